What follows belongs to an exercise in optimizing a design on an open flow for small area, a short achievable clock period and few clock cycles per item; a production flow would make more cautious choices. At most, simulation tests tie the RTL to the original design; equivalence was not proved. Order is by start time. A run may have started before the one above it ended, and the first run may already hold edits. Some runs may be left out. An edit can pass the tests and still lose a function that they never use. For runs 6 and 7, only the layout was checked, not whether the RTL still works. Power figures rest on the tool's default switching activity, not on a simulated workload.

[config.mk]
export PLATFORM = sky130hd
export DESIGN_NAME = bs_encoder
export DESIGN_NICKNAME = bs_encoder
export VERILOG_FILES = /design/flow/design.v
export SDC_FILE = /design/flow/constraint.sdc
export NUM_CORES = 4
export LEC_CHECK = 0
export CAP_MARGIN = 20
export CORE_MARGIN = 2
export CORE_UTILIZATION = 40
export SLEW_MARGIN = 20
[constraint.sdc]
create_clock -name core_clock -period 14.0 [get_ports {clk}]
set_input_delay 2.8000 -clock core_clock [delete_from_list [all_inputs] [get_ports {clk}]]
set_output_delay 2.8000 -clock core_clock [all_outputs]
set_load 0.01 [all_outputs]
[design.v]
module bsenc_conv (
    input  wire [31:0] x,        
    input  wire [7:0]  scale,    
    input  wire [1:0]  fmt,      
    input  wire        rm,       
    output reg  [7:0]  code,     
    output reg         of        
);
    localparam FMT_BSI4 = 2'd0;
    localparam FMT_BSI8 = 2'd1;
    localparam FMT_BSF8 = 2'd2;
    wire        sgn  = x[31];
    wire [7:0]  ef   = x[30:23];
    wire [22:0] mf   = x[22:0];
    wire        zero = (ef == 8'd0) && (mf == 23'd0);
    reg [4:0] lz;
    integer i;
    always @(*) begin
        lz = 5'd23;
        for (i = 0; i < 23; i = i + 1)
            if (mf[i]) lz = 5'd22 - i[4:0];
    end
    reg [23:0]       sig;
    reg signed [9:0] ex;
    always @(*) begin
        if (ef != 8'd0) begin
            sig = {1'b1, mf};
            ex  = {2'b00, ef};
        end else begin
            sig = {1'b0, mf} << (lz + 5'd1);
            ex  = 10'sd0 - $signed({5'b0, lz});    
        end
    end
    wire signed [9:0] d  = ex - $signed({2'b00, scale});    
    wire signed [9:0] te = (d < -10'sd6) ? -10'sd6 : d;
    reg signed [10:0] sh_full;
    always @(*) begin
        if (fmt == FMT_BSF8)
            sh_full = 11'sd20 + te - d;                  
        else
            sh_full = 11'sd23 - d;                       
    end
    wire [4:0] sh = (sh_full > 11'sd25) ? 5'd25 : sh_full[4:0];
    wire [48:0] wide  = {sig, 25'd0} >> sh;
    wire [23:0] kept  = wide[48:25];
    wire        guard = wide[24];
    wire        stick = |wide[23:0];
    wire        rup   = (rm == 1'b0) && guard && (stick || kept[0]);
    wire [8:0]  n     = {1'b0, kept[7:0]} + {8'd0, rup};
    reg [7:0] fmag;
    always @(*) begin
        code = 8'd0;
        of   = 1'b0;
        fmag = 8'd0;
        if (!zero) begin
            case (fmt)
                FMT_BSI4: begin
                    if (n > 9'd7) begin
                        of = 1'b1;
                        code[3:0] = sgn ? 4'h9 : 4'h7;
                    end else begin
                        code[3:0] = sgn ? (4'd0 - n[3:0]) : n[3:0];
                    end
                end
                FMT_BSI8: begin
                    if (n > 9'd127) begin
                        of = 1'b1;
                        code = sgn ? 8'h81 : 8'h7F;
                    end else begin
                        code = sgn ? (8'd0 - n[7:0]) : n[7:0];
                    end
                end
                FMT_BSF8: begin
                    fmag = {te[4:0] + 5'd6, 3'b000} + n[7:0];
                    if (fmag >= 8'd127) begin
                        of = 1'b1;
                        code = {sgn, 7'h7E};
                    end else if (fmag == 8'd0) begin
                        code = 8'h00;
                    end else begin
                        code = {sgn, fmag[6:0]};
                    end
                end
                default: code = 8'd0;
            endcase
        end
    end
endmodule
module bs_encoder (
    input  wire         clk,
    input  wire         rst,         
    input  wire         in_valid,
    output wire         in_ready,
    input  wire [31:0]  in_data,     
    input  wire [1:0]   in_fmt,      
    input  wire         in_rm,       
    output wire         out_valid,
    input  wire         out_ready,
    output wire [7:0]   out_scale,
    output wire [255:0] out_data,
    output wire         out_of
);
    localparam S_COLLECT = 2'd0;
    localparam S_CONVERT = 2'd1;
    localparam S_OUTPUT  = 2'd2;
    reg [1:0]  state;
    reg [4:0]  cnt;             
    reg [31:0] buf_q [0:31];    
    reg [1:0]  fmt_q;
    reg        rm_q;
    reg [7:0]  max_e;           
    reg        any_nz;          
    reg        any_special;     
    reg [7:0]   scale_q;
    reg [255:0] data_q;
    reg         of_q;
    assign in_ready  = (state == S_COLLECT);
    assign out_valid = (state == S_OUTPUT);
    assign out_scale = scale_q;
    assign out_data  = data_q;
    assign out_of    = of_q;
    wire in_fire = in_valid && in_ready;
    reg [3:0] k;
    always @(*) begin
        case (fmt_q)
            2'd0:    k = 4'd2;
            2'd1:    k = 4'd6;
            default: k = 4'd8;
        endcase
    end
    wire [7:0] scale_w = !any_nz ? 8'd127 :
                         (max_e > {4'd0, k}) ? (max_e - {4'd0, k}) : 8'd0;
    wire [7:0] conv_code;
    wire       conv_of;
    bsenc_conv u_conv (
        .x     (buf_q[cnt]),
        .scale (scale_w),
        .fmt   (fmt_q),
        .rm    (rm_q),
        .code  (conv_code),
        .of    (conv_of)
    );
    always @(posedge clk) begin
        if (in_fire)
            buf_q[cnt] <= in_data;
    end
    always @(posedge clk) begin
        if (rst) begin
            state       <= S_COLLECT;
            cnt         <= 5'd0;
            fmt_q       <= 2'd0;
            rm_q        <= 1'b0;
            max_e       <= 8'd0;
            any_nz      <= 1'b0;
            any_special <= 1'b0;
            scale_q     <= 8'd0;
            data_q      <= 256'd0;
            of_q        <= 1'b0;
        end else begin
            case (state)
                S_COLLECT: begin
                    if (in_fire) begin
                        if (cnt == 5'd0) begin
                            fmt_q       <= in_fmt;
                            rm_q        <= in_rm;
                            max_e       <= in_data[30:23];
                            any_nz      <= (in_data[30:0] != 31'd0);
                            any_special <= (in_data[30:23] == 8'hFF);
                        end else begin
                            if (in_data[30:23] > max_e)
                                max_e <= in_data[30:23];
                            if (in_data[30:0] != 31'd0)
                                any_nz <= 1'b1;
                            if (in_data[30:23] == 8'hFF)
                                any_special <= 1'b1;
                        end
                        cnt <= cnt + 5'd1;
                        if (cnt == 5'd31) begin
                            state  <= S_CONVERT;
                            data_q <= 256'd0;
                            of_q   <= 1'b0;
                        end
                    end
                end
                S_CONVERT: begin
                    if (!any_special) begin
                        if (fmt_q == 2'd0)
                            data_q[cnt*4 +: 4] <= conv_code[3:0];
                        else
                            data_q[cnt*8 +: 8] <= conv_code;
                        if (conv_of)
                            of_q <= 1'b1;
                    end
                    cnt <= cnt + 5'd1;
                    if (cnt == 5'd31) begin
                        state   <= S_OUTPUT;
                        scale_q <= any_special ? 8'hFF : scale_w;
                    end
                end
                S_OUTPUT: begin
                    if (out_ready)
                        state <= S_COLLECT;
                end
                default: state <= S_COLLECT;
            endcase
        end
    end
endmodule
[run.sh]
#!/bin/bash
# synth_recipe.tcl (not shown) runs the flow's synth.tcl, then flattens the netlist and writes it again
# the make line also repeats each setting of config.mk as NAME=value (left out here)
make -C /OpenROAD-flow-scripts/flow DESIGN_CONFIG=/design/flow/config.mk WORK_HOME=/design/flow/orfs CLKGATE_MAP_FILE= SYNTH_SCRIPT=/design/flow/synth_recipe.tcl finish
==> flow_summary.json, run 1 <==
{
  "synth_cells": 5167,
  "relative_slew_slack_pct": 17.1,
  "design.portCount": 306,
  "postRouteAntennaNets": 0,
  "numClockSinks": 1314,
  "synth_flop_cell": "edfxtp_1",
  "startpoint_kind_of_the_worst_setup_timing_path": "register",
  "crit_fanout": 15,
  "cts_hold_repair.buffers": 0,
  "drt-met1-wl_mm": 96.5,
  "cap_viol_max_count": 0,
  "detailroute.wirelength.met2_mm": 107,
  "synth_edf_count": 1024,
  "grt_pass1_vias": 46200,
  "worst-endpoint-arrival_ns": 14.15,
  "detail_route.vias_per_cell": 6.37,
  "fill_cells": 13600,
  "timing.critical_path.mode_cell": "buf_4",
  "synth_cell_type_count": 124,
  "pin_count_of_the_biggest_net_entering_global_routing": 133,
  "number_of_search_and_repair_iterations_in_the_first_detailed_routing_pass": 7,
  "synth_sequential_area_ratio_pct": 58.4,
  "floorplan.die_area_sq_um": 160000,
  "postPlaceCellArea_sq_um": 70400,
  "routed_wire_length_per_instance_um": 30.4,
  "hold_viol": 0,
  "total_cts_buffers": 141,
  "dr.first_iter.drc_count": 7150,
  "dp_hpwl_mm": 148,
  "global_route.usage.total_pct": 28.7,
  "highest-signal-layer": "met5",
  "cp_slowest_cell": "or4b_2",
  "async_reset_ff_share_pct": 0,
  "leakage_nw": 24.6,
  "r2r-end": "data_q[125]$_SDFFE_PP0P_",
  "cpPeakStageDelay_ns": 0.63,
  "clk_root_buffer_cell": "clkbuf_16",
  "routed-wl-met3_mm": 24.4,
  "stdcell_area_sq_um": 76100,
  "global_route_wire_length_before_repair_mm": 335,
  "vdd_drop_max_uv": 146,
  "period_needed_ns": 13.46,
  "maxClockFrequency_mhz": 74.3,
  "tritoncts": "built",
  "rrSetupSlack_ns": 0.54,
  "cp_data_required_time_ns": 14.70,
  "post_synth_instance_area_sq_um": 62600,
  "status": "timing/DRC/antenna clean",
  "finish.net_count": 5816,
  "crit_type": "reg -> reg",
  "timing.critical_path.to_type": "register",
  "die_width_um": 400,
  "synth_area_per_cell_sq_um": 12.1,
  "grt_overflow": 0,
  "grt_antenna_before_repair": 12,
  "tightestPinTransition_ns": 1.24,
  "worstHoldPathType": "reg -> reg",
  "route.detailed.drc": 0,
  "timing.final.max_slew_violations": 0,
  "worst_case_clock_skew_ns": 0.0831,
  "yosys_warnings": 2,
  "floorplan.core_area_sq_um": 156000,
  "placement.io_buffers": 305,
  "crit_path_end": "data_q[125]$_SDFFE_PP0P_",
  "placed_cells_incl_taps": 7586,
  "route.final.wire_length_mm": 239,
  "flow.area_growth_from_synthesis_pct": 21.5,
  "initial_core_utilization_pct": 40.2,
  "cts.reportedPaths.clkPinSlew_ns": 0.06,
  "place.gp.congestion": 0.998,
  "fin_crit_sh_pct": 96.1,
  "vias": 50200,
  "power_density_nw_per_um2": 169,
  "synth_fp_nets": 5261,
  "clock_latency_reported_for_the_late_side_of_the_worst_skew_pair_ns": 0.81,
  "maximum_buffer_depth_of_the_clock_tree": 3,
  "setup_viol_count_final": 0,
  "rr_worst_depth": 60,
  "drive_gt1_share_pct": 16.0,
  "ys_seq_elements": 1314,
  "die_span_in_y_um": 400,
  "num_rows": 145,
  "cts.htree.levels": 4,
  "layout_commonest_cell": "edfxtp_1",
  "fin_cells": 7887,
  "leading_cell_types_in_the_layout_fill_and_taps_excluded": "edfxtp_1 (1,024), mux2i_1 (470), buf_4 (376)"
}
[cells in the mapped netlist (all sizes together), types with 33 or more instances]
library cell	instances	area share, %
edfxtp	1024	49
mux2i	474	7.6
nor2	413	2.5
nand2	340	2.0
a22oi	313	3.8
dfxtp	290	9.3
a21oi	270	2.2
o21ai	229	1.8
nand3	196	1.6
clkbuf	178	1.1
buf	170	1.8
nor3	78	0.66
a211oi	68	0.83
a221oi	67	0.95
inv	66	0.40
o211ai	56	0.67
nand4	53	0.61
ha	51	1.0
a21o	42	0.50
mux4	42	1.5
a31oi	38	0.42
nor4	36	0.46
nand2b	33	0.33
[final cells by class]
class	count	area, sq um	area share [%]
clock buffer	181	3770	4.95
sequential	1314	36600	48.1
antenna	5	12.5	0.0164
timing repair buffer	759	7400	9.73
multi-input combinational	3437	24700	32.5
inverter	69	259	0.340
tap	2058	2570	3.38
clock inverter	64	781	1.03
[layer usage]
metal	up-vias	GRT usage [%]
li1	21500	-
met2	3039	43.4
met3	616	5.55
met5	-	0
met1	25100	39.9
met4	10	12.6
[cell families (layout without fill, tap and decap cells)]
family,count (synthesis),after routing,synth area share (%)
and+or+nand+nor,1336,1336,10.3
DFF,1314,1314,58.4
xor gates and xnor gates,32,32,0.460
other,1,6,0.00599
buffers and inverters,417,1073,3.28
muxes,530,530,9.34
adders and majority gates,55,55,1.15
AOI/OAI and AO/OA,1482,1483,17.1
[critical path, delay by kind of cell, from the launching register on]
family                   cells  cell delay (ns)
AO/OA/AOI/OAI               23             4.51
XOR/XNOR                     2             0.24
adder cells (fa/ha/maj)      5             1.41
buffers and inverters       12             2.15
flip-flops                   1             0.46
multiplexers                 1             0.21
AND/OR/NAND/NOR             17             4.36
[stage by stage]
| step | setup WS, ns | total power (W) | util [%] | hold WS (ns) | TNS, ns |
|---|---|---|---|---|---|
| 6_report | 0.542 | 0.0128 | 48.8 | 0.453 | 0 |
| 4_1_cts | 0.0519 | 0.0125 | 48.1 | 0.453 | 0 |
| 5_1_grt | -0.0592 | 0.0133 | 48.8 | 0.485 | -0.521 |
| 3_3_place_gp | 0.174 | 0.00882 | 45.2 | 0.434 | 0 |
| 3_5_place_dp | 0.0915 | 0.00882 | 45.2 | 0.445 | 0 |
| 2_1_floorplan | 0.190 | 0.00680 | - | 0.463 | 0 |
[report_power, final]
part           switching [W]  leakage [nW]  internal (W)  total [W]
Combinational        0.00294          10.8       0.00197    0.00491
Clock                0.00162          2.21       0.00208    0.00370
Sequential         0.0000114          11.6       0.00422    0.00423
[registers in the layout (all words and copies together), names as in the netlist, named ones only]
signal and flops:
state 2, buf_q 1024, any_nz 1, rm_q 1, of_q 1, data_q 256, fmt_q 2, any_special 1
max_e 8, cnt 5, scale_q 8
[worst min path at each step]
stage                        startpoint                       end  slack, ns  depth (start not counted)
2_1_floorplan  data_q[251]$_SDFFE_PP0P_  data_q[251]$_SDFFE_PP0P_       0.46                          2
3_3_place_gp   data_q[251]$_SDFFE_PP0P_  data_q[251]$_SDFFE_PP0P_       0.43                          2
3_5_place_dp   data_q[251]$_SDFFE_PP0P_  data_q[251]$_SDFFE_PP0P_       0.44                          2
4_1_cts        data_q[251]$_SDFFE_PP0P_  data_q[251]$_SDFFE_PP0P_       0.45                          2
5_1_grt        data_q[251]$_SDFFE_PP0P_  data_q[251]$_SDFFE_PP0P_       0.48                          2
6_report       data_q[184]$_SDFFE_PP0P_  data_q[184]$_SDFFE_PP0P_       0.45                          2
[repair_timing]
item                                    in CTS  in global routing
endpoints found under the setup margin       0                257
gates resized for setup                      0                 97
setup buffers                                0                 38
Testbench counts, summed over its fixed seeds: cycles 99,840, items 1,536.
==> inputs of run 2 (changes only) <==
==> design.v (replaced) <==
module bsenc_comp (
    input  wire [31:0] x,
    output wire [17:0] c
);
    wire [7:0]  ef = x[30:23];
    wire [22:0] mf = x[22:0];
    reg [4:0] lz;
    integer i;
    always @(*) begin
        lz = 5'd23;
        for (i = 0; i < 23; i = i + 1)
            if (mf[i]) lz = 5'd22 - i[4:0];
    end
    wire        norm = (ef != 8'd0);
    wire [22:0] nf   = mf << (lz + 5'd1);
    wire [8:0]  e    = norm ? ({1'b0, ef} + 9'd32) :
                       (mf == 23'd0) ? 9'd0 : (9'd32 - {4'd0, lz});
    wire [6:0]  m    = norm ? mf[22:16] : nf[22:16];
    wire        st   = norm ? (|mf[15:0]) : (|nf[15:0]);
    assign c = {x[31], e, m, st};
endmodule
module bsenc_align (
    input  wire [17:0] c,
    input  wire [8:0]  sb,
    input  wire        f8,       
    output wire        sgn,
    output wire [6:0]  kept,
    output wire        g,
    output wire        st,
    output wire [3:0]  te6
);
    wire [8:0]  e  = c[16:8];
    wire signed [10:0] rr = $signed({2'b00, sb}) - $signed({2'b00, e});
    wire        lo = (rr < 11'sd4);
    wire signed [10:0] r  = (f8 && lo) ? 11'sd4 : rr;
    wire [3:0]  rc = (r > 11'sd9) ? 4'd9 : r[3:0];
    wire [15:0] w  = {1'b1, c[7:1], 8'd0} >> rc;
    assign sgn  = c[17];
    assign kept = w[14:8];
    assign g    = w[7];
    assign st   = (|w[6:0]) | c[0];
    wire [10:0] t = 11'sd4 - rr;
    assign te6  = (f8 && lo) ? t[3:0] : 4'd0;
endmodule
module bsenc_round (
    input  wire        sgn,
    input  wire [6:0]  kept,
    input  wire        g,
    input  wire        st,
    input  wire [3:0]  te6,
    input  wire [1:0]  fmt,
    input  wire        rm,
    input  wire        zero,     
    output reg  [7:0]  code,
    output reg         of
);
    wire       rup = !rm && g && (st || kept[0]);
    wire [7:0] v   = ({1'b0, kept} ^ {8{sgn}}) + {7'd0, sgn ^ rup};
    wire [4:0] n   = {1'b0, kept[3:0]} + {4'd0, rup};
    wire [7:0] fm  = {1'b0, te6, 3'b000} + {3'd0, n};
    always @(*) begin
        code = 8'd0;
        of   = 1'b0;
        if (!zero) begin
            case (fmt)
                2'd0: begin
                    of   = (kept[2:0] == 3'd7) && rup;
                    code = of ? (sgn ? 8'h09 : 8'h07) : {4'd0, v[3:0]};
                end
                2'd1: begin
                    of   = (kept == 7'd127) && rup;
                    code = of ? (sgn ? 8'h81 : 8'h7F) : v;
                end
                default: begin
                    of   = (fm >= 8'd127);
                    code = of ? {sgn, 7'h7E} : (fm == 8'd0) ? 8'h00 : {sgn, fm[6:0]};
                end
            endcase
        end
    end
endmodule
module bs_encoder (
    input  wire         clk,
    input  wire         rst,         
    input  wire         in_valid,
    output wire         in_ready,
    input  wire [31:0]  in_data,     
    input  wire [1:0]   in_fmt,      
    input  wire         in_rm,       
    output wire         out_valid,
    input  wire         out_ready,
    output wire [7:0]   out_scale,
    output wire [255:0] out_data,
    output wire         out_of
);
    reg         in_ready_q;
    reg         i_v;             
    reg [31:0]  i_d;
    reg [1:0]   i_fmt;
    reg         i_rm;
    reg [575:0] ring;            
    reg [4:0]   ph;              
    reg         ob_v;            
    reg [4:0]   c;               
    reg [4:0]   k;               
    reg [7:0]   rmax;            
    reg         rnz;             
    reg         rsp;             
    reg [8:0]   sb;              
    reg [7:0]   sblk;            
    reg         spblk;           
    reg [1:0]   fblk;
    reg         rblk;
    reg         a_v;             
    reg [4:0]   a_idx;
    reg         a_sgn;
    reg [6:0]   a_kept;
    reg         a_g, a_st;
    reg [3:0]   a_te6;
    reg [1:0]   a_fmt;
    reg         a_rm;
    reg         a_zero;
    reg         k_v;             
    reg [7:0]   k_code;
    reg         k_of;
    reg         k_m4;
    reg         ov;              
    reg [255:0] od;
    reg [7:0]   oscale;
    reg         oof;
    assign in_ready  = in_ready_q;
    assign out_valid = ov;
    assign out_data  = od;
    assign out_scale = oscale;
    assign out_of    = oof;
    wire in_fire = in_valid && in_ready_q;
    wire freeze  = ov && a_v && (a_idx != 5'd0);
    wire conv    = ob_v && (ph == c) && !freeze;
    wire resync  = !ob_v && (k == 5'd0);
    wire ins     = i_v && (resync || ((ph == k) && (!ob_v || (c != k) || conv)));
    wire done_in = ins && (k == 5'd31);
    wire [17:0] cin;
    bsenc_comp u_comp (.x(i_d), .c(cin));
    wire [17:0] q31 = ring[575:558];
    wire [7:0] ief = i_d[30:23];
    wire [7:0] mx  = (k == 5'd0 || ief > rmax) ? ief : rmax;
    wire       nz  = (k != 5'd0 && rnz) || (i_d[30:0] != 31'd0);
    wire       sp  = (k != 5'd0 && rsp) || (ief == 8'hFF);
    reg  [7:0] kk;
    always @(*) begin
        case (i_fmt)
            2'd0:    kk = 8'd2;
            2'd1:    kk = 8'd6;
            default: kk = 8'd8;
        endcase
    end
    wire [7:0] s_new  = !nz ? 8'd127 : (mx > kk) ? (mx - kk) : 8'd0;
    wire [8:0] sb_new = {1'b0, s_new} + ((i_fmt == 2'd2) ? 9'd30 : 9'd39);
    wire       al_sgn, al_g, al_st;
    wire [6:0] al_kept;
    wire [3:0] al_te6;
    bsenc_align u_align (
        .c(q31), .sb(sb), .f8(fblk == 2'd2),
        .sgn(al_sgn), .kept(al_kept), .g(al_g), .st(al_st), .te6(al_te6)
    );
    wire [7:0] code;
    wire       cof;
    bsenc_round u_round (
        .sgn(a_sgn), .kept(a_kept), .g(a_g), .st(a_st), .te6(a_te6),
        .fmt(a_fmt), .rm(a_rm), .zero(a_zero), .code(code), .of(cof)
    );
    wire a_m4 = (a_fmt == 2'd0);
    wire kw   = k_v && !ov;                               
    wire aw   = a_v && (a_idx != 5'd0) && !ov;            
    wire       ov_n    = ov ? !out_ready : (aw && a_idx == 5'd31);
    wire       av_n    = conv || (a_v && freeze);
    wire [4:0] aidx_n  = conv ? c : a_idx;
    wire       iv_n    = (i_v && !ins) || in_fire;
    wire [4:0] ph_n    = (ins && resync) ? 5'd1 : ph + 5'd1;
    wire       obv_n   = done_in || (ob_v && !(conv && c == 5'd31));
    wire [4:0] c_n     = done_in ? 5'd0 : conv ? c + 5'd1 : c;
    wire [4:0] k_n     = done_in ? 5'd0 : ins ? k + 5'd1 : k;
    wire       frz_n   = ov_n && av_n && (aidx_n != 5'd0);
    wire       conv_n  = obv_n && (ph_n == c_n) && !frz_n;
    wire       rsy_n   = !obv_n && (k_n == 5'd0);
    wire       ins_n   = rsy_n || ((ph_n == k_n) && (!obv_n || (c_n != k_n) || conv_n));
    wire       ready_n = !iv_n || ins_n;
    always @(posedge clk) begin
        ring <= {ring[557:0], ins ? cin : q31};
        if (in_ready_q) begin
            i_d   <= in_data;
            i_fmt <= in_fmt;
            i_rm  <= in_rm;
        end
        if (ins) begin
            rmax <= mx;
            rnz  <= nz;
            rsp  <= sp;
        end
        if (done_in) begin
            sb    <= sb_new;
            sblk  <= s_new;
            spblk <= sp;
            fblk  <= i_fmt;
            rblk  <= i_rm;
        end
        if (conv) begin
            a_idx  <= c;
            a_sgn  <= al_sgn;
            a_kept <= al_kept;
            a_g    <= al_g;
            a_st   <= al_st;
            a_te6  <= al_te6;
            a_fmt  <= fblk;
            a_rm   <= rblk;
            a_zero <= spblk;
        end
        if (conv && c == 5'd31)
            oscale <= spblk ? 8'hFF : sblk;
        if (a_v && a_idx == 5'd0) begin
            k_code <= code;
            k_of   <= cof;
            k_m4   <= a_m4;
        end
        if (kw)
            oof <= k_of || (aw && cof);
        else if (aw)
            oof <= oof || cof;
    end
    always @(posedge clk) begin
        if (rst) begin
            in_ready_q <= 1'b1;
            i_v        <= 1'b0;
            ph         <= 5'd0;
            ob_v       <= 1'b0;
            c          <= 5'd0;
            k          <= 5'd0;
            a_v        <= 1'b0;
            k_v        <= 1'b0;
            ov         <= 1'b0;
        end else begin
            in_ready_q <= ready_n;
            i_v        <= iv_n;
            ph         <= ph_n;
            ob_v       <= obv_n;
            c          <= c_n;
            k          <= k_n;
            a_v        <= av_n;
            k_v        <= (a_v && a_idx == 5'd0) || (k_v && !kw);
            ov         <= ov_n;
        end
    end
    wire [3:0] d_lo   = code[3:0];
    wire [3:0] d_odd  = a_m4 ? code[3:0] : code[7:4];
    wire [3:0] d_hlo  = a_m4 ? 4'd0 : code[3:0];
    wire [3:0] d_hodd = a_m4 ? 4'd0 : code[7:4];
    integer j;
    always @(posedge clk) begin
        for (j = 0; j < 64; j = j + 1) begin
            if (j == 0) begin
                if (kw) od[3:0] <= k_code[3:0];
            end else if (j == 1) begin
                if (kw && !k_m4)
                    od[7:4] <= k_code[7:4];
                else if (aw && a_m4 && a_idx == 5'd1)
                    od[7:4] <= code[3:0];
            end else if (j == 32) begin
                if (kw && k_m4)
                    od[131:128] <= 4'd0;
                else if (aw && !a_m4 && a_idx == 5'd16)
                    od[131:128] <= code[3:0];
            end else if (j < 32) begin
                if (aw && (a_m4 ? (a_idx == j) : (a_idx == (j >> 1))))
                    od[4*j +: 4] <= (j & 1) ? d_odd : d_lo;
            end else begin
                if (aw && (a_m4 ? (a_idx == j - 32) : (a_idx == (j >> 1))))
                    od[4*j +: 4] <= (j & 1) ? d_hodd : d_hlo;
            end
        end
    end
endmodule
==> run 2 against run 1 <==
  * Still clean
  * Die area shrank 51%
  * Global-route usage shrank 11 points
  * Non-clock buffer count shrank 431
  * Fmax grew 140%
  * Count of clock-buffer cells in the layout shrank 54
  * Sequential share of layout area grew 13 points
  * Register-to-register slack gained 7.9 ns
  * Power shrank 53%
  * Critical path type unchanged
  * Largest power group is now registers
==> flow_summary.json, run 2 <==
{
  "status": "timing/DRC/antenna clean",
  "worst_case_clock_skew_ns": 0.0193,
  "fin_crit_sh_pct": 40.0,
  "finish.net_count": 2594,
  "synth_sequential_area_ratio_pct": 74.9,
  "floorplan.core_area_sq_um": 75600,
  "initial_core_utilization_pct": 40.3,
  "synth_commonest_cells": "dfxtp_1 (606), edfxtp_1 (355), nor2_1 (142)",
  "cts.htree.levels": 3,
  "synth_compound_gate_area_share_pct": 7.91,
  "crit_type": "reg -> reg",
  "cts.reportedPaths.clkPinSlew_ns": 0.06,
  "tritoncts": "built",
  "synthMuxAreaShare_pct": 2.18,
  "maximum_buffer_depth_of_the_clock_tree": 3,
  "async_reset_ff_share_pct": 0,
  "number_of_search_and_repair_iterations_in_the_first_detailed_routing_pass": 5,
  "largest_register_by_flop_count": "ring",
  "finalSetupTns_ns": 0,
  "relative_slew_slack_pct": 28.9,
  "leakage_nw": 14.1,
  "global_route_wire_length_before_repair_mm": 105,
  "dr.first_iter.drc_count": 1486,
  "flip_flop_count_of_the_largest_register_all_copies_and_words_added": 576,
  "route.final.wire_length_mm": 69.6,
  "synth_cell_type_count": 98,
  "power_density_nw_per_um2": 160,
  "ys_seq_elements": 961,
  "timing.critical_path.to_type": "register",
  "cp_slowest_cell": "nor4b_1",
  "postRouteAntennaNets": 0,
  "vdd_drop_max_uv": 116,
  "detail_route.vias_per_cell": 5.08,
  "synth_cells": 2183,
  "numClockSinks": 961,
  "yosys_warnings": 3,
  "worst-endpoint-arrival_ns": 5.98,
  "critical_path_buf_inv_count": 3,
  "biggestRegsByFlops": "ring (576), od (256), i_d (32)",
  "placement.io_buffers": 305,
  "cp_data_required_time_ns": 14.37,
  "synth_area_per_cell_sq_um": 13.9,
  "grt_setup_unrepaired": "no",
  "tightestPinTransition_ns": 1.06,
  "die_span_in_y_um": 280,
  "cp_cell_sequence": "inv_1 -> ha_1 -> nor4b_1 -> nor4_1 -> a31o_1 -> a31oi_4 -> o21ai_0 -> ha_1 -> a21o_1 -> a21o_1 -> o21ai_0 -> and4_1 -> mux2i_1 -> inv_1 -> o21ai_0 -> ha_1 -> inv_1 -> a41oi_1 -> o21ai_1 -> a31oi_1 -> o21ai_1 -> xnor2_1",
  "crit_fanout": 15,
  "cts.repair_timing.setup_buffer_count": 0,
  "num_rows": 101,
  "period_needed_ns": 5.60,
  "clock_latency_reported_for_the_late_side_of_the_worst_skew_pair_ns": 0.64,
  "synth_fp_nets": 2265,
  "hold_viol": 0,
  "synth_comb_area_leader": "simple AND/OR/NAND/NOR gates",
  "grt_antenna_before_repair": 0,
  "total_cts_buffers": 91,
  "cpPeakStageDelay_ns": 0.63,
  "finalCoreUtilization_pct": 49.7,
  "post_synth_fa_ha_maj_area_fraction_pct": 1.82,
  "die_width_um": 280,
  "post-synth-top-area-cell": "dfxtp_1",
  "routed_wire_length_per_instance_um": 19.5,
  "dp_hpwl_mm": 48.6,
  "grt_pass1_vias": 17500,
  "startpoint_kind_of_the_worst_setup_timing_path": "register",
  "global_route.usage.total_pct": 17.4,
  "design.portCount": 306,
  "vias": 18100,
  "place.gp.congestion": 0.916,
  "yosys-top-cells-area": "dfxtp_1 (40%), edfxtp_1 (35%), a21oi_1 (1.8%)",
  "postCtsResizedCells": 0,
  "flow.area_growth_from_synthesis_pct": 23.5,
  "cts_hold_repair.buffers": 0,
  "maxClockFrequency_mhz": 178,
  "placed_cells_incl_taps": 3397,
  "fin_cells": 3568,
  "fill_cells": 6443,
  "cap_viol_max_count": 0,
  "yosysMostFrequentCell": "dfxtp_1",
  "timing.final.max_slew_violations": 0,
  "synth_flop_cell": "dfxtp_1",
  "setup_viol_count_final": 0,
  "synthSimpleGateAreaFrac_pct": 9.14,
  "floorplan.die_area_sq_um": 78300,
  "synth_edf_count": 355,
  "route.detailed.drc": 0,
  "grt_overflow": 0,
  "diodes": 0,
  "crit_family": "compound AO/OA/AOI/OAI gates",
  "leading_cell_types_in_the_layout_fill_and_taps_excluded": "dfxtp_1 (603), edfxtp_1 (355), clkdlybuf4s50_1 (305)",
  "drive_gt1_share_pct": 9.69,
  "clk_root_buffer_cell": "clkbuf_16",
  "synthXorXnorAreaFrac_pct": 1.86,
  "pin_count_of_the_biggest_net_entering_global_routing": 53,
  "worstHoldPathType": "reg -> reg",
  "post_synth_instance_area_sq_um": 30400,
  "layout_commonest_cell": "dfxtp_1",
  "yosysTopAreaCellShare_pct": 39.9
}
run 2: cell types whose count changed in the layout (fill, tap and decap cells not counted), sizes merged, moves of 235 or more:
cell	delta
nand2	-235
a22oi	-295
mux2i	-446
buf	-430
nor2	-270
dfxtp	+316
edfxtp	-669
run 2: area by class of cell:
class | count | area (sq um) | area share (%)
well taps | 978 | 1220 | 3.26
clock buffers | 127 | 2630 | 7.01
multi-input cells | 1060 | 7030 | 18.7
flip-flops and latches | 961 | 22800 | 60.7
repair buffers | 328 | 3230 | 8.58
inverters | 70 | 264 | 0.703
clock inverters | 44 | 400 | 1.07
run 2: layer usage:
| layer | track usage [%] | part of all wire, % | routed length, um |
|---|---|---|---|
| met1 | 22.5 | 43 | 30000 |
| met5 | 0 | 0 | 0 |
| met2 | 29.2 | 48 | 33300 |
| met3 | 3.11 | 6.1 | 4250 |
| met4 | 6.42 | 2.9 | 1990 |
run 2: logic make-up (layout without fill, tap and decap cells):
kind of cell,Yosys count,after routing
AOI/OAI and AO/OA,361,361
buffers and inverters,162,569
xor gates and xnor gates,63,63
muxes,50,50
and+or+nand+nor,543,543
adders and majority gates,43,43
DFF,961,961
run 2: stage by stage:
stage	power [W]	setup WS [ns]	hold slack, ns	cell area (sq um)
after floorplan	0.00351	9.32	0.310	30400
final	0.00599	8.40	0.314	37600
after detailed placement	0.00364	8.50	0.312	34500
after CTS	0.00607	8.48	0.315	37600
after global placement	0.00364	8.64	0.310	34500
after global routing	0.00624	8.05	0.318	37600
run 2: path summary, 6_finish.rpt:
path                    start          endpoint  slack, ns  cells past startpoint
max           k[0]$_SDFF_PP0_   sb[7]$_DFFE_PP_       8.40                     22
min          ring[47]$_DFF_P_  ring[65]$_DFF_P_       0.31                      0
max reg2reg   k[0]$_SDFF_PP0_   sb[7]$_DFFE_PP_       8.40                     22
min reg2reg  ring[47]$_DFF_P_  ring[65]$_DFF_P_       0.31                      0
run 2: report_power, final:
group | total [W] | internal [W] | switching [W] | leakage (nW)
registers | 0.00319 | 0.00311 | 0.0000790 | 8.29
clock network | 0.00240 | 0.00137 | 0.00103 | 1.53
logic | 0.000399 | 0.000157 | 0.000242 | 4.31
run 2: worst reg2reg max path: cells and delay by family, from the launching register on:
family,cells,cell delay (ns)
compound gates,11,2.35
xor+xnor,1,0.14
fa+ha+maj,3,0.76
buf+inv,3,0.33
flops,1,0.41
mux,1,0.36
simple gates,3,0.99
Testbench counts for the RTL of run 2, summed over its fixed seeds: cycles 49,432, items 1,536.
==> inputs of run 3 (changes only) <==
--- a/design.v
+++ b/design.v
@@ -1,9 +1,6 @@
-module bsenc_comp (
-    input  wire [31:0] x,
-    output wire [17:0] c
-);
-    wire [7:0]  ef = x[30:23];
-    wire [22:0] mf = x[22:0];
-    reg [4:0] lz;
+module bsenc_lzc (
+    input  wire [22:0] mf,
+    output reg  [4:0]  lz
+);
     integer i;
     always @(*) begin
@@ -12,8 +9,16 @@
             if (mf[i]) lz = 5'd22 - i[4:0];
     end
+endmodule
+module bsenc_comp (
+    input  wire [31:0] x,
+    input  wire [4:0]  lz,
+    output wire [17:0] c
+);
+    wire [7:0]  ef = x[30:23];
+    wire [22:0] mf = x[22:0];
     wire        norm = (ef != 8'd0);
     wire [22:0] nf   = mf << (lz + 5'd1);
     wire [8:0]  e    = norm ? ({1'b0, ef} + 9'd32) :
-                       (mf == 23'd0) ? 9'd0 : (9'd32 - {4'd0, lz});
+                       (lz == 5'd23) ? 9'd0 : (9'd32 - {4'd0, lz});
     wire [6:0]  m    = norm ? mf[22:16] : nf[22:16];
     wire        st   = norm ? (|mf[15:0]) : (|nf[15:0]);
@@ -94,7 +99,9 @@
     output wire         out_of
 );
-    reg         in_ready_q;
+    reg         in_ready_q;      
+    reg         in_busy_q;       
     reg         i_v;             
     reg [31:0]  i_d;
+    reg [4:0]   i_lz;            
     reg [1:0]   i_fmt;
     reg         i_rm;
@@ -104,9 +111,8 @@
     reg [4:0]   c;               
     reg [4:0]   k;               
-    reg [7:0]   rmax;            
+    reg [8:0]   rf;              
     reg         rnz;             
     reg         rsp;             
     reg [8:0]   sb;              
-    reg [7:0]   sblk;            
     reg         spblk;           
     reg [1:0]   fblk;
@@ -121,4 +127,9 @@
     reg         a_rm;
     reg         a_zero;
+    reg         b_v;             
+    reg [4:0]   b_idx;
+    reg [7:0]   b_code;
+    reg         b_of;
+    reg         b_m4;
     reg         k_v;             
     reg [7:0]   k_code;
@@ -126,14 +137,15 @@
     reg         k_m4;
     reg         ov;              
+    reg         ov_p;            
     reg [255:0] od;
     reg [7:0]   oscale;
     reg         oof;
     assign in_ready  = in_ready_q;
-    assign out_valid = ov;
+    assign out_valid = ov_p;
     assign out_data  = od;
     assign out_scale = oscale;
     assign out_of    = oof;
-    wire in_fire = in_valid && in_ready_q;
-    wire freeze  = ov && a_v && (a_idx != 5'd0);
+    wire in_fire = in_valid && !in_busy_q;
+    wire freeze  = ov && b_v && (b_idx != 5'd0);
     wire conv    = ob_v && (ph == c) && !freeze;
     wire resync  = !ob_v && (k == 5'd0);
@@ -141,20 +153,25 @@
     wire done_in = ins && (k == 5'd31);
     wire [17:0] cin;
-    bsenc_comp u_comp (.x(i_d), .c(cin));
+    bsenc_comp u_comp (.x(i_d), .lz(i_lz), .c(cin));
+    wire [4:0] lz_in;
+    bsenc_lzc u_lzc (.mf(in_data[22:0]), .lz(lz_in));
     wire [17:0] q31 = ring[575:558];
     wire [7:0] ief = i_d[30:23];
-    wire [7:0] mx  = (k == 5'd0 || ief > rmax) ? ief : rmax;
-    wire       nz  = (k != 5'd0 && rnz) || (i_d[30:0] != 31'd0);
-    wire       sp  = (k != 5'd0 && rsp) || (ief == 8'hFF);
-    reg  [7:0] kk;
+    reg  [7:0] kk;               
+    reg  [8:0] ck;               
+    reg  [8:0] cc;               
     always @(*) begin
         case (i_fmt)
-            2'd0:    kk = 8'd2;
-            2'd1:    kk = 8'd6;
-            default: kk = 8'd8;
+            2'd0:    begin kk = 8'd2; ck = 9'd37; cc = 9'd39; end
+            2'd1:    begin kk = 8'd6; ck = 9'd33; cc = 9'd39; end
+            default: begin kk = 8'd8; ck = 9'd22; cc = 9'd30; end
         endcase
     end
-    wire [7:0] s_new  = !nz ? 8'd127 : (mx > kk) ? (mx - kk) : 8'd0;
-    wire [8:0] sb_new = {1'b0, s_new} + ((i_fmt == 2'd2) ? 9'd30 : 9'd39);
+    wire [8:0] f_e    = (ief > kk) ? ({1'b0, ief} + ck) : cc;
+    wire [8:0] cand   = (k == 5'd0 || f_e > rf) ? f_e : rf;
+    wire       nz     = (k != 5'd0 && rnz) || (i_d[30:0] != 31'd0);
+    wire       sp     = (k != 5'd0 && rsp) || (ief == 8'hFF);
+    wire [8:0] sb_new = nz ? cand : (9'd127 + cc);
+    wire [8:0] s_blk  = sb - ((fblk == 2'd2) ? 9'd30 : 9'd39);
     wire       al_sgn, al_g, al_st;
     wire [6:0] al_kept;
@@ -170,10 +187,9 @@
         .fmt(a_fmt), .rm(a_rm), .zero(a_zero), .code(code), .of(cof)
     );
-    wire a_m4 = (a_fmt == 2'd0);
     wire kw   = k_v && !ov;                               
-    wire aw   = a_v && (a_idx != 5'd0) && !ov;            
-    wire       ov_n    = ov ? !out_ready : (aw && a_idx == 5'd31);
-    wire       av_n    = conv || (a_v && freeze);
-    wire [4:0] aidx_n  = conv ? c : a_idx;
+    wire bw   = b_v && (b_idx != 5'd0) && !ov;            
+    wire       ov_n    = ov ? !out_ready : (bw && b_idx == 5'd31);
+    wire       bv_n    = freeze ? b_v : a_v;
+    wire [4:0] bidx_n  = freeze ? b_idx : a_idx;
     wire       iv_n    = (i_v && !ins) || in_fire;
     wire [4:0] ph_n    = (ins && resync) ? 5'd1 : ph + 5'd1;
@@ -181,5 +197,5 @@
     wire [4:0] c_n     = done_in ? 5'd0 : conv ? c + 5'd1 : c;
     wire [4:0] k_n     = done_in ? 5'd0 : ins ? k + 5'd1 : k;
-    wire       frz_n   = ov_n && av_n && (aidx_n != 5'd0);
+    wire       frz_n   = ov_n && bv_n && (bidx_n != 5'd0);
     wire       conv_n  = obv_n && (ph_n == c_n) && !frz_n;
     wire       rsy_n   = !obv_n && (k_n == 5'd0);
@@ -188,11 +204,12 @@
     always @(posedge clk) begin
         ring <= {ring[557:0], ins ? cin : q31};
-        if (in_ready_q) begin
+        if (!in_busy_q) begin
             i_d   <= in_data;
+            i_lz  <= lz_in;
             i_fmt <= in_fmt;
             i_rm  <= in_rm;
         end
         if (ins) begin
-            rmax <= mx;
+            rf   <= cand;
             rnz  <= nz;
             rsp  <= sp;
@@ -200,10 +217,9 @@
         if (done_in) begin
             sb    <= sb_new;
-            sblk  <= s_new;
             spblk <= sp;
             fblk  <= i_fmt;
             rblk  <= i_rm;
         end
-        if (conv) begin
+        if (!freeze) begin
             a_idx  <= c;
             a_sgn  <= al_sgn;
@@ -217,18 +233,25 @@
         end
         if (conv && c == 5'd31)
-            oscale <= spblk ? 8'hFF : sblk;
-        if (a_v && a_idx == 5'd0) begin
-            k_code <= code;
-            k_of   <= cof;
-            k_m4   <= a_m4;
+            oscale <= spblk ? 8'hFF : s_blk[7:0];
+        if (!freeze) begin
+            b_idx  <= a_idx;
+            b_code <= code;
+            b_of   <= cof;
+            b_m4   <= (a_fmt == 2'd0);
+        end
+        if (b_v && b_idx == 5'd0) begin
+            k_code <= b_code;
+            k_of   <= b_of;
+            k_m4   <= b_m4;
         end
         if (kw)
-            oof <= k_of || (aw && cof);
-        else if (aw)
-            oof <= oof || cof;
+            oof <= k_of || (bw && b_of);
+        else if (bw)
+            oof <= oof || b_of;
     end
     always @(posedge clk) begin
         if (rst) begin
             in_ready_q <= 1'b1;
+            in_busy_q  <= 1'b0;
             i_v        <= 1'b0;
             ph         <= 5'd0;
@@ -237,8 +260,11 @@
             k          <= 5'd0;
             a_v        <= 1'b0;
+            b_v        <= 1'b0;
             k_v        <= 1'b0;
             ov         <= 1'b0;
+            ov_p       <= 1'b0;
         end else begin
             in_ready_q <= ready_n;
+            in_busy_q  <= !ready_n;
             i_v        <= iv_n;
             ph         <= ph_n;
@@ -246,13 +272,15 @@
             c          <= c_n;
             k          <= k_n;
-            a_v        <= av_n;
-            k_v        <= (a_v && a_idx == 5'd0) || (k_v && !kw);
+            a_v        <= conv || (a_v && freeze);
+            b_v        <= bv_n;
+            k_v        <= (b_v && b_idx == 5'd0) || (k_v && !kw);
             ov         <= ov_n;
-        end
-    end
-    wire [3:0] d_lo   = code[3:0];
-    wire [3:0] d_odd  = a_m4 ? code[3:0] : code[7:4];
-    wire [3:0] d_hlo  = a_m4 ? 4'd0 : code[3:0];
-    wire [3:0] d_hodd = a_m4 ? 4'd0 : code[7:4];
+            ov_p       <= ov_n;
+        end
+    end
+    wire [3:0] d_lo   = b_code[3:0];
+    wire [3:0] d_odd  = b_m4 ? b_code[3:0] : b_code[7:4];
+    wire [3:0] d_hlo  = b_m4 ? 4'd0 : b_code[3:0];
+    wire [3:0] d_hodd = b_m4 ? 4'd0 : b_code[7:4];
     integer j;
     always @(posedge clk) begin
@@ -263,16 +291,16 @@
                 if (kw && !k_m4)
                     od[7:4] <= k_code[7:4];
-                else if (aw && a_m4 && a_idx == 5'd1)
-                    od[7:4] <= code[3:0];
+                else if (bw && b_m4 && b_idx == 5'd1)
+                    od[7:4] <= b_code[3:0];
             end else if (j == 32) begin
                 if (kw && k_m4)
                     od[131:128] <= 4'd0;
-                else if (aw && !a_m4 && a_idx == 5'd16)
-                    od[131:128] <= code[3:0];
+                else if (bw && !b_m4 && b_idx == 5'd16)
+                    od[131:128] <= b_code[3:0];
             end else if (j < 32) begin
-                if (aw && (a_m4 ? (a_idx == j) : (a_idx == (j >> 1))))
+                if (bw && (b_m4 ? (b_idx == j) : (b_idx == (j >> 1))))
                     od[4*j +: 4] <= (j & 1) ? d_odd : d_lo;
             end else begin
-                if (aw && (a_m4 ? (a_idx == j - 32) : (a_idx == (j >> 1))))
+                if (bw && (b_m4 ? (b_idx == j - 32) : (b_idx == (j >> 1))))
                     od[4*j +: 4] <= (j & 1) ? d_hodd : d_hlo;
             end
==> run 3 against run 2 <==
  * Clock power about the same
  * Critical path depth decreased by 3
  * Routed wire length decreased by 5.0%
  * Still clean
  * Area after synthesis decreased by 0.13%
  * Worst hold slack got worse by 0.0017 ns
  * Sequential share of layout area increased by 1.1 points
  * Power decreased by 0.48%
  * Register-to-register slack improved by 0.68 ns
  * Synthesized cell count decreased by 3.1%
  * Highest routed layer unchanged
  * Cell area increased by 0.12%
==> flow_summary.json, run 3 <==
{
  "global_route.usage.total_pct": 16.7,
  "setup_viol_count_final": 0,
  "design.portCount": 306,
  "postRouteAntennaNets": 0,
  "initial_core_utilization_pct": 40.2,
  "cts_hold_repair.buffers": 0,
  "rrSetupSlack_ns": 9.08,
  "vias": 17500,
  "leakage_nw": 14.1,
  "final.setup.worst_slack_ns": 9.08,
  "holdPathStages": 0,
  "timing.critical_path.mode_cell": "o21a_1",
  "route.detailed.drc": 0,
  "postCtsResizedCells": 0,
  "cts.htree.levels": 3,
  "floorplan.die_area_sq_um": 78200,
  "grt_antenna_before_repair": 1,
  "switching_share_pct": 21.4,
  "vdd_drop_max_uv": 97.2,
  "crit_type": "reg -> reg",
  "worst_min_path_start": "ring[349]$_DFF_P_",
  "grt_setup_unrepaired": "no",
  "sequential_power_share_pct": 54.0,
  "crit_fanout": 9,
  "grt_overflow": 0,
  "die_span_in_y_um": 280,
  "number_of_search_and_repair_iterations_in_the_first_detailed_routing_pass": 6,
  "synth_area_per_cell_sq_um": 14.4,
  "synth_cells": 2115,
  "cp_slowest_cell": "o211ai_1",
  "detail_route.vias_per_cell": 4.97,
  "clock_latency_reported_for_the_late_side_of_the_worst_skew_pair_ns": 0.65,
  "synth_sequential_area_ratio_pct": 76.4,
  "die_width_um": 280,
  "hold_ep": "ring[367]$_DFF_P_",
  "routed_wire_length_per_instance_um": 18.8,
  "synth_edf_count": 368,
  "num_rows": 101,
  "cts.reportedPaths.clkPinSlew_ns": 0.06,
  "dp_hpwl_mm": 47.2,
  "finalCoreUtilization_pct": 49.8,
  "yosysMostFrequentCell": "dfxtp_1",
  "yosys_warnings": 3,
  "relative_slew_slack_pct": 29.3,
  "leading_cell_types_in_the_layout_fill_and_taps_excluded": "dfxtp_1 (608), edfxtp_1 (368), clkdlybuf4s50_1 (305)",
  "power_report.internal_total_w": 0.00469,
  "power_density_nw_per_um2": 159,
  "finalSetupTns_ns": 0,
  "pin_count_of_the_biggest_net_entering_global_routing": 47,
  "yosys-top-cells-area": "dfxtp_1 (40%), edfxtp_1 (36%), a21oi_1 (1.9%)",
  "flow.area_growth_from_synthesis_pct": 23.8,
  "global_route_wire_length_before_repair_mm": 101,
  "comb_power_share_pct": 5.3,
  "cpPeakStageDelay_ns": 0.65,
  "placement.io_buffers": 305,
  "worst_case_clock_skew_ns": 0.0249,
  "finish.net_count": 2550,
  "pwr-share-clk_pct": 40.7,
  "post-synth-top-area-cell": "dfxtp_1",
  "status": "timing/DRC/antenna clean",
  "biggestRegsByFlops": "ring (576), od (256), i_d (32)",
  "async_reset_ff_share_pct": 0,
  "cp_data_required_time_ns": 14.46,
  "period_needed_ns": 4.92,
  "startpoint_kind_of_the_worst_setup_timing_path": "register",
  "layout_commonest_cell": "dfxtp_1",
  "synth_flop_cell": "dfxtp_1",
  "total_cts_buffers": 93,
  "ys_seq_elements": 976,
  "fin_crit_sh_pct": 35.2,
  "tritoncts": "built",
  "maximum_buffer_depth_of_the_clock_tree": 3,
  "rr_startpoint": "i_fmt[1]$_DFFE_PN_",
  "clk_root_buffer_cell": "clkbuf_16",
  "yosysTopAreaCellShare_pct": 40.1,
  "hold_viol": 0,
  "synth_fp_nets": 2202,
  "tightestPinTransition_ns": 1.05,
  "dr.first_iter.drc_count": 1577,
  "flip_flop_count_of_the_largest_register_all_copies_and_words_added": 576,
  "synth_cell_type_count": 88,
  "dp_worst_setup_slack_ns": 9.15,
  "power_switching_w": 0.00128,
  "critical_path_buf_inv_count": 1,
  "post_synth_instance_area_sq_um": 30400,
  "worstHoldPathType": "reg -> reg",
  "place.gp.congestion": 0.839,
  "cp_cell_sequence": "inv_1 -> nand2_1 -> ha_1 -> nor2b_1 -> o21ai_0 -> nand2b_1 -> a21oi_1 -> nand2b_1 -> ha_1 -> nor2b_1 -> o21a_1 -> o21a_1 -> o21a_1 -> o21a_1 -> o21a_1 -> o21a_1 -> o211ai_1 -> a21boi_0 -> o31ai_1",
  "floorplan.core_area_sq_um": 75600,
  "timing.critical_path.to_type": "register",
  "rr_worst_depth": 19,
  "cts.repair_timing.setup_buffer_count": 0,
  "largest_register_by_flop_count": "ring",
  "cap_viol_max_count": 0,
  "crit_family": "compound AO/OA/AOI/OAI gates",
  "synth_commonest_cells": "dfxtp_1 (608), edfxtp_1 (368), nor2_1 (137)",
  "fin_cells": 3513,
  "r2r-end": "sb[0]$_DFFE_PP_",
  "timing.final.max_slew_violations": 0,
  "numClockSinks": 976,
  "route.final.wire_length_mm": 66.1,
  "worst-endpoint-arrival_ns": 5.39,
  "grt_pass1_vias": 16700,
  "drive_gt1_share_pct": 9.12,
  "maxClockFrequency_mhz": 203,
  "placed_cells_incl_taps": 3345
}
==> run 3: cell types whose count changed after synthesis, sizes merged, moves of 9 or more <==
cell / before / now
nand3: 41 / 31
edfxtp: 355 / 368
inv: 68 / 57
a211oi: 25 / 16
mux2: 10 / 20
xnor2: 29 / 38
a22oi: 18 / 5
nor2b: 26 / 38
or2: 18 / 6
nand2: 105 / 94
buf: 29 / 20
==> run 3: worst max-delay path by stage <==
stage,startpoint,endpoint,cells past startpoint
5_1_grt,i_fmt[1]$_DFFE_PN_,sb[1]$_DFFE_PP_,19
4_1_cts,i_fmt[1]$_DFFE_PN_,sb[0]$_DFFE_PP_,19
3_3_place_gp,i_fmt[1]$_DFFE_PN_,sb[0]$_DFFE_PP_,19
2_1_floorplan,i_fmt[1]$_DFFE_PN_,sb[0]$_DFFE_PP_,19
6_report,i_fmt[1]$_DFFE_PN_,sb[0]$_DFFE_PP_,19
3_5_place_dp,i_fmt[1]$_DFFE_PN_,sb[0]$_DFFE_PP_,19
==> run 3: metrics by stage <==
step	cell area (sq um)	hold slack (ns)	total power, W
floorplan	30400	0.310	0.00349
global placement	34500	0.310	0.00359
detailed placement	34600	0.312	0.00360
CTS	37600	0.318	0.00603
global route	37600	0.322	0.00622
finish	37600	0.312	0.00597
==> run 3: cells by family after synthesis <==
| family | share of synthesized area, % |
|---|---|
| flip-flops | 76.4 |
| XOR/XNOR | 1.99 |
| adder cells (fa/ha/maj) | 2.03 |
| buffers and inverters | 1.80 |
| AO/OA/AOI/OAI | 6.79 |
| AND/OR/NAND/NOR | 8.23 |
| multiplexers | 2.75 |
==> run 3: power by group through the flow <==
stage	sequential, W	clock, W	combinational, W
floorplan	0.00325	0	0.000241
global placement	0.00328	0	0.000312
detailed placement	0.00328	0	0.000315
CTS	0.00322	0.00249	0.000317
global route	0.00324	0.00263	0.000352
finish	0.00322	0.00243	0.000318
==> run 3: cell type report <==
cell class	count	area, sq um
Fill cell	6380	38000
Sequential cell	976	23200
Multi-Input combinational cell	1002	6660
Timing Repair Buffer	332	3250
Clock buffer	129	2710
Tap cell	978	1220
Clock inverter	37	327
Inverter	58	218
Antenna cell	1	2.50
==> run 3: worst register-to-register path, cell delays in order (launching register included) <==
cell	delay (ns)
edfxtp_1	0.48
inv_1	0.28
nand2_1	0.10
ha_1	0.34
nor2b_1	0.15
o21ai_0	0.13
nand2b_1	0.07
a21oi_1	0.44
nand2b_1	0.21
ha_1	0.24
nor2b_1	0.13
o21a_1	0.16
o21a_1	0.16
o21a_1	0.16
o21a_1	0.17
o21a_1	0.16
o21a_1	0.18
o211ai_1	0.65
a21boi_0	0.28
o31ai_1	0.25
==> run 3: routing by layer <==
metal	global-route usage [%]	up-vias	part of all wire [%]
li1	-	8249	-
met2	27.4	659	47
met4	5.10	0	2.1
met1	22.3	8440	44
met3	3.42	104	6.6
met5	0	-	0
Testbench counts for the RTL of run 3, summed over its fixed seeds: cycles 49,440, items 1,536.
==> inputs of run 4 (changes only) <==
--- a/config.mk
+++ b/config.mk
@@ -9,3 +9,4 @@
 export CORE_MARGIN = 2
 export CORE_UTILIZATION = 40
+export CTS_BUF_LIST = sky130_fd_sc_hd__clkbuf_8
 export SLEW_MARGIN = 20
==> run 4 against run 3 <==
  * Still clean
  * Sequential power about the same
  * Die area unchanged
  * Non-clock buffer count unchanged
  * Cell area increased by 0.69%
  * Flip-flop and latch count unchanged
  * Utilization increased by 0.34 points
  * Synthesized cell count unchanged
  * Clock power increased by 3%
  * Area after synthesis unchanged
  * Combinational power about the same
  * Final cell count increased by 3.1%
  * Fmax decreased by 0.64%
  * Critical endpoint unchanged
  * Largest power group unchanged
==> flow_summary.json, run 4 <==
{
  "synth_area_per_cell_sq_um": 14.4,
  "finalCoreUtilization_pct": 50.1,
  "leading_cell_types_in_the_layout_fill_and_taps_excluded": "dfxtp_1 (608), edfxtp_1 (368), clkdlybuf4s50_1 (305)",
  "numClockSinks": 976,
  "yosys-top-cells-area": "dfxtp_1 (40%), edfxtp_1 (36%), a21oi_1 (1.9%)",
  "cp_data_required_time_ns": 14.59,
  "grt_antenna_before_repair": 2,
  "global_route.usage.total_pct": 16.9,
  "pwr-share-clk_pct": 41.4,
  "flip_flop_count_of_the_largest_register_all_copies_and_words_added": 576,
  "async_reset_ff_share_pct": 0,
  "die_span_in_y_um": 280,
  "cts_hold_repair.buffers": 0,
  "maxClockFrequency_mhz": 202,
  "worst_min_path_start": "ring[455]$_DFF_P_",
  "p_total_w": 0.00604,
  "floorplan.die_area_sq_um": 78200,
  "fin_hold_ws_ns": 0.308,
  "ys_seq_elements": 976,
  "worstHoldPathType": "reg -> reg",
  "cpPeakStageDelay_ns": 0.64,
  "yosysMostFrequentCell": "dfxtp_1",
  "post_synth_instance_area_sq_um": 30400,
  "total_cts_buffers": 150,
  "clock_latency_reported_for_the_late_side_of_the_worst_skew_pair_ns": 0.80,
  "postCtsResizedCells": 0,
  "r2r-end": "sb[0]$_DFFE_PP_",
  "route.final.wire_length_mm": 66.6,
  "biggestRegsByFlops": "ring (576), od (256), i_d (32)",
  "fill_cells": 6415,
  "leakage_nw": 14.5,
  "setup_viol_count_final": 0,
  "routed_wire_length_per_instance_um": 18.4,
  "tritoncts": "built",
  "design.portCount": 306,
  "place.gp.congestion": 0.839,
  "grt_overflow": 0,
  "maximum_buffer_depth_of_the_clock_tree": 3,
  "cts.repair_timing.setup_buffer_count": 0,
  "num_rows": 101,
  "finalSetupTns_ns": 0,
  "rr_startpoint": "i_fmt[1]$_DFFE_PN_",
  "crit_type": "reg -> reg",
  "grt_setup_unrepaired": "no",
  "route.detailed.drc": 0,
  "cp_slowest_cell": "o211ai_1",
  "post-synth-top-area-cell": "dfxtp_1",
  "clk_root_buffer_cell": "clkbuf_8",
  "floorplan.core_area_sq_um": 75600,
  "grt_pass1_vias": 17200,
  "yosysTopAreaCellShare_pct": 40.1,
  "switching_share_pct": 21.9,
  "cp_cell_sequence": "inv_1 -> nand2_1 -> ha_1 -> nor2b_1 -> o21ai_0 -> nand2b_1 -> a21oi_1 -> nand2b_1 -> ha_1 -> nor2b_1 -> o21a_1 -> o21a_1 -> o21a_1 -> o21a_1 -> o21a_1 -> o21a_1 -> o211ai_1 -> a21boi_0 -> o31ai_1",
  "yosys_warnings": 3,
  "synth_fp_nets": 2202,
  "timing.critical_path.mode_cell": "o21a_1",
  "postRouteAntennaNets": 0,
  "number_of_search_and_repair_iterations_in_the_first_detailed_routing_pass": 5,
  "worst_case_clock_skew_ns": 0.0465,
  "layout_commonest_cell": "dfxtp_1",
  "dp_hpwl_mm": 47.2,
  "synth_sequential_area_ratio_pct": 76.4,
  "period_needed_ns": 4.96,
  "power_report.internal_total_w": 0.00471,
  "relative_slew_slack_pct": 27.1,
  "vdd_drop_max_uv": 98.8,
  "critical_path_buf_inv_count": 1,
  "dr.first_iter.drc_count": 1406,
  "largest_register_by_flop_count": "ring",
  "power_switching_w": 0.00132,
  "rr_worst_depth": 19,
  "worst-endpoint-arrival_ns": 5.54,
  "tightestPinTransition_ns": 1.09,
  "hold_viol": 0,
  "cts.reportedPaths.clkPinSlew_ns": 0.06,
  "comb_power_share_pct": 5.2,
  "pin_count_of_the_biggest_net_entering_global_routing": 47,
  "timing.critical_path.to_type": "register",
  "synth_commonest_cells": "dfxtp_1 (608), edfxtp_1 (368), nor2_1 (137)",
  "synth_cells": 2115,
  "drive_gt1_share_pct": 11.6,
  "synth_edf_count": 368,
  "hold_ep": "ring[473]$_DFF_P_",
  "die_width_um": 280,
  "synth_cell_type_count": 88,
  "placement.io_buffers": 305,
  "global_route_wire_length_before_repair_mm": 102,
  "rrSetupSlack_ns": 9.04,
  "finish.net_count": 2607,
  "crit_family": "compound AO/OA/AOI/OAI gates",
  "status": "timing/DRC/antenna clean",
  "holdPathStages": 0,
  "detail_route.vias_per_cell": 4.89,
  "initial_core_utilization_pct": 40.2,
  "cts.htree.levels": 4,
  "vias": 17700,
  "cap_viol_max_count": 0,
  "flow.area_growth_from_synthesis_pct": 24.6,
  "fin_crit_sh_pct": 35.4,
  "startpoint_kind_of_the_worst_setup_timing_path": "register",
  "sequential_power_share_pct": 53.3,
  "crit_fanout": 9,
  "timing.final.max_slew_violations": 0,
  "power_density_nw_per_um2": 159,
  "synth_flop_cell": "dfxtp_1"
}
## run 4: cell counts after synthesis
No cell type changed its count.
## run 4: power by group through the flow
stage | logic, W | registers, W | clock network [W]
6_report | 0.000317 | 0.00322 | 0.00250
5_1_grt | 0.000352 | 0.00324 | 0.00272
4_1_cts | 0.000317 | 0.00322 | 0.00259
3_5_place_dp | 0.000315 | 0.00328 | 0
3_3_place_gp | 0.000312 | 0.00328 | 0
2_1_floorplan | 0.000241 | 0.00325 | 0
## run 4: through the flow
step           instance area, sq um  instances  setup WS (ns)
2_1_floorplan                 30400       2115           9.88
3_3_place_gp                  34500       3344           9.23
3_5_place_dp                  34600       3345           9.15
4_1_cts                       37900       3621           9.07
5_1_grt                       37900       3623           8.68
6_report                      37900       3623           9.04
## run 4: per-layer routing
| layer | GRT usage [%] | part of all wire, % | vias up |
|---|---|---|---|
| met2 | 27.2 | 47 | 651 |
| met4 | 6.07 | 2.1 | 2 |
| li1 | - | - | 8408 |
| met1 | 22.0 | 44 | 8555 |
| met5 | 0 | 0.021 | - |
| met3 | 4.78 | 6.8 | 93 |
## run 4: worst max-delay path by stage
stage | endpoint | cells after the start | slack [ns] | startpoint
2_1_floorplan | sb[0]$_DFFE_PP_ | 19 | 9.88 | i_fmt[1]$_DFFE_PN_
3_3_place_gp | sb[0]$_DFFE_PP_ | 19 | 9.23 | i_fmt[1]$_DFFE_PN_
3_5_place_dp | sb[0]$_DFFE_PP_ | 19 | 9.15 | i_fmt[1]$_DFFE_PN_
4_1_cts | sb[0]$_DFFE_PP_ | 19 | 9.07 | i_fmt[1]$_DFFE_PN_
5_1_grt | sb[1]$_DFFE_PP_ | 19 | 8.68 | i_fmt[1]$_DFFE_PN_
6_report | sb[0]$_DFFE_PP_ | 19 | 9.04 | i_fmt[1]$_DFFE_PN_
## run 4: final cells by class
class	instances	area, sq um	share of cell area [%]
Timing Repair Buffer	332	3250	8.59
Clock buffer	170	2340	6.18
Inverter	58	218	0.575
Tap cell	978	1220	3.23
Sequential cell	976	23200	61.3
Multi-Input combinational cell	1002	6650	17.6
Clock inverter	106	965	2.55
Antenna cell	1	2.50	0.00661
## run 4: cells by family (layout without fill, tap and decap cells)
family,count (synthesis),count (layout),synth area share [%]
xor+xnor,69,69,1.99
fa+ha+maj,48,48,2.03
mux,64,64,2.75
simple gates,503,503,8.23
compound gates,318,318,6.79
flops,976,976,76.4
other cells,0,1,0
buf+inv,137,666,1.80
==> inputs of run 5 (changes only) <==
==> flow/run.sh (new file) <==
#!/bin/bash
# Standard layout, with plain buffers (not delay cells) on the ports.
set -euo pipefail
export BUFFER_PORTS_ARGS="-buffer_cell sky130_fd_sc_hd__buf_1"
bash standard.sh > standard.log 2>&1
==> standard.sh (new file) <==
#!/bin/bash
# synth_recipe.tcl (not shown) runs the flow's synth.tcl, then flattens the netlist and writes it again
# the make line also repeats each setting of config.mk as NAME=value (left out here)
make -C /OpenROAD-flow-scripts/flow DESIGN_CONFIG=/design/flow/config.mk WORK_HOME=/design/flow/orfs CLKGATE_MAP_FILE= SYNTH_SCRIPT=/design/flow/synth_recipe.tcl "${@:-finish}"
--- a/config.mk
+++ b/config.mk
@@ -9,4 +9,3 @@
 export CORE_MARGIN = 2
 export CORE_UTILIZATION = 40
-export CTS_BUF_LIST = sky130_fd_sc_hd__clkbuf_8
 export SLEW_MARGIN = 20
removed: run.sh
==> run 5 against run 4 <==
  * Fmax fell by 0.14%
  * Critical path depth unchanged
  * Clock power decreased by 2%
  * Worst setup slack worse by 0.0069 ns
  * Global-route usage down 1.1 points
  * Routed wire length shrank 4.8%
  * Synthesized cell count stayed put
  * Critical path type unchanged
  * Critical endpoint unchanged
==> flow_summary.json, run 5 <==
{
  "die_width_um": 280,
  "design.portCount": 306,
  "diodes": 0,
  "cp_cell_sequence": "inv_1 -> nand2_1 -> ha_1 -> nor2b_1 -> o21ai_0 -> nand2b_1 -> a21oi_1 -> nand2b_1 -> ha_1 -> nor2b_1 -> o21a_1 -> o21a_1 -> o21a_1 -> o21a_1 -> o21a_1 -> o21a_1 -> o211ai_1 -> a21boi_0 -> o31ai_1",
  "floorplan.core_area_sq_um": 75600,
  "place.gp.congestion": 0.862,
  "route.detailed.drc": 0,
  "setup_viol_count_final": 0,
  "finish.net_count": 2545,
  "number_of_search_and_repair_iterations_in_the_first_detailed_routing_pass": 5,
  "cts.reportedPaths.clkPinSlew_ns": 0.06,
  "synth_flop_cell": "dfxtp_1",
  "leading_cell_types_in_the_layout_fill_and_taps_excluded": "dfxtp_1 (608), edfxtp_1 (368), buf_1 (304)",
  "tritoncts": "built",
  "route.final.wire_length_mm": 63.4,
  "global_route.usage.total_pct": 15.8,
  "crit_type": "reg -> reg",
  "fin_crit_sh_pct": 35.4,
  "crit_family": "compound AO/OA/AOI/OAI gates",
  "critical_path_buf_inv_count": 1,
  "cp_data_required_time_ns": 14.46,
  "maximum_buffer_depth_of_the_clock_tree": 3,
  "period_needed_ns": 4.96,
  "hold_viol": 0,
  "maxClockFrequency_mhz": 202,
  "routed_wire_length_per_instance_um": 18.1,
  "synth_commonest_cells": "dfxtp_1 (608), edfxtp_1 (368), nor2_1 (137)",
  "cpPeakStageDelay_ns": 0.64,
  "global_route_wire_length_before_repair_mm": 96.2,
  "worstHoldPathType": "reg -> reg",
  "initial_core_utilization_pct": 40.2,
  "worst-endpoint-arrival_ns": 5.42,
  "synth_sequential_area_ratio_pct": 76.4,
  "flip_flop_count_of_the_largest_register_all_copies_and_words_added": 576,
  "post-synth-top-area-cell": "dfxtp_1",
  "postCtsResizedCells": 0,
  "ys_seq_elements": 976,
  "synth_cell_type_count": 88,
  "biggestRegsByFlops": "ring (576), od (256), i_d (32)",
  "total_cts_buffers": 92,
  "synth_fp_nets": 2202,
  "yosysMostFrequentCell": "dfxtp_1",
  "startpoint_kind_of_the_worst_setup_timing_path": "register",
  "fill_cells": 6630,
  "die_span_in_y_um": 280,
  "synth_area_per_cell_sq_um": 14.4,
  "cts.repair_timing.setup_buffer_count": 0,
  "placement.io_buffers": 305,
  "cap_viol_max_count": 0,
  "vdd_drop_max_uv": 118,
  "timing.final.max_slew_violations": 0,
  "stdcell_area_sq_um": 35700,
  "layout_commonest_cell": "dfxtp_1",
  "detail_route.vias_per_cell": 4.91,
  "num_rows": 101,
  "grt_overflow": 0,
  "grt_setup_unrepaired": "no",
  "leakage_nw": 13.3,
  "dp_hpwl_mm": 44.7,
  "vias": 17300,
  "p_total_w": 0.00598,
  "postRouteAntennaNets": 0,
  "relative_slew_slack_pct": 20.6,
  "status": "timing/DRC/antenna clean",
  "largest_register_by_flop_count": "ring",
  "clock_latency_reported_for_the_late_side_of_the_worst_skew_pair_ns": 0.65,
  "async_reset_ff_share_pct": 0,
  "dr.first_iter.drc_count": 1337,
  "yosys-top-cells-area": "dfxtp_1 (40%), edfxtp_1 (36%), a21oi_1 (1.9%)",
  "cts_hold_repair.buffers": 0,
  "finalSetupTns_ns": 0,
  "tightestPinTransition_ns": 1.18,
  "flow.area_growth_from_synthesis_pct": 17.5,
  "grt_pass1_vias": 16400,
  "postPlaceCellArea_sq_um": 32600,
  "yosysTopAreaCellShare_pct": 40.1,
  "drive_gt1_share_pct": 9.55,
  "post_synth_instance_area_sq_um": 30400,
  "yosys_warnings": 3,
  "power_density_nw_per_um2": 168,
  "synth_edf_count": 368,
  "cp_slowest_cell": "o211ai_1",
  "floorplan.die_area_sq_um": 78200,
  "cts.htree.levels": 3,
  "worst_case_clock_skew_ns": 0.0374,
  "crit_fanout": 9,
  "grt_antenna_before_repair": 2,
  "clk_root_buffer_cell": "clkbuf_16",
  "fin_hold_ws_ns": 0.320,
  "timing.critical_path.to_type": "register",
  "pin_count_of_the_biggest_net_entering_global_routing": 47,
  "timing.critical_path.mode_cell": "o21a_1",
  "synth_cells": 2115,
  "numClockSinks": 976
}
-- run 5: stage by stage --
stage          utilization (%)  instances  worst slack, ns
6_report                  47.3       3513             9.04
5_1_grt                   47.3       3513             8.70
4_1_cts                   47.2       3513             9.07
3_5_place_dp              43.2       3342             9.10
3_3_place_gp              43.2       3341             9.23
2_1_floorplan                -       2115             9.88
-- run 5: kinds of logic (layout without fill, tap and decap cells) --
family	after synthesis	after routing	share of synthesized area [%]
multiplexers	64	64	2.75
AO/OA/AOI/OAI	318	318	6.79
adder cells (fa/ha/maj)	48	48	2.03
AND/OR/NAND/NOR	503	503	8.23
buffers and inverters	137	557	1.80
XOR/XNOR	69	69	1.99
flip-flops	976	976	76.4
-- run 5: worst paths after layout --
path / slack [ns] / from / cells after the start / to
max: 9.04 / i_fmt[1]$_DFFE_PN_ / 19 / sb[0]$_DFFE_PP_
min: 0.32 / ring[146]$_DFF_P_ / 0 / ring[164]$_DFF_P_
max reg2reg: 9.04 / i_fmt[1]$_DFFE_PN_ / 19 / sb[0]$_DFFE_PP_
min reg2reg: 0.32 / ring[146]$_DFF_P_ / 0 / ring[164]$_DFF_P_
-- run 5: metal layers --
layer / share of wire (%) / vias to the layer above / global-route usage [%]
met2: 45 / 589 / 24.4
met5: 0.033 / - / 0
met1: 44 / 8270 / 21.1
met3: 6.7 / 144 / 3.99
met4: 4.0 / 4 / 7.08
li1: - / 8243 / -
-- run 5: cell type report --
cell class	instances	area, sq um	area share (%)
clock buffer	123	2610	7.29
clock inverter	48	457	1.28
inverter	58	218	0.610
multi-input combinational	1002	6670	18.7
sequential	976	23200	65.0
tap	978	1220	3.43
timing repair buffer	328	1320	3.69
-- run 5: report_power, final --
| part | total [W] | switching [W] | internal, W |
|---|---|---|---|
| Sequential | 0.00322 | 0.0000706 | 0.00315 |
| Clock | 0.00246 | 0.00104 | 0.00142 |
| Combinational | 0.000309 | 0.000179 | 0.000130 |
-- run 5: worst reg2reg max path: stages, from the launching register on --
cell	delay (ns)
edfxtp_1	0.50
inv_1	0.28
nand2_1	0.10
ha_1	0.34
nor2b_1	0.16
o21ai_0	0.15
nand2b_1	0.08
a21oi_1	0.43
nand2b_1	0.23
ha_1	0.25
nor2b_1	0.13
o21a_1	0.16
o21a_1	0.16
o21a_1	0.17
o21a_1	0.16
o21a_1	0.17
o21a_1	0.18
o211ai_1	0.64
a21boi_0	0.24
o31ai_1	0.24
==> inputs of run 6 (changes only) <==
--- a/design.v
+++ b/design.v
@@ -18,9 +18,9 @@
     wire [22:0] mf = x[22:0];
     wire        norm = (ef != 8'd0);
-    wire [22:0] nf   = mf << (lz + 5'd1);
+    wire [22:0] nf   = mf << lz;             
     wire [8:0]  e    = norm ? ({1'b0, ef} + 9'd32) :
                        (lz == 5'd23) ? 9'd0 : (9'd32 - {4'd0, lz});
-    wire [6:0]  m    = norm ? mf[22:16] : nf[22:16];
-    wire        st   = norm ? (|mf[15:0]) : (|nf[15:0]);
+    wire [6:0]  m    = norm ? mf[22:16] : nf[21:15];
+    wire        st   = norm ? (|mf[15:0]) : (|nf[14:0]);
     assign c = {x[31], e, m, st};
 endmodule
@@ -36,15 +36,16 @@
 );
     wire [8:0]  e  = c[16:8];
-    wire signed [10:0] rr = $signed({2'b00, sb}) - $signed({2'b00, e});
-    wire        lo = (rr < 11'sd4);
-    wire signed [10:0] r  = (f8 && lo) ? 11'sd4 : rr;
-    wire [3:0]  rc = (r > 11'sd9) ? 4'd9 : r[3:0];
-    wire [15:0] w  = {1'b1, c[7:1], 8'd0} >> rc;
+    wire [9:0]  rr = {1'b0, sb} - {1'b0, e};     
+    wire        big = !rr[9] && ((rr[8:4] != 5'd0) || (rr[3:0] > 4'd9));
+    wire        lo  = rr[9] || (rr[8:2] == 7'd0);
+    wire [15:0] s1  = {1'b1, c[7:1], 8'd0} >> rr[3:0];
+    wire [15:0] s4  = {4'd0, 1'b1, c[7:1], 4'd0};
+    wire [15:0] w   = (f8 && lo) ? s4 : s1;
     assign sgn  = c[17];
-    assign kept = w[14:8];
-    assign g    = w[7];
-    assign st   = (|w[6:0]) | c[0];
-    wire [10:0] t = 11'sd4 - rr;
-    assign te6  = (f8 && lo) ? t[3:0] : 4'd0;
+    assign kept = big ? 7'd0 : w[14:8];
+    assign g    = big ? 1'b0 : w[7];
+    assign st   = big || (|w[6:0]) || c[0];
+    wire [3:0] t = 4'd4 - rr[3:0];
+    assign te6  = (f8 && lo) ? t : 4'd0;
 endmodule
 module bsenc_round (
@@ -111,4 +112,9 @@
     reg [4:0]   c;               
     reg [4:0]   k;               
+    reg         pk;              
+    reg         pc;              
+    reg         cnek;            
+    reg         frz;             
+    reg [7:0]   rmax;            
     reg [8:0]   rf;              
     reg         rnz;             
@@ -119,4 +125,5 @@
     reg         rblk;
     reg         a_v;             
+    reg         a_nz;            
     reg [4:0]   a_idx;
     reg         a_sgn;
@@ -128,4 +135,5 @@
     reg         a_zero;
     reg         b_v;             
+    reg         b_nz;            
     reg [4:0]   b_idx;
     reg [7:0]   b_code;
@@ -136,6 +144,6 @@
     reg         k_of;
     reg         k_m4;
-    reg         ov;              
     reg         ov_p;            
+    reg         ov_n_q;          
     reg [255:0] od;
     reg [7:0]   oscale;
@@ -147,8 +155,9 @@
     assign out_of    = oof;
     wire in_fire = in_valid && !in_busy_q;
-    wire freeze  = ov && b_v && (b_idx != 5'd0);
-    wire conv    = ob_v && (ph == c) && !freeze;
+    wire ov      = !ov_n_q;
+    wire freeze  = frz;          
+    wire conv    = ob_v && pc && !freeze;
     wire resync  = !ob_v && (k == 5'd0);
-    wire ins     = i_v && (resync || ((ph == k) && (!ob_v || (c != k) || conv)));
+    wire ins     = i_v && (resync || (pk && (!ob_v || cnek || conv)));
     wire done_in = ins && (k == 5'd31);
     wire [17:0] cin;
@@ -169,5 +178,7 @@
     end
     wire [8:0] f_e    = (ief > kk) ? ({1'b0, ief} + ck) : cc;
-    wire [8:0] cand   = (k == 5'd0 || f_e > rf) ? f_e : rf;
+    wire       gt     = (k == 5'd0) || (ief > rmax);
+    wire [7:0] mx     = gt ? ief : rmax;
+    wire [8:0] cand   = gt ? f_e : rf;
     wire       nz     = (k != 5'd0 && rnz) || (i_d[30:0] != 31'd0);
     wire       sp     = (k != 5'd0 && rsp) || (ief == 8'hFF);
@@ -188,8 +199,7 @@
     );
     wire kw   = k_v && !ov;                               
-    wire bw   = b_v && (b_idx != 5'd0) && !ov;            
+    wire bw   = b_nz && !ov;                              
     wire       ov_n    = ov ? !out_ready : (bw && b_idx == 5'd31);
-    wire       bv_n    = freeze ? b_v : a_v;
-    wire [4:0] bidx_n  = freeze ? b_idx : a_idx;
+    wire       bnz_n   = freeze ? b_nz : a_nz;
     wire       iv_n    = (i_v && !ins) || in_fire;
     wire [4:0] ph_n    = (ins && resync) ? 5'd1 : ph + 5'd1;
@@ -197,8 +207,11 @@
     wire [4:0] c_n     = done_in ? 5'd0 : conv ? c + 5'd1 : c;
     wire [4:0] k_n     = done_in ? 5'd0 : ins ? k + 5'd1 : k;
-    wire       frz_n   = ov_n && bv_n && (bidx_n != 5'd0);
-    wire       conv_n  = obv_n && (ph_n == c_n) && !frz_n;
+    wire       frz_n   = ov_n && bnz_n;
+    wire       pc_n    = (ph_n == c_n);
+    wire       pk_n    = (ph_n == k_n);
+    wire       cnek_n  = (c_n != k_n);
+    wire       conv_n  = obv_n && pc_n && !frz_n;
     wire       rsy_n   = !obv_n && (k_n == 5'd0);
-    wire       ins_n   = rsy_n || ((ph_n == k_n) && (!obv_n || (c_n != k_n) || conv_n));
+    wire       ins_n   = rsy_n || (pk_n && (!obv_n || cnek_n || conv_n));
     wire       ready_n = !iv_n || ins_n;
     always @(posedge clk) begin
@@ -212,4 +225,5 @@
         if (ins) begin
             rf   <= cand;
+            rmax <= mx;
             rnz  <= nz;
             rsp  <= sp;
@@ -261,6 +275,12 @@
             a_v        <= 1'b0;
             b_v        <= 1'b0;
+            a_nz       <= 1'b0;
+            b_nz       <= 1'b0;
+            frz        <= 1'b0;
+            pk         <= 1'b1;
+            pc         <= 1'b1;
+            cnek       <= 1'b0;
             k_v        <= 1'b0;
-            ov         <= 1'b0;
+            ov_n_q     <= 1'b1;
             ov_p       <= 1'b0;
         end else begin
@@ -273,7 +293,13 @@
             k          <= k_n;
             a_v        <= conv || (a_v && freeze);
-            b_v        <= bv_n;
+            b_v        <= freeze ? b_v : a_v;
+            a_nz       <= freeze ? a_nz : (conv && c != 5'd0);
+            b_nz       <= bnz_n;
+            frz        <= frz_n;
+            pk         <= pk_n;
+            pc         <= pc_n;
+            cnek       <= cnek_n;
             k_v        <= (b_v && b_idx == 5'd0) || (k_v && !kw);
-            ov         <= ov_n;
+            ov_n_q     <= !ov_n;
             ov_p       <= ov_n;
         end
==> flow/run.sh (replaced) <==
#!/bin/bash
# Standard layout, with plain buffers (not delay cells) on the ports and a
# clock tree of fewer, smaller buffers without dummy loads.
set -euo pipefail
export BUFFER_PORTS_ARGS="-buffer_cell sky130_fd_sc_hd__buf_1"
export CTS_ARGS="-sink_clustering_enable -repair_clock_nets -dont_use_dummy_load -sink_clustering_size 30 -sink_clustering_max_diameter 80 -buf_list sky130_fd_sc_hd__clkbuf_16 -root_buf sky130_fd_sc_hd__clkbuf_16"
bash standard.sh > standard.log 2>&1
==> run 6 against run 5 <==
  * Flip-flop and latch count grew 15
  * Power down 9.9%
  * Fmax grew 22%
  * Final cell count fell by 6.0%
  * Cell area is 5.7% lower
  * Clock skew up 0.041 ns
  * Critical endpoint is now out_data[6]
  * Largest power group unchanged
==> flow_summary.json, run 6 <==
{
  "status": "timing/DRC/antenna clean",
  "largest_register_by_flop_count": "ring",
  "maximum_buffer_depth_of_the_clock_tree": 3,
  "finalCoreUtilization_pct": 45.1,
  "drive_gt1_share_pct": 5.75,
  "grt_most_used_layer": "met2",
  "flip_flop_count_of_the_largest_register_all_copies_and_words_added": 576,
  "cp_slowest_cell": "edfxtp_1",
  "total_cts_buffers": 45,
  "finish.net_count": 2424,
  "fill_cells": 6617,
  "cts.repair_timing.setup_buffer_count": 0,
  "critical_path_depth": 1,
  "synth_sequential_area_ratio_pct": 78.0,
  "yosysMostFrequentCell": "dfxtp_1",
  "synth_fp_nets": 2120,
  "detail_route.vias_per_cell": 4.90,
  "rrSetupSlack_ns": 10.37,
  "ys_seq_elements": 991,
  "yosysTopAreaCellShare_pct": 40.3,
  "synth_flop_cell": "dfxtp_1",
  "route.detailed.drc": 0,
  "async_reset_ff_share_pct": 0,
  "vias": 16200,
  "hold_viol": 0,
  "tightestPinTransition_ns": 1.12,
  "cap_viol_max_count": 0,
  "die_span_in_y_um": 279,
  "initial_core_utilization_pct": 40.6,
  "synth_commonest_cells": "dfxtp_1 (610), edfxtp_1 (381), nor2_1 (115)",
  "yosys_warnings": 3,
  "critical_path_buf_inv_count": 1,
  "postCtsResizedCells": 0,
  "crit_type": "reg -> out",
  "worst-endpoint-arrival_ns": 1.28,
  "num_rows": 100,
  "pin_count_of_the_biggest_net_entering_global_routing": 51,
  "cts.htree.levels": 2,
  "placement.io_buffers": 305,
  "place.gp.congestion": 0.857,
  "worst_case_clock_skew_ns": 0.0781,
  "met1_usage_pct": 19.9,
  "floorplan.core_area_sq_um": 74700,
  "grt_overflow": 0,
  "routed_wire_length_per_instance_um": 18.2,
  "crit_path_start": "od[6]$_DFFE_PP_",
  "p_total_w": 0.00539,
  "crit_path_end": "out_data[6]",
  "flow.area_growth_from_synthesis_pct": 11.1,
  "synth_cell_type_count": 88,
  "grt_setup_unrepaired": "no",
  "clk_root_buffer_cell": "clkbuf_16",
  "groute.layer.met2.usage_pct": 25.7,
  "postPlaceCellArea_sq_um": 32500,
  "cpPeakStageDelay_ns": 0.47,
  "relative_slew_slack_pct": 24.8,
  "period_needed_ns": 4.08,
  "cts.reportedPaths.clkPinSlew_ns": 0.10,
  "maxClockFrequency_mhz": 245,
  "yosys-top-cells-area": "dfxtp_1 (40%), edfxtp_1 (38%), ha_1 (2.0%)",
  "setup_viol_count_final": 0,
  "leakage_nw": 12.3,
  "worstHoldPathType": "reg -> reg",
  "biggestRegsByFlops": "ring (576), od (256), i_d (32)",
  "layout_commonest_cell": "dfxtp_1",
  "dp_worst_setup_slack_ns": 9.74,
  "synth_area_per_cell_sq_um": 14.9,
  "seq_area_sq_um": 23700,
  "route.final.wire_length_mm": 60.2,
  "timing.final.max_slew_violations": 0,
  "fin_crit_sh_pct": 29.1,
  "dr.first_iter.drc_count": 1263,
  "design.portCount": 306,
  "final.setup.worst_slack_ns": 9.92,
  "rr_worst_depth": 11,
  "die_width_um": 279,
  "stdcell_area_sq_um": 33700,
  "multi_input_comb_area_sq_um": 6180,
  "grt_pass1_vias": 15800,
  "timing.critical_path.to_type": "output pin",
  "postRouteAntennaNets": 0,
  "rr_startpoint": "k[0]$_SDFF_PP0_",
  "grt.met3_usage_pct": 2.37,
  "finalSetupTns_ns": 0,
  "dp_hpwl_mm": 42.9,
  "cp_data_required_time_ns": 11.20,
  "cts_hold_repair.buffers": 0,
  "clock_latency_reported_for_the_late_side_of_the_worst_skew_pair_ns": 0.61,
  "crit_fanout": 1,
  "synth_edf_count": 381,
  "diodes": 0,
  "floorplan.die_area_sq_um": 78000,
  "synth_cells": 2030,
  "global_route.usage.total_pct": 15.2,
  "r2r-end": "in_ready_q$_SDFF_PP1_",
  "startpoint_kind_of_the_worst_setup_timing_path": "register",
  "crit_family": "flip-flops",
  "global_route_wire_length_before_repair_mm": 92.4,
  "power_density_nw_per_um2": 160,
  "post-synth-top-area-cell": "dfxtp_1",
  "leading_cell_types_in_the_layout_fill_and_taps_excluded": "dfxtp_1 (610), edfxtp_1 (381), buf_1 (305)",
  "post_synth_instance_area_sq_um": 30300,
  "tritoncts": "built",
  "numClockSinks": 991,
  "cp_cell_sequence": "buf_1",
  "grt_antenna_before_repair": 0,
  "number_of_search_and_repair_iterations_in_the_first_detailed_routing_pass": 5,
  "vdd_drop_max_uv": 105
}
run 6: changes by cell type after synthesis, moves of 6 or more:
cell | before | now
mux2_2 | 19 | 13
nand2b_1 | 22 | 28
a21oi_1 | 115 | 109
mux2i_1 | 30 | 42
nor3_1 | 73 | 33
edfxtp_1 | 368 | 381
nand2_1 | 94 | 114
xnor2_1 | 38 | 29
xor2_1 | 31 | 21
clkbuf_1 | 57 | 48
o21ai_0 | 58 | 46
nor2_1 | 137 | 115
run 6: cell families (layout without fill, tap and decap cells):
kind of cell    after synthesis  in the layout  share of synthesized area, %
simple gates                455            455                          7.54
flops                       991            991                          78.0
compound gates              286            286                          6.15
xor+xnor                     50             50                          1.44
fa+ha+maj                    51             51                          2.15
mux                          71             71                          3.06
buf+inv                     126            428                          1.63
run 6: worst min path at each step:
stage	startpoint	end	slack (ns)	cells past startpoint
floorplan	ring[82]$_DFF_P_	ring[100]$_DFF_P_	0.31	0
global placement	ring[322]$_DFF_P_	ring[340]$_DFF_P_	0.31	0
detailed placement	ring[106]$_DFF_P_	ring[124]$_DFF_P_	0.31	0
CTS	ring[4]$_DFF_P_	ring[22]$_DFF_P_	0.27	0
global route	ring[4]$_DFF_P_	ring[22]$_DFF_P_	0.27	0
finish	ring[4]$_DFF_P_	ring[22]$_DFF_P_	0.28	0
run 6: where the power goes:
part / switching, W / internal, W
registers: 0.000143 / 0.00343
logic: 0.000269 / 0.000187
clock network: 0.000789 / 0.000576
total: 0.00120 / 0.00419
run 6: per-stage QoR:
step	hold WS, ns	std cells
2_1_floorplan	0.310	2030
3_3_place_gp	0.310	3256
3_5_place_dp	0.312	3256
4_1_cts	0.275	3301
5_1_grt	0.275	3301
6_report	0.276	3301
run 6: final cells by class:
cell class / count / area share [%]
well taps: 969 / 3.60
flip-flops and latches: 991 / 70.2
repair buffers: 324 / 3.82
inverters: 59 / 0.657
multi-input cells: 913 / 18.4
clock buffers: 45 / 3.34
run 6: layer usage:
| layer | routed length (um) | vias up |
|---|---|---|
| met5 | 0 | - |
| met4 | 1960 | 0 |
| met3 | 2760 | 108 |
| met2 | 28700 | 465 |
| met1 | 26800 | 7857 |
| li1 | - | 7760 |
==> inputs of run 7 (changes only) <==
==> flow/run.sh (replaced) <==
#!/bin/bash
# Standard layout, with plain buffers (not delay cells) on the ports and a
# clock tree of fewer, smaller buffers without dummy loads.
set -euo pipefail
export BUFFER_PORTS_ARGS="-buffer_cell sky130_fd_sc_hd__buf_1"
export CTS_ARGS="-sink_clustering_enable -repair_clock_nets -dont_use_dummy_load -sink_clustering_size 16 -sink_clustering_max_diameter 60 -buf_list sky130_fd_sc_hd__clkbuf_8 -root_buf sky130_fd_sc_hd__clkbuf_16"
bash standard.sh > standard.log 2>&1
==> run 7 against run 6 <==
  * First-iteration DRC count decreased by 1.2%
  * Worst setup slack improved by 0.045 ns
  * Final cell count increased by 0.91%
  * Clock power about the same
  * Clock skew decreased by 0.021 ns
  * Critical endpoint unchanged
==> flow_summary.json, run 7 <==
{
  "status": "timing/DRC/antenna clean",
  "startpoint_kind_of_the_worst_setup_timing_path": "register",
  "placed_cells_incl_taps": 3256,
  "die_span_in_y_um": 279,
  "fin_cells": 3331,
  "cap_viol_max_count": 0,
  "grt_antenna_before_repair": 0,
  "fin_crit_sh_pct": 28.8,
  "maximum_buffer_depth_of_the_clock_tree": 3,
  "hold_viol": 0,
  "cp_cell_sequence": "buf_1",
  "post-synth-top-area-cell": "dfxtp_1",
  "crit_type": "reg -> out",
  "vias": 16300,
  "grt_setup_unrepaired": "no",
  "leakage_nw": 12.3,
  "p_total_w": 0.00538,
  "floorplan.die_area_sq_um": 78000,
  "maxClockFrequency_mhz": 248,
  "routed_wire_length_per_instance_um": 18.3,
  "grt_pass1_vias": 16100,
  "worst_case_clock_skew_ns": 0.0571,
  "num_rows": 100,
  "tritoncts": "built",
  "yosysMostFrequentCell": "dfxtp_1",
  "post_synth_instance_area_sq_um": 30300,
  "clk_root_buffer_cell": "clkbuf_16",
  "fill_cells": 6643,
  "number_of_search_and_repair_iterations_in_the_first_detailed_routing_pass": 7,
  "async_reset_ff_share_pct": 0,
  "yosys_warnings": 3,
  "synth_flop_cell": "dfxtp_1",
  "vdd_drop_max_uv": 81.3,
  "die_width_um": 279,
  "synth_sequential_area_ratio_pct": 78.0,
  "cts.reportedPaths.clkPinSlew_ns": 0.09,
  "drive_gt1_share_pct": 6.94,
  "yosysTopAreaCellShare_pct": 40.3,
  "placement.io_buffers": 305,
  "global_route_wire_length_before_repair_mm": 93.5,
  "cp_slowest_cell": "edfxtp_1",
  "total_cts_buffers": 75,
  "synth_cell_type_count": 88,
  "synth_edf_count": 381,
  "setup_viol_count_final": 0,
  "flip_flop_count_of_the_largest_register_all_copies_and_words_added": 576,
  "largest_register_by_flop_count": "ring",
  "global_route.usage.total_pct": 15.4,
  "cts_hold_repair.buffers": 0,
  "finalSetupTns_ns": 0,
  "critical_path_buf_inv_count": 1,
  "relative_slew_slack_pct": 24.5,
  "dr.first_iter.drc_count": 1248,
  "numClockSinks": 991,
  "crit_fanout": 1,
  "dp_hpwl_mm": 42.9,
  "detail_route.vias_per_cell": 4.90,
  "ys_seq_elements": 991,
  "clock_latency_reported_for_the_late_side_of_the_worst_skew_pair_ns": 0.59,
  "postCtsResizedCells": 0,
  "floorplan.core_area_sq_um": 74700,
  "flow.area_growth_from_synthesis_pct": 11.1,
  "cts.htree.levels": 3,
  "synth_fp_nets": 2120,
  "yosys-top-cells-area": "dfxtp_1 (40%), edfxtp_1 (38%), ha_1 (2.0%)",
  "place.gp.congestion": 0.857,
  "cpPeakStageDelay_ns": 0.47,
  "tightestPinTransition_ns": 1.12,
  "route.final.wire_length_mm": 60.8,
  "pin_count_of_the_biggest_net_entering_global_routing": 51,
  "diodes": 0,
  "synth_area_per_cell_sq_um": 14.9,
  "leading_cell_types_in_the_layout_fill_and_taps_excluded": "dfxtp_1 (610), edfxtp_1 (381), buf_1 (305)",
  "timing.critical_path.to_type": "output pin",
  "timing.final.max_slew_violations": 0,
  "initial_core_utilization_pct": 40.6,
  "layout_commonest_cell": "dfxtp_1",
  "grt_overflow": 0,
  "synth_commonest_cells": "dfxtp_1 (610), edfxtp_1 (381), nor2_1 (115)",
  "period_needed_ns": 4.04,
  "power_density_nw_per_um2": 160,
  "worst-endpoint-arrival_ns": 1.24,
  "design.portCount": 306,
  "cp_data_required_time_ns": 11.20,
  "route.detailed.drc": 0,
  "synth_cells": 2030,
  "crit_family": "flip-flops",
  "postRouteAntennaNets": 0,
  "cts.repair_timing.setup_buffer_count": 0,
  "biggestRegsByFlops": "ring (576), od (256), i_d (32)",
  "finish.net_count": 2454,
  "worstHoldPathType": "reg -> reg"
}
-- run 7: cell counts after synthesis --
Identical to the previous run, type by type.
-- run 7: metal layers --
metal  vias up  wire, um  GRT usage (%)  share of wire (%)
met2       507     28900           25.7                 47
met1      7893     26800           19.9                 44
met3       107      3170           2.74                5.2
li1       7817         -              -                  -
met4         0      2000           6.40                3.3
met5         -         0              0                  0
-- run 7: metrics by stage --
stage	hold slack, ns	util (%)	worst slack (ns)	cell area, sq um
after floorplan	0.310	-	10.05	30300
after global placement	0.310	43.6	9.70	32500
after detailed placement	0.312	43.6	9.74	32500
after CTS	0.279	45.1	9.89	33700
after global routing	0.286	45.1	9.91	33700
final	0.287	45.1	9.96	33700
-- run 7: cell type report --
cell class	count	area (sq um)	area share (%)
multi-input combinational	913	6180	18.4
timing repair buffer	324	1290	3.82
inverter	59	221	0.657
clock buffer	75	1130	3.36
tap	969	1210	3.60
sequential	991	23700	70.2
-- run 7: cell families (layout without fill, tap and decap cells) --
logic type | after synthesis | in the layout | share of synthesized area, %
DFF | 991 | 991 | 78.0
and+or+nand+nor | 455 | 455 | 7.54
AOI/OAI and AO/OA | 286 | 286 | 6.15
buffers and inverters | 126 | 458 | 1.63
muxes | 71 | 71 | 3.06
adders and majority gates | 51 | 51 | 2.15
xor gates and xnor gates | 50 | 50 | 1.44
-- run 7: path summary, 6_finish.rpt --
kind / from / end / slack (ns) / depth (start not counted)
max: od[6]$_DFFE_PP_ / out_data[6] / 9.96 / 1
min: ring[9]$_DFF_P_ / ring[27]$_DFF_P_ / 0.29 / 0
min reg2reg: ring[9]$_DFF_P_ / ring[27]$_DFF_P_ / 0.29 / 0
max reg2reg: k[0]$_SDFF_PP0_ / in_busy_q$_SDFF_PP0_ / 10.33 / 11
-- run 7: power by group --
part | switching [W] | internal, W | total [W]
clock | 0.000807 | 0.000541 | 0.00135
sequential | 0.000143 | 0.00343 | 0.00357
combinational | 0.000269 | 0.000187 | 0.000457
total | 0.00122 | 0.00416 | 0.00538
==> inputs of run 8 (changes only) <==
--- a/design.v
+++ b/design.v
@@ -29,4 +29,6 @@
     input  wire [8:0]  sb,
     input  wire        f8,       
+    input  wire        rm,       
+    input  wire        zero,     
     output wire        sgn,
     output wire [6:0]  kept,
@@ -43,9 +45,9 @@
     wire [15:0] w   = (f8 && lo) ? s4 : s1;
     assign sgn  = c[17];
-    assign kept = big ? 7'd0 : w[14:8];
-    assign g    = big ? 1'b0 : w[7];
+    assign kept = (big || zero) ? 7'd0 : w[14:8];
+    assign g    = (big || zero || rm) ? 1'b0 : w[7];
     assign st   = big || (|w[6:0]) || c[0];
     wire [3:0] t = 4'd4 - rr[3:0];
-    assign te6  = (f8 && lo) ? t : 4'd0;
+    assign te6  = (f8 && lo && !zero) ? t : 4'd0;
 endmodule
 module bsenc_round (
@@ -56,10 +58,8 @@
     input  wire [3:0]  te6,
     input  wire [1:0]  fmt,
-    input  wire        rm,
-    input  wire        zero,     
     output reg  [7:0]  code,
     output reg         of
 );
-    wire       rup = !rm && g && (st || kept[0]);
+    wire       rup = g && (st || kept[0]);      
     wire [7:0] v   = ({1'b0, kept} ^ {8{sgn}}) + {7'd0, sgn ^ rup};
     wire [4:0] n   = {1'b0, kept[3:0]} + {4'd0, rup};
@@ -68,5 +68,5 @@
         code = 8'd0;
         of   = 1'b0;
-        if (!zero) begin
+        begin
             case (fmt)
                 2'd0: begin
@@ -117,5 +117,4 @@
     reg         frz;             
     reg [7:0]   rmax;            
-    reg [8:0]   rf;              
     reg         rnz;             
     reg         rsp;             
@@ -126,5 +125,4 @@
     reg         a_v;             
     reg         a_nz;            
-    reg [4:0]   a_idx;
     reg         a_sgn;
     reg [6:0]   a_kept;
@@ -132,9 +130,7 @@
     reg [3:0]   a_te6;
     reg [1:0]   a_fmt;
-    reg         a_rm;
-    reg         a_zero;
     reg         b_v;             
     reg         b_nz;            
-    reg [4:0]   b_idx;
+    reg [4:0]   b_idx;           
     reg [7:0]   b_code;
     reg         b_of;
@@ -177,8 +173,9 @@
         endcase
     end
-    wire [8:0] f_e    = (ief > kk) ? ({1'b0, ief} + ck) : cc;
     wire       gt     = (k == 5'd0) || (ief > rmax);
     wire [7:0] mx     = gt ? ief : rmax;
-    wire [8:0] cand   = gt ? f_e : rf;
+    wire [8:0] f_e    = (ief > kk) ? ({1'b0, ief} + ck) : cc;
+    wire [8:0] f_r    = (rmax > kk) ? ({1'b0, rmax} + ck) : cc;
+    wire [8:0] cand   = gt ? f_e : f_r;
     wire       nz     = (k != 5'd0 && rnz) || (i_d[30:0] != 31'd0);
     wire       sp     = (k != 5'd0 && rsp) || (ief == 8'hFF);
@@ -189,5 +186,5 @@
     wire [3:0] al_te6;
     bsenc_align u_align (
-        .c(q31), .sb(sb), .f8(fblk == 2'd2),
+        .c(q31), .sb(sb), .f8(fblk == 2'd2), .rm(rblk), .zero(spblk),
         .sgn(al_sgn), .kept(al_kept), .g(al_g), .st(al_st), .te6(al_te6)
     );
@@ -196,5 +193,5 @@
     bsenc_round u_round (
         .sgn(a_sgn), .kept(a_kept), .g(a_g), .st(a_st), .te6(a_te6),
-        .fmt(a_fmt), .rm(a_rm), .zero(a_zero), .code(code), .of(cof)
+        .fmt(a_fmt), .code(code), .of(cof)
     );
     wire kw   = k_v && !ov;                               
@@ -224,5 +221,4 @@
         end
         if (ins) begin
-            rf   <= cand;
             rmax <= mx;
             rnz  <= nz;
@@ -236,5 +232,4 @@
         end
         if (!freeze) begin
-            a_idx  <= c;
             a_sgn  <= al_sgn;
             a_kept <= al_kept;
@@ -243,11 +238,8 @@
             a_te6  <= al_te6;
             a_fmt  <= fblk;
-            a_rm   <= rblk;
-            a_zero <= spblk;
         end
         if (conv && c == 5'd31)
             oscale <= spblk ? 8'hFF : s_blk[7:0];
         if (!freeze) begin
-            b_idx  <= a_idx;
             b_code <= code;
             b_of   <= cof;
@@ -275,4 +267,5 @@
             a_v        <= 1'b0;
             b_v        <= 1'b0;
+            b_idx      <= 5'd31;
             a_nz       <= 1'b0;
             b_nz       <= 1'b0;
@@ -294,4 +287,6 @@
             a_v        <= conv || (a_v && freeze);
             b_v        <= freeze ? b_v : a_v;
+            if (!freeze && a_v)
+                b_idx  <= b_idx + 5'd1;
             a_nz       <= freeze ? a_nz : (conv && c != 5'd0);
             b_nz       <= bnz_n;
==> flow/run.sh (replaced) <==
#!/bin/bash
set -euo pipefail
export BUFFER_PORTS_ARGS="-buffer_cell sky130_fd_sc_hd__buf_1"
export CTS_ARGS="-sink_clustering_enable -repair_clock_nets -dont_use_dummy_load -sink_clustering_size 16 -sink_clustering_max_diameter 60 -buf_list sky130_fd_sc_hd__clkbuf_8 -root_buf sky130_fd_sc_hd__clkbuf_16"
export SETUP_SLACK_MARGIN=10.3
bash standard.sh > standard.log 2>&1
==> run 8 against run 7 <==
  * Still clean on timing, DRC and antenna
  * Fmax hardly changed
  * Clock skew grew 0.021 ns
  * Utilization grew 0.54 points
  * Clock power barely moved
  * Power shrank 3.3%
  * First-iteration DRC count shrank 5.0%
  * Sequential share of layout area shrank 2.3 points
  * Critical path type unchanged
  * Largest power group unchanged
==> flow_summary.json, run 8 <==
{
  "status": "timing/DRC/antenna clean",
  "largest_register_by_flop_count": "ring",
  "synth_area_per_cell_sq_um": 14.6,
  "postRouteAntennaNets": 0,
  "yosys_warnings": 3,
  "seq_area_sq_um": 23100,
  "cp_data_required_time_ns": 11.20,
  "yosysMostFrequentCell": "dfxtp_1",
  "total_cts_buffers": 79,
  "leakage_nw": 13.1,
  "finalSetupTns_ns": 0,
  "rrSetupSlack_ns": 10.53,
  "tritoncts": "built",
  "flow.area_growth_from_synthesis_pct": 13.0,
  "number_of_search_and_repair_iterations_in_the_first_detailed_routing_pass": 5,
  "grt_setup_unrepaired": "yes",
  "tightestPinTransition_ns": 1.08,
  "synth_commonest_cells": "dfxtp_1 (615), edfxtp_1 (360), nand2_1 (131)",
  "clk_root_buffer_cell": "clkbuf_16",
  "critical_path_buf_inv_count": 1,
  "detail_route.vias_per_cell": 4.97,
  "maxClockFrequency_mhz": 248,
  "cpPeakStageDelay_ns": 0.50,
  "synth_cells": 2067,
  "synth_sequential_area_ratio_pct": 76.7,
  "num_rows": 100,
  "synth_flop_cell": "dfxtp_1",
  "cts.reportedPaths.clkPinSlew_ns": 0.09,
  "pin_count_of_the_biggest_net_entering_global_routing": 66,
  "async_reset_ff_share_pct": 0,
  "crit_path_start": "oscale[7]$_SDFFCE_PP1P_",
  "numClockSinks": 975,
  "route.final.wire_length_mm": 62.9,
  "grt_overflow": 0,
  "pwr-share-clk_pct": 26.3,
  "flip_flop_count_of_the_largest_register_all_copies_and_words_added": 576,
  "crit_family": "flip-flops",
  "diodes": 0,
  "crit_fanout": 1,
  "synth_edf_count": 360,
  "post-synth-top-area-cell": "dfxtp_1",
  "biggestRegsByFlops": "ring (576), od (256), i_d (32)",
  "power_density_nw_per_um2": 153,
  "yosys-top-cells-area": "dfxtp_1 (41%), edfxtp_1 (36%), ha_1 (2.5%)",
  "global_route_wire_length_before_repair_mm": 94.5,
  "worst_case_clock_skew_ns": 0.0784,
  "sequential_power_share_pct": 65.9,
  "critical_path_depth": 1,
  "grt_pass1_vias": 16300,
  "place.gp.congestion": 0.862,
  "switching_share_pct": 22.5,
  "rr_worst_depth": 11,
  "cp_slowest_cell": "edfxtp_1",
  "vias": 16800,
  "r2r-end": "in_ready_q$_SDFF_PP1_",
  "relative_slew_slack_pct": 28.1,
  "timing.final.max_slew_violations": 0,
  "yosysTopAreaCellShare_pct": 40.9,
  "fill_cells": 6648,
  "dp_hpwl_mm": 44.5,
  "design.portCount": 306,
  "clock_latency_reported_for_the_late_side_of_the_worst_skew_pair_ns": 0.59,
  "floorplan.core_area_sq_um": 74600,
  "rr_startpoint": "k[0]$_SDFF_PP0_",
  "crit_type": "reg -> out",
  "routed_wire_length_per_instance_um": 18.6,
  "worst-endpoint-arrival_ns": 1.24,
  "grt_antenna_before_repair": 0,
  "cap_viol_max_count": 0,
  "setup_viol_count_final": 0,
  "timing.critical_path.to_type": "output pin",
  "vdd_drop_max_uv": 89.9,
  "cp_cell_sequence": "clkbuf_2",
  "placement.io_buffers": 305,
  "layout_commonest_cell": "dfxtp_1",
  "worstHoldPathType": "reg -> reg",
  "hold_viol": 0,
  "global_route.usage.total_pct": 15.7,
  "synth_cell_type_count": 78,
  "floorplan.die_area_sq_um": 77500,
  "post_synth_instance_area_sq_um": 30100,
  "multi_input_comb_area_sq_um": 6580,
  "finish.net_count": 2516,
  "dr.first_iter.drc_count": 1185,
  "drive_gt1_share_pct": 16.9,
  "ys_seq_elements": 975,
  "die_span_in_y_um": 278,
  "fin_crit_sh_pct": 28.8,
  "power_report.internal_total_w": 0.00403,
  "cts.htree.levels": 3,
  "comb_power_share_pct": 7.8,
  "route.detailed.drc": 0,
  "finalCoreUtilization_pct": 45.6,
  "initial_core_utilization_pct": 40.4,
  "die_width_um": 278,
  "leading_cell_types_in_the_layout_fill_and_taps_excluded": "dfxtp_1 (610), edfxtp_1 (360), clkbuf_2 (170)",
  "synth_fp_nets": 2170,
  "startpoint_kind_of_the_worst_setup_timing_path": "register",
  "maximum_buffer_depth_of_the_clock_tree": 3,
  "crit_path_end": "out_scale[7]",
  "period_needed_ns": 4.04,
  "power_switching_w": 0.00117
}
-- run 8: cell count changes after synthesis, moves of 11 or more --
cell	before	now
a21oi_1	109	120
o21ai_0	46	61
edfxtp_1	381	360
ha_1	49	61
nand2_1	114	131
nor2_1	115	95
-- run 8: timing repair --
action / 4_1_cts / 5_1_grt
endpoints found under the setup margin: 267 / 276
setup buffers: 2 / 5
pin swaps: 0 / 8
hold buffers: 0 / 0
gates resized for setup: 83 / 197
gates cloned: 0 / 1
-- run 8: routing by layer --
metal  global-route usage (%)  up-vias  routed length [um]
li1                         -     7962                   -
met1                     20.2     8090               27300
met2                     26.4      624               29900
met3                     2.98      136                3550
met4                     6.01        0                2190
met5                        0        -                   0
-- run 8: final cells by class --
class | instances | area share, %
Sequential cell | 975 | 67.9
Multi-Input combinational cell | 969 | 19.3
Timing Repair Buffer | 325 | 4.97
Inverter | 63 | 0.706
Clock buffer | 79 | 3.49
Tap cell | 969 | 3.56
-- run 8: worst min-delay path by stage --
| stage | startpoint | depth (start not counted) | end |
|---|---|---|---|
| after floorplan | ring[82]$_DFF_P_ | 0 | ring[100]$_DFF_P_ |
| after global placement | ring[151]$_DFF_P_ | 0 | ring[169]$_DFF_P_ |
| after detailed placement | ring[474]$_DFF_P_ | 0 | ring[492]$_DFF_P_ |
| after CTS | ring[214]$_DFF_P_ | 0 | ring[232]$_DFF_P_ |
| after global routing | ring[214]$_DFF_P_ | 0 | ring[232]$_DFF_P_ |
| final | ring[214]$_DFF_P_ | 0 | ring[232]$_DFF_P_ |
-- run 8: power by group through the flow --
stage               sequential (W)  combinational (W)  clock, W
floorplan                  0.00343           0.000306         0
global placement           0.00349           0.000393         0
detailed placement         0.00349           0.000396         0
CTS                        0.00343           0.000398   0.00143
global route               0.00347           0.000449   0.00153
finish                     0.00343           0.000408   0.00137
-- run 8: logic make-up (layout without fill, tap and decap cells) --
group / Yosys count / in the layout / share of synthesized area, %
multiplexers: 71 / 71 / 2.98
flip-flops: 975 / 975 / 76.7
adder cells (fa/ha/maj): 64 / 64 / 2.73
XOR/XNOR: 57 / 57 / 1.68
AO/OA/AOI/OAI: 316 / 316 / 6.57
AND/OR/NAND/NOR: 460 / 461 / 7.71
buffers and inverters: 124 / 467 / 1.59
-- run 8: metrics by stage --
step / setup slack [ns] / cell area, sq um / hold slack [ns] / cells / total power, W
after floorplan: 10.11 / 30200 / 0.310 / 2067 / 0.00373
after global placement: 9.72 / 32400 / 0.310 / 3293 / 0.00388
after detailed placement: 9.78 / 32400 / 0.312 / 3293 / 0.00389
after CTS: 9.92 / 33700 / 0.265 / 3374 / 0.00526
after global routing: 9.92 / 34000 / 0.263 / 3380 / 0.00544
final: 9.96 / 34000 / 0.266 / 3380 / 0.00520
Testbench counts for the RTL of run 8, summed over its fixed seeds: cycles 49,440, items 1,536.
==> inputs of run 9 (changes only) <==
==> flow/run.sh (replaced) <==
#!/bin/bash
# Standard layout, with plain buffers (not delay cells) on the ports and a
# clock tree of fewer, smaller buffers without dummy loads.
set -euo pipefail
export BUFFER_PORTS_ARGS="-buffer_cell sky130_fd_sc_hd__buf_1"
export CTS_ARGS="-sink_clustering_enable -repair_clock_nets -dont_use_dummy_load -sink_clustering_size 16 -sink_clustering_max_diameter 60 -buf_list sky130_fd_sc_hd__clkbuf_8 -root_buf sky130_fd_sc_hd__clkbuf_16"
bash standard.sh > standard.log 2>&1
==> run 9 against run 8 <==
  * Register-to-register slack worse by 0.18 ns
  * Cell area down 1.6%
  * Global-route usage down 0.092 points
  * Sequential share of layout area up 1.1 points
  * Still clean
  * Sequential power about the same
  * Highest routed layer unchanged
  * Largest cell class unchanged
  * Fmax up 0.76%
  * Worst hold slack better by 0.0030 ns
==> flow_summary.json, run 9 <==
{
  "status": "timing/DRC/antenna clean",
  "grt_overflow": 0,
  "synthXorXnorAreaFrac_pct": 1.68,
  "ys_seq_elements": 975,
  "flow.area_growth_from_synthesis_pct": 11.2,
  "biggestRegsByFlops": "ring (576), od (256), i_d (32)",
  "setup_viol_count_final": 0,
  "finalSetupTns_ns": 0,
  "synth_fp_nets": 2170,
  "global_route.usage.total_pct": 15.6,
  "synth_commonest_cells": "dfxtp_1 (615), edfxtp_1 (360), nand2_1 (131)",
  "r2r-end": "in_ready_q$_SDFF_PP1_",
  "rr_startpoint": "k[0]$_SDFF_PP0_",
  "worstHoldPathType": "reg -> reg",
  "hold_ep": "ring[326]$_DFF_P_",
  "crit_family": "flip-flops",
  "cts.reportedPaths.clkPinSlew_ns": 0.09,
  "relative_slew_slack_pct": 22.5,
  "hold_viol": 0,
  "routed_wire_length_per_instance_um": 18.3,
  "postRouteAntennaNets": 0,
  "startpoint_kind_of_the_worst_setup_timing_path": "register",
  "cp_data_required_time_ns": 11.20,
  "route.detailed.drc": 0,
  "async_reset_ff_share_pct": 0,
  "rrSetupSlack_ns": 10.35,
  "yosys_warnings": 3,
  "power_density_nw_per_um2": 154,
  "synth_cell_type_count": 78,
  "grt_antenna_before_repair": 0,
  "yosysMostFrequentCell": "dfxtp_1",
  "worst-endpoint-arrival_ns": 1.21,
  "clk_root_buffer_cell": "clkbuf_16",
  "cpPeakStageDelay_ns": 0.47,
  "tritoncts": "built",
  "maxClockFrequency_mhz": 250,
  "timing.final.max_slew_violations": 0,
  "critical_path_buf_inv_count": 1,
  "floorplan.core_area_sq_um": 74600,
  "synth_area_per_cell_sq_um": 14.6,
  "crit_fanout": 1,
  "post_synth_instance_area_sq_um": 30100,
  "synthSimpleGateAreaFrac_pct": 7.71,
  "holdPathStages": 0,
  "synth_compound_gate_area_share_pct": 6.57,
  "number_of_search_and_repair_iterations_in_the_first_detailed_routing_pass": 5,
  "dp_hpwl_mm": 43.9,
  "grt_pass1_vias": 16200,
  "synthMuxAreaShare_pct": 2.98,
  "vdd_drop_max_uv": 86.7,
  "timing.critical_path.to_type": "output pin",
  "tightestPinTransition_ns": 1.15,
  "synth_comb_area_leader": "simple AND/OR/NAND/NOR gates",
  "flip_flop_count_of_the_largest_register_all_copies_and_words_added": 576,
  "floorplan.die_area_sq_um": 77500,
  "detail_route.vias_per_cell": 4.94,
  "worst_case_clock_skew_ns": 0.0574,
  "numClockSinks": 975,
  "post_synth_fa_ha_maj_area_fraction_pct": 2.73,
  "cap_viol_max_count": 0,
  "num_rows": 100,
  "synth_sequential_area_ratio_pct": 76.7,
  "largest_register_by_flop_count": "ring",
  "fin_crit_sh_pct": 28.6,
  "synth_flop_cell": "dfxtp_1",
  "layout_commonest_cell": "dfxtp_1",
  "grt_setup_unrepaired": "no",
  "fill_cells": 6734,
  "rr_worst_depth": 11,
  "place.gp.congestion": 0.885,
  "clock_latency_reported_for_the_late_side_of_the_worst_skew_pair_ns": 0.59,
  "drive_gt1_share_pct": 6.21,
  "leakage_nw": 12.3,
  "crit_type": "reg -> out",
  "period_needed_ns": 4.01,
  "dr.first_iter.drc_count": 1107,
  "worst_min_path_start": "ring[308]$_DFF_P_",
  "cp_slowest_cell": "edfxtp_1",
  "die_width_um": 278,
  "cts.repair_timing.setup_buffer_count": 0,
  "initial_core_utilization_pct": 40.4,
  "maximum_buffer_depth_of_the_clock_tree": 3,
  "route.final.wire_length_mm": 61.8,
  "post-synth-top-area-cell": "dfxtp_1",
  "synth_cells": 2067,
  "vias": 16600,
  "cp_cell_sequence": "buf_1",
  "total_cts_buffers": 77,
  "cts_hold_repair.buffers": 0,
  "diodes": 0,
  "fin_hold_ws_ns": 0.269,
  "global_route_wire_length_before_repair_mm": 94.1,
  "postCtsResizedCells": 0,
  "cts.htree.levels": 3,
  "leading_cell_types_in_the_layout_fill_and_taps_excluded": "dfxtp_1 (615), edfxtp_1 (360), buf_1 (305)",
  "design.portCount": 306,
  "synth_edf_count": 360,
  "placement.io_buffers": 305,
  "die_span_in_y_um": 278,
  "finish.net_count": 2505,
  "pin_count_of_the_biggest_net_entering_global_routing": 66,
  "yosys-top-cells-area": "dfxtp_1 (41%), edfxtp_1 (36%), ha_1 (2.5%)",
  "yosysTopAreaCellShare_pct": 40.9
}
[run 9: cell types whose count changed in the layout (fill, tap and decap cells not counted), sizes merged]
cell      previous run  this run
clkbuf             249        77
buf                155       317
clkinvlp             1         0
inv                 60        61
nor2                97        96
[run 9: cell families (layout without fill, tap and decap cells)]
group           Yosys count  in the layout
compound gates          316            316
xor+xnor                 57             57
fa+ha+maj                64             64
buf+inv                 124            457
flops                   975            975
mux                      71             71
simple gates            460            460
[run 9: layer usage]
metal | vias up | share of wire, % | GRT usage [%]
met5 | - | 0 | 0
met4 | 0 | 3.2 | 5.82
met3 | 126 | 5.7 | 2.85
met2 | 559 | 47 | 26.4
met1 | 8012 | 44 | 20.1
li1 | 7945 | - | -
[run 9: layout make-up]
type / instances / area [sq um] / share of cell area, %
flip-flops and latches: 975 / 23100 / 69.0
well taps: 969 / 1210 / 3.62
multi-input cells: 968 / 6540 / 19.5
inverters: 63 / 236 / 0.706
repair buffers: 317 / 1240 / 3.71
clock buffers: 77 / 1160 / 3.46
[run 9: where the power goes]
part	internal, W	switching (W)	leakage (nW)
clock network	0.000552	0.000792	0.600
logic	0.000163	0.000235	3.16
registers	0.00330	0.000129	8.52
total	0.00401	0.00116	12.3
[run 9: worst max path at each step]
stage                            start                     to  slack, ns  cells past startpoint
2_1_floorplan               in_data[3]  i_lz[1]$_SDFFCE_PP0N_      10.05                      8
3_3_place_gp                in_data[3]  i_lz[1]$_SDFFCE_PP0N_       9.66                      9
3_5_place_dp                in_data[4]  i_lz[1]$_SDFFCE_PP0N_       9.74                      9
4_1_cts        oscale[7]$_SDFFCE_PP1P_           out_scale[7]       9.94                      1
5_1_grt        oscale[7]$_SDFFCE_PP1P_           out_scale[7]       9.90                      1
6_report       oscale[7]$_SDFFCE_PP1P_           out_scale[7]       9.99                      1
[run 9: stage by stage]
stage / setup WS [ns] / util, % / instances / cell area (sq um) / power [W]
global placement: 9.66 / 43.4 / 3291 / 32300 / 0.00388
global route: 9.90 / 44.9 / 3369 / 33500 / 0.00542
finish: 9.99 / 44.9 / 3369 / 33500 / 0.00517
floorplan: 10.05 / - / 2067 / 30100 / 0.00373
detailed placement: 9.74 / 43.4 / 3291 / 32300 / 0.00389
CTS: 9.94 / 44.9 / 3368 / 33500 / 0.00524
==> inputs of run 10 (changes only) <==
--- a/config.mk
+++ b/config.mk
@@ -8,4 +8,5 @@
 export CAP_MARGIN = 20
 export CORE_MARGIN = 2
-export CORE_UTILIZATION = 40
+export CORE_UTILIZATION = 65
+export PLACE_DENSITY = 0.75
 export SLEW_MARGIN = 20
==> run 10 against run 9 <==
  * Via count grew 1.9%
  * Flip-flop and latch count is the same
  * Die area shrank 38%
  * Worst hold slack gained 0.030 ns
  * Clock skew is essentially flat
  * First-iteration DRC count grew 19%
  * Utilization grew 27 points
  * Critical endpoint is now out_data[116]
  * Non-clock buffer count is the same
  * Clock power is essentially flat
  * Sequential share of layout area grew 1.1 points
  * Largest cell class unchanged
  * Routed wire length shrank 2.4%
  * Power shrank 0.65%
==> flow_summary.json, run 10 <==
{
  "final.setup.worst_slack_ns": 9.99,
  "num_rows": 78,
  "dp_hpwl_mm": 42.7,
  "synth_area_per_cell_sq_um": 14.6,
  "routed_wire_length_per_instance_um": 20.1,
  "global_route_wire_length_before_repair_mm": 91.5,
  "post_synth_instance_area_sq_um": 30100,
  "finalSetupTns_ns": 0,
  "clk_root_buffer_cell": "clkbuf_16",
  "cts.reportedPaths.clkPinSlew_ns": 0.10,
  "crit_fanout": 1,
  "clock_latency_reported_for_the_late_side_of_the_worst_skew_pair_ns": 0.59,
  "worst-endpoint-arrival_ns": 1.21,
  "global_route.usage.total_pct": 25.1,
  "synth_cells": 2067,
  "tritoncts": "built",
  "cp_slowest_cell": "edfxtp_1",
  "largest_register_by_flop_count": "ring",
  "place.gp.congestion": 0.888,
  "synth_fp_nets": 2170,
  "grt_overflow": 0,
  "startpoint_kind_of_the_worst_setup_timing_path": "register",
  "fill_cells": 3009,
  "synth_edf_count": 360,
  "initial_core_utilization_pct": 66.1,
  "route.final.wire_length_mm": 60.3,
  "cpPeakStageDelay_ns": 0.37,
  "floorplan.die_area_sq_um": 48100,
  "period_needed_ns": 4.01,
  "grt_setup_unrepaired": "no",
  "yosys-top-cells-area": "dfxtp_1 (41%), edfxtp_1 (36%), ha_1 (2.5%)",
  "crit_type": "reg -> out",
  "die_span_in_y_um": 219,
  "ys_seq_elements": 975,
  "rr_startpoint": "k[0]$_SDFF_PP0_",
  "synth_commonest_cells": "dfxtp_1 (615), edfxtp_1 (360), nand2_1 (131)",
  "cp_data_required_time_ns": 11.20,
  "maxClockFrequency_mhz": 250,
  "r2r-end": "in_ready_q$_SDFF_PP1_",
  "placement.io_buffers": 305,
  "flip_flop_count_of_the_largest_register_all_copies_and_words_added": 576,
  "biggestRegsByFlops": "ring (576), od (256), i_d (32)",
  "cts_hold_repair.buffers": 0,
  "maximum_buffer_depth_of_the_clock_tree": 3,
  "worstHoldPathType": "reg -> reg",
  "rrSetupSlack_ns": 10.36,
  "crit_family": "flip-flops",
  "finish.net_count": 2501,
  "cp_cell_sequence": "buf_1",
  "relative_slew_slack_pct": 29.1,
  "leading_cell_types_in_the_layout_fill_and_taps_excluded": "dfxtp_1 (615), edfxtp_1 (360), buf_1 (304)",
  "pin_count_of_the_biggest_net_entering_global_routing": 58,
  "synth_flop_cell": "dfxtp_1",
  "post-synth-top-area-cell": "dfxtp_1",
  "seq_area_sq_um": 23100,
  "yosys_warnings": 3,
  "die_width_um": 219,
  "postRouteAntennaNets": 0,
  "vdd_drop_max_uv": 133,
  "dp_worst_setup_slack_ns": 9.67,
  "total_cts_buffers": 73,
  "status": "timing/DRC/antenna clean",
  "layout_commonest_cell": "dfxtp_1",
  "floorplan.core_area_sq_um": 45600,
  "drive_gt1_share_pct": 6.09,
  "worst_case_clock_skew_ns": 0.0579,
  "leakage_nw": 12.3,
  "grt_antenna_before_repair": 0,
  "yosysTopAreaCellShare_pct": 40.9,
  "critical_path_buf_inv_count": 1,
  "tightestPinTransition_ns": 1.06,
  "critical_path_depth": 1,
  "route.detailed.drc": 0,
  "vias": 17000,
  "yosysMostFrequentCell": "dfxtp_1",
  "grt_pass1_vias": 16200,
  "setup_viol_count_final": 0,
  "cts.repair_timing.setup_buffer_count": 0,
  "power_density_nw_per_um2": 156,
  "crit_path_end": "out_data[116]",
  "postCtsResizedCells": 0,
  "dr.first_iter.drc_count": 1317,
  "fin_crit_sh_pct": 28.6,
  "diodes": 0,
  "numClockSinks": 975,
  "hold_viol": 0,
  "design.portCount": 306,
  "rr_worst_depth": 11,
  "synth_sequential_area_ratio_pct": 76.7,
  "async_reset_ff_share_pct": 0,
  "synth_cell_type_count": 78,
  "detail_route.vias_per_cell": 5.66,
  "flow.area_growth_from_synthesis_pct": 9.51,
  "timing.final.max_slew_violations": 0,
  "multi_input_comb_area_sq_um": 6540,
  "crit_path_start": "od[116]$_DFFE_PP_",
  "cap_viol_max_count": 0,
  "timing.critical_path.to_type": "output pin",
  "number_of_search_and_repair_iterations_in_the_first_detailed_routing_pass": 6,
  "cts.htree.levels": 3
}
[run 10: report_power, final]
group | switching (W) | internal, W | leakage [nW] | total (W)
clock | 0.000782 | 0.000528 | 0.571 | 0.00131
sequential | 0.000136 | 0.00330 | 8.52 | 0.00343
combinational | 0.000229 | 0.000163 | 3.16 | 0.000392
total | 0.00115 | 0.00399 | 12.3 | 0.00514
[run 10: cell families (layout without fill, tap and decap cells)]
logic type | count (synthesis) | in the layout | share of synthesized area, %
and+or+nand+nor | 460 | 460 | 7.71
xor gates and xnor gates | 57 | 57 | 1.68
DFF | 975 | 975 | 76.7
buffers and inverters | 124 | 453 | 1.59
adders and majority gates | 64 | 64 | 2.73
muxes | 71 | 71 | 2.98
AOI/OAI and AO/OA | 316 | 316 | 6.57
[run 10: cell type report]
cell class	count	share of cell area (%)
inverter	63	0.717
tap	600	2.28
timing repair buffer	317	3.77
clock buffer	73	3.35
multi-input combinational	968	19.8
sequential	975	70.1
[run 10: layer usage]
metal | GRT usage [%] | routed length, um | up-vias
met5 | 0 | 0 | -
met4 | 10.1 | 2060 | 0
met3 | 4.02 | 3910 | 150
met2 | 42.3 | 29200 | 774
met1 | 32.6 | 25100 | 8107
li1 | - | - | 7930
[run 10: worst min-delay path by stage]
| stage | start | endpoint | slack [ns] | depth (start not counted) |
|---|---|---|---|---|
| finish | ring[247]$_DFF_P_ | ring[265]$_DFF_P_ | 0.30 | 0 |
| global route | ring[176]$_DFF_P_ | ring[194]$_DFF_P_ | 0.29 | 0 |
| CTS | ring[247]$_DFF_P_ | ring[265]$_DFF_P_ | 0.30 | 0 |
| detailed placement | ring[135]$_DFF_P_ | ring[153]$_DFF_P_ | 0.31 | 0 |
| global placement | ring[71]$_DFF_P_ | ring[89]$_DFF_P_ | 0.31 | 0 |
| floorplan | ring[82]$_DFF_P_ | ring[100]$_DFF_P_ | 0.31 | 0 |
[run 10: stage by stage]
stage                     utilization, %  hold WS [ns]  cells  instance area (sq um)  total power [W]
after floorplan                        -         0.310   2067                  30100          0.00373
after global placement              69.9         0.310   2921                  31900          0.00387
after detailed placement            69.9         0.312   2922                  31900          0.00388
after CTS                           72.4         0.303   2995                  33000          0.00517
after global routing                72.4         0.293   2996                  33000          0.00535
final                               72.4         0.299   2996                  33000          0.00514
==> inputs of run 11 (changes only) <==
==> flow/run.sh (replaced) <==
#!/bin/bash
# Standard layout, with plain buffers (not delay cells) on the ports and a
# clock tree of fewer, smaller buffers without dummy loads.
set -euo pipefail
export BUFFER_PORTS_ARGS="-buffer_cell sky130_fd_sc_hd__buf_1"
export CTS_ARGS="-sink_clustering_enable -repair_clock_nets -dont_use_dummy_load -sink_clustering_size 12 -sink_clustering_max_diameter 40 -buf_list sky130_fd_sc_hd__clkbuf_4 -root_buf sky130_fd_sc_hd__clkbuf_16"
bash standard.sh > standard.log 2>&1
--- a/config.mk
+++ b/config.mk
@@ -8,5 +8,4 @@
 export CAP_MARGIN = 20
 export CORE_MARGIN = 2
-export CORE_UTILIZATION = 65
-export PLACE_DENSITY = 0.75
+export CORE_UTILIZATION = 40
 export SLEW_MARGIN = 20
==> run 11 against run 10 <==
  * Fmax fell by 0.55%
  * Via count decreased by 0.83%
  * Area after synthesis stayed put
  * Flip-flop and latch count unchanged
  * Global-route usage shrank 9.4 points
  * Non-clock buffer count unchanged
==> flow_summary.json, run 11 <==
{
  "status": "timing/DRC/antenna clean",
  "floorplan.core_area_sq_um": 74600,
  "diodes": 0,
  "routed_wire_length_per_instance_um": 18.2,
  "fin_crit_sh_pct": 28.8,
  "postRouteAntennaNets": 0,
  "synth_fp_nets": 2170,
  "leakage_nw": 12.3,
  "synth_cell_type_count": 78,
  "drive_gt1_share_pct": 7.44,
  "placement.io_buffers": 305,
  "detail_route.vias_per_cell": 4.95,
  "fin_hold_ws_ns": 0.259,
  "fin_cells": 3401,
  "cts_hold_repair.buffers": 0,
  "synth_cells": 2067,
  "yosys_warnings": 3,
  "cap_viol_max_count": 0,
  "die_span_in_y_um": 278,
  "grt.met3_usage_pct": 3.08,
  "num_rows": 100,
  "cp_data_required_time_ns": 11.20,
  "finalSetupTns_ns": 0,
  "startpoint_kind_of_the_worst_setup_timing_path": "register",
  "design.portCount": 306,
  "critical_path_buf_inv_count": 1,
  "hold_viol": 0,
  "global_route_wire_length_before_repair_mm": 94.2,
  "post-synth-top-area-cell": "dfxtp_1",
  "yosysMostFrequentCell": "dfxtp_1",
  "post_synth_instance_area_sq_um": 30100,
  "crit_type": "reg -> out",
  "pin_count_of_the_biggest_net_entering_global_routing": 66,
  "yosysTopAreaCellShare_pct": 40.9,
  "synth_sequential_area_ratio_pct": 76.7,
  "grt_pass1_vias": 16400,
  "clock_latency_reported_for_the_late_side_of_the_worst_skew_pair_ns": 0.60,
  "postPlaceCellArea_sq_um": 32300,
  "cts.repair_timing.setup_buffer_count": 0,
  "power_density_nw_per_um2": 152,
  "number_of_search_and_repair_iterations_in_the_first_detailed_routing_pass": 7,
  "grt_antenna_before_repair": 0,
  "floorplan.die_area_sq_um": 77500,
  "crit_family": "flip-flops",
  "place.gp.congestion": 0.885,
  "flip_flop_count_of_the_largest_register_all_copies_and_words_added": 576,
  "global_route.usage.total_pct": 15.6,
  "fill_cells": 6774,
  "maximum_buffer_depth_of_the_clock_tree": 3,
  "cp_cell_sequence": "buf_1",
  "vias": 16800,
  "synth_area_per_cell_sq_um": 14.6,
  "yosys-top-cells-area": "dfxtp_1 (41%), edfxtp_1 (36%), ha_1 (2.5%)",
  "finish.net_count": 2537,
  "grt_overflow": 0,
  "total_cts_buffers": 109,
  "worst_case_clock_skew_ns": 0.0679,
  "grt_most_used_layer": "met2",
  "timing.final.max_slew_violations": 0,
  "largest_register_by_flop_count": "ring",
  "route.final.wire_length_mm": 61.7,
  "initial_core_utilization_pct": 40.4,
  "cts.htree.levels": 3,
  "cts.reportedPaths.clkPinSlew_ns": 0.11,
  "route.detailed.drc": 0,
  "cp_slowest_cell": "edfxtp_1",
  "dp_hpwl_mm": 43.9,
  "synth_flop_cell": "dfxtp_1",
  "maxClockFrequency_mhz": 248,
  "ys_seq_elements": 975,
  "tightestPinTransition_ns": 1.17,
  "cpPeakStageDelay_ns": 0.48,
  "die_width_um": 278,
  "numClockSinks": 975,
  "dr.first_iter.drc_count": 1073,
  "setup_viol_count_final": 0,
  "tritoncts": "built",
  "crit_fanout": 1,
  "layout_commonest_cell": "dfxtp_1",
  "relative_slew_slack_pct": 21.1,
  "synth_commonest_cells": "dfxtp_1 (615), edfxtp_1 (360), nand2_1 (131)",
  "async_reset_ff_share_pct": 0,
  "met1_usage_pct": 19.9,
  "clk_root_buffer_cell": "clkbuf_16",
  "placed_cells_incl_taps": 3291,
  "vdd_drop_max_uv": 75.5,
  "groute.layer.met2.usage_pct": 26.2,
  "biggestRegsByFlops": "ring (576), od (256), i_d (32)",
  "flow.area_growth_from_synthesis_pct": 10.6,
  "postCtsResizedCells": 0,
  "synth_edf_count": 360,
  "timing.critical_path.to_type": "output pin",
  "leading_cell_types_in_the_layout_fill_and_taps_excluded": "dfxtp_1 (615), edfxtp_1 (360), buf_1 (305)",
  "worstHoldPathType": "reg -> reg",
  "stdcell_area_sq_um": 33300,
  "worst-endpoint-arrival_ns": 1.23,
  "grt_setup_unrepaired": "no",
  "period_needed_ns": 4.03
}
-- run 11: cell counts after synthesis --
No cell type changed its count.
-- run 11: cells by family (layout without fill, tap and decap cells) --
kind of cell	count (synthesis)	count (layout)	share of synthesized area [%]
simple gates	460	460	7.71
fa+ha+maj	64	64	2.73
xor+xnor	57	57	1.68
compound gates	316	316	6.57
flops	975	975	76.7
buf+inv	124	489	1.59
mux	71	71	2.98
-- run 11: final timing paths --
check	startpoint	end	slack, ns	cells past startpoint
min reg2reg	ring[123]$_DFF_P_	ring[141]$_DFF_P_	0.26	0
max	oscale[7]$_SDFFCE_PP1P_	out_scale[7]	9.97	1
min	ring[123]$_DFF_P_	ring[141]$_DFF_P_	0.26	0
max reg2reg	k[0]$_SDFF_PP0_	in_ready_q$_SDFF_PP1_	10.38	11
-- run 11: area by class of cell --
cell class	instances	area, sq um	share of cell area [%]
Sequential cell	975	23100	69.4
Multi-Input combinational cell	968	6540	19.6
Clock buffer	109	976	2.93
Timing Repair Buffer	317	1240	3.73
Tap cell	969	1210	3.64
Inverter	63	236	0.710
-- run 11: through the flow --
| stage | total power [W] | util, % | setup WS [ns] |
|---|---|---|---|
| after floorplan | 0.00373 | - | 10.05 |
| after global placement | 0.00388 | 43.4 | 9.66 |
| after detailed placement | 0.00389 | 43.4 | 9.74 |
| after CTS | 0.00513 | 44.7 | 9.91 |
| after global routing | 0.00531 | 44.7 | 9.84 |
| final | 0.00506 | 44.7 | 9.97 |
-- run 11: where the power goes --
part | switching (W) | internal (W) | leakage (nW)
sequential | 0.000129 | 0.00330 | 8.52
clock | 0.000787 | 0.000448 | 0.571
combinational | 0.000235 | 0.000163 | 3.16
total | 0.00115 | 0.00391 | 12.3
-- run 11: worst register-to-register path: stages, from the launching register on --
cell and delay [ns]:
dfxtp_1 0.51, inv_1 0.16, ha_1 0.24, nor4b_2 0.21, and2_1 0.31, nor2_8 0.51, inv_2 0.29, a32o_2 0.37
xor2_1 0.19, nor4_4 0.26, a31oi_1 0.15, a311o_1 0.34
-- run 11: layer usage --
layer,up-vias,wire (um)
li1,8059,-
met1,8026,27000
met2,622,29300
met3,114,3550
met4,0,1850
met5,-,0
==> inputs of run 12 (changes only) <==
--- a/design.v
+++ b/design.v
@@ -13,18 +13,23 @@
     input  wire [31:0] x,
     input  wire [4:0]  lz,
-    output wire [17:0] c
+    input  wire        f8,       
+    output wire [16:0] c
 );
     wire [7:0]  ef = x[30:23];
     wire [22:0] mf = x[22:0];
     wire        norm = (ef != 8'd0);
+    wire        zero = !norm && (lz == 5'd23);
     wire [22:0] nf   = mf << lz;             
-    wire [8:0]  e    = norm ? ({1'b0, ef} + 9'd32) :
-                       (lz == 5'd23) ? 9'd0 : (9'd32 - {4'd0, lz});
-    wire [6:0]  m    = norm ? mf[22:16] : nf[21:15];
-    wire        st   = norm ? (|mf[15:0]) : (|nf[14:0]);
-    assign c = {x[31], e, m, st};
+    wire [22:0] fr   = norm ? mf : {nf[21:0], 1'b0};
+    wire [8:0]  e9   = norm ? ({1'b0, ef} + 9'd32) :
+                       zero ? 9'd0 : (9'd32 - {4'd0, lz});
+    wire [16:0] cf   = {x[31], e9[7:0], fr[22:19], 2'b00, e9[8], |fr[18:0]};
+    wire        tiny = !norm && (lz > 5'd1);
+    wire [7:0]  e8   = norm ? (ef + 8'd1) : {7'd0, !lz[0]};
+    wire [16:0] ci   = tiny ? {x[31], 16'd0} : {x[31], e8, fr[22:16], |fr[15:0]};
+    assign c = f8 ? cf : ci;
 endmodule
 module bsenc_align (
-    input  wire [17:0] c,
+    input  wire [16:0] c,
     input  wire [8:0]  sb,
     input  wire        f8,       
@@ -37,12 +42,13 @@
     output wire [3:0]  te6
 );
-    wire [8:0]  e  = c[16:8];
+    wire [8:0]  e  = {f8 && c[1], c[15:8]};
+    wire [7:0]  sg = {1'b1, c[7:2], c[1] && !f8};
     wire [9:0]  rr = {1'b0, sb} - {1'b0, e};     
     wire        big = !rr[9] && ((rr[8:4] != 5'd0) || (rr[3:0] > 4'd9));
     wire        lo  = rr[9] || (rr[8:2] == 7'd0);
-    wire [15:0] s1  = {1'b1, c[7:1], 8'd0} >> rr[3:0];
-    wire [15:0] s4  = {4'd0, 1'b1, c[7:1], 4'd0};
+    wire [15:0] s1  = {sg, 8'd0} >> rr[3:0];
+    wire [15:0] s4  = {4'd0, sg, 4'd0};
     wire [15:0] w   = (f8 && lo) ? s4 : s1;
-    assign sgn  = c[17];
+    assign sgn  = c[16];
     assign kept = (big || zero) ? 7'd0 : w[14:8];
     assign g    = (big || zero || rm) ? 1'b0 : w[7];
@@ -107,5 +113,5 @@
     reg [1:0]   i_fmt;
     reg         i_rm;
-    reg [575:0] ring;            
+    reg [543:0] ring;            
     reg [4:0]   ph;              
     reg         ob_v;            
@@ -157,9 +163,9 @@
     wire ins     = i_v && (resync || (pk && (!ob_v || cnek || conv)));
     wire done_in = ins && (k == 5'd31);
-    wire [17:0] cin;
-    bsenc_comp u_comp (.x(i_d), .lz(i_lz), .c(cin));
+    wire [16:0] cin;
+    bsenc_comp u_comp (.x(i_d), .lz(i_lz), .f8(i_fmt == 2'd2), .c(cin));
     wire [4:0] lz_in;
     bsenc_lzc u_lzc (.mf(in_data[22:0]), .lz(lz_in));
-    wire [17:0] q31 = ring[575:558];
+    wire [16:0] q31 = ring[543:527];
     wire [7:0] ief = i_d[30:23];
     reg  [7:0] kk;               
@@ -168,6 +174,6 @@
     always @(*) begin
         case (i_fmt)
-            2'd0:    begin kk = 8'd2; ck = 9'd37; cc = 9'd39; end
-            2'd1:    begin kk = 8'd6; ck = 9'd33; cc = 9'd39; end
+            2'd0:    begin kk = 8'd2; ck = 9'd6;  cc = 9'd8;  end
+            2'd1:    begin kk = 8'd6; ck = 9'd2;  cc = 9'd8;  end
             default: begin kk = 8'd8; ck = 9'd22; cc = 9'd30; end
         endcase
@@ -181,5 +187,5 @@
     wire       sp     = (k != 5'd0 && rsp) || (ief == 8'hFF);
     wire [8:0] sb_new = nz ? cand : (9'd127 + cc);
-    wire [8:0] s_blk  = sb - ((fblk == 2'd2) ? 9'd30 : 9'd39);
+    wire [8:0] s_blk  = sb - ((fblk == 2'd2) ? 9'd30 : 9'd8);
     wire       al_sgn, al_g, al_st;
     wire [6:0] al_kept;
@@ -213,5 +219,5 @@
     wire       ready_n = !iv_n || ins_n;
     always @(posedge clk) begin
-        ring <= {ring[557:0], ins ? cin : q31};
+        ring <= {ring[526:0], ins ? cin : q31};
         if (!in_busy_q) begin
             i_d   <= in_data;
==> flow/run.sh (replaced) <==
#!/bin/bash
# Standard layout, with plain buffers (not delay cells) on the ports and a
# clock tree of fewer, smaller buffers without dummy loads.
set -euo pipefail
export BUFFER_PORTS_ARGS="-buffer_cell sky130_fd_sc_hd__buf_1"
export CTS_ARGS="-sink_clustering_enable -repair_clock_nets -dont_use_dummy_load -sink_clustering_size 16 -sink_clustering_max_diameter 60 -buf_list sky130_fd_sc_hd__clkbuf_8 -root_buf sky130_fd_sc_hd__clkbuf_16"
bash standard.sh > standard.log 2>&1
==> run 12 against run 11 <==
  * Routed wire length is 0.15% lower
  * Final cell count fell by 1.4%
  * Fmax fell by 0.51%
  * Combinational power grew 14%
  * Sequential power about the same
  * Sequential share of layout area is 1.1 points lower
==> flow_summary.json, run 12 <==
{
  "timing.final.max_slew_violations": 0,
  "tritoncts": "built",
  "ys_seq_elements": 943,
  "leakage_nw": 12.0,
  "postPlaceCellArea_sq_um": 31800,
  "grt_setup_unrepaired": "no",
  "synth_commonest_cells": "dfxtp_1 (583), edfxtp_1 (360), nand2_1 (134)",
  "clk_root_buffer_cell": "clkbuf_16",
  "place.gp.congestion": 0.872,
  "flow.area_growth_from_synthesis_pct": 11.1,
  "cts.repair_timing.setup_buffer_count": 0,
  "dr.first_iter.drc_count": 1411,
  "worst_case_clock_skew_ns": 0.0548,
  "synth_edf_count": 360,
  "timing.critical_path.to_type": "output pin",
  "design.portCount": 306,
  "crit_fanout": 1,
  "grt_antenna_before_repair": 2,
  "post-synth-top-area-cell": "dfxtp_1",
  "yosysMostFrequentCell": "dfxtp_1",
  "clock_latency_reported_for_the_late_side_of_the_worst_skew_pair_ns": 0.59,
  "grt_overflow": 0,
  "flip_flop_count_of_the_largest_register_all_copies_and_words_added": 544,
  "synthMuxAreaShare_pct": 2.86,
  "grt_most_used_layer": "met2",
  "die_span_in_y_um": 276,
  "power_density_nw_per_um2": 157,
  "layout_commonest_cell": "dfxtp_1",
  "synthSimpleGateAreaFrac_pct": 8.18,
  "crit_type": "reg -> out",
  "route.detailed.drc": 0,
  "leading_cell_types_in_the_layout_fill_and_taps_excluded": "dfxtp_1 (583), edfxtp_1 (360), buf_1 (305)",
  "total_cts_buffers": 74,
  "largest_register_by_flop_count": "ring",
  "floorplan.core_area_sq_um": 73200,
  "post_synth_instance_area_sq_um": 29700,
  "global_route_wire_length_before_repair_mm": 94.7,
  "die_width_um": 276,
  "worstHoldPathType": "reg -> reg",
  "critical_path_buf_inv_count": 1,
  "synth_sequential_area_ratio_pct": 75.8,
  "pin_count_of_the_biggest_net_entering_global_routing": 64,
  "numClockSinks": 943,
  "finish.net_count": 2497,
  "synth_cell_type_count": 74,
  "synth_area_per_cell_sq_um": 14.3,
  "synth_flop_cell": "dfxtp_1",
  "synth_cells": 2079,
  "number_of_search_and_repair_iterations_in_the_first_detailed_routing_pass": 6,
  "setup_viol_count_final": 0,
  "cap_viol_max_count": 0,
  "tightestPinTransition_ns": 1.13,
  "floorplan.die_area_sq_um": 76300,
  "synth_fp_nets": 2178,
  "yosys_warnings": 3,
  "relative_slew_slack_pct": 23.9,
  "worst-endpoint-arrival_ns": 1.25,
  "cts.reportedPaths.clkPinSlew_ns": 0.09,
  "stdcell_area_sq_um": 32900,
  "post_synth_fa_ha_maj_area_fraction_pct": 2.63,
  "cp_cell_sequence": "buf_1",
  "routed_wire_length_per_instance_um": 18.4,
  "yosysTopAreaCellShare_pct": 39.4,
  "postCtsResizedCells": 0,
  "maxClockFrequency_mhz": 247,
  "finalSetupTns_ns": 0,
  "num_rows": 99,
  "period_needed_ns": 4.05,
  "placement.io_buffers": 305,
  "yosys-top-cells-area": "dfxtp_1 (39%), edfxtp_1 (36%), ha_1 (2.4%)",
  "status": "timing/DRC/antenna clean",
  "synth_comb_area_leader": "simple AND/OR/NAND/NOR gates",
  "vdd_drop_max_uv": 82.0,
  "startpoint_kind_of_the_worst_setup_timing_path": "register",
  "cpPeakStageDelay_ns": 0.33,
  "grt.met3_usage_pct": 3.56,
  "postRouteAntennaNets": 0,
  "detail_route.vias_per_cell": 4.99,
  "cts.htree.levels": 3,
  "hold_viol": 0,
  "diodes": 0,
  "fin_crit_sh_pct": 28.9,
  "cp_data_required_time_ns": 11.20,
  "met1_usage_pct": 20.8,
  "global_route.usage.total_pct": 15.9,
  "drive_gt1_share_pct": 5.76,
  "crit_family": "flip-flops",
  "initial_core_utilization_pct": 40.5,
  "vias": 16700,
  "route.final.wire_length_mm": 61.7,
  "dp_hpwl_mm": 44.1,
  "cts_hold_repair.buffers": 0,
  "cp_slowest_cell": "edfxtp_1",
  "maximum_buffer_depth_of_the_clock_tree": 3,
  "synthXorXnorAreaFrac_pct": 1.71,
  "grt_pass1_vias": 16200,
  "async_reset_ff_share_pct": 0,
  "biggestRegsByFlops": "ring (544), od (256), i_d (32)",
  "synth_compound_gate_area_share_pct": 7.08,
  "groute.layer.met2.usage_pct": 25.5
}
[run 12: kinds of logic after synthesis]
group           count (synthesis)
fa+ha+maj                      60
xor+xnor                       58
simple gates                  492
buf+inv                       132
compound gates                328
flops                         943
mux                            66
[run 12: final timing paths]
kind	depth (start not counted)	slack (ns)	to	start
setup / recovery	1	9.95	out_data[0]	od[0]$_DFFE_PP_
hold / removal	0	0.26	ring[242]$_DFF_P_	ring[225]$_DFF_P_
setup reg to reg	13	10.02	in_busy_q$_SDFF_PP0_	k[0]$_SDFF_PP0_
hold reg to reg	0	0.26	ring[242]$_DFF_P_	ring[225]$_DFF_P_
[run 12: final cells by class]
| cell class | instances | area, sq um |
|---|---|---|
| Timing Repair Buffer | 317 | 1230 |
| Sequential cell | 943 | 22500 |
| Inverter | 58 | 218 |
| Clock buffer | 74 | 1120 |
| Multi-Input combinational cell | 1004 | 6680 |
| Fill cell | 6617 | 40300 |
| Tap cell | 959 | 1200 |
[run 12: through the flow]
step	total power (W)	worst slack [ns]	cells	hold slack (ns)	util, %
after floorplan	0.00375	10.05	2079	0.310	-
after CTS	0.00524	9.90	3355	0.264	45.0
after global routing	0.00544	9.76	3355	0.276	45.0
after detailed placement	0.00393	9.73	3281	0.312	43.4
final	0.00516	9.95	3355	0.262	45.0
after global placement	0.00392	9.67	3281	0.310	43.4
[run 12: layer usage]
| metal | vias to the layer above | routed length, um |
|---|---|---|
| li1 | 7965 | - |
| met1 | 8071 | 27600 |
| met2 | 575 | 28000 |
| met3 | 122 | 3630 |
| met4 | 2 | 2390 |
| met5 | - | 10 |
[run 12: power breakdown]
part	internal (W)	switching, W	total (W)
logic	0.000181	0.000274	0.000455
registers	0.00326	0.000149	0.00341
clock network	0.000533	0.000762	0.00130
total	0.00398	0.00118	0.00516
Testbench counts for the RTL of run 12, summed over its fixed seeds: cycles 49,440, items 1,536.
==> inputs of run 13 (changes only) <==
--- a/config.mk
+++ b/config.mk
@@ -6,4 +6,5 @@
 export NUM_CORES = 4
 export LEC_CHECK = 0
+export ABC_AREA = 1
 export CAP_MARGIN = 20
 export CORE_MARGIN = 2
==> run 13 against run 12 <==
  * Critical endpoint unchanged
  * Global-route usage decreased by 0.16 points
  * Critical path type unchanged
  * Final cell count up 5.6%
  * Flip-flop and latch count unchanged
  * Utilization grew 0.30 points
  * Still clean
  * Via count fell by 0.63%
  * Synthesized cell count increased by 7.9%
  * Sequential power fell by 2%
==> flow_summary.json, run 13 <==
{
  "die_width_um": 274,
  "diodes": 0,
  "place.gp.congestion": 0.888,
  "grt_setup_unrepaired": "no",
  "rrSetupSlack_ns": 10.78,
  "total_cts_buffers": 74,
  "pin_count_of_the_biggest_net_entering_global_routing": 43,
  "crit_family": "flip-flops",
  "crit_type": "reg -> out",
  "detail_route.vias_per_cell": 4.69,
  "synth_fp_nets": 2342,
  "num_rows": 98,
  "hold_ep": "ring[460]$_DFF_P_",
  "yosys_warnings": 3,
  "worst_case_clock_skew_ns": 0.0645,
  "cap_viol_max_count": 0,
  "vdd_drop_max_uv": 82.2,
  "leading_cell_types_in_the_layout_fill_and_taps_excluded": "dfxtp_1 (583), edfxtp_1 (360), nand2_1 (323)",
  "rr_worst_depth": 14,
  "synth_area_per_cell_sq_um": 13.0,
  "finalSetupTns_ns": 0,
  "grt_pass1_vias": 16000,
  "flow.area_growth_from_synthesis_pct": 11.6,
  "fin_crit_sh_pct": 29.0,
  "power_density_nw_per_um2": 155,
  "biggestRegsByFlops": "ring (544), od (256), i_d (32)",
  "yosys-top-cells-area": "dfxtp_1 (40%), edfxtp_1 (37%), nand2_1 (4.2%)",
  "leakage_nw": 12.9,
  "multi_input_comb_area_sq_um": 5720,
  "r2r-end": "ring[0]$_DFF_P_",
  "critical_path_buf_inv_count": 1,
  "status": "timing/DRC/antenna clean",
  "cp_slowest_cell": "edfxtp_1",
  "route.detailed.drc": 0,
  "synth_edf_count": 360,
  "floorplan.core_area_sq_um": 71900,
  "clock_latency_reported_for_the_late_side_of_the_worst_skew_pair_ns": 0.57,
  "relative_slew_slack_pct": 28.9,
  "crit_fanout": 1,
  "postCtsResizedCells": 0,
  "cp_cell_sequence": "buf_1",
  "synth_flop_cell": "dfxtp_1",
  "layout_commonest_cell": "dfxtp_1",
  "global_route.usage.total_pct": 15.7,
  "timing.final.max_slew_violations": 0,
  "synth_cell_type_count": 58,
  "die_span_in_y_um": 274,
  "synth_commonest_cells": "dfxtp_1 (583), edfxtp_1 (360), nand2_1 (323)",
  "worst-endpoint-arrival_ns": 1.26,
  "cts.reportedPaths.clkPinSlew_ns": 0.09,
  "synth_sequential_area_ratio_pct": 77.1,
  "async_reset_ff_share_pct": 0,
  "holdPathStages": 0,
  "flip_flop_count_of_the_largest_register_all_copies_and_words_added": 544,
  "numClockSinks": 943,
  "cp_data_required_time_ns": 11.20,
  "initial_core_utilization_pct": 40.6,
  "largest_register_by_flop_count": "ring",
  "post-synth-top-area-cell": "dfxtp_1",
  "period_needed_ns": 4.06,
  "setup_viol_count_final": 0,
  "cts.htree.levels": 3,
  "cts_hold_repair.buffers": 0,
  "maxClockFrequency_mhz": 246,
  "floorplan.die_area_sq_um": 75000,
  "hold_viol": 0,
  "placement.io_buffers": 305,
  "ys_seq_elements": 943,
  "vias": 16600,
  "timing.critical_path.to_type": "output pin",
  "drive_gt1_share_pct": 5.28,
  "postRouteAntennaNets": 0,
  "fill_cells": 6562,
  "tightestPinTransition_ns": 1.06,
  "startpoint_kind_of_the_worst_setup_timing_path": "register",
  "clk_root_buffer_cell": "clkbuf_16",
  "worstHoldPathType": "reg -> reg",
  "finish.net_count": 2694,
  "yosysTopAreaCellShare_pct": 40.0,
  "seq_area_sq_um": 22500,
  "synth_cells": 2243,
  "cts.repair_timing.setup_buffer_count": 0,
  "yosysMostFrequentCell": "dfxtp_1",
  "grt_overflow": 0,
  "design.portCount": 306,
  "p_total_w": 0.00506,
  "global_route_wire_length_before_repair_mm": 91.1,
  "cpPeakStageDelay_ns": 0.48,
  "dr.first_iter.drc_count": 1154,
  "grt_antenna_before_repair": 0,
  "post_synth_instance_area_sq_um": 29100,
  "dp_hpwl_mm": 43.7,
  "number_of_search_and_repair_iterations_in_the_first_detailed_routing_pass": 6,
  "route.final.wire_length_mm": 59.8,
  "rr_startpoint": "i_lz[0]$_SDFFCE_PP0N_",
  "worst_min_path_start": "ring[443]$_DFF_P_",
  "routed_wire_length_per_instance_um": 16.9,
  "tritoncts": "built",
  "maximum_buffer_depth_of_the_clock_tree": 3
}
[run 13: cell types whose count changed after synthesis, sizes merged, moves of 18 or more]
cell	previous run	this run
nand2	134	335
inv	54	202
nand3	36	88
nor2	117	162
nor2b	45	0
o21ai	71	113
a21oi	110	69
mux2i	41	5
clkbuf	62	30
nand2b	32	0
xnor2	37	18
nor3	32	50
[run 13: report_power, final]
part           internal (W)  switching [W]
Combinational      0.000141       0.000279
Clock              0.000534       0.000769
Sequential          0.00321       0.000129
[run 13: worst max-delay path by stage]
stage	start	end	cells past startpoint
global route	od[131]$_SDFFE_PP0P_	out_data[131]	1
CTS	od[4]$_DFFE_PP_	out_data[4]	1
finish	od[0]$_DFFE_PP_	out_data[0]	1
floorplan	in_data[1]	i_lz[0]$_SDFFCE_PP0N_	22
global placement	in_data[1]	i_lz[0]$_SDFFCE_PP0N_	23
detailed placement	in_data[1]	i_lz[0]$_SDFFCE_PP0N_	23
[run 13: kinds of logic after synthesis]
group / Yosys count / synth area share, %
AOI/OAI and AO/OA: 248 / 4.97
adders and majority gates: 60 / 2.68
muxes: 5 / 0.172
xor gates and xnor gates: 53 / 1.62
DFF: 943 / 77.1
and+or+nand+nor: 687 / 10.1
buffers and inverters: 247 / 3.29
[run 13: metal layers]
metal	GRT usage [%]	vias up	share of wire [%]
met4	5.21	0	2.8
li1	-	8173	-
met3	2.78	108	5.8
met2	26.9	571	48
met1	20.1	7778	44
met5	0	-	0
[run 13: cell type report]
cell class / instances / area share [%]
Sequential cell: 943 / 69.1
Multi-Input combinational cell: 1053 / 17.6
Timing Repair Buffer: 318 / 3.86
Tap cell: 950 / 3.65
Clock buffer: 74 / 3.44
Inverter: 205 / 2.36
[run 13: metrics by stage]
step / area, sq um / instances / utilization [%] / hold slack, ns / setup WS [ns]
after floorplan: 29100 / 2243 / - / 0.310 / 10.02
after global placement: 31400 / 3467 / 43.7 / 0.310 / 9.74
after detailed placement: 31400 / 3467 / 43.7 / 0.312 / 9.77
after CTS: 32500 / 3541 / 45.2 / 0.255 / 9.90
after global routing: 32500 / 3543 / 45.3 / 0.262 / 9.91
final: 32500 / 3543 / 45.3 / 0.260 / 9.94
==> inputs of run 14 (changes only) <==
--- a/design.v
+++ b/design.v
@@ -121,4 +121,7 @@
     reg         pc;              
     reg         cnek;            
+    reg         k31;             
+    reg         k0;              
+    reg         c31;             
     reg         frz;             
     reg [7:0]   rmax;            
@@ -160,7 +163,7 @@
     wire freeze  = frz;          
     wire conv    = ob_v && pc && !freeze;
-    wire resync  = !ob_v && (k == 5'd0);
+    wire resync  = !ob_v && k0;
     wire ins     = i_v && (resync || (pk && (!ob_v || cnek || conv)));
-    wire done_in = ins && (k == 5'd31);
+    wire done_in = ins && k31;
     wire [16:0] cin;
     bsenc_comp u_comp (.x(i_d), .lz(i_lz), .f8(i_fmt == 2'd2), .c(cin));
@@ -179,11 +182,11 @@
         endcase
     end
-    wire       gt     = (k == 5'd0) || (ief > rmax);
+    wire       gt     = k0 || (ief > rmax);
     wire [7:0] mx     = gt ? ief : rmax;
     wire [8:0] f_e    = (ief > kk) ? ({1'b0, ief} + ck) : cc;
     wire [8:0] f_r    = (rmax > kk) ? ({1'b0, rmax} + ck) : cc;
     wire [8:0] cand   = gt ? f_e : f_r;
-    wire       nz     = (k != 5'd0 && rnz) || (i_d[30:0] != 31'd0);
-    wire       sp     = (k != 5'd0 && rsp) || (ief == 8'hFF);
+    wire       nz     = (!k0 && rnz) || (i_d[30:0] != 31'd0);
+    wire       sp     = (!k0 && rsp) || (ief == 8'hFF);
     wire [8:0] sb_new = nz ? cand : (9'd127 + cc);
     wire [8:0] s_blk  = sb - ((fblk == 2'd2) ? 9'd30 : 9'd8);
@@ -207,13 +210,17 @@
     wire       iv_n    = (i_v && !ins) || in_fire;
     wire [4:0] ph_n    = (ins && resync) ? 5'd1 : ph + 5'd1;
-    wire       obv_n   = done_in || (ob_v && !(conv && c == 5'd31));
+    wire       obv_n   = done_in || (ob_v && !(conv && c31));
     wire [4:0] c_n     = done_in ? 5'd0 : conv ? c + 5'd1 : c;
     wire [4:0] k_n     = done_in ? 5'd0 : ins ? k + 5'd1 : k;
     wire       frz_n   = ov_n && bnz_n;
-    wire       pc_n    = (ph_n == c_n);
-    wire       pk_n    = (ph_n == k_n);
-    wire       cnek_n  = (c_n != k_n);
+    wire [4:0] ph1     = ph + 5'd1;
+    wire       pc_n    = conv || done_in || (ph1 == c);
+    wire       pk_n    = ins || (ph1 == k);
+    wire       c1nek   = (c + 5'd1 != k);
+    wire       cnek1   = (c != k + 5'd1);
+    wire       cnek_n  = !done_in && ((conv && !ins) ? c1nek : (!conv && ins) ? cnek1 : cnek);
+    wire       k0_n    = done_in || (k0 && !ins);
     wire       conv_n  = obv_n && pc_n && !frz_n;
-    wire       rsy_n   = !obv_n && (k_n == 5'd0);
+    wire       rsy_n   = !obv_n && k0_n;
     wire       ins_n   = rsy_n || (pk_n && (!obv_n || cnek_n || conv_n));
     wire       ready_n = !iv_n || ins_n;
@@ -245,5 +252,5 @@
             a_fmt  <= fblk;
         end
-        if (conv && c == 5'd31)
+        if (conv && c31)
             oscale <= spblk ? 8'hFF : s_blk[7:0];
         if (!freeze) begin
@@ -280,4 +287,7 @@
             pc         <= 1'b1;
             cnek       <= 1'b0;
+            k31        <= 1'b0;
+            k0         <= 1'b1;
+            c31        <= 1'b0;
             k_v        <= 1'b0;
             ov_n_q     <= 1'b1;
@@ -301,4 +311,7 @@
             pc         <= pc_n;
             cnek       <= cnek_n;
+            k31        <= (k_n == 5'd31);
+            k0         <= k0_n;
+            c31        <= (c_n == 5'd31);
             k_v        <= (b_v && b_idx == 5'd0) || (k_v && !kw);
             ov_n_q     <= !ov_n;
==> run 14 against run 13 <==
  * Synthesized cell count up 0.40%
  * Final cell count up 0.54%
  * Non-clock buffer count up 3
  * Highest routed layer unchanged
  * Count of clock-buffer cells in the layout unchanged
  * Clock skew down 0.0026 ns
  * Critical path depth unchanged
  * Worst setup slack worse by 0.0089 ns
  * Critical path type unchanged
  * Area after synthesis up 0.26%
==> flow_summary.json, run 14 <==
{
  "status": "timing/DRC/antenna clean",
  "synth_flop_cell": "dfxtp_1",
  "cts.repair_timing.setup_buffer_count": 0,
  "cp_slowest_cell": "edfxtp_1",
  "total_cts_buffers": 74,
  "initial_core_utilization_pct": 40.3,
  "synth_fp_nets": 2348,
  "fin_crit_sh_pct": 29.0,
  "die_span_in_y_um": 274,
  "cts_hold_repair.buffers": 0,
  "finalCoreUtilization_pct": 45.0,
  "design.portCount": 306,
  "vdd_drop_max_uv": 73.3,
  "dp_hpwl_mm": 45.8,
  "cp_cell_sequence": "buf_1",
  "global_route.usage.total_pct": 16.4,
  "period_needed_ns": 4.07,
  "layout_commonest_cell": "dfxtp_1",
  "largest_register_by_flop_count": "ring",
  "biggestRegsByFlops": "ring (544), od (256), i_d (32)",
  "clock_latency_reported_for_the_late_side_of_the_worst_skew_pair_ns": 0.58,
  "worst_case_clock_skew_ns": 0.0620,
  "leakage_nw": 12.8,
  "route.detailed.drc": 0,
  "diodes": 0,
  "flow.area_growth_from_synthesis_pct": 11.7,
  "synth_cells": 2252,
  "setup_viol_count_final": 0,
  "grt_setup_unrepaired": "no",
  "cap_viol_max_count": 0,
  "grt_pass1_vias": 16300,
  "yosysMostFrequentCell": "dfxtp_1",
  "synth_area_per_cell_sq_um": 13.0,
  "cts.reportedPaths.clkPinSlew_ns": 0.10,
  "cpPeakStageDelay_ns": 0.38,
  "crit_family": "flip-flops",
  "seq_area_sq_um": 22500,
  "post_synth_instance_area_sq_um": 29200,
  "crit_fanout": 1,
  "worstHoldPathType": "reg -> reg",
  "synth_edf_count": 360,
  "finish.net_count": 2701,
  "place.gp.congestion": 0.901,
  "crit_type": "reg -> out",
  "detail_route.vias_per_cell": 4.73,
  "placement.io_buffers": 305,
  "ys_seq_elements": 946,
  "synth_commonest_cells": "dfxtp_1 (586), edfxtp_1 (360), nand2_1 (299)",
  "drive_gt1_share_pct": 5.11,
  "synth_sequential_area_ratio_pct": 77.1,
  "dr.first_iter.drc_count": 1333,
  "timing.final.max_slew_violations": 0,
  "yosysTopAreaCellShare_pct": 40.1,
  "fill_cells": 6680,
  "worst-endpoint-arrival_ns": 1.27,
  "timing.critical_path.to_type": "output pin",
  "flip_flop_count_of_the_largest_register_all_copies_and_words_added": 544,
  "critical_path_buf_inv_count": 1,
  "die_width_um": 274,
  "maximum_buffer_depth_of_the_clock_tree": 3,
  "grt_overflow": 0,
  "tightestPinTransition_ns": 1.08,
  "pin_count_of_the_biggest_net_entering_global_routing": 42,
  "finalSetupTns_ns": 0,
  "clk_root_buffer_cell": "clkbuf_16",
  "yosys-top-cells-area": "dfxtp_1 (40%), edfxtp_1 (37%), nand2_1 (3.8%)",
  "relative_slew_slack_pct": 27.4,
  "post-synth-top-area-cell": "dfxtp_1",
  "hold_viol": 0,
  "fin_hold_ws_ns": 0.258,
  "numClockSinks": 946,
  "num_rows": 99,
  "yosys_warnings": 3,
  "async_reset_ff_share_pct": 0,
  "cts.htree.levels": 3,
  "cp_data_required_time_ns": 11.20,
  "vias": 16900,
  "floorplan.die_area_sq_um": 75200,
  "grt_antenna_before_repair": 0,
  "leading_cell_types_in_the_layout_fill_and_taps_excluded": "dfxtp_1 (586), edfxtp_1 (360), buf_1 (305)",
  "route.final.wire_length_mm": 62.1,
  "synth_cell_type_count": 58,
  "global_route_wire_length_before_repair_mm": 94.6,
  "power_density_nw_per_um2": 141,
  "startpoint_kind_of_the_worst_setup_timing_path": "register",
  "multi_input_comb_area_sq_um": 5690,
  "maxClockFrequency_mhz": 246,
  "number_of_search_and_repair_iterations_in_the_first_detailed_routing_pass": 6,
  "postRouteAntennaNets": 0,
  "routed_wire_length_per_instance_um": 17.4,
  "floorplan.core_area_sq_um": 72600,
  "tritoncts": "built",
  "postCtsResizedCells": 0
}
==> run 14: path summary, 6_finish.rpt <==
| path | start | endpoint | slack [ns] | cells after the start |
|---|---|---|---|---|
| max | oscale[3]$_SDFFCE_PP1P_ | out_scale[3] | 9.93 | 1 |
| min | ring[366]$_DFF_P_ | ring[383]$_DFF_P_ | 0.26 | 0 |
| max reg2reg | ob_v$_SDFF_PP0_ | in_ready_q$_SDFF_PP1_ | 10.86 | 11 |
| min reg2reg | ring[366]$_DFF_P_ | ring[383]$_DFF_P_ | 0.26 | 0 |
==> run 14: final cells by class <==
cell class                      count  area share [%]
Tap cell                          959            3.68
Inverter                          217            2.50
Timing Repair Buffer              321            3.88
Multi-Input combinational cell   1045            17.4
Clock buffer                       74            3.43
Sequential cell                   946            69.1
==> run 14: kinds of logic (layout without fill, tap and decap cells) <==
family,count (synthesis),in the layout,share of synthesized area [%]
flops,946,946,77.1
simple gates,645,645,9.45
compound gates,293,293,5.90
buf+inv,261,612,3.43
fa+ha+maj,57,57,2.54
xor+xnor,47,47,1.43
mux,3,3,0.103
==> run 14: per-layer routing <==
metal	part of all wire (%)	GRT usage (%)	up-vias
met2	48	28.1	537
met5	0	0	-
met4	3.0	5.61	0
li1	-	-	8246
met3	6.5	3.48	123
met1	43	20.6	7957
==> run 14: power by group <==
part           leakage (nW)  internal (W)  total, W  switching, W
registers              8.26       0.00303   0.00310     0.0000648
logic                  3.94     0.0000717  0.000212      0.000141
clock network         0.578      0.000533   0.00130      0.000766
total                  12.8       0.00364   0.00461      0.000971
==> run 14: stage by stage <==
step	total power [W]	std cells	instance area, sq um	worst slack (ns)
after floorplan	0.00328	2252	29200	10.02
after global placement	0.00337	3488	31500	9.73
after detailed placement	0.00337	3488	31500	9.74
after CTS	0.00467	3562	32600	9.89
after global routing	0.00482	3562	32600	9.85
final	0.00461	3562	32600	9.93
Testbench counts for the RTL of run 14, summed over its fixed seeds: cycles 49,440, items 1,536.
==> inputs of run 15 (changes only) <==
--- a/design.v
+++ b/design.v
@@ -139,10 +139,4 @@
     reg [3:0]   a_te6;
     reg [1:0]   a_fmt;
-    reg         b_v;             
-    reg         b_nz;            
-    reg [4:0]   b_idx;           
-    reg [7:0]   b_code;
-    reg         b_of;
-    reg         b_m4;
     reg         k_v;             
     reg [7:0]   k_code;
@@ -204,8 +198,10 @@
         .fmt(a_fmt), .code(code), .of(cof)
     );
+    wire a_m4 = (a_fmt == 2'd0);
+    wire a0   = (c == 5'd1);                              
     wire kw   = k_v && !ov;                               
-    wire bw   = b_nz && !ov;                              
-    wire       ov_n    = ov ? !out_ready : (bw && b_idx == 5'd31);
-    wire       bnz_n   = freeze ? b_nz : a_nz;
+    wire bw   = a_nz && !ov;                              
+    wire       anz_n   = freeze ? a_nz : (conv && c != 5'd0);
+    wire       ov_n    = ov ? !out_ready : (bw && c == 5'd0);
     wire       iv_n    = (i_v && !ins) || in_fire;
     wire [4:0] ph_n    = (ins && resync) ? 5'd1 : ph + 5'd1;
@@ -213,5 +209,5 @@
     wire [4:0] c_n     = done_in ? 5'd0 : conv ? c + 5'd1 : c;
     wire [4:0] k_n     = done_in ? 5'd0 : ins ? k + 5'd1 : k;
-    wire       frz_n   = ov_n && bnz_n;
+    wire       frz_n   = ov_n && anz_n;
     wire [4:0] ph1     = ph + 5'd1;
     wire       pc_n    = conv || done_in || (ph1 == c);
@@ -254,18 +250,13 @@
         if (conv && c31)
             oscale <= spblk ? 8'hFF : s_blk[7:0];
-        if (!freeze) begin
-            b_code <= code;
-            b_of   <= cof;
-            b_m4   <= (a_fmt == 2'd0);
-        end
-        if (b_v && b_idx == 5'd0) begin
-            k_code <= b_code;
-            k_of   <= b_of;
-            k_m4   <= b_m4;
+        if (a_v && a0) begin
+            k_code <= code;
+            k_of   <= cof;
+            k_m4   <= a_m4;
         end
         if (kw)
-            oof <= k_of || (bw && b_of);
+            oof <= k_of || (bw && cof);
         else if (bw)
-            oof <= oof || b_of;
+            oof <= oof || cof;
     end
     always @(posedge clk) begin
@@ -279,8 +270,5 @@
             k          <= 5'd0;
             a_v        <= 1'b0;
-            b_v        <= 1'b0;
-            b_idx      <= 5'd31;
             a_nz       <= 1'b0;
-            b_nz       <= 1'b0;
             frz        <= 1'b0;
             pk         <= 1'b1;
@@ -302,9 +290,5 @@
             k          <= k_n;
             a_v        <= conv || (a_v && freeze);
-            b_v        <= freeze ? b_v : a_v;
-            if (!freeze && a_v)
-                b_idx  <= b_idx + 5'd1;
-            a_nz       <= freeze ? a_nz : (conv && c != 5'd0);
-            b_nz       <= bnz_n;
+            a_nz       <= anz_n;
             frz        <= frz_n;
             pk         <= pk_n;
@@ -314,13 +298,13 @@
             k0         <= k0_n;
             c31        <= (c_n == 5'd31);
-            k_v        <= (b_v && b_idx == 5'd0) || (k_v && !kw);
+            k_v        <= (a_v && a0) || (k_v && !kw);
             ov_n_q     <= !ov_n;
             ov_p       <= ov_n;
         end
     end
-    wire [3:0] d_lo   = b_code[3:0];
-    wire [3:0] d_odd  = b_m4 ? b_code[3:0] : b_code[7:4];
-    wire [3:0] d_hlo  = b_m4 ? 4'd0 : b_code[3:0];
-    wire [3:0] d_hodd = b_m4 ? 4'd0 : b_code[7:4];
+    wire [3:0] d_lo   = code[3:0];
+    wire [3:0] d_odd  = a_m4 ? code[3:0] : code[7:4];
+    wire [3:0] d_hlo  = a_m4 ? 4'd0 : code[3:0];
+    wire [3:0] d_hodd = a_m4 ? 4'd0 : code[7:4];
     integer j;
     always @(posedge clk) begin
@@ -331,16 +315,16 @@
                 if (kw && !k_m4)
                     od[7:4] <= k_code[7:4];
-                else if (bw && b_m4 && b_idx == 5'd1)
-                    od[7:4] <= b_code[3:0];
+                else if (bw && a_m4 && c == 5'd2)
+                    od[7:4] <= code[3:0];
             end else if (j == 32) begin
                 if (kw && k_m4)
                     od[131:128] <= 4'd0;
-                else if (bw && !b_m4 && b_idx == 5'd16)
-                    od[131:128] <= b_code[3:0];
+                else if (bw && !a_m4 && c == 5'd17)
+                    od[131:128] <= code[3:0];
             end else if (j < 32) begin
-                if (bw && (b_m4 ? (b_idx == j) : (b_idx == (j >> 1))))
+                if (bw && (a_m4 ? (c == ((j + 1) & 31)) : (c == (((j >> 1) + 1) & 31))))
                     od[4*j +: 4] <= (j & 1) ? d_odd : d_lo;
             end else begin
-                if (bw && (b_m4 ? (b_idx == j - 32) : (b_idx == (j >> 1))))
+                if (bw && (a_m4 ? (c == ((j - 31) & 31)) : (c == (((j >> 1) + 1) & 31))))
                     od[4*j +: 4] <= (j & 1) ? d_hodd : d_hlo;
             end
==> run 15 against run 14 <==
  * Still clean
  * Worst setup slack better by 0.080 ns
  * First-iteration DRC count down 20%
  * Sequential power down 2%
  * Global-route usage down 0.46 points
  * Non-clock buffer count down 8
  * Cell area down 1.9%
  * Via count down 2.2%
  * Power down 1.2%
  * Die area down 1.9%
  * Critical path depth unchanged
  * Largest power group unchanged
==> flow_summary.json, run 15 <==
{
  "grt_setup_unrepaired": "no",
  "rr_worst_depth": 12,
  "post_synth_instance_area_sq_um": 28600,
  "synth_flop_cell": "dfxtp_1",
  "leakage_nw": 12.8,
  "floorplan.core_area_sq_um": 71200,
  "yosysTopAreaCellShare_pct": 40.5,
  "num_rows": 98,
  "fin_crit_sh_pct": 28.5,
  "leading_cell_types_in_the_layout_fill_and_taps_excluded": "dfxtp_1 (579), edfxtp_1 (350), buf_1 (305)",
  "tritoncts": "built",
  "critical_path_buf_inv_count": 1,
  "relative_slew_slack_pct": 30.5,
  "total_cts_buffers": 75,
  "global_route.usage.total_pct": 15.9,
  "maximum_buffer_depth_of_the_clock_tree": 3,
  "synth_area_per_cell_sq_um": 12.9,
  "r2r-end": "od[216]$_DFFE_PP_",
  "worstHoldPathType": "reg -> reg",
  "setup_viol_count_final": 0,
  "grt_pass1_vias": 16300,
  "detail_route.vias_per_cell": 4.68,
  "hold_viol": 0,
  "crit_type": "reg -> out",
  "cts_hold_repair.buffers": 0,
  "timing.final.max_slew_violations": 0,
  "diodes": 0,
  "yosys_warnings": 3,
  "postRouteAntennaNets": 0,
  "clock_latency_reported_for_the_late_side_of_the_worst_skew_pair_ns": 0.59,
  "dp_worst_setup_slack_ns": 9.79,
  "tightestPinTransition_ns": 1.03,
  "flip_flop_count_of_the_largest_register_all_copies_and_words_added": 544,
  "cp_cell_sequence": "buf_1",
  "multi_input_comb_area_sq_um": 5540,
  "cts.repair_timing.setup_buffer_count": 0,
  "finish.net_count": 2667,
  "startpoint_kind_of_the_worst_setup_timing_path": "register",
  "async_reset_ff_share_pct": 0,
  "hold_ep": "ring[110]$_DFF_P_",
  "drive_gt1_share_pct": 4.90,
  "dp_hpwl_mm": 42.9,
  "pin_count_of_the_biggest_net_entering_global_routing": 42,
  "global_route_wire_length_before_repair_mm": 91.9,
  "routed_wire_length_per_instance_um": 16.8,
  "synth_cells": 2226,
  "synth_commonest_cells": "dfxtp_1 (579), edfxtp_1 (350), nand2_1 (302)",
  "cap_viol_max_count": 0,
  "dr.first_iter.drc_count": 1067,
  "placement.io_buffers": 305,
  "holdPathStages": 0,
  "design.portCount": 306,
  "route.final.wire_length_mm": 59.3,
  "clk_root_buffer_cell": "clkbuf_16",
  "crit_family": "flip-flops",
  "yosysMostFrequentCell": "dfxtp_1",
  "synth_cell_type_count": 58,
  "die_span_in_y_um": 272,
  "die_width_um": 272,
  "power_density_nw_per_um2": 142,
  "route.detailed.drc": 0,
  "post-synth-top-area-cell": "dfxtp_1",
  "period_needed_ns": 3.99,
  "cts.reportedPaths.clkPinSlew_ns": 0.10,
  "layout_commonest_cell": "dfxtp_1",
  "place.gp.congestion": 0.867,
  "rr_startpoint": "a_kept[3]$_SDFFCE_PP0N_",
  "grt_overflow": 0,
  "initial_core_utilization_pct": 40.2,
  "synth_edf_count": 350,
  "cpPeakStageDelay_ns": 0.39,
  "vias": 16500,
  "largest_register_by_flop_count": "ring",
  "crit_fanout": 2,
  "number_of_search_and_repair_iterations_in_the_first_detailed_routing_pass": 5,
  "yosys-top-cells-area": "dfxtp_1 (40%), edfxtp_1 (37%), nand2_1 (4.0%)",
  "synth_fp_nets": 2320,
  "synth_sequential_area_ratio_pct": 77.2,
  "biggestRegsByFlops": "ring (544), od (256), i_d (32)",
  "worst_min_path_start": "ring[93]$_DFF_P_",
  "final.setup.worst_slack_ns": 10.01,
  "cp_slowest_cell": "dfxtp_1",
  "grt_antenna_before_repair": 1,
  "cts.htree.levels": 3,
  "finalSetupTns_ns": 0,
  "maxClockFrequency_mhz": 251,
  "ys_seq_elements": 929,
  "worst-endpoint-arrival_ns": 1.19,
  "vdd_drop_max_uv": 81.9,
  "flow.area_growth_from_synthesis_pct": 11.8,
  "seq_area_sq_um": 22100,
  "cp_data_required_time_ns": 11.20,
  "timing.critical_path.to_type": "output pin",
  "status": "timing/DRC/antenna clean",
  "numClockSinks": 929,
  "floorplan.die_area_sq_um": 73800,
  "rrSetupSlack_ns": 10.55,
  "worst_case_clock_skew_ns": 0.0735,
  "postCtsResizedCells": 0,
  "fill_cells": 6572
}
[run 15: changes by cell type after synthesis, sizes merged, moves of 8 or more]
| cell | change |
|---|---|
| inv | +16 |
| nor3 | -15 |
| nor2 | +17 |
| buf | -9 |
| a21oi | -20 |
| edfxtp | -10 |
| o21ai | +8 |
| clkbuf | +8 |
[run 15: worst max path at each step]
stage | start | to | slack, ns | depth (start not counted)
floorplan | in_data[1] | i_lz[0]$_SDFFCE_PP0N_ | 10.02 | 22
global placement | in_data[1] | i_lz[0]$_SDFFCE_PP0N_ | 9.75 | 23
detailed placement | in_data[1] | i_lz[0]$_SDFFCE_PP0N_ | 9.79 | 23
CTS | od[128]$_SDFFE_PP0P_ | out_data[128] | 9.94 | 1
global route | od[128]$_SDFFE_PP0P_ | out_data[128] | 9.94 | 1
finish | od[128]$_SDFFE_PP0P_ | out_data[128] | 10.01 | 1
[run 15: final cells by class]
type / count / area share, %
clock buffer: 75 / 3.54
inverter: 228 / 2.67
multi-input combinational: 1026 / 17.3
sequential: 929 / 69.0
tap: 950 / 3.71
timing repair buffer: 313 / 3.76
[run 15: logic make-up (layout without fill, tap and decap cells)]
kind of cell,after synthesis,in the layout,share of synthesized area [%]
muxes,5,5,0.175
and+or+nand+nor,647,647,9.57
buffers and inverters,271,616,3.58
DFF,929,929,77.2
AOI/OAI and AO/OA,269,269,5.46
xor gates and xnor gates,50,50,1.56
adders and majority gates,55,55,2.51
[run 15: metrics by stage]
stage	area, sq um	std cells	util (%)	power, W	hold WS [ns]
after global placement	30900	3445	43.3	0.00331	0.310
final	32000	3521	45.0	0.00455	0.278
after detailed placement	30900	3445	43.3	0.00331	0.312
after global routing	32000	3521	45.0	0.00477	0.273
after CTS	32000	3520	44.9	0.00463	0.278
after floorplan	28600	2226	-	0.00323	0.310
[run 15: report_power, final]
group,internal (W),switching (W),total (W)
logic,0.0000690,0.000144,0.000213
registers,0.00298,0.0000572,0.00304
clock network,0.000539,0.000763,0.00130
total,0.00359,0.000964,0.00455
[run 15: per-layer routing]
layer	routed length [um]	vias up	GRT usage, %
li1	-	8066	-
met1	26000	7829	20.6
met2	28100	509	27.0
met3	3860	86	3.37
met4	1360	2	4.83
met5	11	-	0
Testbench counts for the RTL of run 15, summed over its fixed seeds: cycles 49,432, items 1,536.
==> inputs of run 16 (changes only) <==
==> flow/run.sh (replaced) <==
#!/bin/bash
# Standard layout, with plain buffers (not delay cells) on the ports and a
# clock tree of fewer, smaller buffers without dummy loads.
set -euo pipefail
export BUFFER_PORTS_ARGS="-buffer_cell sky130_fd_sc_hd__buf_2"
export CTS_ARGS="-sink_clustering_enable -repair_clock_nets -dont_use_dummy_load -sink_clustering_size 16 -sink_clustering_max_diameter 60 -buf_list sky130_fd_sc_hd__clkbuf_8 -root_buf sky130_fd_sc_hd__clkbuf_16"
bash standard.sh > standard.log 2>&1
==> run 16 against run 15 <==
  * Worst hold slack better by 0.019 ns
  * Power decreased by 0.44%
  * Via count fell by 0.45%
  * Critical path type unchanged
  * Utilization grew 0.46 points
  * Still clean on timing, DRC and antenna
  * Global-route usage fell by 0.19 points
  * Routed wire length fell by 0.46%
  * Sequential power barely moved
==> flow_summary.json, run 16 <==
{
  "dp_hpwl_mm": 42.7,
  "grt_antenna_before_repair": 2,
  "crit_fanout": 1,
  "rrSetupSlack_ns": 10.44,
  "worst-endpoint-arrival_ns": 1.19,
  "number_of_search_and_repair_iterations_in_the_first_detailed_routing_pass": 5,
  "crit_family": "flip-flops",
  "clock_latency_reported_for_the_late_side_of_the_worst_skew_pair_ns": 0.58,
  "synth_sequential_area_ratio_pct": 77.2,
  "num_rows": 98,
  "met1_usage_pct": 20.7,
  "tritoncts": "built",
  "post-synth-top-area-cell": "dfxtp_1",
  "detail_route.vias_per_cell": 4.67,
  "critical_path_buf_inv_count": 1,
  "yosysTopAreaCellShare_pct": 40.5,
  "synth_commonest_cells": "dfxtp_1 (579), edfxtp_1 (350), nand2_1 (302)",
  "synth_edf_count": 350,
  "largest_register_by_flop_count": "ring",
  "ys_seq_elements": 929,
  "synthMuxAreaShare_pct": 0.175,
  "grt.met3_usage_pct": 3.25,
  "yosys_warnings": 3,
  "dr.first_iter.drc_count": 1144,
  "cts.reportedPaths.clkPinSlew_ns": 0.09,
  "place.gp.congestion": 0.876,
  "fin_crit_sh_pct": 28.5,
  "synth_cell_type_count": 58,
  "cp_data_required_time_ns": 11.20,
  "fin_hold_ws_ns": 0.296,
  "numClockSinks": 929,
  "cts.htree.levels": 3,
  "flip_flop_count_of_the_largest_register_all_copies_and_words_added": 544,
  "yosys-top-cells-area": "dfxtp_1 (40%), edfxtp_1 (37%), nand2_1 (4.0%)",
  "finish.net_count": 2663,
  "diodes": 0,
  "floorplan.die_area_sq_um": 73800,
  "layout_commonest_cell": "dfxtp_1",
  "cts_hold_repair.buffers": 0,
  "route.detailed.drc": 0,
  "flow.area_growth_from_synthesis_pct": 13.0,
  "drive_gt1_share_pct": 16.6,
  "routed_wire_length_per_instance_um": 16.8,
  "pin_count_of_the_biggest_net_entering_global_routing": 42,
  "finalSetupTns_ns": 0,
  "hold_viol": 0,
  "power_density_nw_per_um2": 140,
  "synth_comb_area_leader": "simple AND/OR/NAND/NOR gates",
  "groute.layer.met2.usage_pct": 25.7,
  "leading_cell_types_in_the_layout_fill_and_taps_excluded": "dfxtp_1 (579), edfxtp_1 (350), buf_2 (305)",
  "async_reset_ff_share_pct": 0,
  "grt_most_used_layer": "met2",
  "synthSimpleGateAreaFrac_pct": 9.57,
  "initial_core_utilization_pct": 40.2,
  "vdd_drop_max_uv": 64.0,
  "tightestPinTransition_ns": 1.10,
  "crit_type": "reg -> out",
  "timing.final.max_slew_violations": 0,
  "startpoint_kind_of_the_worst_setup_timing_path": "register",
  "synth_compound_gate_area_share_pct": 5.46,
  "route.final.wire_length_mm": 59.1,
  "setup_viol_count_final": 0,
  "clk_root_buffer_cell": "clkbuf_16",
  "maxClockFrequency_mhz": 251,
  "post_synth_fa_ha_maj_area_fraction_pct": 2.51,
  "biggestRegsByFlops": "ring (544), od (256), i_d (32)",
  "timing.critical_path.to_type": "output pin",
  "relative_slew_slack_pct": 26.4,
  "design.portCount": 306,
  "worstHoldPathType": "reg -> reg",
  "post_synth_instance_area_sq_um": 28600,
  "worst_case_clock_skew_ns": 0.0547,
  "grt_pass1_vias": 15800,
  "synthXorXnorAreaFrac_pct": 1.55,
  "placement.io_buffers": 305,
  "maximum_buffer_depth_of_the_clock_tree": 3,
  "postCtsResizedCells": 0,
  "vias": 16400,
  "cp_cell_sequence": "buf_2",
  "die_span_in_y_um": 272,
  "cp_slowest_cell": "edfxtp_1",
  "status": "timing/DRC/antenna clean",
  "synth_cells": 2226,
  "total_cts_buffers": 72,
  "cpPeakStageDelay_ns": 0.46,
  "leakage_nw": 13.6,
  "fill_cells": 6456,
  "global_route.usage.total_pct": 15.8,
  "grt_setup_unrepaired": "no",
  "cts.repair_timing.setup_buffer_count": 0,
  "global_route_wire_length_before_repair_mm": 90.2,
  "cap_viol_max_count": 0,
  "floorplan.core_area_sq_um": 71200,
  "synth_fp_nets": 2320,
  "period_needed_ns": 3.99,
  "yosysMostFrequentCell": "dfxtp_1",
  "synth_flop_cell": "dfxtp_1",
  "die_width_um": 272,
  "grt_overflow": 0,
  "postRouteAntennaNets": 0,
  "synth_area_per_cell_sq_um": 12.9
}
==> run 16: kinds of logic after synthesis <==
group / Yosys count
compound gates: 269
xor+xnor: 50
flops: 929
mux: 5
buf+inv: 271
fa+ha+maj: 55
simple gates: 647
==> run 16: layer usage <==
| metal | vias up | part of all wire, % |
|---|---|---|
| li1 | 8061 | - |
| met2 | 552 | 46 |
| met4 | 2 | 3.3 |
| met5 | - | 0.020 |
| met3 | 107 | 6.4 |
| met1 | 7696 | 44 |
==> run 16: power breakdown <==
group	switching (W)	internal [W]
Combinational	0.000144	0.0000705
Clock	0.000760	0.000521
Sequential	0.0000569	0.00298
Total	0.000961	0.00357
==> run 16: area by class of cell <==
| class | instances | area, sq um | area share (%) |
|---|---|---|---|
| Inverter | 228 | 856 | 2.65 |
| Timing Repair Buffer | 312 | 1580 | 4.88 |
| Tap cell | 950 | 1190 | 3.67 |
| Multi-Input combinational cell | 1026 | 5540 | 17.1 |
| Sequential cell | 929 | 22100 | 68.3 |
| Clock buffer | 72 | 1090 | 3.38 |
==> run 16: worst paths after layout <==
check | start | endpoint | depth (start not counted)
setup / recovery | od[192]$_DFFE_PP_ | out_data[192] | 1
setup reg to reg | a_kept[3]$_SDFFCE_PP0N_ | od[232]$_DFFE_PP_ | 10
hold / removal | ring[283]$_DFF_P_ | ring[300]$_DFF_P_ | 0
hold reg to reg | ring[283]$_DFF_P_ | ring[300]$_DFF_P_ | 0
==> run 16: per-stage QoR <==
stage	utilization [%]	total power [W]	worst slack (ns)	instance area [sq um]	std cells
5_1_grt	45.4	0.00474	9.97	32400	3517
4_1_cts	45.4	0.00460	9.96	32400	3517
3_5_place_dp	43.9	0.00331	9.71	31300	3445
2_1_floorplan	-	0.00323	10.02	28600	2226
6_report	45.4	0.00453	10.01	32400	3517
3_3_place_gp	43.9	0.00331	9.73	31300	3445
==> inputs of run 17 (changes only) <==
--- a/design.v
+++ b/design.v
@@ -110,5 +110,4 @@
     reg         i_v;             
     reg [31:0]  i_d;
-    reg [4:0]   i_lz;            
     reg [1:0]   i_fmt;
     reg         i_rm;
@@ -161,7 +160,7 @@
     wire done_in = ins && k31;
     wire [16:0] cin;
+    wire [4:0] i_lz;
+    bsenc_lzc u_lzc (.mf(i_d[22:0]), .lz(i_lz));
     bsenc_comp u_comp (.x(i_d), .lz(i_lz), .f8(i_fmt == 2'd2), .c(cin));
-    wire [4:0] lz_in;
-    bsenc_lzc u_lzc (.mf(in_data[22:0]), .lz(lz_in));
     wire [16:0] q31 = ring[543:527];
     wire [7:0] ief = i_d[30:23];
@@ -225,5 +224,4 @@
         if (!in_busy_q) begin
             i_d   <= in_data;
-            i_lz  <= lz_in;
             i_fmt <= in_fmt;
             i_rm  <= in_rm;
==> flow/run.sh (replaced) <==
#!/bin/bash
# Standard layout, with plain buffers (not delay cells) on the ports and a
# clock tree of fewer, smaller buffers without dummy loads.
set -euo pipefail
export BUFFER_PORTS_ARGS="-buffer_cell sky130_fd_sc_hd__buf_1"
export CTS_ARGS="-sink_clustering_enable -repair_clock_nets -dont_use_dummy_load -sink_clustering_size 16 -sink_clustering_max_diameter 60 -buf_list sky130_fd_sc_hd__clkbuf_8 -root_buf sky130_fd_sc_hd__clkbuf_16"
bash standard.sh > standard.log 2>&1
==> run 17 against run 16 <==
  * Still clean on timing, DRC and antenna
  * Sequential power about the same
  * Clock skew increased by 0.015 ns
  * Power fell by 0.41%
  * Clock power is essentially flat
  * Sequential share of layout area grew 0.073 points
  * Largest power group unchanged
  * Highest routed layer unchanged
==> flow_summary.json, run 17 <==
{
  "dr.first_iter.drc_count": 1184,
  "crit_type": "reg -> out",
  "multi_input_comb_area_sq_um": 5730,
  "cts.reportedPaths.clkPinSlew_ns": 0.09,
  "hold_viol": 0,
  "post_synth_instance_area_sq_um": 28700,
  "synth_flop_cell": "dfxtp_1",
  "design.portCount": 306,
  "finalSetupTns_ns": 0,
  "timing.critical_path.to_type": "output pin",
  "numClockSinks": 924,
  "post-synth-top-area-cell": "dfxtp_1",
  "placement.io_buffers": 305,
  "synth_fp_nets": 2352,
  "cp_slowest_cell": "edfxtp_1",
  "async_reset_ff_share_pct": 0,
  "synth_edf_count": 345,
  "number_of_search_and_repair_iterations_in_the_first_detailed_routing_pass": 5,
  "finalCoreUtilization_pct": 45.1,
  "dp_hpwl_mm": 44.7,
  "vias": 16900,
  "yosys_warnings": 3,
  "period_needed_ns": 4.01,
  "num_rows": 98,
  "fill_cells": 6633,
  "vdd_drop_max_uv": 66.8,
  "fin_crit_sh_pct": 28.6,
  "synth_area_per_cell_sq_um": 12.7,
  "maximum_buffer_depth_of_the_clock_tree": 3,
  "die_span_in_y_um": 272,
  "synth_commonest_cells": "dfxtp_1 (579), edfxtp_1 (345), nand2_1 (288)",
  "route.detailed.drc": 0,
  "grt_antenna_before_repair": 1,
  "diodes": 0,
  "cts.htree.levels": 3,
  "rr_worst_depth": 11,
  "place.gp.congestion": 0.885,
  "seq_area_sq_um": 22000,
  "worst-endpoint-arrival_ns": 1.21,
  "total_cts_buffers": 74,
  "global_route.usage.total_pct": 16.5,
  "route.final.wire_length_mm": 61.6,
  "flip_flop_count_of_the_largest_register_all_copies_and_words_added": 544,
  "startpoint_kind_of_the_worst_setup_timing_path": "register",
  "status": "timing/DRC/antenna clean",
  "cp_cell_sequence": "buf_1",
  "power_density_nw_per_um2": 141,
  "floorplan.die_area_sq_um": 74000,
  "holdPathStages": 0,
  "clock_latency_reported_for_the_late_side_of_the_worst_skew_pair_ns": 0.59,
  "detail_route.vias_per_cell": 4.73,
  "routed_wire_length_per_instance_um": 17.3,
  "postRouteAntennaNets": 0,
  "tightestPinTransition_ns": 1.07,
  "rrSetupSlack_ns": 10.23,
  "postCtsResizedCells": 0,
  "flow.area_growth_from_synthesis_pct": 11.7,
  "cts.repair_timing.setup_buffer_count": 0,
  "synth_cells": 2258,
  "worstHoldPathType": "reg -> reg",
  "yosys-top-cells-area": "dfxtp_1 (40%), edfxtp_1 (36%), nand2_1 (3.8%)",
  "layout_commonest_cell": "dfxtp_1",
  "yosysMostFrequentCell": "dfxtp_1",
  "crit_family": "flip-flops",
  "synth_cell_type_count": 62,
  "largest_register_by_flop_count": "ring",
  "worst_case_clock_skew_ns": 0.0695,
  "setup_viol_count_final": 0,
  "synth_sequential_area_ratio_pct": 76.4,
  "floorplan.core_area_sq_um": 71200,
  "maxClockFrequency_mhz": 249,
  "tritoncts": "built",
  "leading_cell_types_in_the_layout_fill_and_taps_excluded": "dfxtp_1 (579), edfxtp_1 (345), buf_1 (305)",
  "clk_root_buffer_cell": "clkbuf_16",
  "finish.net_count": 2706,
  "die_width_um": 272,
  "ys_seq_elements": 924,
  "drive_gt1_share_pct": 5.52,
  "critical_path_buf_inv_count": 1,
  "grt_pass1_vias": 16500,
  "cpPeakStageDelay_ns": 0.46,
  "biggestRegsByFlops": "ring (544), od (256), i_d (32)",
  "crit_fanout": 1,
  "initial_core_utilization_pct": 40.3,
  "critical_path_depth": 1,
  "yosysTopAreaCellShare_pct": 40.3,
  "pin_count_of_the_biggest_net_entering_global_routing": 38,
  "cp_data_required_time_ns": 11.20,
  "leakage_nw": 12.8,
  "global_route_wire_length_before_repair_mm": 94.4,
  "grt_setup_unrepaired": "no",
  "cap_viol_max_count": 0,
  "grt_overflow": 0,
  "cts_hold_repair.buffers": 0,
  "p_total_w": 0.00451,
  "relative_slew_slack_pct": 27.9,
  "timing.final.max_slew_violations": 0
}
==> run 17: changes by cell type in the layout (fill, tap and decap cells not counted), sizes merged, moves of 5 or more <==
cell	delta
a31oi	-5
edfxtp	-5
mux2i	-5
nand2	-7
nand3	+67
nor2	+21
o2111ai	-5
o21ai	-23
xor2	-7
==> run 17: cell families (layout without fill, tap and decap cells) <==
family	Yosys count	after routing	synth area share, %
AO/OA/AOI/OAI	242	242	5.00
XOR/XNOR	39	39	1.19
adder cells (fa/ha/maj)	55	55	2.50
buffers and inverters	271	623	3.70
flip-flops	924	924	76.4
multiplexers	2	2	0.0784
AND/OR/NAND/NOR	725	725	11.1
==> run 17: path summary, 6_finish.rpt <==
check / startpoint / to
worst max-delay path: od[235]$_DFFE_PP_ / out_data[235]
worst min-delay path: ring[201]$_DFF_P_ / ring[218]$_DFF_P_
worst max register to register: a_kept[0]$_SDFFCE_PP0N_ / od[127]$_DFFE_PP_
worst min register to register: ring[201]$_DFF_P_ / ring[218]$_DFF_P_
==> run 17: per-layer routing <==
layer	wire (um)	share of wire (%)	track usage, %
met5	10	0.016	0
met4	2600	4.2	7.01
met3	3940	6.4	3.14
met2	28300	46	27.2
met1	26700	43	21.3
==> run 17: worst register-to-register path: cells and delay by family, from the launching register on <==
family | cells | cell delay (ns)
compound gates | 2 | 0.84
buf+inv | 2 | 0.25
flops | 1 | 0.43
simple gates | 7 | 1.72
==> run 17: cell type report <==
| type | count | area share (%) |
|---|---|---|
| multi-input combinational | 1063 | 17.8 |
| timing repair buffer | 316 | 3.85 |
| inverter | 233 | 2.72 |
| tap | 950 | 3.70 |
| sequential | 924 | 68.4 |
| clock buffer | 74 | 3.49 |
==> run 17: through the flow <==
| stage | setup slack (ns) | hold slack [ns] | cells | instance area, sq um |
|---|---|---|---|---|
| global route | 9.79 | 0.276 | 3560 | 32100 |
| detailed placement | 9.89 | 0.312 | 3484 | 31000 |
| global placement | 9.95 | 0.310 | 3484 | 31000 |
| finish | 9.99 | 0.289 | 3560 | 32100 |
| CTS | 9.93 | 0.289 | 3558 | 32100 |
| floorplan | 10.33 | 0.310 | 2258 | 28700 |
==> run 17: where the power goes <==
group / switching [W] / total (W) / leakage, nW / internal [W]
sequential: 0.0000538 / 0.00301 / 8.10 / 0.00295
clock: 0.000757 / 0.00129 / 0.578 / 0.000533
combinational: 0.000150 / 0.000220 / 4.09 / 0.0000692
total: 0.000961 / 0.00451 / 12.8 / 0.00355
Testbench counts for the RTL of run 17, summed over its fixed seeds: cycles 49,432, items 1,536.
==> inputs of run 18 (changes only) <==
--- a/design.v
+++ b/design.v
@@ -110,4 +110,5 @@
     reg         i_v;             
     reg [31:0]  i_d;
+    reg [4:0]   i_lz;            
     reg [1:0]   i_fmt;
     reg         i_rm;
@@ -160,7 +161,7 @@
     wire done_in = ins && k31;
     wire [16:0] cin;
-    wire [4:0] i_lz;
-    bsenc_lzc u_lzc (.mf(i_d[22:0]), .lz(i_lz));
     bsenc_comp u_comp (.x(i_d), .lz(i_lz), .f8(i_fmt == 2'd2), .c(cin));
+    wire [4:0] lz_in;
+    bsenc_lzc u_lzc (.mf(in_data[22:0]), .lz(lz_in));
     wire [16:0] q31 = ring[543:527];
     wire [7:0] ief = i_d[30:23];
@@ -224,4 +225,5 @@
         if (!in_busy_q) begin
             i_d   <= in_data;
+            i_lz  <= lz_in;
             i_fmt <= in_fmt;
             i_rm  <= in_rm;
==> flow/run.sh (replaced) <==
#!/bin/bash
# Standard layout, with plain buffers (not delay cells) on the ports and a
# clock tree of fewer, smaller buffers without dummy loads.
set -euo pipefail
export BUFFER_PORTS_ARGS="-buffer_cell sky130_fd_sc_hd__buf_1"
export CTS_ARGS="-sink_clustering_enable -repair_clock_nets -dont_use_dummy_load -sink_clustering_size 20 -sink_clustering_max_diameter 50 -buf_list sky130_fd_sc_hd__clkbuf_16 -root_buf sky130_fd_sc_hd__clkbuf_16"
bash standard.sh > standard.log 2>&1
==> run 18 against run 17 <==
  * Combinational power is 3% lower
  * Largest power group unchanged
  * Final cell count is 1.0% lower
  * Power up 12%
  * Non-clock buffer count decreased by 3
  * Synthesized cell count decreased by 1.4%
  * Worst hold slack got worse by 0.0040 ns
  * Cell area increased by 2.2%
  * First-iteration DRC count is 11% lower
  * Routed wire length down 3.5%
  * Count of clock-buffer cells in the layout grew 3
  * Highest routed layer unchanged
  * Still clean on timing, DRC and antenna
==> flow_summary.json, run 18 <==
{
  "finalCoreUtilization_pct": 46.1,
  "synth_commonest_cells": "dfxtp_1 (579), edfxtp_1 (350), nand2_1 (302)",
  "routed_wire_length_per_instance_um": 16.9,
  "crit_path_start": "od[193]$_DFFE_PP_",
  "cp_slowest_cell": "edfxtp_1",
  "leading_cell_types_in_the_layout_fill_and_taps_excluded": "dfxtp_1 (579), edfxtp_1 (350), buf_1 (305)",
  "route.detailed.drc": 0,
  "relative_slew_slack_pct": 29.1,
  "leakage_nw": 13.1,
  "r2r-end": "od[136]$_DFFE_PP_",
  "critical_path_buf_inv_count": 1,
  "global_route_wire_length_before_repair_mm": 92.1,
  "rrSetupSlack_ns": 10.49,
  "vdd_drop_max_uv": 84.5,
  "post-synth-top-area-cell": "dfxtp_1",
  "clk_root_buffer_cell": "clkbuf_16",
  "async_reset_ff_share_pct": 0,
  "post_synth_instance_area_sq_um": 28600,
  "fin_hold_ws_ns": 0.285,
  "dr.first_iter.drc_count": 1057,
  "yosysMostFrequentCell": "dfxtp_1",
  "synth_fp_nets": 2320,
  "tightestPinTransition_ns": 1.06,
  "floorplan.core_area_sq_um": 71200,
  "cts.reportedPaths.clkPinSlew_ns": 0.07,
  "worst_case_clock_skew_ns": 0.0580,
  "power_density_nw_per_um2": 154,
  "power_switching_w": 0.00103,
  "num_rows": 98,
  "number_of_search_and_repair_iterations_in_the_first_detailed_routing_pass": 5,
  "postPlaceCellArea_sq_um": 30900,
  "rr_worst_depth": 12,
  "startpoint_kind_of_the_worst_setup_timing_path": "register",
  "rr_startpoint": "a_kept[3]$_SDFFCE_PP0N_",
  "fill_cells": 6502,
  "die_width_um": 272,
  "synth_flop_cell": "dfxtp_1",
  "crit_type": "reg -> out",
  "finish.net_count": 2669,
  "die_span_in_y_um": 272,
  "power_report.internal_total_w": 0.00402,
  "diodes": 0,
  "cpPeakStageDelay_ns": 0.44,
  "grt_overflow": 0,
  "layout_commonest_cell": "dfxtp_1",
  "finalSetupTns_ns": 0,
  "stdcell_area_sq_um": 32800,
  "cts.htree.levels": 3,
  "maxClockFrequency_mhz": 250,
  "cts_hold_repair.buffers": 0,
  "synth_area_per_cell_sq_um": 12.9,
  "maximum_buffer_depth_of_the_clock_tree": 3,
  "hold_viol": 0,
  "crit_family": "flip-flops",
  "flow.area_growth_from_synthesis_pct": 14.6,
  "total_cts_buffers": 77,
  "pwr-share-clk_pct": 35.5,
  "detail_route.vias_per_cell": 4.71,
  "cap_viol_max_count": 0,
  "postCtsResizedCells": 0,
  "cts.repair_timing.setup_buffer_count": 0,
  "synth_edf_count": 350,
  "dp_hpwl_mm": 42.9,
  "yosys-top-cells-area": "dfxtp_1 (40%), edfxtp_1 (37%), nand2_1 (4.0%)",
  "status": "timing/DRC/antenna clean",
  "ys_seq_elements": 929,
  "worst-endpoint-arrival_ns": 1.20,
  "synth_sequential_area_ratio_pct": 77.2,
  "flip_flop_count_of_the_largest_register_all_copies_and_words_added": 544,
  "synth_cells": 2226,
  "switching_share_pct": 20.3,
  "global_route.usage.total_pct": 16.0,
  "largest_register_by_flop_count": "ring",
  "placement.io_buffers": 305,
  "vias": 16600,
  "route.final.wire_length_mm": 59.4,
  "cp_cell_sequence": "buf_1",
  "fin_crit_sh_pct": 28.6,
  "synth_cell_type_count": 58,
  "grt_antenna_before_repair": 1,
  "drive_gt1_share_pct": 4.97,
  "grt_pass1_vias": 16300,
  "timing.final.max_slew_violations": 0,
  "numClockSinks": 929,
  "sequential_power_share_pct": 60.3,
  "place.gp.congestion": 0.867,
  "timing.critical_path.to_type": "output pin",
  "tritoncts": "built",
  "holdPathStages": 0,
  "clock_latency_reported_for_the_late_side_of_the_worst_skew_pair_ns": 0.61,
  "worstHoldPathType": "reg -> reg",
  "postRouteAntennaNets": 0,
  "design.portCount": 306,
  "hold_ep": "ring[285]$_DFF_P_",
  "pin_count_of_the_biggest_net_entering_global_routing": 42,
  "initial_core_utilization_pct": 40.2,
  "floorplan.die_area_sq_um": 73800,
  "comb_power_share_pct": 4.2,
  "yosys_warnings": 3,
  "yosysTopAreaCellShare_pct": 40.5,
  "cp_data_required_time_ns": 11.20,
  "biggestRegsByFlops": "ring (544), od (256), i_d (32)",
  "period_needed_ns": 4.00,
  "setup_viol_count_final": 0,
  "grt_setup_unrepaired": "no",
  "crit_fanout": 1,
  "worst_min_path_start": "ring[268]$_DFF_P_"
}
## run 18: worst max path at each step
stage	end	slack [ns]	cells after the start
2_1_floorplan	i_lz[0]$_SDFFCE_PP0N_	10.02	22
3_3_place_gp	i_lz[0]$_SDFFCE_PP0N_	9.75	23
3_5_place_dp	i_lz[0]$_SDFFCE_PP0N_	9.79	23
4_1_cts	out_data[193]	9.92	1
5_1_grt	out_data[192]	9.94	1
6_report	out_data[193]	10.0	1
## run 18: cell families after synthesis
logic type | synth area share, %
flops | 77.2
buf+inv | 3.58
xor+xnor | 1.56
simple gates | 9.57
compound gates | 5.46
fa+ha+maj | 2.51
mux | 0.175
## run 18: area by class of cell
type	count	area (sq um)	area share (%)
Tap cell	950	1190	3.62
Multi-Input combinational cell	1026	5540	16.9
Inverter	228	856	2.61
Sequential cell	929	22100	67.3
Clock buffer	77	1930	5.87
Timing Repair Buffer	313	1200	3.67
## run 18: worst register-to-register path: cells and delay by family (launching register included)
family,cells,cell delay [ns]
simple gates,8,1.42
compound gates,1,0.82
flops,1,0.43
fa+ha+maj,1,0.39
xor+xnor,1,0.08
buf+inv,1,0.06
## run 18: layer usage
metal | wire, um | share of wire [%] | GRT usage, % | up-vias
met5 | 10 | 0.017 | 0 | -
met3 | 3600 | 6.1 | 2.82 | 100
li1 | - | - | - | 8090
met1 | 26100 | 44 | 20.7 | 7885
met4 | 1610 | 2.7 | 5.74 | 2
met2 | 28100 | 47 | 27.0 | 515
## run 18: power by group through the flow
| stage | clock network (W) | registers (W) | logic (W) |
|---|---|---|---|
| 6_report | 0.00179 | 0.00304 | 0.000213 |
| 5_1_grt | 0.00195 | 0.00306 | 0.000244 |
| 4_1_cts | 0.00185 | 0.00305 | 0.000214 |
| 3_5_place_dp | 0 | 0.00310 | 0.000212 |
| 3_3_place_gp | 0 | 0.00310 | 0.000210 |
| 2_1_floorplan | 0 | 0.00307 | 0.000154 |
## run 18: per-stage QoR
step,worst slack (ns),cells,total power (W)
5_1_grt,9.94,3523,0.00525
3_3_place_gp,9.75,3445,0.00331
3_5_place_dp,9.79,3445,0.00331
6_report,10.0,3523,0.00504
2_1_floorplan,10.02,2226,0.00323
4_1_cts,9.92,3522,0.00511
Testbench counts for the RTL of run 18, summed over its fixed seeds: cycles 49,432, items 1,536.
==> inputs of run 19 (changes only) <==
--- a/design.v
+++ b/design.v
@@ -1,32 +1,44 @@
-module bsenc_lzc (
-    input  wire [22:0] mf,
-    output reg  [4:0]  lz
+module bsenc_pre (
+    input  wire [31:0] x,
+    input  wire        f8,       
+    output reg  [16:0] c,
+    output wire        raw
 );
-    integer i;
+    wire        sg   = x[31];
+    wire [7:0]  ef   = x[30:23];
+    wire [22:0] mf   = x[22:0];
+    wire        norm = (ef != 8'd0);
+    wire [8:0]  e9   = {1'b0, ef} + 9'd32;
+    assign raw = f8 && !norm;
     always @(*) begin
-        lz = 5'd23;
-        for (i = 0; i < 23; i = i + 1)
-            if (mf[i]) lz = 5'd22 - i[4:0];
+        if (f8)
+            c = norm ? {sg, e9[7:0], mf[22:19], 2'b00, e9[8], |mf[18:0]}
+                     : {sg, mf[22:12], |mf[11:0], 4'd0};
+        else if (norm)
+            c = {sg, ef + 8'd1, mf[22:16], |mf[15:0]};
+        else if (mf[22])
+            c = {sg, 8'd1, mf[21:15], |mf[14:0]};
+        else if (mf[21])
+            c = {sg, 8'd0, mf[20:14], |mf[13:0]};
+        else
+            c = {sg, 16'd0};
     end
 endmodule
-module bsenc_comp (
-    input  wire [31:0] x,
-    input  wire [4:0]  lz,
-    input  wire        f8,       
+module bsenc_rawn (
+    input  wire [16:0] r,
     output wire [16:0] c
 );
-    wire [7:0]  ef = x[30:23];
-    wire [22:0] mf = x[22:0];
-    wire        norm = (ef != 8'd0);
-    wire        zero = !norm && (lz == 5'd23);
-    wire [22:0] nf   = mf << lz;             
-    wire [22:0] fr   = norm ? mf : {nf[21:0], 1'b0};
-    wire [8:0]  e9   = norm ? ({1'b0, ef} + 9'd32) :
-                       zero ? 9'd0 : (9'd32 - {4'd0, lz});
-    wire [16:0] cf   = {x[31], e9[7:0], fr[22:19], 2'b00, e9[8], |fr[18:0]};
-    wire        tiny = !norm && (lz > 5'd1);
-    wire [7:0]  e8   = norm ? (ef + 8'd1) : {7'd0, !lz[0]};
-    wire [16:0] ci   = tiny ? {x[31], 16'd0} : {x[31], e8, fr[22:16], |fr[15:0]};
-    assign c = f8 ? cf : ci;
+    wire [10:0] v = r[15:5];     
+    reg  [3:0]  lz;              
+    integer i;
+    always @(*) begin
+        lz = 4'd11;
+        for (i = 0; i < 11; i = i + 1)
+            if (v[i]) lz = 4'd10 - i[3:0];
+    end
+    wire [10:0] fv = v << lz;    
+    wire [8:0]  e9 = 9'd32 - {5'd0, lz};
+    assign c = (v == 11'd0) ? {r[16], 16'd0}
+                            : {r[16], e9[7:0], fv[9:6], 3'b000, (|fv[5:0]) | r[4]};
 endmodule
 module bsenc_align (
@@ -109,6 +121,8 @@
     reg         in_busy_q;       
     reg         i_v;             
-    reg [31:0]  i_d;
-    reg [4:0]   i_lz;            
+    reg [16:0]  i_c;             
+    reg         i_raw;           
+    reg         i_nz;            
+    reg         i_sp;            
     reg [1:0]   i_fmt;
     reg         i_rm;
@@ -125,5 +139,5 @@
     reg         c31;             
     reg         frz;             
-    reg [7:0]   rmax;            
+    reg [8:0]   rmax;            
     reg         rnz;             
     reg         rsp;             
@@ -160,27 +174,30 @@
     wire ins     = i_v && (resync || (pk && (!ob_v || cnek || conv)));
     wire done_in = ins && k31;
-    wire [16:0] cin;
-    bsenc_comp u_comp (.x(i_d), .lz(i_lz), .f8(i_fmt == 2'd2), .c(cin));
-    wire [4:0] lz_in;
-    bsenc_lzc u_lzc (.mf(in_data[22:0]), .lz(lz_in));
+    wire [16:0] pre_c;
+    wire        pre_raw;
+    bsenc_pre u_pre (.x(in_data), .f8(in_fmt == 2'd2), .c(pre_c), .raw(pre_raw));
+    wire [16:0] rawn_c;
+    bsenc_rawn u_rawn (.r(i_c), .c(rawn_c));
+    wire [16:0] cin = i_raw ? rawn_c : i_c;
     wire [16:0] q31 = ring[543:527];
-    wire [7:0] ief = i_d[30:23];
-    reg  [7:0] kk;               
+    wire       i_f8 = (i_fmt == 2'd2);
+    wire [8:0] iex  = i_raw ? 9'd0 : {i_f8 && i_c[1], i_c[15:8]};
+    reg  [8:0] kk;               
     reg  [8:0] ck;               
     reg  [8:0] cc;               
     always @(*) begin
         case (i_fmt)
-            2'd0:    begin kk = 8'd2; ck = 9'd6;  cc = 9'd8;  end
-            2'd1:    begin kk = 8'd6; ck = 9'd2;  cc = 9'd8;  end
-            default: begin kk = 8'd8; ck = 9'd22; cc = 9'd30; end
+            2'd0:    begin kk = 9'd3;  ck = 9'd5;   cc = 9'd8;  end
+            2'd1:    begin kk = 9'd7;  ck = 9'd1;   cc = 9'd8;  end
+            default: begin kk = 9'd40; ck = 9'h1F6; cc = 9'd30; end   
         endcase
     end
-    wire       gt     = k0 || (ief > rmax);
-    wire [7:0] mx     = gt ? ief : rmax;
-    wire [8:0] f_e    = (ief > kk) ? ({1'b0, ief} + ck) : cc;
-    wire [8:0] f_r    = (rmax > kk) ? ({1'b0, rmax} + ck) : cc;
+    wire       gt     = k0 || (iex > rmax);
+    wire [8:0] mx     = gt ? iex : rmax;
+    wire [8:0] f_e    = (iex > kk) ? (iex + ck) : cc;
+    wire [8:0] f_r    = (rmax > kk) ? (rmax + ck) : cc;
     wire [8:0] cand   = gt ? f_e : f_r;
-    wire       nz     = (!k0 && rnz) || (i_d[30:0] != 31'd0);
-    wire       sp     = (!k0 && rsp) || (ief == 8'hFF);
+    wire       nz     = (!k0 && rnz) || i_nz;
+    wire       sp     = (!k0 && rsp) || i_sp;
     wire [8:0] sb_new = nz ? cand : (9'd127 + cc);
     wire [8:0] s_blk  = sb - ((fblk == 2'd2) ? 9'd30 : 9'd8);
@@ -224,6 +241,8 @@
         ring <= {ring[526:0], ins ? cin : q31};
         if (!in_busy_q) begin
-            i_d   <= in_data;
-            i_lz  <= lz_in;
+            i_c   <= pre_c;
+            i_raw <= pre_raw;
+            i_nz  <= (in_data[30:0] != 31'd0);
+            i_sp  <= (in_data[30:23] == 8'hFF);
             i_fmt <= in_fmt;
             i_rm  <= in_rm;
==> flow/run.sh (replaced) <==
#!/bin/bash
# Standard layout, with plain buffers (not delay cells) on the ports and a
# clock tree of fewer, smaller buffers without dummy loads.
set -euo pipefail
export BUFFER_PORTS_ARGS="-buffer_cell sky130_fd_sc_hd__buf_1"
export CTS_ARGS="-sink_clustering_enable -repair_clock_nets -dont_use_dummy_load -sink_clustering_size 16 -sink_clustering_max_diameter 60 -buf_list sky130_fd_sc_hd__clkbuf_8 -root_buf sky130_fd_sc_hd__clkbuf_16"
bash standard.sh > standard.log 2>&1
==> run 19 against run 18 <==
  * First-iteration DRC count up 18%
  * Die area down 1.3%
  * Clock skew down 0.0062 ns
  * Utilization down 0.87 points
  * Largest power group unchanged
  * Routed wire length up 3.0%
  * Critical path depth up 6
  * Sequential power down 2%
  * Critical endpoint is now i_c[8]$_DFFE_PN_
  * Cell area down 3.6%
  * Register-to-register slack worse by 0.52 ns
  * Highest routed layer unchanged
==> flow_summary.json, run 19 <==
{
  "place.gp.congestion": 0.900,
  "yosys_warnings": 4,
  "clock_latency_reported_for_the_late_side_of_the_worst_skew_pair_ns": 0.59,
  "post_synth_instance_area_sq_um": 28300,
  "numClockSinks": 913,
  "seq_area_sq_um": 21600,
  "rr_worst_depth": 13,
  "rr_startpoint": "i_fmt[1]$_DFFE_PN_",
  "cap_viol_max_count": 0,
  "cts.reportedPaths.clkPinSlew_ns": 0.09,
  "dp_hpwl_mm": 43.9,
  "leading_cell_types_in_the_layout_fill_and_taps_excluded": "dfxtp_1 (579), edfxtp_1 (334), buf_1 (305)",
  "dr.first_iter.drc_count": 1242,
  "tritoncts": "built",
  "flip_flop_count_of_the_largest_register_all_copies_and_words_added": 544,
  "biggestRegsByFlops": "ring (544), od (256), i_c (17)",
  "hold_ep": "ring[268]$_DFF_P_",
  "cp_data_required_time_ns": 14.28,
  "synth_commonest_cells": "dfxtp_1 (579), edfxtp_1 (334), nand2_1 (261)",
  "floorplan.die_area_sq_um": 72800,
  "post-synth-top-area-cell": "dfxtp_1",
  "flow.area_growth_from_synthesis_pct": 12.0,
  "die_span_in_y_um": 270,
  "cts.htree.levels": 3,
  "drive_gt1_share_pct": 5.26,
  "holdPathStages": 0,
  "fill_cells": 6427,
  "design.portCount": 306,
  "routed_wire_length_per_instance_um": 17.5,
  "floorplan.core_area_sq_um": 70000,
  "cts_hold_repair.buffers": 0,
  "grt_setup_unrepaired": "no",
  "setup_viol_count_final": 0,
  "maximum_buffer_depth_of_the_clock_tree": 3,
  "synth_area_per_cell_sq_um": 12.9,
  "finalCoreUtilization_pct": 45.2,
  "r2r-end": "rmax[0]$_DFFE_PP_",
  "diodes": 0,
  "status": "timing/DRC/antenna clean",
  "synth_cells": 2190,
  "crit_fanout": 14,
  "power_density_nw_per_um2": 143,
  "rrSetupSlack_ns": 9.97,
  "synth_edf_count": 334,
  "placement.io_buffers": 305,
  "detail_route.vias_per_cell": 4.81,
  "power_report.internal_total_w": 0.00354,
  "timing.final.max_slew_violations": 0,
  "sequential_power_share_pct": 65.7,
  "route.final.wire_length_mm": 61.2,
  "yosysTopAreaCellShare_pct": 41.0,
  "worst_case_clock_skew_ns": 0.0517,
  "num_rows": 97,
  "vdd_drop_max_uv": 94.9,
  "vias": 16800,
  "postRouteAntennaNets": 0,
  "power_switching_w": 0.000990,
  "comb_power_share_pct": 5.6,
  "fin_hold_ws_ns": 0.295,
  "grt_antenna_before_repair": 1,
  "global_route.usage.total_pct": 16.7,
  "clk_root_buffer_cell": "clkbuf_16",
  "finalSetupTns_ns": 0,
  "yosysMostFrequentCell": "dfxtp_1",
  "grt_pass1_vias": 16400,
  "tightestPinTransition_ns": 1.03,
  "total_cts_buffers": 74,
  "worst-endpoint-arrival_ns": 4.74,
  "synth_fp_nets": 2297,
  "maxClockFrequency_mhz": 225,
  "number_of_search_and_repair_iterations_in_the_first_detailed_routing_pass": 9,
  "switching_share_pct": 21.8,
  "postCtsResizedCells": 0,
  "largest_register_by_flop_count": "ring",
  "yosys-top-cells-area": "dfxtp_1 (41%), edfxtp_1 (35%), nand2_1 (3.5%)",
  "synth_sequential_area_ratio_pct": 76.5,
  "crit_type": "in -> reg",
  "relative_slew_slack_pct": 31.1,
  "hold_viol": 0,
  "multi_input_comb_area_sq_um": 5670,
  "period_needed_ns": 4.45,
  "global_route_wire_length_before_repair_mm": 95.1,
  "cts.repair_timing.setup_buffer_count": 0,
  "worstHoldPathType": "reg -> reg",
  "pin_count_of_the_biggest_net_entering_global_routing": 38,
  "timing.critical_path.to_type": "register",
  "route.detailed.drc": 0,
  "layout_commonest_cell": "dfxtp_1",
  "initial_core_utilization_pct": 40.4,
  "die_width_um": 270,
  "leakage_nw": 12.5,
  "synth_cell_type_count": 59,
  "pwr-share-clk_pct": 28.6,
  "synth_flop_cell": "dfxtp_1",
  "startpoint_kind_of_the_worst_setup_timing_path": "input port",
  "worst_min_path_start": "ring[251]$_DFF_P_",
  "ys_seq_elements": 913,
  "async_reset_ff_share_pct": 0,
  "fin_crit_sh_pct": 31.8,
  "finish.net_count": 2657,
  "grt_overflow": 0
}
==> run 19: cell types whose count changed after synthesis, sizes merged, moves of 14 or more <==
cell	before	now
edfxtp	350	334
o21ai	137	108
a21oi	56	86
nand2	308	269
nor2	188	202
==> run 19: metrics by stage <==
stage / instance area (sq um) / power, W / instances / setup slack, ns
2_1_floorplan: 28300 / 0.00320 / 2190 / 9.83
3_3_place_gp: 30500 / 0.00329 / 3412 / 9.00
3_5_place_dp: 30500 / 0.00329 / 3414 / 9.00
4_1_cts: 31700 / 0.00460 / 3488 / 9.59
5_1_grt: 31700 / 0.00474 / 3488 / 9.22
6_report: 31700 / 0.00453 / 3488 / 9.55
==> run 19: cells by family (layout without fill, tap and decap cells) <==
group,Yosys count,in the layout,share of synthesized area (%)
DFF,913,913,76.5
and+or+nand+nor,644,644,9.91
AOI/OAI and AO/OA,265,265,5.56
buffers and inverters,254,612,3.44
adders and majority gates,68,68,3.12
xor gates and xnor gates,44,44,1.39
muxes,2,2,0.0797
==> run 19: worst max-delay path by stage <==
stage                start  cells after the start               end
2_1_floorplan  in_data[26]                      5  i_c[1]$_DFFE_PN_
3_3_place_gp   in_data[25]                      7  i_c[8]$_DFFE_PN_
3_5_place_dp   in_data[25]                      7  i_c[8]$_DFFE_PN_
4_1_cts        in_data[25]                      7  i_c[8]$_DFFE_PN_
5_1_grt        in_data[25]                      7  i_c[8]$_DFFE_PN_
6_report       in_data[25]                      7  i_c[8]$_DFFE_PN_
==> run 19: routing by layer <==
| metal | vias to the layer above | GRT usage [%] | routed length, um |
|---|---|---|---|
| li1 | 8004 | - | - |
| met1 | 8012 | 22.0 | 26800 |
| met2 | 657 | 27.8 | 28900 |
| met3 | 95 | 3.26 | 3940 |
| met4 | 2 | 5.39 | 1520 |
| met5 | - | 0 | 14 |
==> run 19: critical path, cell delays in order <==
cell	delay [ns]
buf_1	0.14
nor4_1	0.38
nand4_1	0.54
inv_1	0.52
nor2_1	0.09
o21ai_0	0.14
o21ai_0	0.10
==> run 19: cell type report <==
type / instances / share of cell area, %
Sequential cell: 913 / 68.3
Multi-Input combinational cell: 1023 / 17.9
Timing Repair Buffer: 317 / 3.89
Tap cell: 940 / 3.72
Clock buffer: 74 / 3.54
Inverter: 221 / 2.62
==> run 19: power groups by stage <==
stage	sequential, W	clock [W]	combinational (W)
after floorplan	0.00302	0	0.000178
after global placement	0.00304	0	0.000246
after CTS	0.00299	0.00136	0.000253
final	0.00298	0.00130	0.000255
after detailed placement	0.00304	0	0.000251
after global routing	0.00300	0.00145	0.000288
Testbench counts for the RTL of run 19, summed over its fixed seeds: cycles 49,432, items 1,536.
==> inputs of run 20 (changes only) <==
--- a/design.v
+++ b/design.v
@@ -1,44 +1,32 @@
-module bsenc_pre (
-    input  wire [31:0] x,
-    input  wire        f8,       
-    output reg  [16:0] c,
-    output wire        raw
+module bsenc_lzc (
+    input  wire [22:0] mf,
+    output reg  [4:0]  lz
 );
-    wire        sg   = x[31];
-    wire [7:0]  ef   = x[30:23];
-    wire [22:0] mf   = x[22:0];
-    wire        norm = (ef != 8'd0);
-    wire [8:0]  e9   = {1'b0, ef} + 9'd32;
-    assign raw = f8 && !norm;
+    integer i;
     always @(*) begin
-        if (f8)
-            c = norm ? {sg, e9[7:0], mf[22:19], 2'b00, e9[8], |mf[18:0]}
-                     : {sg, mf[22:12], |mf[11:0], 4'd0};
-        else if (norm)
-            c = {sg, ef + 8'd1, mf[22:16], |mf[15:0]};
-        else if (mf[22])
-            c = {sg, 8'd1, mf[21:15], |mf[14:0]};
-        else if (mf[21])
-            c = {sg, 8'd0, mf[20:14], |mf[13:0]};
-        else
-            c = {sg, 16'd0};
+        lz = 5'd23;
+        for (i = 0; i < 23; i = i + 1)
+            if (mf[i]) lz = 5'd22 - i[4:0];
     end
 endmodule
-module bsenc_rawn (
-    input  wire [16:0] r,
+module bsenc_comp (
+    input  wire [31:0] x,
+    input  wire [4:0]  lz,
+    input  wire        f8,       
     output wire [16:0] c
 );
-    wire [10:0] v = r[15:5];     
-    reg  [3:0]  lz;              
-    integer i;
-    always @(*) begin
-        lz = 4'd11;
-        for (i = 0; i < 11; i = i + 1)
-            if (v[i]) lz = 4'd10 - i[3:0];
-    end
-    wire [10:0] fv = v << lz;    
-    wire [8:0]  e9 = 9'd32 - {5'd0, lz};
-    assign c = (v == 11'd0) ? {r[16], 16'd0}
-                            : {r[16], e9[7:0], fv[9:6], 3'b000, (|fv[5:0]) | r[4]};
+    wire [7:0]  ef = x[30:23];
+    wire [22:0] mf = x[22:0];
+    wire        norm = (ef != 8'd0);
+    wire        zero = !norm && (lz == 5'd23);
+    wire [22:0] nf   = mf << lz;             
+    wire [22:0] fr   = norm ? mf : {nf[21:0], 1'b0};
+    wire [8:0]  e9   = norm ? ({1'b0, ef} + 9'd32) :
+                       zero ? 9'd0 : (9'd32 - {4'd0, lz});
+    wire [16:0] cf   = {x[31], e9[7:0], fr[22:19], 2'b00, e9[8], |fr[18:0]};
+    wire        tiny = !norm && (lz > 5'd1);
+    wire [7:0]  e8   = norm ? (ef + 8'd1) : {7'd0, !lz[0]};
+    wire [16:0] ci   = tiny ? {x[31], 16'd0} : {x[31], e8, fr[22:16], |fr[15:0]};
+    assign c = f8 ? cf : ci;
 endmodule
 module bsenc_align (
@@ -121,8 +109,5 @@
     reg         in_busy_q;       
     reg         i_v;             
-    reg [16:0]  i_c;             
-    reg         i_raw;           
-    reg         i_nz;            
-    reg         i_sp;            
+    reg [20:0]  i_d;             
     reg [1:0]   i_fmt;
     reg         i_rm;
@@ -139,5 +124,5 @@
     reg         c31;             
     reg         frz;             
-    reg [8:0]   rmax;            
+    reg [7:0]   rmax;            
     reg         rnz;             
     reg         rsp;             
@@ -174,30 +159,28 @@
     wire ins     = i_v && (resync || (pk && (!ob_v || cnek || conv)));
     wire done_in = ins && k31;
-    wire [16:0] pre_c;
-    wire        pre_raw;
-    bsenc_pre u_pre (.x(in_data), .f8(in_fmt == 2'd2), .c(pre_c), .raw(pre_raw));
-    wire [16:0] rawn_c;
-    bsenc_rawn u_rawn (.r(i_c), .c(rawn_c));
-    wire [16:0] cin = i_raw ? rawn_c : i_c;
+    wire [16:0] cin;
+    wire [4:0] i_lz;
+    wire [31:0] i_x = {i_d, 11'd0};
+    bsenc_lzc u_lzc (.mf(i_x[22:0]), .lz(i_lz));
+    bsenc_comp u_comp (.x(i_x), .lz(i_lz), .f8(i_fmt == 2'd2), .c(cin));
     wire [16:0] q31 = ring[543:527];
-    wire       i_f8 = (i_fmt == 2'd2);
-    wire [8:0] iex  = i_raw ? 9'd0 : {i_f8 && i_c[1], i_c[15:8]};
-    reg  [8:0] kk;               
+    wire [7:0] ief = i_x[30:23];
+    reg  [7:0] kk;               
     reg  [8:0] ck;               
     reg  [8:0] cc;               
     always @(*) begin
         case (i_fmt)
-            2'd0:    begin kk = 9'd3;  ck = 9'd5;   cc = 9'd8;  end
-            2'd1:    begin kk = 9'd7;  ck = 9'd1;   cc = 9'd8;  end
-            default: begin kk = 9'd40; ck = 9'h1F6; cc = 9'd30; end   
+            2'd0:    begin kk = 8'd2; ck = 9'd6;  cc = 9'd8;  end
+            2'd1:    begin kk = 8'd6; ck = 9'd2;  cc = 9'd8;  end
+            default: begin kk = 8'd8; ck = 9'd22; cc = 9'd30; end
         endcase
     end
-    wire       gt     = k0 || (iex > rmax);
-    wire [8:0] mx     = gt ? iex : rmax;
-    wire [8:0] f_e    = (iex > kk) ? (iex + ck) : cc;
-    wire [8:0] f_r    = (rmax > kk) ? (rmax + ck) : cc;
+    wire       gt     = k0 || (ief > rmax);
+    wire [7:0] mx     = gt ? ief : rmax;
+    wire [8:0] f_e    = (ief > kk) ? ({1'b0, ief} + ck) : cc;
+    wire [8:0] f_r    = (rmax > kk) ? ({1'b0, rmax} + ck) : cc;
     wire [8:0] cand   = gt ? f_e : f_r;
-    wire       nz     = (!k0 && rnz) || i_nz;
-    wire       sp     = (!k0 && rsp) || i_sp;
+    wire       nz     = (!k0 && rnz) || (i_x[30:0] != 31'd0);
+    wire       sp     = (!k0 && rsp) || (ief == 8'hFF);
     wire [8:0] sb_new = nz ? cand : (9'd127 + cc);
     wire [8:0] s_blk  = sb - ((fblk == 2'd2) ? 9'd30 : 9'd8);
@@ -241,8 +224,5 @@
         ring <= {ring[526:0], ins ? cin : q31};
         if (!in_busy_q) begin
-            i_c   <= pre_c;
-            i_raw <= pre_raw;
-            i_nz  <= (in_data[30:0] != 31'd0);
-            i_sp  <= (in_data[30:23] == 8'hFF);
+            i_d   <= {in_data[31:12], |in_data[11:0]};
             i_fmt <= in_fmt;
             i_rm  <= in_rm;
==> run 20 against run 19 <==
  * Via count fell by 6.6%
  * Final cell count decreased by 4.8%
  * Sequential power barely moved
  * Register-to-register slack better by 0.55 ns
  * Combinational power is about 30% lower
  * Routed wire length is 3.3% lower
  * Critical path depth shrank 6
  * Die area is 2.1% lower
  * Critical endpoint is now out_data[130]
==> flow_summary.json, run 20 <==
{
  "drive_gt1_share_pct": 5.91,
  "finalSetupTns_ns": 0,
  "seq_area_sq_um": 21600,
  "postRouteAntennaNets": 0,
  "cpPeakStageDelay_ns": 0.38,
  "design.portCount": 306,
  "synth_commonest_cells": "dfxtp_1 (579), edfxtp_1 (334), nand2_1 (264)",
  "global_route_wire_length_before_repair_mm": 89.9,
  "async_reset_ff_share_pct": 0,
  "cts.reportedPaths.clkPinSlew_ns": 0.09,
  "ys_seq_elements": 913,
  "setup_viol_count_final": 0,
  "vias": 15700,
  "placed_cells_incl_taps": 3246,
  "grt_pass1_vias": 15300,
  "status": "timing/DRC/antenna clean",
  "routed-wl-met3_mm": 3.62,
  "dp_hpwl_mm": 42.8,
  "synth_flop_cell": "dfxtp_1",
  "synth_fp_nets": 2175,
  "synth_cell_type_count": 64,
  "routed_wire_length_per_instance_um": 17.8,
  "detailroute.wirelength.met2_mm": 28.1,
  "cts_hold_repair.buffers": 0,
  "synth_cells": 2082,
  "die_width_um": 267,
  "highest-signal-layer": "met4",
  "rr_worst_depth": 12,
  "dr.first_iter.drc_count": 1193,
  "leakage_nw": 12.2,
  "clock_latency_reported_for_the_late_side_of_the_worst_skew_pair_ns": 0.58,
  "flip_flop_count_of_the_largest_register_all_copies_and_words_added": 544,
  "worst-endpoint-arrival_ns": 1.22,
  "worst_case_clock_skew_ns": 0.0541,
  "grt_antenna_before_repair": 0,
  "critical_path_depth": 1,
  "flow.area_growth_from_synthesis_pct": 11.9,
  "drt-met1-wl_mm": 26.0,
  "synth_area_per_cell_sq_um": 13.3,
  "yosysMostFrequentCell": "dfxtp_1",
  "clk_root_buffer_cell": "clkbuf_16",
  "grt_overflow": 0,
  "hold_viol": 0,
  "cp_slowest_cell": "dfxtp_1",
  "holdPathStages": 0,
  "post-synth-top-area-cell": "dfxtp_1",
  "maxClockFrequency_mhz": 249,
  "yosys-top-cells-area": "dfxtp_1 (42%), edfxtp_1 (36%), nand2_1 (3.6%)",
  "worstHoldPathType": "reg -> reg",
  "postCtsResizedCells": 0,
  "route.final.wire_length_mm": 59.2,
  "multi_input_comb_area_sq_um": 5120,
  "detail_route.vias_per_cell": 4.71,
  "crit_fanout": 2,
  "yosysTopAreaCellShare_pct": 41.9,
  "die_span_in_y_um": 267,
  "layout_commonest_cell": "dfxtp_1",
  "fin_cells": 3321,
  "floorplan.die_area_sq_um": 71200,
  "number_of_search_and_repair_iterations_in_the_first_detailed_routing_pass": 6,
  "relative_slew_slack_pct": 17.5,
  "pin_count_of_the_biggest_net_entering_global_routing": 38,
  "leading_cell_types_in_the_layout_fill_and_taps_excluded": "dfxtp_1 (579), edfxtp_1 (334), buf_1 (305)",
  "grt_setup_unrepaired": "no",
  "numClockSinks": 913,
  "num_rows": 96,
  "synth_sequential_area_ratio_pct": 78.2,
  "cts.htree.levels": 3,
  "period_needed_ns": 4.02,
  "critical_path_buf_inv_count": 1,
  "placement.io_buffers": 305,
  "crit_type": "reg -> out",
  "crit_family": "flip-flops",
  "cp_cell_sequence": "buf_1",
  "place.gp.congestion": 0.911,
  "maximum_buffer_depth_of_the_clock_tree": 3,
  "cp_data_required_time_ns": 11.20,
  "cap_viol_max_count": 0,
  "fill_cells": 6232,
  "fin_crit_sh_pct": 28.7,
  "synth_edf_count": 334,
  "finish.net_count": 2532,
  "cts.repair_timing.setup_buffer_count": 0,
  "timing.critical_path.to_type": "output pin",
  "startpoint_kind_of_the_worst_setup_timing_path": "register",
  "tightestPinTransition_ns": 1.23,
  "route.detailed.drc": 0,
  "power_density_nw_per_um2": 143,
  "floorplan.core_area_sq_um": 68500,
  "post_synth_instance_area_sq_um": 27600,
  "initial_core_utilization_pct": 40.4,
  "vdd_drop_max_uv": 77.0,
  "timing.final.max_slew_violations": 0,
  "largest_register_by_flop_count": "ring",
  "total_cts_buffers": 73,
  "biggestRegsByFlops": "ring (544), od (256), i_d (21)",
  "yosys_warnings": 3,
  "tritoncts": "built",
  "global_route.usage.total_pct": 16.6
}
==> run 20: worst paths after layout <==
kind | from | endpoint | slack (ns)
worst max register to register | a_kept[0]$_SDFFCE_PP0N_ | od[249]$_DFFE_PP_ | 10.52
worst min-delay path | ring[195]$_DFF_P_ | ring[212]$_DFF_P_ | 0.29
worst min register to register | ring[195]$_DFF_P_ | ring[212]$_DFF_P_ | 0.29
worst max-delay path | od[130]$_SDFFE_PP0P_ | out_data[130] | 9.98
==> run 20: logic make-up after synthesis <==
group           count (synthesis)  share of synthesized area (%)
flops                         913                           78.2
xor+xnor                       45                           1.52
fa+ha+maj                      54                           2.55
simple gates                  609                           9.66
compound gates                222                           4.64
mux                             3                          0.127
buf+inv                       236                           3.30
==> run 20: layout make-up <==
type,instances,area share [%]
Antenna cell,2,0.0162
Clock buffer,73,3.58
Inverter,204,2.48
Multi-Input combinational cell,933,16.6
Sequential cell,913,69.9
Tap cell,882,3.57
Timing Repair Buffer,314,3.92
==> run 20: routing by layer <==
layer,vias to the layer above,track usage (%)
met4,0,5.07
met5,-,0
met3,93,3.39
met2,547,28.2
met1,7420,21.3
li1,7595,-
==> run 20: metrics by stage <==
| stage | hold slack (ns) | setup slack [ns] | total power, W | util, % | instance area [sq um] |
|---|---|---|---|---|---|
| floorplan | 0.310 | 10.45 | 0.00313 | - | 27600 |
| global placement | 0.310 | 10.20 | 0.00320 | 43.6 | 29800 |
| detailed placement | 0.312 | 10.23 | 0.00320 | 43.6 | 29800 |
| CTS | 0.288 | 9.94 | 0.00448 | 45.2 | 30900 |
| global route | 0.286 | 9.94 | 0.00461 | 45.2 | 30900 |
| finish | 0.286 | 9.98 | 0.00442 | 45.2 | 30900 |
==> run 20: power breakdown <==
| part | switching (W) | internal (W) | total (W) |
|---|---|---|---|
| Clock | 0.000749 | 0.000527 | 0.00128 |
| Sequential | 0.0000490 | 0.00291 | 0.00296 |
| Combinational | 0.000119 | 0.0000594 | 0.000179 |
| Total | 0.000917 | 0.00350 | 0.00442 |
Testbench counts for the RTL of run 20, summed over its fixed seeds: cycles 49,432, items 1,536.
==> inputs of run 21 (changes only) <==
--- a/design.v
+++ b/design.v
@@ -35,5 +35,4 @@
     input  wire        f8,       
     input  wire        rm,       
-    input  wire        zero,     
     output wire        sgn,
     output wire [6:0]  kept,
@@ -51,9 +50,9 @@
     wire [15:0] w   = (f8 && lo) ? s4 : s1;
     assign sgn  = c[16];
-    assign kept = (big || zero) ? 7'd0 : w[14:8];
-    assign g    = (big || zero || rm) ? 1'b0 : w[7];
+    assign kept = big ? 7'd0 : w[14:8];
+    assign g    = (big || rm) ? 1'b0 : w[7];
     assign st   = big || (|w[6:0]) || c[0];
     wire [3:0] t = 4'd4 - rr[3:0];
-    assign te6  = (f8 && lo && !zero) ? t : 4'd0;
+    assign te6  = (f8 && lo) ? t : 4'd0;
 endmodule
 module bsenc_round (
@@ -128,5 +127,4 @@
     reg         rsp;             
     reg [8:0]   sb;              
-    reg         spblk;           
     reg [1:0]   fblk;
     reg         rblk;
@@ -134,12 +132,10 @@
     reg         a_nz;            
     reg         a_sgn;
-    reg [6:0]   a_kept;
+    reg [7:0]   a_f;             
     reg         a_g, a_st;
-    reg [3:0]   a_te6;
     reg [1:0]   a_fmt;
     reg         k_v;             
     reg [7:0]   k_code;
     reg         k_of;
-    reg         k_m4;
     reg         ov_p;            
     reg         ov_n_q;          
@@ -183,5 +179,5 @@
     wire       nz     = (!k0 && rnz) || (i_x[30:0] != 31'd0);
     wire       sp     = (!k0 && rsp) || (ief == 8'hFF);
-    wire [8:0] sb_new = nz ? cand : (9'd127 + cc);
+    wire [8:0] sb_new = sp ? 9'h1FF : nz ? cand : (9'd127 + cc);
     wire [8:0] s_blk  = sb - ((fblk == 2'd2) ? 9'd30 : 9'd8);
     wire       al_sgn, al_g, al_st;
@@ -189,5 +185,5 @@
     wire [3:0] al_te6;
     bsenc_align u_align (
-        .c(q31), .sb(sb), .f8(fblk == 2'd2), .rm(rblk), .zero(spblk),
+        .c(q31), .sb(sb), .f8(fblk == 2'd2), .rm(rblk),
         .sgn(al_sgn), .kept(al_kept), .g(al_g), .st(al_st), .te6(al_te6)
     );
@@ -195,5 +191,5 @@
     wire       cof;
     bsenc_round u_round (
-        .sgn(a_sgn), .kept(a_kept), .g(a_g), .st(a_st), .te6(a_te6),
+        .sgn(a_sgn), .kept(a_f[6:0]), .g(a_g), .st(a_st), .te6(a_f[7:4]),
         .fmt(a_fmt), .code(code), .of(cof)
     );
@@ -201,4 +197,5 @@
     wire a0   = (c == 5'd1);                              
     wire kw   = k_v && !ov;                               
+    wire k_m4 = (fblk == 2'd0);
     wire bw   = a_nz && !ov;                              
     wire       anz_n   = freeze ? a_nz : (conv && c != 5'd0);
@@ -235,5 +232,4 @@
         if (done_in) begin
             sb    <= sb_new;
-            spblk <= sp;
             fblk  <= i_fmt;
             rblk  <= i_rm;
@@ -241,16 +237,14 @@
         if (!freeze) begin
             a_sgn  <= al_sgn;
-            a_kept <= al_kept;
+            a_f    <= {al_te6[3], al_te6[2:0] | al_kept[6:4], al_kept[3:0]};
             a_g    <= al_g;
             a_st   <= al_st;
-            a_te6  <= al_te6;
             a_fmt  <= fblk;
         end
         if (conv && c31)
-            oscale <= spblk ? 8'hFF : s_blk[7:0];
+            oscale <= (sb == 9'h1FF) ? 8'hFF : s_blk[7:0];
         if (a_v && a0) begin
             k_code <= code;
             k_of   <= cof;
-            k_m4   <= a_m4;
         end
         if (kw)
==> run 21 against run 20 <==
  * Flip-flop and latch count fell by 5
  * Clock power hardly changed
  * First-iteration DRC count rose by 3.2%
  * Power increased by 0.35%
  * Via count increased by 0.86%
  * Utilization fell by 0.15 points
  * Fmax shrank 0.23%
  * Largest power group unchanged
  * Combinational power is 11% higher
  * Sequential share of layout area is 0.12 points lower
  * Global-route usage shrank 0.14 points
  * Count of clock-buffer cells in the layout stayed put
  * Cell area decreased by 0.52%
==> flow_summary.json, run 21 <==
{
  "startpoint_kind_of_the_worst_setup_timing_path": "register",
  "holdPathStages": 0,
  "route.detailed.drc": 0,
  "sequential_power_share_pct": 66.8,
  "floorplan.core_area_sq_um": 68300,
  "vdd_drop_max_uv": 78.3,
  "worst_case_clock_skew_ns": 0.0682,
  "cts.htree.levels": 3,
  "numClockSinks": 908,
  "global_route_wire_length_before_repair_mm": 88.7,
  "crit_fanout": 2,
  "diodes": 0,
  "fin_hold_ws_ns": 0.267,
  "comb_power_share_pct": 4.5,
  "hold_viol": 0,
  "clock_latency_reported_for_the_late_side_of_the_worst_skew_pair_ns": 0.58,
  "synth_edf_count": 329,
  "flow.area_growth_from_synthesis_pct": 11.8,
  "status": "timing/DRC/antenna clean",
  "cts.reportedPaths.clkPinSlew_ns": 0.09,
  "grt_setup_unrepaired": "no",
  "critical_path_depth": 1,
  "seq_area_sq_um": 21500,
  "switching_share_pct": 21.1,
  "routed-wl-met3_mm": 3.71,
  "dr.first_iter.drc_count": 1231,
  "num_rows": 96,
  "ys_seq_elements": 908,
  "yosysMostFrequentCell": "dfxtp_1",
  "finalCoreUtilization_pct": 45.0,
  "cts.repair_timing.setup_buffer_count": 0,
  "async_reset_ff_share_pct": 0,
  "cap_viol_max_count": 0,
  "tritoncts": "built",
  "worst-endpoint-arrival_ns": 1.22,
  "power_switching_w": 0.000937,
  "die_span_in_y_um": 266,
  "postCtsResizedCells": 0,
  "crit_family": "flip-flops",
  "post_synth_instance_area_sq_um": 27500,
  "die_width_um": 266,
  "finalSetupTns_ns": 0,
  "routed_wire_length_per_instance_um": 17.7,
  "floorplan.die_area_sq_um": 70900,
  "synth_sequential_area_ratio_pct": 78.0,
  "cpPeakStageDelay_ns": 0.45,
  "synth_cell_type_count": 55,
  "clk_root_buffer_cell": "clkbuf_16",
  "synth_flop_cell": "dfxtp_1",
  "fin_crit_sh_pct": 28.7,
  "drt-met1-wl_mm": 25.8,
  "yosys_warnings": 3,
  "leakage_nw": 12.1,
  "p_total_w": 0.00443,
  "tightestPinTransition_ns": 1.04,
  "power_report.internal_total_w": 0.00349,
  "critical_path_buf_inv_count": 1,
  "relative_slew_slack_pct": 30.3,
  "period_needed_ns": 4.02,
  "total_cts_buffers": 73,
  "postRouteAntennaNets": 0,
  "finish.net_count": 2544,
  "maxClockFrequency_mhz": 248,
  "place.gp.congestion": 0.874,
  "detail_route.vias_per_cell": 4.74,
  "rr_worst_depth": 12,
  "route.final.wire_length_mm": 59.0,
  "yosysTopAreaCellShare_pct": 42.1,
  "pin_count_of_the_biggest_net_entering_global_routing": 39,
  "timing.critical_path.to_type": "output pin",
  "vias": 15800,
  "synth_fp_nets": 2191,
  "multi_input_comb_area_sq_um": 5140,
  "grt_pass1_vias": 15300,
  "grt_antenna_before_repair": 0,
  "cp_cell_sequence": "buf_1",
  "power_density_nw_per_um2": 144,
  "biggestRegsByFlops": "ring (544), od (256), i_d (21)",
  "crit_type": "reg -> out",
  "cp_data_required_time_ns": 11.20,
  "dp_hpwl_mm": 42.9,
  "design.portCount": 306,
  "maximum_buffer_depth_of_the_clock_tree": 3,
  "drive_gt1_share_pct": 5.27,
  "global_route.usage.total_pct": 16.4,
  "post-synth-top-area-cell": "dfxtp_1",
  "pwr-share-clk_pct": 28.7,
  "detailroute.wirelength.met2_mm": 27.5,
  "grt_overflow": 0,
  "flip_flop_count_of_the_largest_register_all_copies_and_words_added": 544,
  "placement.io_buffers": 305,
  "initial_core_utilization_pct": 40.3,
  "cts_hold_repair.buffers": 0,
  "number_of_search_and_repair_iterations_in_the_first_detailed_routing_pass": 5,
  "cp_slowest_cell": "dfxtp_1",
  "synth_cells": 2099,
  "setup_viol_count_final": 0,
  "synth_area_per_cell_sq_um": 13.1,
  "leading_cell_types_in_the_layout_fill_and_taps_excluded": "dfxtp_1 (579), edfxtp_1 (329), buf_1 (305)",
  "worstHoldPathType": "reg -> reg",
  "highest-signal-layer": "met4",
  "timing.final.max_slew_violations": 0,
  "yosys-top-cells-area": "dfxtp_1 (42%), edfxtp_1 (36%), nand2_1 (3.6%)",
  "largest_register_by_flop_count": "ring",
  "synth_commonest_cells": "dfxtp_1 (579), edfxtp_1 (329), nand2_1 (265)",
  "fill_cells": 6238,
  "layout_commonest_cell": "dfxtp_1"
}
==> run 21: cell types whose count changed after synthesis, moves of 4 or more <==
cell      change
edfxtp_1      -5
buf_2         +4
a22oi_1       +4
nand4_1       -5
nor2_1       +17
inv_1         +7
inv_2         -4
a21o_1        +4
o21ai_0       +8
nor3_1        +6
==> run 21: logic make-up after synthesis <==
logic type | synth area share, %
DFF | 78.0
muxes | 0.0773
adders and majority gates | 2.52
buffers and inverters | 3.39
xor gates and xnor gates | 1.36
and+or+nand+nor | 9.78
AOI/OAI and AO/OA | 4.86
==> run 21: through the flow <==
| stage | cell area, sq um | std cells | setup slack (ns) |
|---|---|---|---|
| 4_1_cts | 30800 | 3332 | 9.91 |
| 3_3_place_gp | 29700 | 3259 | 9.82 |
| 5_1_grt | 30800 | 3332 | 9.91 |
| 6_report | 30800 | 3332 | 9.98 |
| 2_1_floorplan | 27500 | 2099 | 10.35 |
| 3_5_place_dp | 29700 | 3259 | 9.80 |
==> run 21: final timing paths <==
path / startpoint / to / slack [ns]
worst max register to register: a_f[0]$_SDFFCE_PP0N_ / od[226]$_DFFE_PP_ / 10.31
worst min-delay path: ring[458]$_DFF_P_ / ring[475]$_DFF_P_ / 0.27
worst max-delay path: od[131]$_SDFFE_PP0P_ / out_data[131] / 9.98
worst min register to register: ring[458]$_DFF_P_ / ring[475]$_DFF_P_ / 0.27
==> run 21: final cells by class <==
cell class | instances | share of cell area [%]
multi-input combinational | 953 | 16.7
tap | 882 | 3.59
inverter | 205 | 2.50
sequential | 908 | 69.8
clock buffer | 73 | 3.59
timing repair buffer | 311 | 3.87
==> run 21: worst reg2reg max path, cell delays in order, from the launching register on <==
cell and delay, ns:
edfxtp_1 0.45, nand2_2 0.14, inv_1 0.05, ha_1 0.19, xor2_1 0.19, nand3_1 0.11, o41ai_2 0.41, nand2_1 0.12
nand2_1 0.08, nand2_1 0.05, nand3_1 0.68, inv_1 0.17, nor2_1 0.73
==> run 21: metal layers <==
metal / vias to the layer above / GRT usage [%]
met2: 550 / 27.0
met4: 0 / 6.51
met3: 111 / 3.64
met1: 7492 / 21.2
li1: 7637 / -
met5: - / 0
==> run 21: power groups by stage <==
stage | Clock (W) | Combinational (W) | Sequential, W
2_1_floorplan | 0 | 0.000138 | 0.00300
3_3_place_gp | 0 | 0.000196 | 0.00302
3_5_place_dp | 0 | 0.000198 | 0.00302
4_1_cts | 0.00133 | 0.000199 | 0.00296
5_1_grt | 0.00143 | 0.000225 | 0.00298
6_report | 0.00127 | 0.000199 | 0.00296
Testbench counts for the RTL of run 21, summed over its fixed seeds: cycles 49,432, items 1,536.

[re-timing with driven ports]
Ports are ideal in the flow. The routed layouts listed here were re-timed in OpenROAD.
Step 1, drivers: a clkbuf_16 drives clk and a buf_2 each remaining input, both assumed.
Step 2 adds t to the input delays and takes it off the output delays; t is the mean of the earliest and latest rising clock arrival at the registers after step 1. Input paths then give back, and output paths get back, about the clock's delay inside the block.
Slacks: ideal / step 1 / step 2; pairs: ideal / step 1.
run	t (ns)	setup WS [ns]	worst register clock-pin slew, ns	worst slew at a driven data input, ns	cell pins on the clock port's net
run 1	0.852	0.542 / 0.542 / 0.542	0.07 / 0.07	0.16	1
run 2	0.694	8.396 / 8.396 / 8.396	0.07 / 0.07	0.07	1
run 3	0.694	9.076 / 9.076 / 9.076	0.07 / 0.07	0.11	1
run 4	0.832	9.045 / 9.045 / 9.045	0.08 / 0.08	0.11	1
run 5	0.697	9.038 / 9.038 / 9.038	0.07 / 0.07	0.10	1
run 6	0.637	9.920 / 9.857 / 9.757	0.11 / 0.11	0.04	1
run 7	0.624	9.964 / 9.904 / 9.753	0.10 / 0.10	0.04	1
run 8	0.615	9.963 / 9.904 / 9.786	0.10 / 0.10	0.04	1
run 9	0.621	9.993 / 9.932 / 9.786	0.10 / 0.10	0.04	1
run 10	0.625	9.994 / 9.937 / 9.714	0.10 / 0.10	0.04	1
run 11	0.636	9.972 / 9.911 / 9.768	0.12 / 0.12	0.04	1
run 12	0.615	9.951 / 9.888 / 9.756	0.10 / 0.10	0.10	1
run 13	0.611	9.942 / 9.881 / 9.816	0.10 / 0.10	0.05	1
run 14	0.620	9.933 / 9.873 / 9.798	0.10 / 0.10	0.10	1
run 15	0.607	10.013 / 9.956 / 9.768	0.10 / 0.10	0.11	1
run 16	0.611	10.012 / 9.955 / 9.753	0.10 / 0.10	0.11	1
run 17	0.614	9.990 / 9.929 / 9.853	0.10 / 0.10	0.11	1
run 18	0.636	9.998 / 9.941 / 9.763	0.08 / 0.08	0.11	1
run 19	0.621	9.548 / 9.583 / 8.962	0.10 / 0.10	0.10	1
run 20	0.609	9.984 / 9.930 / 10.200	0.10 / 0.10	0.11	1
run 21	0.615	9.975 / 9.918 / 9.792	0.10 / 0.10	0.11	1
After both steps every run listed still meets setup and hold. For run 19, which loses most, drivers alone change the setup slack by +0.035 ns; drivers and shift together by -0.586 ns.
